From an optimization exercise on the open Yosys and OpenROAD flow, aimed at small area, a short achievable clock period and few clock cycles per item; shortcuts taken in it are not production practice.
Function was checked by simulation only, so behaviour that the tests miss may differ from the original.
Order is by start time. A run may have started before the one above it ended, and the first run may already hold edits.
The series may have gaps, and a smaller design here may also do less where the tests do not look.

==> design.v <==
module crust_sbox (
    input  wire [7:0] a,
    output wire [7:0] y
);
    wire U0 = a[7], U1 = a[6], U2 = a[5], U3 = a[4], U4 = a[3], U5 = a[2], U6 = a[1], U7 = a[0];
    wire T1 = U0 ^ U3;
    wire T2 = U0 ^ U5;
    wire T3 = U0 ^ U6;
    wire T4 = U3 ^ U5;
    wire T5 = U4 ^ U6;
    wire T6 = T1 ^ T5;
    wire T7 = U1 ^ U2;
    wire T8 = U7 ^ T6;
    wire T9 = U7 ^ T7;
    wire T10 = T6 ^ T7;
    wire T11 = U1 ^ U5;
    wire T12 = U2 ^ U5;
    wire T13 = T3 ^ T4;
    wire T14 = T6 ^ T11;
    wire T15 = T5 ^ T11;
    wire T16 = T5 ^ T12;
    wire T17 = T9 ^ T16;
    wire T18 = U3 ^ U7;
    wire T19 = T7 ^ T18;
    wire T20 = T1 ^ T19;
    wire T21 = U6 ^ U7;
    wire T22 = T7 ^ T21;
    wire T23 = T2 ^ T22;
    wire T24 = T2 ^ T10;
    wire T25 = T20 ^ T17;
    wire T26 = T3 ^ T16;
    wire T27 = T1 ^ T12;
    wire M1 = T13 & T6;
    wire M2 = T23 & T8;
    wire M3 = T14 ^ M1;
    wire M4 = T19 & U7;
    wire M5 = M4 ^ M1;
    wire M6 = T3 & T16;
    wire M7 = T22 & T9;
    wire M8 = T26 ^ M6;
    wire M9 = T20 & T17;
    wire M10 = M9 ^ M6;
    wire M11 = T1 & T15;
    wire M12 = T4 & T27;
    wire M13 = M12 ^ M11;
    wire M14 = T2 & T10;
    wire M15 = M14 ^ M11;
    wire M16 = M3 ^ M2;
    wire M17 = M5 ^ T24;
    wire M18 = M8 ^ M7;
    wire M19 = M10 ^ M15;
    wire M20 = M16 ^ M13;
    wire M21 = M17 ^ M15;
    wire M22 = M18 ^ M13;
    wire M23 = M19 ^ T25;
    wire M24 = M22 ^ M23;
    wire M25 = M22 & M20;
    wire M26 = M21 ^ M25;
    wire M27 = M20 ^ M21;
    wire M28 = M23 ^ M25;
    wire M29 = M28 & M27;
    wire M30 = M26 & M24;
    wire M31 = M20 & M23;
    wire M32 = M27 & M31;
    wire M33 = M27 ^ M25;
    wire M34 = M21 & M22;
    wire M35 = M24 & M34;
    wire M36 = M24 ^ M25;
    wire M37 = M21 ^ M29;
    wire M38 = M32 ^ M33;
    wire M39 = M23 ^ M30;
    wire M40 = M35 ^ M36;
    wire M41 = M38 ^ M40;
    wire M42 = M37 ^ M39;
    wire M43 = M37 ^ M38;
    wire M44 = M39 ^ M40;
    wire M45 = M42 ^ M41;
    wire M46 = M44 & T6;
    wire M47 = M40 & T8;
    wire M48 = M39 & U7;
    wire M49 = M43 & T16;
    wire M50 = M38 & T9;
    wire M51 = M37 & T17;
    wire M52 = M42 & T15;
    wire M53 = M45 & T27;
    wire M54 = M41 & T10;
    wire M55 = M44 & T13;
    wire M56 = M40 & T23;
    wire M57 = M39 & T19;
    wire M58 = M43 & T3;
    wire M59 = M38 & T22;
    wire M60 = M37 & T20;
    wire M61 = M42 & T1;
    wire M62 = M45 & T4;
    wire M63 = M41 & T2;
    wire L0 = M61 ^ M62;
    wire L1 = M50 ^ M56;
    wire L2 = M46 ^ M48;
    wire L3 = M47 ^ M55;
    wire L4 = M54 ^ M58;
    wire L5 = M49 ^ M61;
    wire L6 = M62 ^ L5;
    wire L7 = M46 ^ L3;
    wire L8 = M51 ^ M59;
    wire L9 = M52 ^ M53;
    wire L10 = M53 ^ L4;
    wire L11 = M60 ^ L2;
    wire L12 = M48 ^ M51;
    wire L13 = M50 ^ L0;
    wire L14 = M52 ^ M61;
    wire L15 = M55 ^ L1;
    wire L16 = M56 ^ L0;
    wire L17 = M57 ^ L1;
    wire L18 = M58 ^ L8;
    wire L19 = M63 ^ L4;
    wire L20 = L0 ^ L1;
    wire L21 = L1 ^ L7;
    wire L22 = L3 ^ L12;
    wire L23 = L18 ^ L2;
    wire L24 = L15 ^ L9;
    wire L25 = L6 ^ L10;
    wire L26 = L7 ^ L9;
    wire L27 = L8 ^ L10;
    wire L28 = L11 ^ L14;
    wire L29 = L11 ^ L17;
    wire S0 = L6 ^ L24;
    wire S1 = ~(L16 ^ L26);
    wire S2 = ~(L19 ^ L28);
    wire S3 = L6 ^ L21;
    wire S4 = L20 ^ L22;
    wire S5 = L25 ^ L29;
    wire S6 = ~(L13 ^ L27);
    wire S7 = ~(L6 ^ L23);
    assign y = {S0, S1, S2, S3, S4, S5, S6, S7};
endmodule
module crust_aes_round (
    input  wire [127:0] state_in,
    input  wire [127:0] rk_cur,      
    input  wire [127:0] rk_prev,     
    input  wire         last,        
    input  wire         even_next,   
    input  wire [7:0]   rcon,        
    output wire [127:0] state_out,
    output wire [127:0] rk_next      
);
    wire [127:0] sb;
    genvar i;
    generate
        for (i = 0; i < 16; i = i + 1) begin : g_sub
            crust_sbox u_sbox (.a(state_in[127-8*i -: 8]), .y(sb[127-8*i -: 8]));
        end
    endgenerate
    wire [127:0] sr;
    generate
        for (i = 0; i < 16; i = i + 1) begin : g_shift
            localparam integer R = i % 4;
            localparam integer C = i / 4;
            localparam integer SRC = 4 * ((C + R) % 4) + R;
            assign sr[127-8*i -: 8] = sb[127-8*SRC -: 8];
        end
    endgenerate
    function [7:0] xtime(input [7:0] b);
        xtime = {b[6:0], 1'b0} ^ (b[7] ? 8'h1b : 8'h00);
    endfunction
    wire [127:0] mc;
    generate
        for (i = 0; i < 4; i = i + 1) begin : g_mix
            wire [7:0] a0 = sr[127-32*i -: 8];
            wire [7:0] a1 = sr[119-32*i -: 8];
            wire [7:0] a2 = sr[111-32*i -: 8];
            wire [7:0] a3 = sr[103-32*i -: 8];
            wire [7:0] t  = a0 ^ a1 ^ a2 ^ a3;
            assign mc[127-32*i -: 8] = a0 ^ t ^ xtime(a0 ^ a1);
            assign mc[119-32*i -: 8] = a1 ^ t ^ xtime(a1 ^ a2);
            assign mc[111-32*i -: 8] = a2 ^ t ^ xtime(a2 ^ a3);
            assign mc[103-32*i -: 8] = a3 ^ t ^ xtime(a3 ^ a0);
        end
    endgenerate
    assign state_out = (last ? sr : mc) ^ rk_cur;
    wire [31:0] w_last = rk_cur[31:0];
    wire [31:0] w_in   = even_next ? {w_last[23:0], w_last[31:24]} : w_last;
    wire [31:0] w_sub;
    generate
        for (i = 0; i < 4; i = i + 1) begin : g_ksub
            crust_sbox u_sbox (.a(w_in[31-8*i -: 8]), .y(w_sub[31-8*i -: 8]));
        end
    endgenerate
    wire [31:0] t  = w_sub ^ (even_next ? {rcon, 24'h0} : 32'h0);
    wire [31:0] p1 = rk_prev[127:96] ^ rk_prev[95:64];
    wire [31:0] p2 = p1 ^ rk_prev[63:32];
    wire [31:0] p3 = p2 ^ rk_prev[31:0];
    wire [31:0] n0 = rk_prev[127:96] ^ t;
    wire [31:0] n1 = p1 ^ t;
    wire [31:0] n2 = p2 ^ t;
    wire [31:0] n3 = p3 ^ t;
    assign rk_next = {n0, n1, n2, n3};
endmodule
module crust_ghash_step (
    input  wire [127:0] z_in,
    input  wire [127:0] h,
    input  wire [31:0]  x_bits,
    input  wire         first,
    output wire [127:0] z_out
);
    wire [127:0] zg = z_in & {128{~first}};
    wire t0 = x_bits[31] & h[127];
    wire t1 = x_bits[31] & h[126];
    wire t2 = x_bits[30] & h[127];
    wire t3 = t1 ^ t2;
    wire t4 = x_bits[31] & h[125];
    wire t5 = x_bits[30] & h[126];
    wire t6 = x_bits[29] & h[127];
    wire t7 = t4 ^ t5;
    wire t8 = t6 ^ t7;
    wire t9 = x_bits[31] & h[124];
    wire t10 = x_bits[30] & h[125];
    wire t11 = x_bits[29] & h[126];
    wire t12 = x_bits[28] & h[127];
    wire t13 = t9 ^ t10;
    wire t14 = t11 ^ t12;
    wire t15 = t13 ^ t14;
    wire t16 = x_bits[30] & h[124];
    wire t17 = x_bits[29] & h[125];
    wire t18 = x_bits[28] & h[126];
    wire t19 = t16 ^ t17;
    wire t20 = t18 ^ t19;
    wire t21 = x_bits[29] & h[124];
    wire t22 = x_bits[28] & h[125];
    wire t23 = t21 ^ t22;
    wire t24 = x_bits[28] & h[124];
    wire t25 = x_bits[27] & h[123];
    wire t26 = x_bits[27] & h[122];
    wire t27 = x_bits[26] & h[123];
    wire t28 = t26 ^ t27;
    wire t29 = x_bits[27] & h[121];
    wire t30 = x_bits[26] & h[122];
    wire t31 = x_bits[25] & h[123];
    wire t32 = t29 ^ t30;
    wire t33 = t31 ^ t32;
    wire t34 = x_bits[27] & h[120];
    wire t35 = x_bits[26] & h[121];
    wire t36 = x_bits[25] & h[122];
    wire t37 = x_bits[24] & h[123];
    wire t38 = t34 ^ t35;
    wire t39 = t36 ^ t37;
    wire t40 = t38 ^ t39;
    wire t41 = x_bits[26] & h[120];
    wire t42 = x_bits[25] & h[121];
    wire t43 = x_bits[24] & h[122];
    wire t44 = t41 ^ t42;
    wire t45 = t43 ^ t44;
    wire t46 = x_bits[25] & h[120];
    wire t47 = x_bits[24] & h[121];
    wire t48 = t46 ^ t47;
    wire t49 = x_bits[24] & h[120];
    wire t50 = x_bits[31] ^ x_bits[27];
    wire t51 = x_bits[30] ^ x_bits[26];
    wire t52 = x_bits[29] ^ x_bits[25];
    wire t53 = x_bits[28] ^ x_bits[24];
    wire t54 = h[127] ^ h[123];
    wire t55 = h[126] ^ h[122];
    wire t56 = h[125] ^ h[121];
    wire t57 = h[124] ^ h[120];
    wire t58 = t50 & t54;
    wire t59 = t50 & t55;
    wire t60 = t51 & t54;
    wire t61 = t59 ^ t60;
    wire t62 = t50 & t56;
    wire t63 = t51 & t55;
    wire t64 = t52 & t54;
    wire t65 = t62 ^ t63;
    wire t66 = t64 ^ t65;
    wire t67 = t50 & t57;
    wire t68 = t51 & t56;
    wire t69 = t52 & t55;
    wire t70 = t53 & t54;
    wire t71 = t67 ^ t68;
    wire t72 = t69 ^ t70;
    wire t73 = t71 ^ t72;
    wire t74 = t51 & t57;
    wire t75 = t52 & t56;
    wire t76 = t53 & t55;
    wire t77 = t74 ^ t75;
    wire t78 = t76 ^ t77;
    wire t79 = t52 & t57;
    wire t80 = t53 & t56;
    wire t81 = t79 ^ t80;
    wire t82 = t53 & t57;
    wire t83 = t25 ^ t20;
    wire t84 = t23 ^ t28;
    wire t85 = t24 ^ t33;
    wire t86 = t0 ^ t58;
    wire t87 = t86 ^ t83;
    wire t88 = t3 ^ t84;
    wire t89 = t61 ^ t88;
    wire t90 = t8 ^ t85;
    wire t91 = t66 ^ t90;
    wire t92 = t40 ^ t15;
    wire t93 = t73 ^ t92;
    wire t94 = t45 ^ t83;
    wire t95 = t78 ^ t94;
    wire t96 = t48 ^ t84;
    wire t97 = t81 ^ t96;
    wire t98 = t49 ^ t82;
    wire t99 = t98 ^ t85;
    wire t100 = x_bits[23] & h[119];
    wire t101 = x_bits[23] & h[118];
    wire t102 = x_bits[22] & h[119];
    wire t103 = t101 ^ t102;
    wire t104 = x_bits[23] & h[117];
    wire t105 = x_bits[22] & h[118];
    wire t106 = x_bits[21] & h[119];
    wire t107 = t104 ^ t105;
    wire t108 = t106 ^ t107;
    wire t109 = x_bits[23] & h[116];
    wire t110 = x_bits[22] & h[117];
    wire t111 = x_bits[21] & h[118];
    wire t112 = x_bits[20] & h[119];
    wire t113 = t109 ^ t110;
    wire t114 = t111 ^ t112;
    wire t115 = t113 ^ t114;
    wire t116 = x_bits[22] & h[116];
    wire t117 = x_bits[21] & h[117];
    wire t118 = x_bits[20] & h[118];
    wire t119 = t116 ^ t117;
    wire t120 = t118 ^ t119;
    wire t121 = x_bits[21] & h[116];
    wire t122 = x_bits[20] & h[117];
    wire t123 = t121 ^ t122;
    wire t124 = x_bits[20] & h[116];
    wire t125 = x_bits[19] & h[115];
    wire t126 = x_bits[19] & h[114];
    wire t127 = x_bits[18] & h[115];
    wire t128 = t126 ^ t127;
    wire t129 = x_bits[19] & h[113];
    wire t130 = x_bits[18] & h[114];
    wire t131 = x_bits[17] & h[115];
    wire t132 = t129 ^ t130;
    wire t133 = t131 ^ t132;
    wire t134 = x_bits[19] & h[112];
    wire t135 = x_bits[18] & h[113];
    wire t136 = x_bits[17] & h[114];
    wire t137 = x_bits[16] & h[115];
    wire t138 = t134 ^ t135;
    wire t139 = t136 ^ t137;
    wire t140 = t138 ^ t139;
    wire t141 = x_bits[18] & h[112];
    wire t142 = x_bits[17] & h[113];
    wire t143 = x_bits[16] & h[114];
    wire t144 = t141 ^ t142;
    wire t145 = t143 ^ t144;
    wire t146 = x_bits[17] & h[112];
    wire t147 = x_bits[16] & h[113];
    wire t148 = t146 ^ t147;
    wire t149 = x_bits[16] & h[112];
    wire t150 = x_bits[23] ^ x_bits[19];
    wire t151 = x_bits[22] ^ x_bits[18];
    wire t152 = x_bits[21] ^ x_bits[17];
    wire t153 = x_bits[20] ^ x_bits[16];
    wire t154 = h[119] ^ h[115];
    wire t155 = h[118] ^ h[114];
    wire t156 = h[117] ^ h[113];
    wire t157 = h[116] ^ h[112];
    wire t158 = t150 & t154;
    wire t159 = t150 & t155;
    wire t160 = t151 & t154;
    wire t161 = t159 ^ t160;
    wire t162 = t150 & t156;
    wire t163 = t151 & t155;
    wire t164 = t152 & t154;
    wire t165 = t162 ^ t163;
    wire t166 = t164 ^ t165;
    wire t167 = t150 & t157;
    wire t168 = t151 & t156;
    wire t169 = t152 & t155;
    wire t170 = t153 & t154;
    wire t171 = t167 ^ t168;
    wire t172 = t169 ^ t170;
    wire t173 = t171 ^ t172;
    wire t174 = t151 & t157;
    wire t175 = t152 & t156;
    wire t176 = t153 & t155;
    wire t177 = t174 ^ t175;
    wire t178 = t176 ^ t177;
    wire t179 = t152 & t157;
    wire t180 = t153 & t156;
    wire t181 = t179 ^ t180;
    wire t182 = t153 & t157;
    wire t183 = t125 ^ t120;
    wire t184 = t123 ^ t128;
    wire t185 = t124 ^ t133;
    wire t186 = t100 ^ t158;
    wire t187 = t186 ^ t183;
    wire t188 = t103 ^ t184;
    wire t189 = t161 ^ t188;
    wire t190 = t108 ^ t185;
    wire t191 = t166 ^ t190;
    wire t192 = t140 ^ t115;
    wire t193 = t173 ^ t192;
    wire t194 = t145 ^ t183;
    wire t195 = t178 ^ t194;
    wire t196 = t148 ^ t184;
    wire t197 = t181 ^ t196;
    wire t198 = t149 ^ t182;
    wire t199 = t198 ^ t185;
    wire t200 = x_bits[31] ^ x_bits[23];
    wire t201 = x_bits[30] ^ x_bits[22];
    wire t202 = x_bits[29] ^ x_bits[21];
    wire t203 = x_bits[28] ^ x_bits[20];
    wire t204 = x_bits[27] ^ x_bits[19];
    wire t205 = x_bits[26] ^ x_bits[18];
    wire t206 = x_bits[25] ^ x_bits[17];
    wire t207 = x_bits[24] ^ x_bits[16];
    wire t208 = h[127] ^ h[119];
    wire t209 = h[126] ^ h[118];
    wire t210 = h[125] ^ h[117];
    wire t211 = h[124] ^ h[116];
    wire t212 = h[123] ^ h[115];
    wire t213 = h[122] ^ h[114];
    wire t214 = h[121] ^ h[113];
    wire t215 = h[120] ^ h[112];
    wire t216 = t200 & t208;
    wire t217 = t200 & t209;
    wire t218 = t201 & t208;
    wire t219 = t217 ^ t218;
    wire t220 = t200 & t210;
    wire t221 = t201 & t209;
    wire t222 = t202 & t208;
    wire t223 = t220 ^ t221;
    wire t224 = t222 ^ t223;
    wire t225 = t200 & t211;
    wire t226 = t201 & t210;
    wire t227 = t202 & t209;
    wire t228 = t203 & t208;
    wire t229 = t225 ^ t226;
    wire t230 = t227 ^ t228;
    wire t231 = t229 ^ t230;
    wire t232 = t201 & t211;
    wire t233 = t202 & t210;
    wire t234 = t203 & t209;
    wire t235 = t232 ^ t233;
    wire t236 = t234 ^ t235;
    wire t237 = t202 & t211;
    wire t238 = t203 & t210;
    wire t239 = t237 ^ t238;
    wire t240 = t203 & t211;
    wire t241 = t204 & t212;
    wire t242 = t204 & t213;
    wire t243 = t205 & t212;
    wire t244 = t242 ^ t243;
    wire t245 = t204 & t214;
    wire t246 = t205 & t213;
    wire t247 = t206 & t212;
    wire t248 = t245 ^ t246;
    wire t249 = t247 ^ t248;
    wire t250 = t204 & t215;
    wire t251 = t205 & t214;
    wire t252 = t206 & t213;
    wire t253 = t207 & t212;
    wire t254 = t250 ^ t251;
    wire t255 = t252 ^ t253;
    wire t256 = t254 ^ t255;
    wire t257 = t205 & t215;
    wire t258 = t206 & t214;
    wire t259 = t207 & t213;
    wire t260 = t257 ^ t258;
    wire t261 = t259 ^ t260;
    wire t262 = t206 & t215;
    wire t263 = t207 & t214;
    wire t264 = t262 ^ t263;
    wire t265 = t207 & t215;
    wire t266 = t200 ^ t204;
    wire t267 = t201 ^ t205;
    wire t268 = t202 ^ t206;
    wire t269 = t203 ^ t207;
    wire t270 = t208 ^ t212;
    wire t271 = t209 ^ t213;
    wire t272 = t210 ^ t214;
    wire t273 = t211 ^ t215;
    wire t274 = t266 & t270;
    wire t275 = t266 & t271;
    wire t276 = t267 & t270;
    wire t277 = t275 ^ t276;
    wire t278 = t266 & t272;
    wire t279 = t267 & t271;
    wire t280 = t268 & t270;
    wire t281 = t278 ^ t279;
    wire t282 = t280 ^ t281;
    wire t283 = t266 & t273;
    wire t284 = t267 & t272;
    wire t285 = t268 & t271;
    wire t286 = t269 & t270;
    wire t287 = t283 ^ t284;
    wire t288 = t285 ^ t286;
    wire t289 = t287 ^ t288;
    wire t290 = t267 & t273;
    wire t291 = t268 & t272;
    wire t292 = t269 & t271;
    wire t293 = t290 ^ t291;
    wire t294 = t292 ^ t293;
    wire t295 = t268 & t273;
    wire t296 = t269 & t272;
    wire t297 = t295 ^ t296;
    wire t298 = t269 & t273;
    wire t299 = t241 ^ t236;
    wire t300 = t239 ^ t244;
    wire t301 = t240 ^ t249;
    wire t302 = t216 ^ t274;
    wire t303 = t302 ^ t299;
    wire t304 = t219 ^ t300;
    wire t305 = t277 ^ t304;
    wire t306 = t224 ^ t301;
    wire t307 = t282 ^ t306;
    wire t308 = t256 ^ t231;
    wire t309 = t289 ^ t308;
    wire t310 = t261 ^ t299;
    wire t311 = t294 ^ t310;
    wire t312 = t264 ^ t300;
    wire t313 = t297 ^ t312;
    wire t314 = t265 ^ t298;
    wire t315 = t314 ^ t301;
    wire t316 = t100 ^ t95;
    wire t317 = t103 ^ t97;
    wire t318 = t108 ^ t99;
    wire t319 = t40 ^ t115;
    wire t320 = t45 ^ t187;
    wire t321 = t48 ^ t189;
    wire t322 = t49 ^ t191;
    wire t323 = t0 ^ t216;
    wire t324 = t323 ^ t316;
    wire t325 = t3 ^ t219;
    wire t326 = t325 ^ t317;
    wire t327 = t8 ^ t224;
    wire t328 = t327 ^ t318;
    wire t329 = t15 ^ t319;
    wire t330 = t231 ^ t329;
    wire t331 = t87 ^ t320;
    wire t332 = t303 ^ t331;
    wire t333 = t89 ^ t321;
    wire t334 = t305 ^ t333;
    wire t335 = t91 ^ t322;
    wire t336 = t307 ^ t335;
    wire t337 = t193 ^ t93;
    wire t338 = t309 ^ t337;
    wire t339 = t195 ^ t316;
    wire t340 = t311 ^ t339;
    wire t341 = t197 ^ t317;
    wire t342 = t313 ^ t341;
    wire t343 = t199 ^ t318;
    wire t344 = t315 ^ t343;
    wire t345 = t140 ^ t319;
    wire t346 = t256 ^ t345;
    wire t347 = t145 ^ t261;
    wire t348 = t347 ^ t320;
    wire t349 = t148 ^ t264;
    wire t350 = t349 ^ t321;
    wire t351 = t149 ^ t265;
    wire t352 = t351 ^ t322;
    wire t353 = x_bits[15] & h[111];
    wire t354 = x_bits[15] & h[110];
    wire t355 = x_bits[14] & h[111];
    wire t356 = t354 ^ t355;
    wire t357 = x_bits[15] & h[109];
    wire t358 = x_bits[14] & h[110];
    wire t359 = x_bits[13] & h[111];
    wire t360 = t357 ^ t358;
    wire t361 = t359 ^ t360;
    wire t362 = x_bits[15] & h[108];
    wire t363 = x_bits[14] & h[109];
    wire t364 = x_bits[13] & h[110];
    wire t365 = x_bits[12] & h[111];
    wire t366 = t362 ^ t363;
    wire t367 = t364 ^ t365;
    wire t368 = t366 ^ t367;
    wire t369 = x_bits[14] & h[108];
    wire t370 = x_bits[13] & h[109];
    wire t371 = x_bits[12] & h[110];
    wire t372 = t369 ^ t370;
    wire t373 = t371 ^ t372;
    wire t374 = x_bits[13] & h[108];
    wire t375 = x_bits[12] & h[109];
    wire t376 = t374 ^ t375;
    wire t377 = x_bits[12] & h[108];
    wire t378 = x_bits[11] & h[107];
    wire t379 = x_bits[11] & h[106];
    wire t380 = x_bits[10] & h[107];
    wire t381 = t379 ^ t380;
    wire t382 = x_bits[11] & h[105];
    wire t383 = x_bits[10] & h[106];
    wire t384 = x_bits[9] & h[107];
    wire t385 = t382 ^ t383;
    wire t386 = t384 ^ t385;
    wire t387 = x_bits[11] & h[104];
    wire t388 = x_bits[10] & h[105];
    wire t389 = x_bits[9] & h[106];
    wire t390 = x_bits[8] & h[107];
    wire t391 = t387 ^ t388;
    wire t392 = t389 ^ t390;
    wire t393 = t391 ^ t392;
    wire t394 = x_bits[10] & h[104];
    wire t395 = x_bits[9] & h[105];
    wire t396 = x_bits[8] & h[106];
    wire t397 = t394 ^ t395;
    wire t398 = t396 ^ t397;
    wire t399 = x_bits[9] & h[104];
    wire t400 = x_bits[8] & h[105];
    wire t401 = t399 ^ t400;
    wire t402 = x_bits[8] & h[104];
    wire t403 = x_bits[15] ^ x_bits[11];
    wire t404 = x_bits[14] ^ x_bits[10];
    wire t405 = x_bits[13] ^ x_bits[9];
    wire t406 = x_bits[12] ^ x_bits[8];
    wire t407 = h[111] ^ h[107];
    wire t408 = h[110] ^ h[106];
    wire t409 = h[109] ^ h[105];
    wire t410 = h[108] ^ h[104];
    wire t411 = t403 & t407;
    wire t412 = t403 & t408;
    wire t413 = t404 & t407;
    wire t414 = t412 ^ t413;
    wire t415 = t403 & t409;
    wire t416 = t404 & t408;
    wire t417 = t405 & t407;
    wire t418 = t415 ^ t416;
    wire t419 = t417 ^ t418;
    wire t420 = t403 & t410;
    wire t421 = t404 & t409;
    wire t422 = t405 & t408;
    wire t423 = t406 & t407;
    wire t424 = t420 ^ t421;
    wire t425 = t422 ^ t423;
    wire t426 = t424 ^ t425;
    wire t427 = t404 & t410;
    wire t428 = t405 & t409;
    wire t429 = t406 & t408;
    wire t430 = t427 ^ t428;
    wire t431 = t429 ^ t430;
    wire t432 = t405 & t410;
    wire t433 = t406 & t409;
    wire t434 = t432 ^ t433;
    wire t435 = t406 & t410;
    wire t436 = t378 ^ t373;
    wire t437 = t376 ^ t381;
    wire t438 = t377 ^ t386;
    wire t439 = t353 ^ t411;
    wire t440 = t439 ^ t436;
    wire t441 = t356 ^ t437;
    wire t442 = t414 ^ t441;
    wire t443 = t361 ^ t438;
    wire t444 = t419 ^ t443;
    wire t445 = t393 ^ t368;
    wire t446 = t426 ^ t445;
    wire t447 = t398 ^ t436;
    wire t448 = t431 ^ t447;
    wire t449 = t401 ^ t437;
    wire t450 = t434 ^ t449;
    wire t451 = t402 ^ t435;
    wire t452 = t451 ^ t438;
    wire t453 = x_bits[7] & h[103];
    wire t454 = x_bits[7] & h[102];
    wire t455 = x_bits[6] & h[103];
    wire t456 = t454 ^ t455;
    wire t457 = x_bits[7] & h[101];
    wire t458 = x_bits[6] & h[102];
    wire t459 = x_bits[5] & h[103];
    wire t460 = t457 ^ t458;
    wire t461 = t459 ^ t460;
    wire t462 = x_bits[7] & h[100];
    wire t463 = x_bits[6] & h[101];
    wire t464 = x_bits[5] & h[102];
    wire t465 = x_bits[4] & h[103];
    wire t466 = t462 ^ t463;
    wire t467 = t464 ^ t465;
    wire t468 = t466 ^ t467;
    wire t469 = x_bits[6] & h[100];
    wire t470 = x_bits[5] & h[101];
    wire t471 = x_bits[4] & h[102];
    wire t472 = t469 ^ t470;
    wire t473 = t471 ^ t472;
    wire t474 = x_bits[5] & h[100];
    wire t475 = x_bits[4] & h[101];
    wire t476 = t474 ^ t475;
    wire t477 = x_bits[4] & h[100];
    wire t478 = x_bits[3] & h[99];
    wire t479 = x_bits[3] & h[98];
    wire t480 = x_bits[2] & h[99];
    wire t481 = t479 ^ t480;
    wire t482 = x_bits[3] & h[97];
    wire t483 = x_bits[2] & h[98];
    wire t484 = x_bits[1] & h[99];
    wire t485 = t482 ^ t483;
    wire t486 = t484 ^ t485;
    wire t487 = x_bits[3] & h[96];
    wire t488 = x_bits[2] & h[97];
    wire t489 = x_bits[1] & h[98];
    wire t490 = x_bits[0] & h[99];
    wire t491 = t487 ^ t488;
    wire t492 = t489 ^ t490;
    wire t493 = t491 ^ t492;
    wire t494 = x_bits[2] & h[96];
    wire t495 = x_bits[1] & h[97];
    wire t496 = x_bits[0] & h[98];
    wire t497 = t494 ^ t495;
    wire t498 = t496 ^ t497;
    wire t499 = x_bits[1] & h[96];
    wire t500 = x_bits[0] & h[97];
    wire t501 = t499 ^ t500;
    wire t502 = x_bits[0] & h[96];
    wire t503 = x_bits[7] ^ x_bits[3];
    wire t504 = x_bits[6] ^ x_bits[2];
    wire t505 = x_bits[5] ^ x_bits[1];
    wire t506 = x_bits[4] ^ x_bits[0];
    wire t507 = h[103] ^ h[99];
    wire t508 = h[102] ^ h[98];
    wire t509 = h[101] ^ h[97];
    wire t510 = h[100] ^ h[96];
    wire t511 = t503 & t507;
    wire t512 = t503 & t508;
    wire t513 = t504 & t507;
    wire t514 = t512 ^ t513;
    wire t515 = t503 & t509;
    wire t516 = t504 & t508;
    wire t517 = t505 & t507;
    wire t518 = t515 ^ t516;
    wire t519 = t517 ^ t518;
    wire t520 = t503 & t510;
    wire t521 = t504 & t509;
    wire t522 = t505 & t508;
    wire t523 = t506 & t507;
    wire t524 = t520 ^ t521;
    wire t525 = t522 ^ t523;
    wire t526 = t524 ^ t525;
    wire t527 = t504 & t510;
    wire t528 = t505 & t509;
    wire t529 = t506 & t508;
    wire t530 = t527 ^ t528;
    wire t531 = t529 ^ t530;
    wire t532 = t505 & t510;
    wire t533 = t506 & t509;
    wire t534 = t532 ^ t533;
    wire t535 = t506 & t510;
    wire t536 = t478 ^ t473;
    wire t537 = t476 ^ t481;
    wire t538 = t477 ^ t486;
    wire t539 = t453 ^ t511;
    wire t540 = t539 ^ t536;
    wire t541 = t456 ^ t537;
    wire t542 = t514 ^ t541;
    wire t543 = t461 ^ t538;
    wire t544 = t519 ^ t543;
    wire t545 = t493 ^ t468;
    wire t546 = t526 ^ t545;
    wire t547 = t498 ^ t536;
    wire t548 = t531 ^ t547;
    wire t549 = t501 ^ t537;
    wire t550 = t534 ^ t549;
    wire t551 = t502 ^ t535;
    wire t552 = t551 ^ t538;
    wire t553 = x_bits[15] ^ x_bits[7];
    wire t554 = x_bits[14] ^ x_bits[6];
    wire t555 = x_bits[13] ^ x_bits[5];
    wire t556 = x_bits[12] ^ x_bits[4];
    wire t557 = x_bits[11] ^ x_bits[3];
    wire t558 = x_bits[10] ^ x_bits[2];
    wire t559 = x_bits[9] ^ x_bits[1];
    wire t560 = x_bits[8] ^ x_bits[0];
    wire t561 = h[111] ^ h[103];
    wire t562 = h[110] ^ h[102];
    wire t563 = h[109] ^ h[101];
    wire t564 = h[108] ^ h[100];
    wire t565 = h[107] ^ h[99];
    wire t566 = h[106] ^ h[98];
    wire t567 = h[105] ^ h[97];
    wire t568 = h[104] ^ h[96];
    wire t569 = t553 & t561;
    wire t570 = t553 & t562;
    wire t571 = t554 & t561;
    wire t572 = t570 ^ t571;
    wire t573 = t553 & t563;
    wire t574 = t554 & t562;
    wire t575 = t555 & t561;
    wire t576 = t573 ^ t574;
    wire t577 = t575 ^ t576;
    wire t578 = t553 & t564;
    wire t579 = t554 & t563;
    wire t580 = t555 & t562;
    wire t581 = t556 & t561;
    wire t582 = t578 ^ t579;
    wire t583 = t580 ^ t581;
    wire t584 = t582 ^ t583;
    wire t585 = t554 & t564;
    wire t586 = t555 & t563;
    wire t587 = t556 & t562;
    wire t588 = t585 ^ t586;
    wire t589 = t587 ^ t588;
    wire t590 = t555 & t564;
    wire t591 = t556 & t563;
    wire t592 = t590 ^ t591;
    wire t593 = t556 & t564;
    wire t594 = t557 & t565;
    wire t595 = t557 & t566;
    wire t596 = t558 & t565;
    wire t597 = t595 ^ t596;
    wire t598 = t557 & t567;
    wire t599 = t558 & t566;
    wire t600 = t559 & t565;
    wire t601 = t598 ^ t599;
    wire t602 = t600 ^ t601;
    wire t603 = t557 & t568;
    wire t604 = t558 & t567;
    wire t605 = t559 & t566;
    wire t606 = t560 & t565;
    wire t607 = t603 ^ t604;
    wire t608 = t605 ^ t606;
    wire t609 = t607 ^ t608;
    wire t610 = t558 & t568;
    wire t611 = t559 & t567;
    wire t612 = t560 & t566;
    wire t613 = t610 ^ t611;
    wire t614 = t612 ^ t613;
    wire t615 = t559 & t568;
    wire t616 = t560 & t567;
    wire t617 = t615 ^ t616;
    wire t618 = t560 & t568;
    wire t619 = t553 ^ t557;
    wire t620 = t554 ^ t558;
    wire t621 = t555 ^ t559;
    wire t622 = t556 ^ t560;
    wire t623 = t561 ^ t565;
    wire t624 = t562 ^ t566;
    wire t625 = t563 ^ t567;
    wire t626 = t564 ^ t568;
    wire t627 = t619 & t623;
    wire t628 = t619 & t624;
    wire t629 = t620 & t623;
    wire t630 = t628 ^ t629;
    wire t631 = t619 & t625;
    wire t632 = t620 & t624;
    wire t633 = t621 & t623;
    wire t634 = t631 ^ t632;
    wire t635 = t633 ^ t634;
    wire t636 = t619 & t626;
    wire t637 = t620 & t625;
    wire t638 = t621 & t624;
    wire t639 = t622 & t623;
    wire t640 = t636 ^ t637;
    wire t641 = t638 ^ t639;
    wire t642 = t640 ^ t641;
    wire t643 = t620 & t626;
    wire t644 = t621 & t625;
    wire t645 = t622 & t624;
    wire t646 = t643 ^ t644;
    wire t647 = t645 ^ t646;
    wire t648 = t621 & t626;
    wire t649 = t622 & t625;
    wire t650 = t648 ^ t649;
    wire t651 = t622 & t626;
    wire t652 = t594 ^ t589;
    wire t653 = t592 ^ t597;
    wire t654 = t593 ^ t602;
    wire t655 = t569 ^ t627;
    wire t656 = t655 ^ t652;
    wire t657 = t572 ^ t653;
    wire t658 = t630 ^ t657;
    wire t659 = t577 ^ t654;
    wire t660 = t635 ^ t659;
    wire t661 = t609 ^ t584;
    wire t662 = t642 ^ t661;
    wire t663 = t614 ^ t652;
    wire t664 = t647 ^ t663;
    wire t665 = t617 ^ t653;
    wire t666 = t650 ^ t665;
    wire t667 = t618 ^ t651;
    wire t668 = t667 ^ t654;
    wire t669 = t453 ^ t448;
    wire t670 = t456 ^ t450;
    wire t671 = t461 ^ t452;
    wire t672 = t393 ^ t468;
    wire t673 = t398 ^ t540;
    wire t674 = t401 ^ t542;
    wire t675 = t402 ^ t544;
    wire t676 = t353 ^ t569;
    wire t677 = t676 ^ t669;
    wire t678 = t356 ^ t572;
    wire t679 = t678 ^ t670;
    wire t680 = t361 ^ t577;
    wire t681 = t680 ^ t671;
    wire t682 = t368 ^ t672;
    wire t683 = t584 ^ t682;
    wire t684 = t440 ^ t673;
    wire t685 = t656 ^ t684;
    wire t686 = t442 ^ t674;
    wire t687 = t658 ^ t686;
    wire t688 = t444 ^ t675;
    wire t689 = t660 ^ t688;
    wire t690 = t546 ^ t446;
    wire t691 = t662 ^ t690;
    wire t692 = t548 ^ t669;
    wire t693 = t664 ^ t692;
    wire t694 = t550 ^ t670;
    wire t695 = t666 ^ t694;
    wire t696 = t552 ^ t671;
    wire t697 = t668 ^ t696;
    wire t698 = t493 ^ t672;
    wire t699 = t609 ^ t698;
    wire t700 = t498 ^ t614;
    wire t701 = t700 ^ t673;
    wire t702 = t501 ^ t617;
    wire t703 = t702 ^ t674;
    wire t704 = t502 ^ t618;
    wire t705 = t704 ^ t675;
    wire t706 = x_bits[31] ^ x_bits[15];
    wire t707 = x_bits[30] ^ x_bits[14];
    wire t708 = x_bits[29] ^ x_bits[13];
    wire t709 = x_bits[28] ^ x_bits[12];
    wire t710 = x_bits[27] ^ x_bits[11];
    wire t711 = x_bits[26] ^ x_bits[10];
    wire t712 = x_bits[25] ^ x_bits[9];
    wire t713 = x_bits[24] ^ x_bits[8];
    wire t714 = x_bits[23] ^ x_bits[7];
    wire t715 = x_bits[22] ^ x_bits[6];
    wire t716 = x_bits[21] ^ x_bits[5];
    wire t717 = x_bits[20] ^ x_bits[4];
    wire t718 = x_bits[19] ^ x_bits[3];
    wire t719 = x_bits[18] ^ x_bits[2];
    wire t720 = x_bits[17] ^ x_bits[1];
    wire t721 = x_bits[16] ^ x_bits[0];
    wire t722 = h[127] ^ h[111];
    wire t723 = h[126] ^ h[110];
    wire t724 = h[125] ^ h[109];
    wire t725 = h[124] ^ h[108];
    wire t726 = h[123] ^ h[107];
    wire t727 = h[122] ^ h[106];
    wire t728 = h[121] ^ h[105];
    wire t729 = h[120] ^ h[104];
    wire t730 = h[119] ^ h[103];
    wire t731 = h[118] ^ h[102];
    wire t732 = h[117] ^ h[101];
    wire t733 = h[116] ^ h[100];
    wire t734 = h[115] ^ h[99];
    wire t735 = h[114] ^ h[98];
    wire t736 = h[113] ^ h[97];
    wire t737 = h[112] ^ h[96];
    wire t738 = t706 & t722;
    wire t739 = t706 & t723;
    wire t740 = t707 & t722;
    wire t741 = t739 ^ t740;
    wire t742 = t706 & t724;
    wire t743 = t707 & t723;
    wire t744 = t708 & t722;
    wire t745 = t742 ^ t743;
    wire t746 = t744 ^ t745;
    wire t747 = t706 & t725;
    wire t748 = t707 & t724;
    wire t749 = t708 & t723;
    wire t750 = t709 & t722;
    wire t751 = t747 ^ t748;
    wire t752 = t749 ^ t750;
    wire t753 = t751 ^ t752;
    wire t754 = t707 & t725;
    wire t755 = t708 & t724;
    wire t756 = t709 & t723;
    wire t757 = t754 ^ t755;
    wire t758 = t756 ^ t757;
    wire t759 = t708 & t725;
    wire t760 = t709 & t724;
    wire t761 = t759 ^ t760;
    wire t762 = t709 & t725;
    wire t763 = t710 & t726;
    wire t764 = t710 & t727;
    wire t765 = t711 & t726;
    wire t766 = t764 ^ t765;
    wire t767 = t710 & t728;
    wire t768 = t711 & t727;
    wire t769 = t712 & t726;
    wire t770 = t767 ^ t768;
    wire t771 = t769 ^ t770;
    wire t772 = t710 & t729;
    wire t773 = t711 & t728;
    wire t774 = t712 & t727;
    wire t775 = t713 & t726;
    wire t776 = t772 ^ t773;
    wire t777 = t774 ^ t775;
    wire t778 = t776 ^ t777;
    wire t779 = t711 & t729;
    wire t780 = t712 & t728;
    wire t781 = t713 & t727;
    wire t782 = t779 ^ t780;
    wire t783 = t781 ^ t782;
    wire t784 = t712 & t729;
    wire t785 = t713 & t728;
    wire t786 = t784 ^ t785;
    wire t787 = t713 & t729;
    wire t788 = t706 ^ t710;
    wire t789 = t707 ^ t711;
    wire t790 = t708 ^ t712;
    wire t791 = t709 ^ t713;
    wire t792 = t722 ^ t726;
    wire t793 = t723 ^ t727;
    wire t794 = t724 ^ t728;
    wire t795 = t725 ^ t729;
    wire t796 = t788 & t792;
    wire t797 = t788 & t793;
    wire t798 = t789 & t792;
    wire t799 = t797 ^ t798;
    wire t800 = t788 & t794;
    wire t801 = t789 & t793;
    wire t802 = t790 & t792;
    wire t803 = t800 ^ t801;
    wire t804 = t802 ^ t803;
    wire t805 = t788 & t795;
    wire t806 = t789 & t794;
    wire t807 = t790 & t793;
    wire t808 = t791 & t792;
    wire t809 = t805 ^ t806;
    wire t810 = t807 ^ t808;
    wire t811 = t809 ^ t810;
    wire t812 = t789 & t795;
    wire t813 = t790 & t794;
    wire t814 = t791 & t793;
    wire t815 = t812 ^ t813;
    wire t816 = t814 ^ t815;
    wire t817 = t790 & t795;
    wire t818 = t791 & t794;
    wire t819 = t817 ^ t818;
    wire t820 = t791 & t795;
    wire t821 = t763 ^ t758;
    wire t822 = t761 ^ t766;
    wire t823 = t762 ^ t771;
    wire t824 = t738 ^ t796;
    wire t825 = t824 ^ t821;
    wire t826 = t741 ^ t822;
    wire t827 = t799 ^ t826;
    wire t828 = t746 ^ t823;
    wire t829 = t804 ^ t828;
    wire t830 = t778 ^ t753;
    wire t831 = t811 ^ t830;
    wire t832 = t783 ^ t821;
    wire t833 = t816 ^ t832;
    wire t834 = t786 ^ t822;
    wire t835 = t819 ^ t834;
    wire t836 = t787 ^ t820;
    wire t837 = t836 ^ t823;
    wire t838 = t714 & t730;
    wire t839 = t714 & t731;
    wire t840 = t715 & t730;
    wire t841 = t839 ^ t840;
    wire t842 = t714 & t732;
    wire t843 = t715 & t731;
    wire t844 = t716 & t730;
    wire t845 = t842 ^ t843;
    wire t846 = t844 ^ t845;
    wire t847 = t714 & t733;
    wire t848 = t715 & t732;
    wire t849 = t716 & t731;
    wire t850 = t717 & t730;
    wire t851 = t847 ^ t848;
    wire t852 = t849 ^ t850;
    wire t853 = t851 ^ t852;
    wire t854 = t715 & t733;
    wire t855 = t716 & t732;
    wire t856 = t717 & t731;
    wire t857 = t854 ^ t855;
    wire t858 = t856 ^ t857;
    wire t859 = t716 & t733;
    wire t860 = t717 & t732;
    wire t861 = t859 ^ t860;
    wire t862 = t717 & t733;
    wire t863 = t718 & t734;
    wire t864 = t718 & t735;
    wire t865 = t719 & t734;
    wire t866 = t864 ^ t865;
    wire t867 = t718 & t736;
    wire t868 = t719 & t735;
    wire t869 = t720 & t734;
    wire t870 = t867 ^ t868;
    wire t871 = t869 ^ t870;
    wire t872 = t718 & t737;
    wire t873 = t719 & t736;
    wire t874 = t720 & t735;
    wire t875 = t721 & t734;
    wire t876 = t872 ^ t873;
    wire t877 = t874 ^ t875;
    wire t878 = t876 ^ t877;
    wire t879 = t719 & t737;
    wire t880 = t720 & t736;
    wire t881 = t721 & t735;
    wire t882 = t879 ^ t880;
    wire t883 = t881 ^ t882;
    wire t884 = t720 & t737;
    wire t885 = t721 & t736;
    wire t886 = t884 ^ t885;
    wire t887 = t721 & t737;
    wire t888 = t714 ^ t718;
    wire t889 = t715 ^ t719;
    wire t890 = t716 ^ t720;
    wire t891 = t717 ^ t721;
    wire t892 = t730 ^ t734;
    wire t893 = t731 ^ t735;
    wire t894 = t732 ^ t736;
    wire t895 = t733 ^ t737;
    wire t896 = t888 & t892;
    wire t897 = t888 & t893;
    wire t898 = t889 & t892;
    wire t899 = t897 ^ t898;
    wire t900 = t888 & t894;
    wire t901 = t889 & t893;
    wire t902 = t890 & t892;
    wire t903 = t900 ^ t901;
    wire t904 = t902 ^ t903;
    wire t905 = t888 & t895;
    wire t906 = t889 & t894;
    wire t907 = t890 & t893;
    wire t908 = t891 & t892;
    wire t909 = t905 ^ t906;
    wire t910 = t907 ^ t908;
    wire t911 = t909 ^ t910;
    wire t912 = t889 & t895;
    wire t913 = t890 & t894;
    wire t914 = t891 & t893;
    wire t915 = t912 ^ t913;
    wire t916 = t914 ^ t915;
    wire t917 = t890 & t895;
    wire t918 = t891 & t894;
    wire t919 = t917 ^ t918;
    wire t920 = t891 & t895;
    wire t921 = t863 ^ t858;
    wire t922 = t861 ^ t866;
    wire t923 = t862 ^ t871;
    wire t924 = t838 ^ t896;
    wire t925 = t924 ^ t921;
    wire t926 = t841 ^ t922;
    wire t927 = t899 ^ t926;
    wire t928 = t846 ^ t923;
    wire t929 = t904 ^ t928;
    wire t930 = t878 ^ t853;
    wire t931 = t911 ^ t930;
    wire t932 = t883 ^ t921;
    wire t933 = t916 ^ t932;
    wire t934 = t886 ^ t922;
    wire t935 = t919 ^ t934;
    wire t936 = t887 ^ t920;
    wire t937 = t936 ^ t923;
    wire t938 = t706 ^ t714;
    wire t939 = t707 ^ t715;
    wire t940 = t708 ^ t716;
    wire t941 = t709 ^ t717;
    wire t942 = t710 ^ t718;
    wire t943 = t711 ^ t719;
    wire t944 = t712 ^ t720;
    wire t945 = t713 ^ t721;
    wire t946 = t722 ^ t730;
    wire t947 = t723 ^ t731;
    wire t948 = t724 ^ t732;
    wire t949 = t725 ^ t733;
    wire t950 = t726 ^ t734;
    wire t951 = t727 ^ t735;
    wire t952 = t728 ^ t736;
    wire t953 = t729 ^ t737;
    wire t954 = t938 & t946;
    wire t955 = t938 & t947;
    wire t956 = t939 & t946;
    wire t957 = t955 ^ t956;
    wire t958 = t938 & t948;
    wire t959 = t939 & t947;
    wire t960 = t940 & t946;
    wire t961 = t958 ^ t959;
    wire t962 = t960 ^ t961;
    wire t963 = t938 & t949;
    wire t964 = t939 & t948;
    wire t965 = t940 & t947;
    wire t966 = t941 & t946;
    wire t967 = t963 ^ t964;
    wire t968 = t965 ^ t966;
    wire t969 = t967 ^ t968;
    wire t970 = t939 & t949;
    wire t971 = t940 & t948;
    wire t972 = t941 & t947;
    wire t973 = t970 ^ t971;
    wire t974 = t972 ^ t973;
    wire t975 = t940 & t949;
    wire t976 = t941 & t948;
    wire t977 = t975 ^ t976;
    wire t978 = t941 & t949;
    wire t979 = t942 & t950;
    wire t980 = t942 & t951;
    wire t981 = t943 & t950;
    wire t982 = t980 ^ t981;
    wire t983 = t942 & t952;
    wire t984 = t943 & t951;
    wire t985 = t944 & t950;
    wire t986 = t983 ^ t984;
    wire t987 = t985 ^ t986;
    wire t988 = t942 & t953;
    wire t989 = t943 & t952;
    wire t990 = t944 & t951;
    wire t991 = t945 & t950;
    wire t992 = t988 ^ t989;
    wire t993 = t990 ^ t991;
    wire t994 = t992 ^ t993;
    wire t995 = t943 & t953;
    wire t996 = t944 & t952;
    wire t997 = t945 & t951;
    wire t998 = t995 ^ t996;
    wire t999 = t997 ^ t998;
    wire t1000 = t944 & t953;
    wire t1001 = t945 & t952;
    wire t1002 = t1000 ^ t1001;
    wire t1003 = t945 & t953;
    wire t1004 = t938 ^ t942;
    wire t1005 = t939 ^ t943;
    wire t1006 = t940 ^ t944;
    wire t1007 = t941 ^ t945;
    wire t1008 = t946 ^ t950;
    wire t1009 = t947 ^ t951;
    wire t1010 = t948 ^ t952;
    wire t1011 = t949 ^ t953;
    wire t1012 = t1004 & t1008;
    wire t1013 = t1004 & t1009;
    wire t1014 = t1005 & t1008;
    wire t1015 = t1013 ^ t1014;
    wire t1016 = t1004 & t1010;
    wire t1017 = t1005 & t1009;
    wire t1018 = t1006 & t1008;
    wire t1019 = t1016 ^ t1017;
    wire t1020 = t1018 ^ t1019;
    wire t1021 = t1004 & t1011;
    wire t1022 = t1005 & t1010;
    wire t1023 = t1006 & t1009;
    wire t1024 = t1007 & t1008;
    wire t1025 = t1021 ^ t1022;
    wire t1026 = t1023 ^ t1024;
    wire t1027 = t1025 ^ t1026;
    wire t1028 = t1005 & t1011;
    wire t1029 = t1006 & t1010;
    wire t1030 = t1007 & t1009;
    wire t1031 = t1028 ^ t1029;
    wire t1032 = t1030 ^ t1031;
    wire t1033 = t1006 & t1011;
    wire t1034 = t1007 & t1010;
    wire t1035 = t1033 ^ t1034;
    wire t1036 = t1007 & t1011;
    wire t1037 = t979 ^ t974;
    wire t1038 = t977 ^ t982;
    wire t1039 = t978 ^ t987;
    wire t1040 = t954 ^ t1012;
    wire t1041 = t1040 ^ t1037;
    wire t1042 = t957 ^ t1038;
    wire t1043 = t1015 ^ t1042;
    wire t1044 = t962 ^ t1039;
    wire t1045 = t1020 ^ t1044;
    wire t1046 = t994 ^ t969;
    wire t1047 = t1027 ^ t1046;
    wire t1048 = t999 ^ t1037;
    wire t1049 = t1032 ^ t1048;
    wire t1050 = t1002 ^ t1038;
    wire t1051 = t1035 ^ t1050;
    wire t1052 = t1003 ^ t1036;
    wire t1053 = t1052 ^ t1039;
    wire t1054 = t838 ^ t833;
    wire t1055 = t841 ^ t835;
    wire t1056 = t846 ^ t837;
    wire t1057 = t778 ^ t853;
    wire t1058 = t783 ^ t925;
    wire t1059 = t786 ^ t927;
    wire t1060 = t787 ^ t929;
    wire t1061 = t738 ^ t954;
    wire t1062 = t1061 ^ t1054;
    wire t1063 = t741 ^ t957;
    wire t1064 = t1063 ^ t1055;
    wire t1065 = t746 ^ t962;
    wire t1066 = t1065 ^ t1056;
    wire t1067 = t753 ^ t1057;
    wire t1068 = t969 ^ t1067;
    wire t1069 = t825 ^ t1058;
    wire t1070 = t1041 ^ t1069;
    wire t1071 = t827 ^ t1059;
    wire t1072 = t1043 ^ t1071;
    wire t1073 = t829 ^ t1060;
    wire t1074 = t1045 ^ t1073;
    wire t1075 = t931 ^ t831;
    wire t1076 = t1047 ^ t1075;
    wire t1077 = t933 ^ t1054;
    wire t1078 = t1049 ^ t1077;
    wire t1079 = t935 ^ t1055;
    wire t1080 = t1051 ^ t1079;
    wire t1081 = t937 ^ t1056;
    wire t1082 = t1053 ^ t1081;
    wire t1083 = t878 ^ t1057;
    wire t1084 = t994 ^ t1083;
    wire t1085 = t883 ^ t999;
    wire t1086 = t1085 ^ t1058;
    wire t1087 = t886 ^ t1002;
    wire t1088 = t1087 ^ t1059;
    wire t1089 = t887 ^ t1003;
    wire t1090 = t1089 ^ t1060;
    wire t1091 = t353 ^ t340;
    wire t1092 = t356 ^ t342;
    wire t1093 = t361 ^ t344;
    wire t1094 = t368 ^ t346;
    wire t1095 = t440 ^ t348;
    wire t1096 = t442 ^ t350;
    wire t1097 = t444 ^ t352;
    wire t1098 = t193 ^ t446;
    wire t1099 = t195 ^ t677;
    wire t1100 = t197 ^ t679;
    wire t1101 = t199 ^ t681;
    wire t1102 = t140 ^ t683;
    wire t1103 = t145 ^ t685;
    wire t1104 = t148 ^ t687;
    wire t1105 = t149 ^ t689;
    wire t1106 = t0 ^ t738;
    wire t1107 = t1106 ^ t1091;
    wire t1108 = t3 ^ t741;
    wire t1109 = t1108 ^ t1092;
    wire t1110 = t8 ^ t746;
    wire t1111 = t1110 ^ t1093;
    wire t1112 = t15 ^ t753;
    wire t1113 = t1112 ^ t1094;
    wire t1114 = t87 ^ t825;
    wire t1115 = t1114 ^ t1095;
    wire t1116 = t89 ^ t827;
    wire t1117 = t1116 ^ t1096;
    wire t1118 = t91 ^ t829;
    wire t1119 = t1118 ^ t1097;
    wire t1120 = t93 ^ t1098;
    wire t1121 = t831 ^ t1120;
    wire t1122 = t324 ^ t1099;
    wire t1123 = t1062 ^ t1122;
    wire t1124 = t326 ^ t1100;
    wire t1125 = t1064 ^ t1124;
    wire t1126 = t328 ^ t1101;
    wire t1127 = t1066 ^ t1126;
    wire t1128 = t330 ^ t1102;
    wire t1129 = t1068 ^ t1128;
    wire t1130 = t332 ^ t1103;
    wire t1131 = t1070 ^ t1130;
    wire t1132 = t334 ^ t1104;
    wire t1133 = t1072 ^ t1132;
    wire t1134 = t336 ^ t1105;
    wire t1135 = t1074 ^ t1134;
    wire t1136 = t691 ^ t338;
    wire t1137 = t1076 ^ t1136;
    wire t1138 = t693 ^ t1091;
    wire t1139 = t1078 ^ t1138;
    wire t1140 = t695 ^ t1092;
    wire t1141 = t1080 ^ t1140;
    wire t1142 = t697 ^ t1093;
    wire t1143 = t1082 ^ t1142;
    wire t1144 = t699 ^ t1094;
    wire t1145 = t1084 ^ t1144;
    wire t1146 = t701 ^ t1095;
    wire t1147 = t1086 ^ t1146;
    wire t1148 = t703 ^ t1096;
    wire t1149 = t1088 ^ t1148;
    wire t1150 = t705 ^ t1097;
    wire t1151 = t1090 ^ t1150;
    wire t1152 = t546 ^ t1098;
    wire t1153 = t931 ^ t1152;
    wire t1154 = t548 ^ t933;
    wire t1155 = t1154 ^ t1099;
    wire t1156 = t550 ^ t935;
    wire t1157 = t1156 ^ t1100;
    wire t1158 = t552 ^ t937;
    wire t1159 = t1158 ^ t1101;
    wire t1160 = t493 ^ t878;
    wire t1161 = t1160 ^ t1102;
    wire t1162 = t498 ^ t883;
    wire t1163 = t1162 ^ t1103;
    wire t1164 = t501 ^ t886;
    wire t1165 = t1164 ^ t1104;
    wire t1166 = t502 ^ t887;
    wire t1167 = t1166 ^ t1105;
    wire t1168 = x_bits[31] & h[95];
    wire t1169 = x_bits[31] & h[94];
    wire t1170 = x_bits[30] & h[95];
    wire t1171 = t1169 ^ t1170;
    wire t1172 = x_bits[31] & h[93];
    wire t1173 = x_bits[30] & h[94];
    wire t1174 = x_bits[29] & h[95];
    wire t1175 = t1172 ^ t1173;
    wire t1176 = t1174 ^ t1175;
    wire t1177 = x_bits[31] & h[92];
    wire t1178 = x_bits[30] & h[93];
    wire t1179 = x_bits[29] & h[94];
    wire t1180 = x_bits[28] & h[95];
    wire t1181 = t1177 ^ t1178;
    wire t1182 = t1179 ^ t1180;
    wire t1183 = t1181 ^ t1182;
    wire t1184 = x_bits[30] & h[92];
    wire t1185 = x_bits[29] & h[93];
    wire t1186 = x_bits[28] & h[94];
    wire t1187 = t1184 ^ t1185;
    wire t1188 = t1186 ^ t1187;
    wire t1189 = x_bits[29] & h[92];
    wire t1190 = x_bits[28] & h[93];
    wire t1191 = t1189 ^ t1190;
    wire t1192 = x_bits[28] & h[92];
    wire t1193 = x_bits[27] & h[91];
    wire t1194 = x_bits[27] & h[90];
    wire t1195 = x_bits[26] & h[91];
    wire t1196 = t1194 ^ t1195;
    wire t1197 = x_bits[27] & h[89];
    wire t1198 = x_bits[26] & h[90];
    wire t1199 = x_bits[25] & h[91];
    wire t1200 = t1197 ^ t1198;
    wire t1201 = t1199 ^ t1200;
    wire t1202 = x_bits[27] & h[88];
    wire t1203 = x_bits[26] & h[89];
    wire t1204 = x_bits[25] & h[90];
    wire t1205 = x_bits[24] & h[91];
    wire t1206 = t1202 ^ t1203;
    wire t1207 = t1204 ^ t1205;
    wire t1208 = t1206 ^ t1207;
    wire t1209 = x_bits[26] & h[88];
    wire t1210 = x_bits[25] & h[89];
    wire t1211 = x_bits[24] & h[90];
    wire t1212 = t1209 ^ t1210;
    wire t1213 = t1211 ^ t1212;
    wire t1214 = x_bits[25] & h[88];
    wire t1215 = x_bits[24] & h[89];
    wire t1216 = t1214 ^ t1215;
    wire t1217 = x_bits[24] & h[88];
    wire t1218 = h[95] ^ h[91];
    wire t1219 = h[94] ^ h[90];
    wire t1220 = h[93] ^ h[89];
    wire t1221 = h[92] ^ h[88];
    wire t1222 = t50 & t1218;
    wire t1223 = t50 & t1219;
    wire t1224 = t51 & t1218;
    wire t1225 = t1223 ^ t1224;
    wire t1226 = t50 & t1220;
    wire t1227 = t51 & t1219;
    wire t1228 = t52 & t1218;
    wire t1229 = t1226 ^ t1227;
    wire t1230 = t1228 ^ t1229;
    wire t1231 = t50 & t1221;
    wire t1232 = t51 & t1220;
    wire t1233 = t52 & t1219;
    wire t1234 = t53 & t1218;
    wire t1235 = t1231 ^ t1232;
    wire t1236 = t1233 ^ t1234;
    wire t1237 = t1235 ^ t1236;
    wire t1238 = t51 & t1221;
    wire t1239 = t52 & t1220;
    wire t1240 = t53 & t1219;
    wire t1241 = t1238 ^ t1239;
    wire t1242 = t1240 ^ t1241;
    wire t1243 = t52 & t1221;
    wire t1244 = t53 & t1220;
    wire t1245 = t1243 ^ t1244;
    wire t1246 = t53 & t1221;
    wire t1247 = t1193 ^ t1188;
    wire t1248 = t1191 ^ t1196;
    wire t1249 = t1192 ^ t1201;
    wire t1250 = t1168 ^ t1222;
    wire t1251 = t1250 ^ t1247;
    wire t1252 = t1171 ^ t1248;
    wire t1253 = t1225 ^ t1252;
    wire t1254 = t1176 ^ t1249;
    wire t1255 = t1230 ^ t1254;
    wire t1256 = t1208 ^ t1183;
    wire t1257 = t1237 ^ t1256;
    wire t1258 = t1213 ^ t1247;
    wire t1259 = t1242 ^ t1258;
    wire t1260 = t1216 ^ t1248;
    wire t1261 = t1245 ^ t1260;
    wire t1262 = t1217 ^ t1246;
    wire t1263 = t1262 ^ t1249;
    wire t1264 = x_bits[23] & h[87];
    wire t1265 = x_bits[23] & h[86];
    wire t1266 = x_bits[22] & h[87];
    wire t1267 = t1265 ^ t1266;
    wire t1268 = x_bits[23] & h[85];
    wire t1269 = x_bits[22] & h[86];
    wire t1270 = x_bits[21] & h[87];
    wire t1271 = t1268 ^ t1269;
    wire t1272 = t1270 ^ t1271;
    wire t1273 = x_bits[23] & h[84];
    wire t1274 = x_bits[22] & h[85];
    wire t1275 = x_bits[21] & h[86];
    wire t1276 = x_bits[20] & h[87];
    wire t1277 = t1273 ^ t1274;
    wire t1278 = t1275 ^ t1276;
    wire t1279 = t1277 ^ t1278;
    wire t1280 = x_bits[22] & h[84];
    wire t1281 = x_bits[21] & h[85];
    wire t1282 = x_bits[20] & h[86];
    wire t1283 = t1280 ^ t1281;
    wire t1284 = t1282 ^ t1283;
    wire t1285 = x_bits[21] & h[84];
    wire t1286 = x_bits[20] & h[85];
    wire t1287 = t1285 ^ t1286;
    wire t1288 = x_bits[20] & h[84];
    wire t1289 = x_bits[19] & h[83];
    wire t1290 = x_bits[19] & h[82];
    wire t1291 = x_bits[18] & h[83];
    wire t1292 = t1290 ^ t1291;
    wire t1293 = x_bits[19] & h[81];
    wire t1294 = x_bits[18] & h[82];
    wire t1295 = x_bits[17] & h[83];
    wire t1296 = t1293 ^ t1294;
    wire t1297 = t1295 ^ t1296;
    wire t1298 = x_bits[19] & h[80];
    wire t1299 = x_bits[18] & h[81];
    wire t1300 = x_bits[17] & h[82];
    wire t1301 = x_bits[16] & h[83];
    wire t1302 = t1298 ^ t1299;
    wire t1303 = t1300 ^ t1301;
    wire t1304 = t1302 ^ t1303;
    wire t1305 = x_bits[18] & h[80];
    wire t1306 = x_bits[17] & h[81];
    wire t1307 = x_bits[16] & h[82];
    wire t1308 = t1305 ^ t1306;
    wire t1309 = t1307 ^ t1308;
    wire t1310 = x_bits[17] & h[80];
    wire t1311 = x_bits[16] & h[81];
    wire t1312 = t1310 ^ t1311;
    wire t1313 = x_bits[16] & h[80];
    wire t1314 = h[87] ^ h[83];
    wire t1315 = h[86] ^ h[82];
    wire t1316 = h[85] ^ h[81];
    wire t1317 = h[84] ^ h[80];
    wire t1318 = t150 & t1314;
    wire t1319 = t150 & t1315;
    wire t1320 = t151 & t1314;
    wire t1321 = t1319 ^ t1320;
    wire t1322 = t150 & t1316;
    wire t1323 = t151 & t1315;
    wire t1324 = t152 & t1314;
    wire t1325 = t1322 ^ t1323;
    wire t1326 = t1324 ^ t1325;
    wire t1327 = t150 & t1317;
    wire t1328 = t151 & t1316;
    wire t1329 = t152 & t1315;
    wire t1330 = t153 & t1314;
    wire t1331 = t1327 ^ t1328;
    wire t1332 = t1329 ^ t1330;
    wire t1333 = t1331 ^ t1332;
    wire t1334 = t151 & t1317;
    wire t1335 = t152 & t1316;
    wire t1336 = t153 & t1315;
    wire t1337 = t1334 ^ t1335;
    wire t1338 = t1336 ^ t1337;
    wire t1339 = t152 & t1317;
    wire t1340 = t153 & t1316;
    wire t1341 = t1339 ^ t1340;
    wire t1342 = t153 & t1317;
    wire t1343 = t1289 ^ t1284;
    wire t1344 = t1287 ^ t1292;
    wire t1345 = t1288 ^ t1297;
    wire t1346 = t1264 ^ t1318;
    wire t1347 = t1346 ^ t1343;
    wire t1348 = t1267 ^ t1344;
    wire t1349 = t1321 ^ t1348;
    wire t1350 = t1272 ^ t1345;
    wire t1351 = t1326 ^ t1350;
    wire t1352 = t1304 ^ t1279;
    wire t1353 = t1333 ^ t1352;
    wire t1354 = t1309 ^ t1343;
    wire t1355 = t1338 ^ t1354;
    wire t1356 = t1312 ^ t1344;
    wire t1357 = t1341 ^ t1356;
    wire t1358 = t1313 ^ t1342;
    wire t1359 = t1358 ^ t1345;
    wire t1360 = h[95] ^ h[87];
    wire t1361 = h[94] ^ h[86];
    wire t1362 = h[93] ^ h[85];
    wire t1363 = h[92] ^ h[84];
    wire t1364 = h[91] ^ h[83];
    wire t1365 = h[90] ^ h[82];
    wire t1366 = h[89] ^ h[81];
    wire t1367 = h[88] ^ h[80];
    wire t1368 = t200 & t1360;
    wire t1369 = t200 & t1361;
    wire t1370 = t201 & t1360;
    wire t1371 = t1369 ^ t1370;
    wire t1372 = t200 & t1362;
    wire t1373 = t201 & t1361;
    wire t1374 = t202 & t1360;
    wire t1375 = t1372 ^ t1373;
    wire t1376 = t1374 ^ t1375;
    wire t1377 = t200 & t1363;
    wire t1378 = t201 & t1362;
    wire t1379 = t202 & t1361;
    wire t1380 = t203 & t1360;
    wire t1381 = t1377 ^ t1378;
    wire t1382 = t1379 ^ t1380;
    wire t1383 = t1381 ^ t1382;
    wire t1384 = t201 & t1363;
    wire t1385 = t202 & t1362;
    wire t1386 = t203 & t1361;
    wire t1387 = t1384 ^ t1385;
    wire t1388 = t1386 ^ t1387;
    wire t1389 = t202 & t1363;
    wire t1390 = t203 & t1362;
    wire t1391 = t1389 ^ t1390;
    wire t1392 = t203 & t1363;
    wire t1393 = t204 & t1364;
    wire t1394 = t204 & t1365;
    wire t1395 = t205 & t1364;
    wire t1396 = t1394 ^ t1395;
    wire t1397 = t204 & t1366;
    wire t1398 = t205 & t1365;
    wire t1399 = t206 & t1364;
    wire t1400 = t1397 ^ t1398;
    wire t1401 = t1399 ^ t1400;
    wire t1402 = t204 & t1367;
    wire t1403 = t205 & t1366;
    wire t1404 = t206 & t1365;
    wire t1405 = t207 & t1364;
    wire t1406 = t1402 ^ t1403;
    wire t1407 = t1404 ^ t1405;
    wire t1408 = t1406 ^ t1407;
    wire t1409 = t205 & t1367;
    wire t1410 = t206 & t1366;
    wire t1411 = t207 & t1365;
    wire t1412 = t1409 ^ t1410;
    wire t1413 = t1411 ^ t1412;
    wire t1414 = t206 & t1367;
    wire t1415 = t207 & t1366;
    wire t1416 = t1414 ^ t1415;
    wire t1417 = t207 & t1367;
    wire t1418 = t1360 ^ t1364;
    wire t1419 = t1361 ^ t1365;
    wire t1420 = t1362 ^ t1366;
    wire t1421 = t1363 ^ t1367;
    wire t1422 = t266 & t1418;
    wire t1423 = t266 & t1419;
    wire t1424 = t267 & t1418;
    wire t1425 = t1423 ^ t1424;
    wire t1426 = t266 & t1420;
    wire t1427 = t267 & t1419;
    wire t1428 = t268 & t1418;
    wire t1429 = t1426 ^ t1427;
    wire t1430 = t1428 ^ t1429;
    wire t1431 = t266 & t1421;
    wire t1432 = t267 & t1420;
    wire t1433 = t268 & t1419;
    wire t1434 = t269 & t1418;
    wire t1435 = t1431 ^ t1432;
    wire t1436 = t1433 ^ t1434;
    wire t1437 = t1435 ^ t1436;
    wire t1438 = t267 & t1421;
    wire t1439 = t268 & t1420;
    wire t1440 = t269 & t1419;
    wire t1441 = t1438 ^ t1439;
    wire t1442 = t1440 ^ t1441;
    wire t1443 = t268 & t1421;
    wire t1444 = t269 & t1420;
    wire t1445 = t1443 ^ t1444;
    wire t1446 = t269 & t1421;
    wire t1447 = t1393 ^ t1388;
    wire t1448 = t1391 ^ t1396;
    wire t1449 = t1392 ^ t1401;
    wire t1450 = t1368 ^ t1422;
    wire t1451 = t1450 ^ t1447;
    wire t1452 = t1371 ^ t1448;
    wire t1453 = t1425 ^ t1452;
    wire t1454 = t1376 ^ t1449;
    wire t1455 = t1430 ^ t1454;
    wire t1456 = t1408 ^ t1383;
    wire t1457 = t1437 ^ t1456;
    wire t1458 = t1413 ^ t1447;
    wire t1459 = t1442 ^ t1458;
    wire t1460 = t1416 ^ t1448;
    wire t1461 = t1445 ^ t1460;
    wire t1462 = t1417 ^ t1446;
    wire t1463 = t1462 ^ t1449;
    wire t1464 = t1264 ^ t1259;
    wire t1465 = t1267 ^ t1261;
    wire t1466 = t1272 ^ t1263;
    wire t1467 = t1208 ^ t1279;
    wire t1468 = t1213 ^ t1347;
    wire t1469 = t1216 ^ t1349;
    wire t1470 = t1217 ^ t1351;
    wire t1471 = t1168 ^ t1368;
    wire t1472 = t1471 ^ t1464;
    wire t1473 = t1171 ^ t1371;
    wire t1474 = t1473 ^ t1465;
    wire t1475 = t1176 ^ t1376;
    wire t1476 = t1475 ^ t1466;
    wire t1477 = t1183 ^ t1467;
    wire t1478 = t1383 ^ t1477;
    wire t1479 = t1251 ^ t1468;
    wire t1480 = t1451 ^ t1479;
    wire t1481 = t1253 ^ t1469;
    wire t1482 = t1453 ^ t1481;
    wire t1483 = t1255 ^ t1470;
    wire t1484 = t1455 ^ t1483;
    wire t1485 = t1353 ^ t1257;
    wire t1486 = t1457 ^ t1485;
    wire t1487 = t1355 ^ t1464;
    wire t1488 = t1459 ^ t1487;
    wire t1489 = t1357 ^ t1465;
    wire t1490 = t1461 ^ t1489;
    wire t1491 = t1359 ^ t1466;
    wire t1492 = t1463 ^ t1491;
    wire t1493 = t1304 ^ t1467;
    wire t1494 = t1408 ^ t1493;
    wire t1495 = t1309 ^ t1413;
    wire t1496 = t1495 ^ t1468;
    wire t1497 = t1312 ^ t1416;
    wire t1498 = t1497 ^ t1469;
    wire t1499 = t1313 ^ t1417;
    wire t1500 = t1499 ^ t1470;
    wire t1501 = x_bits[15] & h[79];
    wire t1502 = x_bits[15] & h[78];
    wire t1503 = x_bits[14] & h[79];
    wire t1504 = t1502 ^ t1503;
    wire t1505 = x_bits[15] & h[77];
    wire t1506 = x_bits[14] & h[78];
    wire t1507 = x_bits[13] & h[79];
    wire t1508 = t1505 ^ t1506;
    wire t1509 = t1507 ^ t1508;
    wire t1510 = x_bits[15] & h[76];
    wire t1511 = x_bits[14] & h[77];
    wire t1512 = x_bits[13] & h[78];
    wire t1513 = x_bits[12] & h[79];
    wire t1514 = t1510 ^ t1511;
    wire t1515 = t1512 ^ t1513;
    wire t1516 = t1514 ^ t1515;
    wire t1517 = x_bits[14] & h[76];
    wire t1518 = x_bits[13] & h[77];
    wire t1519 = x_bits[12] & h[78];
    wire t1520 = t1517 ^ t1518;
    wire t1521 = t1519 ^ t1520;
    wire t1522 = x_bits[13] & h[76];
    wire t1523 = x_bits[12] & h[77];
    wire t1524 = t1522 ^ t1523;
    wire t1525 = x_bits[12] & h[76];
    wire t1526 = x_bits[11] & h[75];
    wire t1527 = x_bits[11] & h[74];
    wire t1528 = x_bits[10] & h[75];
    wire t1529 = t1527 ^ t1528;
    wire t1530 = x_bits[11] & h[73];
    wire t1531 = x_bits[10] & h[74];
    wire t1532 = x_bits[9] & h[75];
    wire t1533 = t1530 ^ t1531;
    wire t1534 = t1532 ^ t1533;
    wire t1535 = x_bits[11] & h[72];
    wire t1536 = x_bits[10] & h[73];
    wire t1537 = x_bits[9] & h[74];
    wire t1538 = x_bits[8] & h[75];
    wire t1539 = t1535 ^ t1536;
    wire t1540 = t1537 ^ t1538;
    wire t1541 = t1539 ^ t1540;
    wire t1542 = x_bits[10] & h[72];
    wire t1543 = x_bits[9] & h[73];
    wire t1544 = x_bits[8] & h[74];
    wire t1545 = t1542 ^ t1543;
    wire t1546 = t1544 ^ t1545;
    wire t1547 = x_bits[9] & h[72];
    wire t1548 = x_bits[8] & h[73];
    wire t1549 = t1547 ^ t1548;
    wire t1550 = x_bits[8] & h[72];
    wire t1551 = h[79] ^ h[75];
    wire t1552 = h[78] ^ h[74];
    wire t1553 = h[77] ^ h[73];
    wire t1554 = h[76] ^ h[72];
    wire t1555 = t403 & t1551;
    wire t1556 = t403 & t1552;
    wire t1557 = t404 & t1551;
    wire t1558 = t1556 ^ t1557;
    wire t1559 = t403 & t1553;
    wire t1560 = t404 & t1552;
    wire t1561 = t405 & t1551;
    wire t1562 = t1559 ^ t1560;
    wire t1563 = t1561 ^ t1562;
    wire t1564 = t403 & t1554;
    wire t1565 = t404 & t1553;
    wire t1566 = t405 & t1552;
    wire t1567 = t406 & t1551;
    wire t1568 = t1564 ^ t1565;
    wire t1569 = t1566 ^ t1567;
    wire t1570 = t1568 ^ t1569;
    wire t1571 = t404 & t1554;
    wire t1572 = t405 & t1553;
    wire t1573 = t406 & t1552;
    wire t1574 = t1571 ^ t1572;
    wire t1575 = t1573 ^ t1574;
    wire t1576 = t405 & t1554;
    wire t1577 = t406 & t1553;
    wire t1578 = t1576 ^ t1577;
    wire t1579 = t406 & t1554;
    wire t1580 = t1526 ^ t1521;
    wire t1581 = t1524 ^ t1529;
    wire t1582 = t1525 ^ t1534;
    wire t1583 = t1501 ^ t1555;
    wire t1584 = t1583 ^ t1580;
    wire t1585 = t1504 ^ t1581;
    wire t1586 = t1558 ^ t1585;
    wire t1587 = t1509 ^ t1582;
    wire t1588 = t1563 ^ t1587;
    wire t1589 = t1541 ^ t1516;
    wire t1590 = t1570 ^ t1589;
    wire t1591 = t1546 ^ t1580;
    wire t1592 = t1575 ^ t1591;
    wire t1593 = t1549 ^ t1581;
    wire t1594 = t1578 ^ t1593;
    wire t1595 = t1550 ^ t1579;
    wire t1596 = t1595 ^ t1582;
    wire t1597 = x_bits[7] & h[71];
    wire t1598 = x_bits[7] & h[70];
    wire t1599 = x_bits[6] & h[71];
    wire t1600 = t1598 ^ t1599;
    wire t1601 = x_bits[7] & h[69];
    wire t1602 = x_bits[6] & h[70];
    wire t1603 = x_bits[5] & h[71];
    wire t1604 = t1601 ^ t1602;
    wire t1605 = t1603 ^ t1604;
    wire t1606 = x_bits[7] & h[68];
    wire t1607 = x_bits[6] & h[69];
    wire t1608 = x_bits[5] & h[70];
    wire t1609 = x_bits[4] & h[71];
    wire t1610 = t1606 ^ t1607;
    wire t1611 = t1608 ^ t1609;
    wire t1612 = t1610 ^ t1611;
    wire t1613 = x_bits[6] & h[68];
    wire t1614 = x_bits[5] & h[69];
    wire t1615 = x_bits[4] & h[70];
    wire t1616 = t1613 ^ t1614;
    wire t1617 = t1615 ^ t1616;
    wire t1618 = x_bits[5] & h[68];
    wire t1619 = x_bits[4] & h[69];
    wire t1620 = t1618 ^ t1619;
    wire t1621 = x_bits[4] & h[68];
    wire t1622 = x_bits[3] & h[67];
    wire t1623 = x_bits[3] & h[66];
    wire t1624 = x_bits[2] & h[67];
    wire t1625 = t1623 ^ t1624;
    wire t1626 = x_bits[3] & h[65];
    wire t1627 = x_bits[2] & h[66];
    wire t1628 = x_bits[1] & h[67];
    wire t1629 = t1626 ^ t1627;
    wire t1630 = t1628 ^ t1629;
    wire t1631 = x_bits[3] & h[64];
    wire t1632 = x_bits[2] & h[65];
    wire t1633 = x_bits[1] & h[66];
    wire t1634 = x_bits[0] & h[67];
    wire t1635 = t1631 ^ t1632;
    wire t1636 = t1633 ^ t1634;
    wire t1637 = t1635 ^ t1636;
    wire t1638 = x_bits[2] & h[64];
    wire t1639 = x_bits[1] & h[65];
    wire t1640 = x_bits[0] & h[66];
    wire t1641 = t1638 ^ t1639;
    wire t1642 = t1640 ^ t1641;
    wire t1643 = x_bits[1] & h[64];
    wire t1644 = x_bits[0] & h[65];
    wire t1645 = t1643 ^ t1644;
    wire t1646 = x_bits[0] & h[64];
    wire t1647 = h[71] ^ h[67];
    wire t1648 = h[70] ^ h[66];
    wire t1649 = h[69] ^ h[65];
    wire t1650 = h[68] ^ h[64];
    wire t1651 = t503 & t1647;
    wire t1652 = t503 & t1648;
    wire t1653 = t504 & t1647;
    wire t1654 = t1652 ^ t1653;
    wire t1655 = t503 & t1649;
    wire t1656 = t504 & t1648;
    wire t1657 = t505 & t1647;
    wire t1658 = t1655 ^ t1656;
    wire t1659 = t1657 ^ t1658;
    wire t1660 = t503 & t1650;
    wire t1661 = t504 & t1649;
    wire t1662 = t505 & t1648;
    wire t1663 = t506 & t1647;
    wire t1664 = t1660 ^ t1661;
    wire t1665 = t1662 ^ t1663;
    wire t1666 = t1664 ^ t1665;
    wire t1667 = t504 & t1650;
    wire t1668 = t505 & t1649;
    wire t1669 = t506 & t1648;
    wire t1670 = t1667 ^ t1668;
    wire t1671 = t1669 ^ t1670;
    wire t1672 = t505 & t1650;
    wire t1673 = t506 & t1649;
    wire t1674 = t1672 ^ t1673;
    wire t1675 = t506 & t1650;
    wire t1676 = t1622 ^ t1617;
    wire t1677 = t1620 ^ t1625;
    wire t1678 = t1621 ^ t1630;
    wire t1679 = t1597 ^ t1651;
    wire t1680 = t1679 ^ t1676;
    wire t1681 = t1600 ^ t1677;
    wire t1682 = t1654 ^ t1681;
    wire t1683 = t1605 ^ t1678;
    wire t1684 = t1659 ^ t1683;
    wire t1685 = t1637 ^ t1612;
    wire t1686 = t1666 ^ t1685;
    wire t1687 = t1642 ^ t1676;
    wire t1688 = t1671 ^ t1687;
    wire t1689 = t1645 ^ t1677;
    wire t1690 = t1674 ^ t1689;
    wire t1691 = t1646 ^ t1675;
    wire t1692 = t1691 ^ t1678;
    wire t1693 = h[79] ^ h[71];
    wire t1694 = h[78] ^ h[70];
    wire t1695 = h[77] ^ h[69];
    wire t1696 = h[76] ^ h[68];
    wire t1697 = h[75] ^ h[67];
    wire t1698 = h[74] ^ h[66];
    wire t1699 = h[73] ^ h[65];
    wire t1700 = h[72] ^ h[64];
    wire t1701 = t553 & t1693;
    wire t1702 = t553 & t1694;
    wire t1703 = t554 & t1693;
    wire t1704 = t1702 ^ t1703;
    wire t1705 = t553 & t1695;
    wire t1706 = t554 & t1694;
    wire t1707 = t555 & t1693;
    wire t1708 = t1705 ^ t1706;
    wire t1709 = t1707 ^ t1708;
    wire t1710 = t553 & t1696;
    wire t1711 = t554 & t1695;
    wire t1712 = t555 & t1694;
    wire t1713 = t556 & t1693;
    wire t1714 = t1710 ^ t1711;
    wire t1715 = t1712 ^ t1713;
    wire t1716 = t1714 ^ t1715;
    wire t1717 = t554 & t1696;
    wire t1718 = t555 & t1695;
    wire t1719 = t556 & t1694;
    wire t1720 = t1717 ^ t1718;
    wire t1721 = t1719 ^ t1720;
    wire t1722 = t555 & t1696;
    wire t1723 = t556 & t1695;
    wire t1724 = t1722 ^ t1723;
    wire t1725 = t556 & t1696;
    wire t1726 = t557 & t1697;
    wire t1727 = t557 & t1698;
    wire t1728 = t558 & t1697;
    wire t1729 = t1727 ^ t1728;
    wire t1730 = t557 & t1699;
    wire t1731 = t558 & t1698;
    wire t1732 = t559 & t1697;
    wire t1733 = t1730 ^ t1731;
    wire t1734 = t1732 ^ t1733;
    wire t1735 = t557 & t1700;
    wire t1736 = t558 & t1699;
    wire t1737 = t559 & t1698;
    wire t1738 = t560 & t1697;
    wire t1739 = t1735 ^ t1736;
    wire t1740 = t1737 ^ t1738;
    wire t1741 = t1739 ^ t1740;
    wire t1742 = t558 & t1700;
    wire t1743 = t559 & t1699;
    wire t1744 = t560 & t1698;
    wire t1745 = t1742 ^ t1743;
    wire t1746 = t1744 ^ t1745;
    wire t1747 = t559 & t1700;
    wire t1748 = t560 & t1699;
    wire t1749 = t1747 ^ t1748;
    wire t1750 = t560 & t1700;
    wire t1751 = t1693 ^ t1697;
    wire t1752 = t1694 ^ t1698;
    wire t1753 = t1695 ^ t1699;
    wire t1754 = t1696 ^ t1700;
    wire t1755 = t619 & t1751;
    wire t1756 = t619 & t1752;
    wire t1757 = t620 & t1751;
    wire t1758 = t1756 ^ t1757;
    wire t1759 = t619 & t1753;
    wire t1760 = t620 & t1752;
    wire t1761 = t621 & t1751;
    wire t1762 = t1759 ^ t1760;
    wire t1763 = t1761 ^ t1762;
    wire t1764 = t619 & t1754;
    wire t1765 = t620 & t1753;
    wire t1766 = t621 & t1752;
    wire t1767 = t622 & t1751;
    wire t1768 = t1764 ^ t1765;
    wire t1769 = t1766 ^ t1767;
    wire t1770 = t1768 ^ t1769;
    wire t1771 = t620 & t1754;
    wire t1772 = t621 & t1753;
    wire t1773 = t622 & t1752;
    wire t1774 = t1771 ^ t1772;
    wire t1775 = t1773 ^ t1774;
    wire t1776 = t621 & t1754;
    wire t1777 = t622 & t1753;
    wire t1778 = t1776 ^ t1777;
    wire t1779 = t622 & t1754;
    wire t1780 = t1726 ^ t1721;
    wire t1781 = t1724 ^ t1729;
    wire t1782 = t1725 ^ t1734;
    wire t1783 = t1701 ^ t1755;
    wire t1784 = t1783 ^ t1780;
    wire t1785 = t1704 ^ t1781;
    wire t1786 = t1758 ^ t1785;
    wire t1787 = t1709 ^ t1782;
    wire t1788 = t1763 ^ t1787;
    wire t1789 = t1741 ^ t1716;
    wire t1790 = t1770 ^ t1789;
    wire t1791 = t1746 ^ t1780;
    wire t1792 = t1775 ^ t1791;
    wire t1793 = t1749 ^ t1781;
    wire t1794 = t1778 ^ t1793;
    wire t1795 = t1750 ^ t1779;
    wire t1796 = t1795 ^ t1782;
    wire t1797 = t1597 ^ t1592;
    wire t1798 = t1600 ^ t1594;
    wire t1799 = t1605 ^ t1596;
    wire t1800 = t1541 ^ t1612;
    wire t1801 = t1546 ^ t1680;
    wire t1802 = t1549 ^ t1682;
    wire t1803 = t1550 ^ t1684;
    wire t1804 = t1501 ^ t1701;
    wire t1805 = t1804 ^ t1797;
    wire t1806 = t1504 ^ t1704;
    wire t1807 = t1806 ^ t1798;
    wire t1808 = t1509 ^ t1709;
    wire t1809 = t1808 ^ t1799;
    wire t1810 = t1516 ^ t1800;
    wire t1811 = t1716 ^ t1810;
    wire t1812 = t1584 ^ t1801;
    wire t1813 = t1784 ^ t1812;
    wire t1814 = t1586 ^ t1802;
    wire t1815 = t1786 ^ t1814;
    wire t1816 = t1588 ^ t1803;
    wire t1817 = t1788 ^ t1816;
    wire t1818 = t1686 ^ t1590;
    wire t1819 = t1790 ^ t1818;
    wire t1820 = t1688 ^ t1797;
    wire t1821 = t1792 ^ t1820;
    wire t1822 = t1690 ^ t1798;
    wire t1823 = t1794 ^ t1822;
    wire t1824 = t1692 ^ t1799;
    wire t1825 = t1796 ^ t1824;
    wire t1826 = t1637 ^ t1800;
    wire t1827 = t1741 ^ t1826;
    wire t1828 = t1642 ^ t1746;
    wire t1829 = t1828 ^ t1801;
    wire t1830 = t1645 ^ t1749;
    wire t1831 = t1830 ^ t1802;
    wire t1832 = t1646 ^ t1750;
    wire t1833 = t1832 ^ t1803;
    wire t1834 = h[95] ^ h[79];
    wire t1835 = h[94] ^ h[78];
    wire t1836 = h[93] ^ h[77];
    wire t1837 = h[92] ^ h[76];
    wire t1838 = h[91] ^ h[75];
    wire t1839 = h[90] ^ h[74];
    wire t1840 = h[89] ^ h[73];
    wire t1841 = h[88] ^ h[72];
    wire t1842 = h[87] ^ h[71];
    wire t1843 = h[86] ^ h[70];
    wire t1844 = h[85] ^ h[69];
    wire t1845 = h[84] ^ h[68];
    wire t1846 = h[83] ^ h[67];
    wire t1847 = h[82] ^ h[66];
    wire t1848 = h[81] ^ h[65];
    wire t1849 = h[80] ^ h[64];
    wire t1850 = t706 & t1834;
    wire t1851 = t706 & t1835;
    wire t1852 = t707 & t1834;
    wire t1853 = t1851 ^ t1852;
    wire t1854 = t706 & t1836;
    wire t1855 = t707 & t1835;
    wire t1856 = t708 & t1834;
    wire t1857 = t1854 ^ t1855;
    wire t1858 = t1856 ^ t1857;
    wire t1859 = t706 & t1837;
    wire t1860 = t707 & t1836;
    wire t1861 = t708 & t1835;
    wire t1862 = t709 & t1834;
    wire t1863 = t1859 ^ t1860;
    wire t1864 = t1861 ^ t1862;
    wire t1865 = t1863 ^ t1864;
    wire t1866 = t707 & t1837;
    wire t1867 = t708 & t1836;
    wire t1868 = t709 & t1835;
    wire t1869 = t1866 ^ t1867;
    wire t1870 = t1868 ^ t1869;
    wire t1871 = t708 & t1837;
    wire t1872 = t709 & t1836;
    wire t1873 = t1871 ^ t1872;
    wire t1874 = t709 & t1837;
    wire t1875 = t710 & t1838;
    wire t1876 = t710 & t1839;
    wire t1877 = t711 & t1838;
    wire t1878 = t1876 ^ t1877;
    wire t1879 = t710 & t1840;
    wire t1880 = t711 & t1839;
    wire t1881 = t712 & t1838;
    wire t1882 = t1879 ^ t1880;
    wire t1883 = t1881 ^ t1882;
    wire t1884 = t710 & t1841;
    wire t1885 = t711 & t1840;
    wire t1886 = t712 & t1839;
    wire t1887 = t713 & t1838;
    wire t1888 = t1884 ^ t1885;
    wire t1889 = t1886 ^ t1887;
    wire t1890 = t1888 ^ t1889;
    wire t1891 = t711 & t1841;
    wire t1892 = t712 & t1840;
    wire t1893 = t713 & t1839;
    wire t1894 = t1891 ^ t1892;
    wire t1895 = t1893 ^ t1894;
    wire t1896 = t712 & t1841;
    wire t1897 = t713 & t1840;
    wire t1898 = t1896 ^ t1897;
    wire t1899 = t713 & t1841;
    wire t1900 = t1834 ^ t1838;
    wire t1901 = t1835 ^ t1839;
    wire t1902 = t1836 ^ t1840;
    wire t1903 = t1837 ^ t1841;
    wire t1904 = t788 & t1900;
    wire t1905 = t788 & t1901;
    wire t1906 = t789 & t1900;
    wire t1907 = t1905 ^ t1906;
    wire t1908 = t788 & t1902;
    wire t1909 = t789 & t1901;
    wire t1910 = t790 & t1900;
    wire t1911 = t1908 ^ t1909;
    wire t1912 = t1910 ^ t1911;
    wire t1913 = t788 & t1903;
    wire t1914 = t789 & t1902;
    wire t1915 = t790 & t1901;
    wire t1916 = t791 & t1900;
    wire t1917 = t1913 ^ t1914;
    wire t1918 = t1915 ^ t1916;
    wire t1919 = t1917 ^ t1918;
    wire t1920 = t789 & t1903;
    wire t1921 = t790 & t1902;
    wire t1922 = t791 & t1901;
    wire t1923 = t1920 ^ t1921;
    wire t1924 = t1922 ^ t1923;
    wire t1925 = t790 & t1903;
    wire t1926 = t791 & t1902;
    wire t1927 = t1925 ^ t1926;
    wire t1928 = t791 & t1903;
    wire t1929 = t1875 ^ t1870;
    wire t1930 = t1873 ^ t1878;
    wire t1931 = t1874 ^ t1883;
    wire t1932 = t1850 ^ t1904;
    wire t1933 = t1932 ^ t1929;
    wire t1934 = t1853 ^ t1930;
    wire t1935 = t1907 ^ t1934;
    wire t1936 = t1858 ^ t1931;
    wire t1937 = t1912 ^ t1936;
    wire t1938 = t1890 ^ t1865;
    wire t1939 = t1919 ^ t1938;
    wire t1940 = t1895 ^ t1929;
    wire t1941 = t1924 ^ t1940;
    wire t1942 = t1898 ^ t1930;
    wire t1943 = t1927 ^ t1942;
    wire t1944 = t1899 ^ t1928;
    wire t1945 = t1944 ^ t1931;
    wire t1946 = t714 & t1842;
    wire t1947 = t714 & t1843;
    wire t1948 = t715 & t1842;
    wire t1949 = t1947 ^ t1948;
    wire t1950 = t714 & t1844;
    wire t1951 = t715 & t1843;
    wire t1952 = t716 & t1842;
    wire t1953 = t1950 ^ t1951;
    wire t1954 = t1952 ^ t1953;
    wire t1955 = t714 & t1845;
    wire t1956 = t715 & t1844;
    wire t1957 = t716 & t1843;
    wire t1958 = t717 & t1842;
    wire t1959 = t1955 ^ t1956;
    wire t1960 = t1957 ^ t1958;
    wire t1961 = t1959 ^ t1960;
    wire t1962 = t715 & t1845;
    wire t1963 = t716 & t1844;
    wire t1964 = t717 & t1843;
    wire t1965 = t1962 ^ t1963;
    wire t1966 = t1964 ^ t1965;
    wire t1967 = t716 & t1845;
    wire t1968 = t717 & t1844;
    wire t1969 = t1967 ^ t1968;
    wire t1970 = t717 & t1845;
    wire t1971 = t718 & t1846;
    wire t1972 = t718 & t1847;
    wire t1973 = t719 & t1846;
    wire t1974 = t1972 ^ t1973;
    wire t1975 = t718 & t1848;
    wire t1976 = t719 & t1847;
    wire t1977 = t720 & t1846;
    wire t1978 = t1975 ^ t1976;
    wire t1979 = t1977 ^ t1978;
    wire t1980 = t718 & t1849;
    wire t1981 = t719 & t1848;
    wire t1982 = t720 & t1847;
    wire t1983 = t721 & t1846;
    wire t1984 = t1980 ^ t1981;
    wire t1985 = t1982 ^ t1983;
    wire t1986 = t1984 ^ t1985;
    wire t1987 = t719 & t1849;
    wire t1988 = t720 & t1848;
    wire t1989 = t721 & t1847;
    wire t1990 = t1987 ^ t1988;
    wire t1991 = t1989 ^ t1990;
    wire t1992 = t720 & t1849;
    wire t1993 = t721 & t1848;
    wire t1994 = t1992 ^ t1993;
    wire t1995 = t721 & t1849;
    wire t1996 = t1842 ^ t1846;
    wire t1997 = t1843 ^ t1847;
    wire t1998 = t1844 ^ t1848;
    wire t1999 = t1845 ^ t1849;
    wire t2000 = t888 & t1996;
    wire t2001 = t888 & t1997;
    wire t2002 = t889 & t1996;
    wire t2003 = t2001 ^ t2002;
    wire t2004 = t888 & t1998;
    wire t2005 = t889 & t1997;
    wire t2006 = t890 & t1996;
    wire t2007 = t2004 ^ t2005;
    wire t2008 = t2006 ^ t2007;
    wire t2009 = t888 & t1999;
    wire t2010 = t889 & t1998;
    wire t2011 = t890 & t1997;
    wire t2012 = t891 & t1996;
    wire t2013 = t2009 ^ t2010;
    wire t2014 = t2011 ^ t2012;
    wire t2015 = t2013 ^ t2014;
    wire t2016 = t889 & t1999;
    wire t2017 = t890 & t1998;
    wire t2018 = t891 & t1997;
    wire t2019 = t2016 ^ t2017;
    wire t2020 = t2018 ^ t2019;
    wire t2021 = t890 & t1999;
    wire t2022 = t891 & t1998;
    wire t2023 = t2021 ^ t2022;
    wire t2024 = t891 & t1999;
    wire t2025 = t1971 ^ t1966;
    wire t2026 = t1969 ^ t1974;
    wire t2027 = t1970 ^ t1979;
    wire t2028 = t1946 ^ t2000;
    wire t2029 = t2028 ^ t2025;
    wire t2030 = t1949 ^ t2026;
    wire t2031 = t2003 ^ t2030;
    wire t2032 = t1954 ^ t2027;
    wire t2033 = t2008 ^ t2032;
    wire t2034 = t1986 ^ t1961;
    wire t2035 = t2015 ^ t2034;
    wire t2036 = t1991 ^ t2025;
    wire t2037 = t2020 ^ t2036;
    wire t2038 = t1994 ^ t2026;
    wire t2039 = t2023 ^ t2038;
    wire t2040 = t1995 ^ t2024;
    wire t2041 = t2040 ^ t2027;
    wire t2042 = t1834 ^ t1842;
    wire t2043 = t1835 ^ t1843;
    wire t2044 = t1836 ^ t1844;
    wire t2045 = t1837 ^ t1845;
    wire t2046 = t1838 ^ t1846;
    wire t2047 = t1839 ^ t1847;
    wire t2048 = t1840 ^ t1848;
    wire t2049 = t1841 ^ t1849;
    wire t2050 = t938 & t2042;
    wire t2051 = t938 & t2043;
    wire t2052 = t939 & t2042;
    wire t2053 = t2051 ^ t2052;
    wire t2054 = t938 & t2044;
    wire t2055 = t939 & t2043;
    wire t2056 = t940 & t2042;
    wire t2057 = t2054 ^ t2055;
    wire t2058 = t2056 ^ t2057;
    wire t2059 = t938 & t2045;
    wire t2060 = t939 & t2044;
    wire t2061 = t940 & t2043;
    wire t2062 = t941 & t2042;
    wire t2063 = t2059 ^ t2060;
    wire t2064 = t2061 ^ t2062;
    wire t2065 = t2063 ^ t2064;
    wire t2066 = t939 & t2045;
    wire t2067 = t940 & t2044;
    wire t2068 = t941 & t2043;
    wire t2069 = t2066 ^ t2067;
    wire t2070 = t2068 ^ t2069;
    wire t2071 = t940 & t2045;
    wire t2072 = t941 & t2044;
    wire t2073 = t2071 ^ t2072;
    wire t2074 = t941 & t2045;
    wire t2075 = t942 & t2046;
    wire t2076 = t942 & t2047;
    wire t2077 = t943 & t2046;
    wire t2078 = t2076 ^ t2077;
    wire t2079 = t942 & t2048;
    wire t2080 = t943 & t2047;
    wire t2081 = t944 & t2046;
    wire t2082 = t2079 ^ t2080;
    wire t2083 = t2081 ^ t2082;
    wire t2084 = t942 & t2049;
    wire t2085 = t943 & t2048;
    wire t2086 = t944 & t2047;
    wire t2087 = t945 & t2046;
    wire t2088 = t2084 ^ t2085;
    wire t2089 = t2086 ^ t2087;
    wire t2090 = t2088 ^ t2089;
    wire t2091 = t943 & t2049;
    wire t2092 = t944 & t2048;
    wire t2093 = t945 & t2047;
    wire t2094 = t2091 ^ t2092;
    wire t2095 = t2093 ^ t2094;
    wire t2096 = t944 & t2049;
    wire t2097 = t945 & t2048;
    wire t2098 = t2096 ^ t2097;
    wire t2099 = t945 & t2049;
    wire t2100 = t2042 ^ t2046;
    wire t2101 = t2043 ^ t2047;
    wire t2102 = t2044 ^ t2048;
    wire t2103 = t2045 ^ t2049;
    wire t2104 = t1004 & t2100;
    wire t2105 = t1004 & t2101;
    wire t2106 = t1005 & t2100;
    wire t2107 = t2105 ^ t2106;
    wire t2108 = t1004 & t2102;
    wire t2109 = t1005 & t2101;
    wire t2110 = t1006 & t2100;
    wire t2111 = t2108 ^ t2109;
    wire t2112 = t2110 ^ t2111;
    wire t2113 = t1004 & t2103;
    wire t2114 = t1005 & t2102;
    wire t2115 = t1006 & t2101;
    wire t2116 = t1007 & t2100;
    wire t2117 = t2113 ^ t2114;
    wire t2118 = t2115 ^ t2116;
    wire t2119 = t2117 ^ t2118;
    wire t2120 = t1005 & t2103;
    wire t2121 = t1006 & t2102;
    wire t2122 = t1007 & t2101;
    wire t2123 = t2120 ^ t2121;
    wire t2124 = t2122 ^ t2123;
    wire t2125 = t1006 & t2103;
    wire t2126 = t1007 & t2102;
    wire t2127 = t2125 ^ t2126;
    wire t2128 = t1007 & t2103;
    wire t2129 = t2075 ^ t2070;
    wire t2130 = t2073 ^ t2078;
    wire t2131 = t2074 ^ t2083;
    wire t2132 = t2050 ^ t2104;
    wire t2133 = t2132 ^ t2129;
    wire t2134 = t2053 ^ t2130;
    wire t2135 = t2107 ^ t2134;
    wire t2136 = t2058 ^ t2131;
    wire t2137 = t2112 ^ t2136;
    wire t2138 = t2090 ^ t2065;
    wire t2139 = t2119 ^ t2138;
    wire t2140 = t2095 ^ t2129;
    wire t2141 = t2124 ^ t2140;
    wire t2142 = t2098 ^ t2130;
    wire t2143 = t2127 ^ t2142;
    wire t2144 = t2099 ^ t2128;
    wire t2145 = t2144 ^ t2131;
    wire t2146 = t1946 ^ t1941;
    wire t2147 = t1949 ^ t1943;
    wire t2148 = t1954 ^ t1945;
    wire t2149 = t1890 ^ t1961;
    wire t2150 = t1895 ^ t2029;
    wire t2151 = t1898 ^ t2031;
    wire t2152 = t1899 ^ t2033;
    wire t2153 = t1850 ^ t2050;
    wire t2154 = t2153 ^ t2146;
    wire t2155 = t1853 ^ t2053;
    wire t2156 = t2155 ^ t2147;
    wire t2157 = t1858 ^ t2058;
    wire t2158 = t2157 ^ t2148;
    wire t2159 = t1865 ^ t2149;
    wire t2160 = t2065 ^ t2159;
    wire t2161 = t1933 ^ t2150;
    wire t2162 = t2133 ^ t2161;
    wire t2163 = t1935 ^ t2151;
    wire t2164 = t2135 ^ t2163;
    wire t2165 = t1937 ^ t2152;
    wire t2166 = t2137 ^ t2165;
    wire t2167 = t2035 ^ t1939;
    wire t2168 = t2139 ^ t2167;
    wire t2169 = t2037 ^ t2146;
    wire t2170 = t2141 ^ t2169;
    wire t2171 = t2039 ^ t2147;
    wire t2172 = t2143 ^ t2171;
    wire t2173 = t2041 ^ t2148;
    wire t2174 = t2145 ^ t2173;
    wire t2175 = t1986 ^ t2149;
    wire t2176 = t2090 ^ t2175;
    wire t2177 = t1991 ^ t2095;
    wire t2178 = t2177 ^ t2150;
    wire t2179 = t1994 ^ t2098;
    wire t2180 = t2179 ^ t2151;
    wire t2181 = t1995 ^ t2099;
    wire t2182 = t2181 ^ t2152;
    wire t2183 = t1501 ^ t1488;
    wire t2184 = t1504 ^ t1490;
    wire t2185 = t1509 ^ t1492;
    wire t2186 = t1516 ^ t1494;
    wire t2187 = t1584 ^ t1496;
    wire t2188 = t1586 ^ t1498;
    wire t2189 = t1588 ^ t1500;
    wire t2190 = t1353 ^ t1590;
    wire t2191 = t1355 ^ t1805;
    wire t2192 = t1357 ^ t1807;
    wire t2193 = t1359 ^ t1809;
    wire t2194 = t1304 ^ t1811;
    wire t2195 = t1309 ^ t1813;
    wire t2196 = t1312 ^ t1815;
    wire t2197 = t1313 ^ t1817;
    wire t2198 = t1168 ^ t1850;
    wire t2199 = t2198 ^ t2183;
    wire t2200 = t1171 ^ t1853;
    wire t2201 = t2200 ^ t2184;
    wire t2202 = t1176 ^ t1858;
    wire t2203 = t2202 ^ t2185;
    wire t2204 = t1183 ^ t1865;
    wire t2205 = t2204 ^ t2186;
    wire t2206 = t1251 ^ t1933;
    wire t2207 = t2206 ^ t2187;
    wire t2208 = t1253 ^ t1935;
    wire t2209 = t2208 ^ t2188;
    wire t2210 = t1255 ^ t1937;
    wire t2211 = t2210 ^ t2189;
    wire t2212 = t1257 ^ t2190;
    wire t2213 = t1939 ^ t2212;
    wire t2214 = t1472 ^ t2191;
    wire t2215 = t2154 ^ t2214;
    wire t2216 = t1474 ^ t2192;
    wire t2217 = t2156 ^ t2216;
    wire t2218 = t1476 ^ t2193;
    wire t2219 = t2158 ^ t2218;
    wire t2220 = t1478 ^ t2194;
    wire t2221 = t2160 ^ t2220;
    wire t2222 = t1480 ^ t2195;
    wire t2223 = t2162 ^ t2222;
    wire t2224 = t1482 ^ t2196;
    wire t2225 = t2164 ^ t2224;
    wire t2226 = t1484 ^ t2197;
    wire t2227 = t2166 ^ t2226;
    wire t2228 = t1819 ^ t1486;
    wire t2229 = t2168 ^ t2228;
    wire t2230 = t1821 ^ t2183;
    wire t2231 = t2170 ^ t2230;
    wire t2232 = t1823 ^ t2184;
    wire t2233 = t2172 ^ t2232;
    wire t2234 = t1825 ^ t2185;
    wire t2235 = t2174 ^ t2234;
    wire t2236 = t1827 ^ t2186;
    wire t2237 = t2176 ^ t2236;
    wire t2238 = t1829 ^ t2187;
    wire t2239 = t2178 ^ t2238;
    wire t2240 = t1831 ^ t2188;
    wire t2241 = t2180 ^ t2240;
    wire t2242 = t1833 ^ t2189;
    wire t2243 = t2182 ^ t2242;
    wire t2244 = t1686 ^ t2190;
    wire t2245 = t2035 ^ t2244;
    wire t2246 = t1688 ^ t2037;
    wire t2247 = t2246 ^ t2191;
    wire t2248 = t1690 ^ t2039;
    wire t2249 = t2248 ^ t2192;
    wire t2250 = t1692 ^ t2041;
    wire t2251 = t2250 ^ t2193;
    wire t2252 = t1637 ^ t1986;
    wire t2253 = t2252 ^ t2194;
    wire t2254 = t1642 ^ t1991;
    wire t2255 = t2254 ^ t2195;
    wire t2256 = t1645 ^ t1994;
    wire t2257 = t2256 ^ t2196;
    wire t2258 = t1646 ^ t1995;
    wire t2259 = t2258 ^ t2197;
    wire t2260 = x_bits[31] & h[63];
    wire t2261 = x_bits[31] & h[62];
    wire t2262 = x_bits[30] & h[63];
    wire t2263 = t2261 ^ t2262;
    wire t2264 = x_bits[31] & h[61];
    wire t2265 = x_bits[30] & h[62];
    wire t2266 = x_bits[29] & h[63];
    wire t2267 = t2264 ^ t2265;
    wire t2268 = t2266 ^ t2267;
    wire t2269 = x_bits[31] & h[60];
    wire t2270 = x_bits[30] & h[61];
    wire t2271 = x_bits[29] & h[62];
    wire t2272 = x_bits[28] & h[63];
    wire t2273 = t2269 ^ t2270;
    wire t2274 = t2271 ^ t2272;
    wire t2275 = t2273 ^ t2274;
    wire t2276 = x_bits[30] & h[60];
    wire t2277 = x_bits[29] & h[61];
    wire t2278 = x_bits[28] & h[62];
    wire t2279 = t2276 ^ t2277;
    wire t2280 = t2278 ^ t2279;
    wire t2281 = x_bits[29] & h[60];
    wire t2282 = x_bits[28] & h[61];
    wire t2283 = t2281 ^ t2282;
    wire t2284 = x_bits[28] & h[60];
    wire t2285 = x_bits[27] & h[59];
    wire t2286 = x_bits[27] & h[58];
    wire t2287 = x_bits[26] & h[59];
    wire t2288 = t2286 ^ t2287;
    wire t2289 = x_bits[27] & h[57];
    wire t2290 = x_bits[26] & h[58];
    wire t2291 = x_bits[25] & h[59];
    wire t2292 = t2289 ^ t2290;
    wire t2293 = t2291 ^ t2292;
    wire t2294 = x_bits[27] & h[56];
    wire t2295 = x_bits[26] & h[57];
    wire t2296 = x_bits[25] & h[58];
    wire t2297 = x_bits[24] & h[59];
    wire t2298 = t2294 ^ t2295;
    wire t2299 = t2296 ^ t2297;
    wire t2300 = t2298 ^ t2299;
    wire t2301 = x_bits[26] & h[56];
    wire t2302 = x_bits[25] & h[57];
    wire t2303 = x_bits[24] & h[58];
    wire t2304 = t2301 ^ t2302;
    wire t2305 = t2303 ^ t2304;
    wire t2306 = x_bits[25] & h[56];
    wire t2307 = x_bits[24] & h[57];
    wire t2308 = t2306 ^ t2307;
    wire t2309 = x_bits[24] & h[56];
    wire t2310 = h[63] ^ h[59];
    wire t2311 = h[62] ^ h[58];
    wire t2312 = h[61] ^ h[57];
    wire t2313 = h[60] ^ h[56];
    wire t2314 = t50 & t2310;
    wire t2315 = t50 & t2311;
    wire t2316 = t51 & t2310;
    wire t2317 = t2315 ^ t2316;
    wire t2318 = t50 & t2312;
    wire t2319 = t51 & t2311;
    wire t2320 = t52 & t2310;
    wire t2321 = t2318 ^ t2319;
    wire t2322 = t2320 ^ t2321;
    wire t2323 = t50 & t2313;
    wire t2324 = t51 & t2312;
    wire t2325 = t52 & t2311;
    wire t2326 = t53 & t2310;
    wire t2327 = t2323 ^ t2324;
    wire t2328 = t2325 ^ t2326;
    wire t2329 = t2327 ^ t2328;
    wire t2330 = t51 & t2313;
    wire t2331 = t52 & t2312;
    wire t2332 = t53 & t2311;
    wire t2333 = t2330 ^ t2331;
    wire t2334 = t2332 ^ t2333;
    wire t2335 = t52 & t2313;
    wire t2336 = t53 & t2312;
    wire t2337 = t2335 ^ t2336;
    wire t2338 = t53 & t2313;
    wire t2339 = t2285 ^ t2280;
    wire t2340 = t2283 ^ t2288;
    wire t2341 = t2284 ^ t2293;
    wire t2342 = t2260 ^ t2314;
    wire t2343 = t2342 ^ t2339;
    wire t2344 = t2263 ^ t2340;
    wire t2345 = t2317 ^ t2344;
    wire t2346 = t2268 ^ t2341;
    wire t2347 = t2322 ^ t2346;
    wire t2348 = t2300 ^ t2275;
    wire t2349 = t2329 ^ t2348;
    wire t2350 = t2305 ^ t2339;
    wire t2351 = t2334 ^ t2350;
    wire t2352 = t2308 ^ t2340;
    wire t2353 = t2337 ^ t2352;
    wire t2354 = t2309 ^ t2338;
    wire t2355 = t2354 ^ t2341;
    wire t2356 = x_bits[23] & h[55];
    wire t2357 = x_bits[23] & h[54];
    wire t2358 = x_bits[22] & h[55];
    wire t2359 = t2357 ^ t2358;
    wire t2360 = x_bits[23] & h[53];
    wire t2361 = x_bits[22] & h[54];
    wire t2362 = x_bits[21] & h[55];
    wire t2363 = t2360 ^ t2361;
    wire t2364 = t2362 ^ t2363;
    wire t2365 = x_bits[23] & h[52];
    wire t2366 = x_bits[22] & h[53];
    wire t2367 = x_bits[21] & h[54];
    wire t2368 = x_bits[20] & h[55];
    wire t2369 = t2365 ^ t2366;
    wire t2370 = t2367 ^ t2368;
    wire t2371 = t2369 ^ t2370;
    wire t2372 = x_bits[22] & h[52];
    wire t2373 = x_bits[21] & h[53];
    wire t2374 = x_bits[20] & h[54];
    wire t2375 = t2372 ^ t2373;
    wire t2376 = t2374 ^ t2375;
    wire t2377 = x_bits[21] & h[52];
    wire t2378 = x_bits[20] & h[53];
    wire t2379 = t2377 ^ t2378;
    wire t2380 = x_bits[20] & h[52];
    wire t2381 = x_bits[19] & h[51];
    wire t2382 = x_bits[19] & h[50];
    wire t2383 = x_bits[18] & h[51];
    wire t2384 = t2382 ^ t2383;
    wire t2385 = x_bits[19] & h[49];
    wire t2386 = x_bits[18] & h[50];
    wire t2387 = x_bits[17] & h[51];
    wire t2388 = t2385 ^ t2386;
    wire t2389 = t2387 ^ t2388;
    wire t2390 = x_bits[19] & h[48];
    wire t2391 = x_bits[18] & h[49];
    wire t2392 = x_bits[17] & h[50];
    wire t2393 = x_bits[16] & h[51];
    wire t2394 = t2390 ^ t2391;
    wire t2395 = t2392 ^ t2393;
    wire t2396 = t2394 ^ t2395;
    wire t2397 = x_bits[18] & h[48];
    wire t2398 = x_bits[17] & h[49];
    wire t2399 = x_bits[16] & h[50];
    wire t2400 = t2397 ^ t2398;
    wire t2401 = t2399 ^ t2400;
    wire t2402 = x_bits[17] & h[48];
    wire t2403 = x_bits[16] & h[49];
    wire t2404 = t2402 ^ t2403;
    wire t2405 = x_bits[16] & h[48];
    wire t2406 = h[55] ^ h[51];
    wire t2407 = h[54] ^ h[50];
    wire t2408 = h[53] ^ h[49];
    wire t2409 = h[52] ^ h[48];
    wire t2410 = t150 & t2406;
    wire t2411 = t150 & t2407;
    wire t2412 = t151 & t2406;
    wire t2413 = t2411 ^ t2412;
    wire t2414 = t150 & t2408;
    wire t2415 = t151 & t2407;
    wire t2416 = t152 & t2406;
    wire t2417 = t2414 ^ t2415;
    wire t2418 = t2416 ^ t2417;
    wire t2419 = t150 & t2409;
    wire t2420 = t151 & t2408;
    wire t2421 = t152 & t2407;
    wire t2422 = t153 & t2406;
    wire t2423 = t2419 ^ t2420;
    wire t2424 = t2421 ^ t2422;
    wire t2425 = t2423 ^ t2424;
    wire t2426 = t151 & t2409;
    wire t2427 = t152 & t2408;
    wire t2428 = t153 & t2407;
    wire t2429 = t2426 ^ t2427;
    wire t2430 = t2428 ^ t2429;
    wire t2431 = t152 & t2409;
    wire t2432 = t153 & t2408;
    wire t2433 = t2431 ^ t2432;
    wire t2434 = t153 & t2409;
    wire t2435 = t2381 ^ t2376;
    wire t2436 = t2379 ^ t2384;
    wire t2437 = t2380 ^ t2389;
    wire t2438 = t2356 ^ t2410;
    wire t2439 = t2438 ^ t2435;
    wire t2440 = t2359 ^ t2436;
    wire t2441 = t2413 ^ t2440;
    wire t2442 = t2364 ^ t2437;
    wire t2443 = t2418 ^ t2442;
    wire t2444 = t2396 ^ t2371;
    wire t2445 = t2425 ^ t2444;
    wire t2446 = t2401 ^ t2435;
    wire t2447 = t2430 ^ t2446;
    wire t2448 = t2404 ^ t2436;
    wire t2449 = t2433 ^ t2448;
    wire t2450 = t2405 ^ t2434;
    wire t2451 = t2450 ^ t2437;
    wire t2452 = h[63] ^ h[55];
    wire t2453 = h[62] ^ h[54];
    wire t2454 = h[61] ^ h[53];
    wire t2455 = h[60] ^ h[52];
    wire t2456 = h[59] ^ h[51];
    wire t2457 = h[58] ^ h[50];
    wire t2458 = h[57] ^ h[49];
    wire t2459 = h[56] ^ h[48];
    wire t2460 = t200 & t2452;
    wire t2461 = t200 & t2453;
    wire t2462 = t201 & t2452;
    wire t2463 = t2461 ^ t2462;
    wire t2464 = t200 & t2454;
    wire t2465 = t201 & t2453;
    wire t2466 = t202 & t2452;
    wire t2467 = t2464 ^ t2465;
    wire t2468 = t2466 ^ t2467;
    wire t2469 = t200 & t2455;
    wire t2470 = t201 & t2454;
    wire t2471 = t202 & t2453;
    wire t2472 = t203 & t2452;
    wire t2473 = t2469 ^ t2470;
    wire t2474 = t2471 ^ t2472;
    wire t2475 = t2473 ^ t2474;
    wire t2476 = t201 & t2455;
    wire t2477 = t202 & t2454;
    wire t2478 = t203 & t2453;
    wire t2479 = t2476 ^ t2477;
    wire t2480 = t2478 ^ t2479;
    wire t2481 = t202 & t2455;
    wire t2482 = t203 & t2454;
    wire t2483 = t2481 ^ t2482;
    wire t2484 = t203 & t2455;
    wire t2485 = t204 & t2456;
    wire t2486 = t204 & t2457;
    wire t2487 = t205 & t2456;
    wire t2488 = t2486 ^ t2487;
    wire t2489 = t204 & t2458;
    wire t2490 = t205 & t2457;
    wire t2491 = t206 & t2456;
    wire t2492 = t2489 ^ t2490;
    wire t2493 = t2491 ^ t2492;
    wire t2494 = t204 & t2459;
    wire t2495 = t205 & t2458;
    wire t2496 = t206 & t2457;
    wire t2497 = t207 & t2456;
    wire t2498 = t2494 ^ t2495;
    wire t2499 = t2496 ^ t2497;
    wire t2500 = t2498 ^ t2499;
    wire t2501 = t205 & t2459;
    wire t2502 = t206 & t2458;
    wire t2503 = t207 & t2457;
    wire t2504 = t2501 ^ t2502;
    wire t2505 = t2503 ^ t2504;
    wire t2506 = t206 & t2459;
    wire t2507 = t207 & t2458;
    wire t2508 = t2506 ^ t2507;
    wire t2509 = t207 & t2459;
    wire t2510 = t2452 ^ t2456;
    wire t2511 = t2453 ^ t2457;
    wire t2512 = t2454 ^ t2458;
    wire t2513 = t2455 ^ t2459;
    wire t2514 = t266 & t2510;
    wire t2515 = t266 & t2511;
    wire t2516 = t267 & t2510;
    wire t2517 = t2515 ^ t2516;
    wire t2518 = t266 & t2512;
    wire t2519 = t267 & t2511;
    wire t2520 = t268 & t2510;
    wire t2521 = t2518 ^ t2519;
    wire t2522 = t2520 ^ t2521;
    wire t2523 = t266 & t2513;
    wire t2524 = t267 & t2512;
    wire t2525 = t268 & t2511;
    wire t2526 = t269 & t2510;
    wire t2527 = t2523 ^ t2524;
    wire t2528 = t2525 ^ t2526;
    wire t2529 = t2527 ^ t2528;
    wire t2530 = t267 & t2513;
    wire t2531 = t268 & t2512;
    wire t2532 = t269 & t2511;
    wire t2533 = t2530 ^ t2531;
    wire t2534 = t2532 ^ t2533;
    wire t2535 = t268 & t2513;
    wire t2536 = t269 & t2512;
    wire t2537 = t2535 ^ t2536;
    wire t2538 = t269 & t2513;
    wire t2539 = t2485 ^ t2480;
    wire t2540 = t2483 ^ t2488;
    wire t2541 = t2484 ^ t2493;
    wire t2542 = t2460 ^ t2514;
    wire t2543 = t2542 ^ t2539;
    wire t2544 = t2463 ^ t2540;
    wire t2545 = t2517 ^ t2544;
    wire t2546 = t2468 ^ t2541;
    wire t2547 = t2522 ^ t2546;
    wire t2548 = t2500 ^ t2475;
    wire t2549 = t2529 ^ t2548;
    wire t2550 = t2505 ^ t2539;
    wire t2551 = t2534 ^ t2550;
    wire t2552 = t2508 ^ t2540;
    wire t2553 = t2537 ^ t2552;
    wire t2554 = t2509 ^ t2538;
    wire t2555 = t2554 ^ t2541;
    wire t2556 = t2356 ^ t2351;
    wire t2557 = t2359 ^ t2353;
    wire t2558 = t2364 ^ t2355;
    wire t2559 = t2300 ^ t2371;
    wire t2560 = t2305 ^ t2439;
    wire t2561 = t2308 ^ t2441;
    wire t2562 = t2309 ^ t2443;
    wire t2563 = t2260 ^ t2460;
    wire t2564 = t2563 ^ t2556;
    wire t2565 = t2263 ^ t2463;
    wire t2566 = t2565 ^ t2557;
    wire t2567 = t2268 ^ t2468;
    wire t2568 = t2567 ^ t2558;
    wire t2569 = t2275 ^ t2559;
    wire t2570 = t2475 ^ t2569;
    wire t2571 = t2343 ^ t2560;
    wire t2572 = t2543 ^ t2571;
    wire t2573 = t2345 ^ t2561;
    wire t2574 = t2545 ^ t2573;
    wire t2575 = t2347 ^ t2562;
    wire t2576 = t2547 ^ t2575;
    wire t2577 = t2445 ^ t2349;
    wire t2578 = t2549 ^ t2577;
    wire t2579 = t2447 ^ t2556;
    wire t2580 = t2551 ^ t2579;
    wire t2581 = t2449 ^ t2557;
    wire t2582 = t2553 ^ t2581;
    wire t2583 = t2451 ^ t2558;
    wire t2584 = t2555 ^ t2583;
    wire t2585 = t2396 ^ t2559;
    wire t2586 = t2500 ^ t2585;
    wire t2587 = t2401 ^ t2505;
    wire t2588 = t2587 ^ t2560;
    wire t2589 = t2404 ^ t2508;
    wire t2590 = t2589 ^ t2561;
    wire t2591 = t2405 ^ t2509;
    wire t2592 = t2591 ^ t2562;
    wire t2593 = x_bits[15] & h[47];
    wire t2594 = x_bits[15] & h[46];
    wire t2595 = x_bits[14] & h[47];
    wire t2596 = t2594 ^ t2595;
    wire t2597 = x_bits[15] & h[45];
    wire t2598 = x_bits[14] & h[46];
    wire t2599 = x_bits[13] & h[47];
    wire t2600 = t2597 ^ t2598;
    wire t2601 = t2599 ^ t2600;
    wire t2602 = x_bits[15] & h[44];
    wire t2603 = x_bits[14] & h[45];
    wire t2604 = x_bits[13] & h[46];
    wire t2605 = x_bits[12] & h[47];
    wire t2606 = t2602 ^ t2603;
    wire t2607 = t2604 ^ t2605;
    wire t2608 = t2606 ^ t2607;
    wire t2609 = x_bits[14] & h[44];
    wire t2610 = x_bits[13] & h[45];
    wire t2611 = x_bits[12] & h[46];
    wire t2612 = t2609 ^ t2610;
    wire t2613 = t2611 ^ t2612;
    wire t2614 = x_bits[13] & h[44];
    wire t2615 = x_bits[12] & h[45];
    wire t2616 = t2614 ^ t2615;
    wire t2617 = x_bits[12] & h[44];
    wire t2618 = x_bits[11] & h[43];
    wire t2619 = x_bits[11] & h[42];
    wire t2620 = x_bits[10] & h[43];
    wire t2621 = t2619 ^ t2620;
    wire t2622 = x_bits[11] & h[41];
    wire t2623 = x_bits[10] & h[42];
    wire t2624 = x_bits[9] & h[43];
    wire t2625 = t2622 ^ t2623;
    wire t2626 = t2624 ^ t2625;
    wire t2627 = x_bits[11] & h[40];
    wire t2628 = x_bits[10] & h[41];
    wire t2629 = x_bits[9] & h[42];
    wire t2630 = x_bits[8] & h[43];
    wire t2631 = t2627 ^ t2628;
    wire t2632 = t2629 ^ t2630;
    wire t2633 = t2631 ^ t2632;
    wire t2634 = x_bits[10] & h[40];
    wire t2635 = x_bits[9] & h[41];
    wire t2636 = x_bits[8] & h[42];
    wire t2637 = t2634 ^ t2635;
    wire t2638 = t2636 ^ t2637;
    wire t2639 = x_bits[9] & h[40];
    wire t2640 = x_bits[8] & h[41];
    wire t2641 = t2639 ^ t2640;
    wire t2642 = x_bits[8] & h[40];
    wire t2643 = h[47] ^ h[43];
    wire t2644 = h[46] ^ h[42];
    wire t2645 = h[45] ^ h[41];
    wire t2646 = h[44] ^ h[40];
    wire t2647 = t403 & t2643;
    wire t2648 = t403 & t2644;
    wire t2649 = t404 & t2643;
    wire t2650 = t2648 ^ t2649;
    wire t2651 = t403 & t2645;
    wire t2652 = t404 & t2644;
    wire t2653 = t405 & t2643;
    wire t2654 = t2651 ^ t2652;
    wire t2655 = t2653 ^ t2654;
    wire t2656 = t403 & t2646;
    wire t2657 = t404 & t2645;
    wire t2658 = t405 & t2644;
    wire t2659 = t406 & t2643;
    wire t2660 = t2656 ^ t2657;
    wire t2661 = t2658 ^ t2659;
    wire t2662 = t2660 ^ t2661;
    wire t2663 = t404 & t2646;
    wire t2664 = t405 & t2645;
    wire t2665 = t406 & t2644;
    wire t2666 = t2663 ^ t2664;
    wire t2667 = t2665 ^ t2666;
    wire t2668 = t405 & t2646;
    wire t2669 = t406 & t2645;
    wire t2670 = t2668 ^ t2669;
    wire t2671 = t406 & t2646;
    wire t2672 = t2618 ^ t2613;
    wire t2673 = t2616 ^ t2621;
    wire t2674 = t2617 ^ t2626;
    wire t2675 = t2593 ^ t2647;
    wire t2676 = t2675 ^ t2672;
    wire t2677 = t2596 ^ t2673;
    wire t2678 = t2650 ^ t2677;
    wire t2679 = t2601 ^ t2674;
    wire t2680 = t2655 ^ t2679;
    wire t2681 = t2633 ^ t2608;
    wire t2682 = t2662 ^ t2681;
    wire t2683 = t2638 ^ t2672;
    wire t2684 = t2667 ^ t2683;
    wire t2685 = t2641 ^ t2673;
    wire t2686 = t2670 ^ t2685;
    wire t2687 = t2642 ^ t2671;
    wire t2688 = t2687 ^ t2674;
    wire t2689 = x_bits[7] & h[39];
    wire t2690 = x_bits[7] & h[38];
    wire t2691 = x_bits[6] & h[39];
    wire t2692 = t2690 ^ t2691;
    wire t2693 = x_bits[7] & h[37];
    wire t2694 = x_bits[6] & h[38];
    wire t2695 = x_bits[5] & h[39];
    wire t2696 = t2693 ^ t2694;
    wire t2697 = t2695 ^ t2696;
    wire t2698 = x_bits[7] & h[36];
    wire t2699 = x_bits[6] & h[37];
    wire t2700 = x_bits[5] & h[38];
    wire t2701 = x_bits[4] & h[39];
    wire t2702 = t2698 ^ t2699;
    wire t2703 = t2700 ^ t2701;
    wire t2704 = t2702 ^ t2703;
    wire t2705 = x_bits[6] & h[36];
    wire t2706 = x_bits[5] & h[37];
    wire t2707 = x_bits[4] & h[38];
    wire t2708 = t2705 ^ t2706;
    wire t2709 = t2707 ^ t2708;
    wire t2710 = x_bits[5] & h[36];
    wire t2711 = x_bits[4] & h[37];
    wire t2712 = t2710 ^ t2711;
    wire t2713 = x_bits[4] & h[36];
    wire t2714 = x_bits[3] & h[35];
    wire t2715 = x_bits[3] & h[34];
    wire t2716 = x_bits[2] & h[35];
    wire t2717 = t2715 ^ t2716;
    wire t2718 = x_bits[3] & h[33];
    wire t2719 = x_bits[2] & h[34];
    wire t2720 = x_bits[1] & h[35];
    wire t2721 = t2718 ^ t2719;
    wire t2722 = t2720 ^ t2721;
    wire t2723 = x_bits[3] & h[32];
    wire t2724 = x_bits[2] & h[33];
    wire t2725 = x_bits[1] & h[34];
    wire t2726 = x_bits[0] & h[35];
    wire t2727 = t2723 ^ t2724;
    wire t2728 = t2725 ^ t2726;
    wire t2729 = t2727 ^ t2728;
    wire t2730 = x_bits[2] & h[32];
    wire t2731 = x_bits[1] & h[33];
    wire t2732 = x_bits[0] & h[34];
    wire t2733 = t2730 ^ t2731;
    wire t2734 = t2732 ^ t2733;
    wire t2735 = x_bits[1] & h[32];
    wire t2736 = x_bits[0] & h[33];
    wire t2737 = t2735 ^ t2736;
    wire t2738 = x_bits[0] & h[32];
    wire t2739 = h[39] ^ h[35];
    wire t2740 = h[38] ^ h[34];
    wire t2741 = h[37] ^ h[33];
    wire t2742 = h[36] ^ h[32];
    wire t2743 = t503 & t2739;
    wire t2744 = t503 & t2740;
    wire t2745 = t504 & t2739;
    wire t2746 = t2744 ^ t2745;
    wire t2747 = t503 & t2741;
    wire t2748 = t504 & t2740;
    wire t2749 = t505 & t2739;
    wire t2750 = t2747 ^ t2748;
    wire t2751 = t2749 ^ t2750;
    wire t2752 = t503 & t2742;
    wire t2753 = t504 & t2741;
    wire t2754 = t505 & t2740;
    wire t2755 = t506 & t2739;
    wire t2756 = t2752 ^ t2753;
    wire t2757 = t2754 ^ t2755;
    wire t2758 = t2756 ^ t2757;
    wire t2759 = t504 & t2742;
    wire t2760 = t505 & t2741;
    wire t2761 = t506 & t2740;
    wire t2762 = t2759 ^ t2760;
    wire t2763 = t2761 ^ t2762;
    wire t2764 = t505 & t2742;
    wire t2765 = t506 & t2741;
    wire t2766 = t2764 ^ t2765;
    wire t2767 = t506 & t2742;
    wire t2768 = t2714 ^ t2709;
    wire t2769 = t2712 ^ t2717;
    wire t2770 = t2713 ^ t2722;
    wire t2771 = t2689 ^ t2743;
    wire t2772 = t2771 ^ t2768;
    wire t2773 = t2692 ^ t2769;
    wire t2774 = t2746 ^ t2773;
    wire t2775 = t2697 ^ t2770;
    wire t2776 = t2751 ^ t2775;
    wire t2777 = t2729 ^ t2704;
    wire t2778 = t2758 ^ t2777;
    wire t2779 = t2734 ^ t2768;
    wire t2780 = t2763 ^ t2779;
    wire t2781 = t2737 ^ t2769;
    wire t2782 = t2766 ^ t2781;
    wire t2783 = t2738 ^ t2767;
    wire t2784 = t2783 ^ t2770;
    wire t2785 = h[47] ^ h[39];
    wire t2786 = h[46] ^ h[38];
    wire t2787 = h[45] ^ h[37];
    wire t2788 = h[44] ^ h[36];
    wire t2789 = h[43] ^ h[35];
    wire t2790 = h[42] ^ h[34];
    wire t2791 = h[41] ^ h[33];
    wire t2792 = h[40] ^ h[32];
    wire t2793 = t553 & t2785;
    wire t2794 = t553 & t2786;
    wire t2795 = t554 & t2785;
    wire t2796 = t2794 ^ t2795;
    wire t2797 = t553 & t2787;
    wire t2798 = t554 & t2786;
    wire t2799 = t555 & t2785;
    wire t2800 = t2797 ^ t2798;
    wire t2801 = t2799 ^ t2800;
    wire t2802 = t553 & t2788;
    wire t2803 = t554 & t2787;
    wire t2804 = t555 & t2786;
    wire t2805 = t556 & t2785;
    wire t2806 = t2802 ^ t2803;
    wire t2807 = t2804 ^ t2805;
    wire t2808 = t2806 ^ t2807;
    wire t2809 = t554 & t2788;
    wire t2810 = t555 & t2787;
    wire t2811 = t556 & t2786;
    wire t2812 = t2809 ^ t2810;
    wire t2813 = t2811 ^ t2812;
    wire t2814 = t555 & t2788;
    wire t2815 = t556 & t2787;
    wire t2816 = t2814 ^ t2815;
    wire t2817 = t556 & t2788;
    wire t2818 = t557 & t2789;
    wire t2819 = t557 & t2790;
    wire t2820 = t558 & t2789;
    wire t2821 = t2819 ^ t2820;
    wire t2822 = t557 & t2791;
    wire t2823 = t558 & t2790;
    wire t2824 = t559 & t2789;
    wire t2825 = t2822 ^ t2823;
    wire t2826 = t2824 ^ t2825;
    wire t2827 = t557 & t2792;
    wire t2828 = t558 & t2791;
    wire t2829 = t559 & t2790;
    wire t2830 = t560 & t2789;
    wire t2831 = t2827 ^ t2828;
    wire t2832 = t2829 ^ t2830;
    wire t2833 = t2831 ^ t2832;
    wire t2834 = t558 & t2792;
    wire t2835 = t559 & t2791;
    wire t2836 = t560 & t2790;
    wire t2837 = t2834 ^ t2835;
    wire t2838 = t2836 ^ t2837;
    wire t2839 = t559 & t2792;
    wire t2840 = t560 & t2791;
    wire t2841 = t2839 ^ t2840;
    wire t2842 = t560 & t2792;
    wire t2843 = t2785 ^ t2789;
    wire t2844 = t2786 ^ t2790;
    wire t2845 = t2787 ^ t2791;
    wire t2846 = t2788 ^ t2792;
    wire t2847 = t619 & t2843;
    wire t2848 = t619 & t2844;
    wire t2849 = t620 & t2843;
    wire t2850 = t2848 ^ t2849;
    wire t2851 = t619 & t2845;
    wire t2852 = t620 & t2844;
    wire t2853 = t621 & t2843;
    wire t2854 = t2851 ^ t2852;
    wire t2855 = t2853 ^ t2854;
    wire t2856 = t619 & t2846;
    wire t2857 = t620 & t2845;
    wire t2858 = t621 & t2844;
    wire t2859 = t622 & t2843;
    wire t2860 = t2856 ^ t2857;
    wire t2861 = t2858 ^ t2859;
    wire t2862 = t2860 ^ t2861;
    wire t2863 = t620 & t2846;
    wire t2864 = t621 & t2845;
    wire t2865 = t622 & t2844;
    wire t2866 = t2863 ^ t2864;
    wire t2867 = t2865 ^ t2866;
    wire t2868 = t621 & t2846;
    wire t2869 = t622 & t2845;
    wire t2870 = t2868 ^ t2869;
    wire t2871 = t622 & t2846;
    wire t2872 = t2818 ^ t2813;
    wire t2873 = t2816 ^ t2821;
    wire t2874 = t2817 ^ t2826;
    wire t2875 = t2793 ^ t2847;
    wire t2876 = t2875 ^ t2872;
    wire t2877 = t2796 ^ t2873;
    wire t2878 = t2850 ^ t2877;
    wire t2879 = t2801 ^ t2874;
    wire t2880 = t2855 ^ t2879;
    wire t2881 = t2833 ^ t2808;
    wire t2882 = t2862 ^ t2881;
    wire t2883 = t2838 ^ t2872;
    wire t2884 = t2867 ^ t2883;
    wire t2885 = t2841 ^ t2873;
    wire t2886 = t2870 ^ t2885;
    wire t2887 = t2842 ^ t2871;
    wire t2888 = t2887 ^ t2874;
    wire t2889 = t2689 ^ t2684;
    wire t2890 = t2692 ^ t2686;
    wire t2891 = t2697 ^ t2688;
    wire t2892 = t2633 ^ t2704;
    wire t2893 = t2638 ^ t2772;
    wire t2894 = t2641 ^ t2774;
    wire t2895 = t2642 ^ t2776;
    wire t2896 = t2593 ^ t2793;
    wire t2897 = t2896 ^ t2889;
    wire t2898 = t2596 ^ t2796;
    wire t2899 = t2898 ^ t2890;
    wire t2900 = t2601 ^ t2801;
    wire t2901 = t2900 ^ t2891;
    wire t2902 = t2608 ^ t2892;
    wire t2903 = t2808 ^ t2902;
    wire t2904 = t2676 ^ t2893;
    wire t2905 = t2876 ^ t2904;
    wire t2906 = t2678 ^ t2894;
    wire t2907 = t2878 ^ t2906;
    wire t2908 = t2680 ^ t2895;
    wire t2909 = t2880 ^ t2908;
    wire t2910 = t2778 ^ t2682;
    wire t2911 = t2882 ^ t2910;
    wire t2912 = t2780 ^ t2889;
    wire t2913 = t2884 ^ t2912;
    wire t2914 = t2782 ^ t2890;
    wire t2915 = t2886 ^ t2914;
    wire t2916 = t2784 ^ t2891;
    wire t2917 = t2888 ^ t2916;
    wire t2918 = t2729 ^ t2892;
    wire t2919 = t2833 ^ t2918;
    wire t2920 = t2734 ^ t2838;
    wire t2921 = t2920 ^ t2893;
    wire t2922 = t2737 ^ t2841;
    wire t2923 = t2922 ^ t2894;
    wire t2924 = t2738 ^ t2842;
    wire t2925 = t2924 ^ t2895;
    wire t2926 = h[63] ^ h[47];
    wire t2927 = h[62] ^ h[46];
    wire t2928 = h[61] ^ h[45];
    wire t2929 = h[60] ^ h[44];
    wire t2930 = h[59] ^ h[43];
    wire t2931 = h[58] ^ h[42];
    wire t2932 = h[57] ^ h[41];
    wire t2933 = h[56] ^ h[40];
    wire t2934 = h[55] ^ h[39];
    wire t2935 = h[54] ^ h[38];
    wire t2936 = h[53] ^ h[37];
    wire t2937 = h[52] ^ h[36];
    wire t2938 = h[51] ^ h[35];
    wire t2939 = h[50] ^ h[34];
    wire t2940 = h[49] ^ h[33];
    wire t2941 = h[48] ^ h[32];
    wire t2942 = t706 & t2926;
    wire t2943 = t706 & t2927;
    wire t2944 = t707 & t2926;
    wire t2945 = t2943 ^ t2944;
    wire t2946 = t706 & t2928;
    wire t2947 = t707 & t2927;
    wire t2948 = t708 & t2926;
    wire t2949 = t2946 ^ t2947;
    wire t2950 = t2948 ^ t2949;
    wire t2951 = t706 & t2929;
    wire t2952 = t707 & t2928;
    wire t2953 = t708 & t2927;
    wire t2954 = t709 & t2926;
    wire t2955 = t2951 ^ t2952;
    wire t2956 = t2953 ^ t2954;
    wire t2957 = t2955 ^ t2956;
    wire t2958 = t707 & t2929;
    wire t2959 = t708 & t2928;
    wire t2960 = t709 & t2927;
    wire t2961 = t2958 ^ t2959;
    wire t2962 = t2960 ^ t2961;
    wire t2963 = t708 & t2929;
    wire t2964 = t709 & t2928;
    wire t2965 = t2963 ^ t2964;
    wire t2966 = t709 & t2929;
    wire t2967 = t710 & t2930;
    wire t2968 = t710 & t2931;
    wire t2969 = t711 & t2930;
    wire t2970 = t2968 ^ t2969;
    wire t2971 = t710 & t2932;
    wire t2972 = t711 & t2931;
    wire t2973 = t712 & t2930;
    wire t2974 = t2971 ^ t2972;
    wire t2975 = t2973 ^ t2974;
    wire t2976 = t710 & t2933;
    wire t2977 = t711 & t2932;
    wire t2978 = t712 & t2931;
    wire t2979 = t713 & t2930;
    wire t2980 = t2976 ^ t2977;
    wire t2981 = t2978 ^ t2979;
    wire t2982 = t2980 ^ t2981;
    wire t2983 = t711 & t2933;
    wire t2984 = t712 & t2932;
    wire t2985 = t713 & t2931;
    wire t2986 = t2983 ^ t2984;
    wire t2987 = t2985 ^ t2986;
    wire t2988 = t712 & t2933;
    wire t2989 = t713 & t2932;
    wire t2990 = t2988 ^ t2989;
    wire t2991 = t713 & t2933;
    wire t2992 = t2926 ^ t2930;
    wire t2993 = t2927 ^ t2931;
    wire t2994 = t2928 ^ t2932;
    wire t2995 = t2929 ^ t2933;
    wire t2996 = t788 & t2992;
    wire t2997 = t788 & t2993;
    wire t2998 = t789 & t2992;
    wire t2999 = t2997 ^ t2998;
    wire t3000 = t788 & t2994;
    wire t3001 = t789 & t2993;
    wire t3002 = t790 & t2992;
    wire t3003 = t3000 ^ t3001;
    wire t3004 = t3002 ^ t3003;
    wire t3005 = t788 & t2995;
    wire t3006 = t789 & t2994;
    wire t3007 = t790 & t2993;
    wire t3008 = t791 & t2992;
    wire t3009 = t3005 ^ t3006;
    wire t3010 = t3007 ^ t3008;
    wire t3011 = t3009 ^ t3010;
    wire t3012 = t789 & t2995;
    wire t3013 = t790 & t2994;
    wire t3014 = t791 & t2993;
    wire t3015 = t3012 ^ t3013;
    wire t3016 = t3014 ^ t3015;
    wire t3017 = t790 & t2995;
    wire t3018 = t791 & t2994;
    wire t3019 = t3017 ^ t3018;
    wire t3020 = t791 & t2995;
    wire t3021 = t2967 ^ t2962;
    wire t3022 = t2965 ^ t2970;
    wire t3023 = t2966 ^ t2975;
    wire t3024 = t2942 ^ t2996;
    wire t3025 = t3024 ^ t3021;
    wire t3026 = t2945 ^ t3022;
    wire t3027 = t2999 ^ t3026;
    wire t3028 = t2950 ^ t3023;
    wire t3029 = t3004 ^ t3028;
    wire t3030 = t2982 ^ t2957;
    wire t3031 = t3011 ^ t3030;
    wire t3032 = t2987 ^ t3021;
    wire t3033 = t3016 ^ t3032;
    wire t3034 = t2990 ^ t3022;
    wire t3035 = t3019 ^ t3034;
    wire t3036 = t2991 ^ t3020;
    wire t3037 = t3036 ^ t3023;
    wire t3038 = t714 & t2934;
    wire t3039 = t714 & t2935;
    wire t3040 = t715 & t2934;
    wire t3041 = t3039 ^ t3040;
    wire t3042 = t714 & t2936;
    wire t3043 = t715 & t2935;
    wire t3044 = t716 & t2934;
    wire t3045 = t3042 ^ t3043;
    wire t3046 = t3044 ^ t3045;
    wire t3047 = t714 & t2937;
    wire t3048 = t715 & t2936;
    wire t3049 = t716 & t2935;
    wire t3050 = t717 & t2934;
    wire t3051 = t3047 ^ t3048;
    wire t3052 = t3049 ^ t3050;
    wire t3053 = t3051 ^ t3052;
    wire t3054 = t715 & t2937;
    wire t3055 = t716 & t2936;
    wire t3056 = t717 & t2935;
    wire t3057 = t3054 ^ t3055;
    wire t3058 = t3056 ^ t3057;
    wire t3059 = t716 & t2937;
    wire t3060 = t717 & t2936;
    wire t3061 = t3059 ^ t3060;
    wire t3062 = t717 & t2937;
    wire t3063 = t718 & t2938;
    wire t3064 = t718 & t2939;
    wire t3065 = t719 & t2938;
    wire t3066 = t3064 ^ t3065;
    wire t3067 = t718 & t2940;
    wire t3068 = t719 & t2939;
    wire t3069 = t720 & t2938;
    wire t3070 = t3067 ^ t3068;
    wire t3071 = t3069 ^ t3070;
    wire t3072 = t718 & t2941;
    wire t3073 = t719 & t2940;
    wire t3074 = t720 & t2939;
    wire t3075 = t721 & t2938;
    wire t3076 = t3072 ^ t3073;
    wire t3077 = t3074 ^ t3075;
    wire t3078 = t3076 ^ t3077;
    wire t3079 = t719 & t2941;
    wire t3080 = t720 & t2940;
    wire t3081 = t721 & t2939;
    wire t3082 = t3079 ^ t3080;
    wire t3083 = t3081 ^ t3082;
    wire t3084 = t720 & t2941;
    wire t3085 = t721 & t2940;
    wire t3086 = t3084 ^ t3085;
    wire t3087 = t721 & t2941;
    wire t3088 = t2934 ^ t2938;
    wire t3089 = t2935 ^ t2939;
    wire t3090 = t2936 ^ t2940;
    wire t3091 = t2937 ^ t2941;
    wire t3092 = t888 & t3088;
    wire t3093 = t888 & t3089;
    wire t3094 = t889 & t3088;
    wire t3095 = t3093 ^ t3094;
    wire t3096 = t888 & t3090;
    wire t3097 = t889 & t3089;
    wire t3098 = t890 & t3088;
    wire t3099 = t3096 ^ t3097;
    wire t3100 = t3098 ^ t3099;
    wire t3101 = t888 & t3091;
    wire t3102 = t889 & t3090;
    wire t3103 = t890 & t3089;
    wire t3104 = t891 & t3088;
    wire t3105 = t3101 ^ t3102;
    wire t3106 = t3103 ^ t3104;
    wire t3107 = t3105 ^ t3106;
    wire t3108 = t889 & t3091;
    wire t3109 = t890 & t3090;
    wire t3110 = t891 & t3089;
    wire t3111 = t3108 ^ t3109;
    wire t3112 = t3110 ^ t3111;
    wire t3113 = t890 & t3091;
    wire t3114 = t891 & t3090;
    wire t3115 = t3113 ^ t3114;
    wire t3116 = t891 & t3091;
    wire t3117 = t3063 ^ t3058;
    wire t3118 = t3061 ^ t3066;
    wire t3119 = t3062 ^ t3071;
    wire t3120 = t3038 ^ t3092;
    wire t3121 = t3120 ^ t3117;
    wire t3122 = t3041 ^ t3118;
    wire t3123 = t3095 ^ t3122;
    wire t3124 = t3046 ^ t3119;
    wire t3125 = t3100 ^ t3124;
    wire t3126 = t3078 ^ t3053;
    wire t3127 = t3107 ^ t3126;
    wire t3128 = t3083 ^ t3117;
    wire t3129 = t3112 ^ t3128;
    wire t3130 = t3086 ^ t3118;
    wire t3131 = t3115 ^ t3130;
    wire t3132 = t3087 ^ t3116;
    wire t3133 = t3132 ^ t3119;
    wire t3134 = t2926 ^ t2934;
    wire t3135 = t2927 ^ t2935;
    wire t3136 = t2928 ^ t2936;
    wire t3137 = t2929 ^ t2937;
    wire t3138 = t2930 ^ t2938;
    wire t3139 = t2931 ^ t2939;
    wire t3140 = t2932 ^ t2940;
    wire t3141 = t2933 ^ t2941;
    wire t3142 = t938 & t3134;
    wire t3143 = t938 & t3135;
    wire t3144 = t939 & t3134;
    wire t3145 = t3143 ^ t3144;
    wire t3146 = t938 & t3136;
    wire t3147 = t939 & t3135;
    wire t3148 = t940 & t3134;
    wire t3149 = t3146 ^ t3147;
    wire t3150 = t3148 ^ t3149;
    wire t3151 = t938 & t3137;
    wire t3152 = t939 & t3136;
    wire t3153 = t940 & t3135;
    wire t3154 = t941 & t3134;
    wire t3155 = t3151 ^ t3152;
    wire t3156 = t3153 ^ t3154;
    wire t3157 = t3155 ^ t3156;
    wire t3158 = t939 & t3137;
    wire t3159 = t940 & t3136;
    wire t3160 = t941 & t3135;
    wire t3161 = t3158 ^ t3159;
    wire t3162 = t3160 ^ t3161;
    wire t3163 = t940 & t3137;
    wire t3164 = t941 & t3136;
    wire t3165 = t3163 ^ t3164;
    wire t3166 = t941 & t3137;
    wire t3167 = t942 & t3138;
    wire t3168 = t942 & t3139;
    wire t3169 = t943 & t3138;
    wire t3170 = t3168 ^ t3169;
    wire t3171 = t942 & t3140;
    wire t3172 = t943 & t3139;
    wire t3173 = t944 & t3138;
    wire t3174 = t3171 ^ t3172;
    wire t3175 = t3173 ^ t3174;
    wire t3176 = t942 & t3141;
    wire t3177 = t943 & t3140;
    wire t3178 = t944 & t3139;
    wire t3179 = t945 & t3138;
    wire t3180 = t3176 ^ t3177;
    wire t3181 = t3178 ^ t3179;
    wire t3182 = t3180 ^ t3181;
    wire t3183 = t943 & t3141;
    wire t3184 = t944 & t3140;
    wire t3185 = t945 & t3139;
    wire t3186 = t3183 ^ t3184;
    wire t3187 = t3185 ^ t3186;
    wire t3188 = t944 & t3141;
    wire t3189 = t945 & t3140;
    wire t3190 = t3188 ^ t3189;
    wire t3191 = t945 & t3141;
    wire t3192 = t3134 ^ t3138;
    wire t3193 = t3135 ^ t3139;
    wire t3194 = t3136 ^ t3140;
    wire t3195 = t3137 ^ t3141;
    wire t3196 = t1004 & t3192;
    wire t3197 = t1004 & t3193;
    wire t3198 = t1005 & t3192;
    wire t3199 = t3197 ^ t3198;
    wire t3200 = t1004 & t3194;
    wire t3201 = t1005 & t3193;
    wire t3202 = t1006 & t3192;
    wire t3203 = t3200 ^ t3201;
    wire t3204 = t3202 ^ t3203;
    wire t3205 = t1004 & t3195;
    wire t3206 = t1005 & t3194;
    wire t3207 = t1006 & t3193;
    wire t3208 = t1007 & t3192;
    wire t3209 = t3205 ^ t3206;
    wire t3210 = t3207 ^ t3208;
    wire t3211 = t3209 ^ t3210;
    wire t3212 = t1005 & t3195;
    wire t3213 = t1006 & t3194;
    wire t3214 = t1007 & t3193;
    wire t3215 = t3212 ^ t3213;
    wire t3216 = t3214 ^ t3215;
    wire t3217 = t1006 & t3195;
    wire t3218 = t1007 & t3194;
    wire t3219 = t3217 ^ t3218;
    wire t3220 = t1007 & t3195;
    wire t3221 = t3167 ^ t3162;
    wire t3222 = t3165 ^ t3170;
    wire t3223 = t3166 ^ t3175;
    wire t3224 = t3142 ^ t3196;
    wire t3225 = t3224 ^ t3221;
    wire t3226 = t3145 ^ t3222;
    wire t3227 = t3199 ^ t3226;
    wire t3228 = t3150 ^ t3223;
    wire t3229 = t3204 ^ t3228;
    wire t3230 = t3182 ^ t3157;
    wire t3231 = t3211 ^ t3230;
    wire t3232 = t3187 ^ t3221;
    wire t3233 = t3216 ^ t3232;
    wire t3234 = t3190 ^ t3222;
    wire t3235 = t3219 ^ t3234;
    wire t3236 = t3191 ^ t3220;
    wire t3237 = t3236 ^ t3223;
    wire t3238 = t3038 ^ t3033;
    wire t3239 = t3041 ^ t3035;
    wire t3240 = t3046 ^ t3037;
    wire t3241 = t2982 ^ t3053;
    wire t3242 = t2987 ^ t3121;
    wire t3243 = t2990 ^ t3123;
    wire t3244 = t2991 ^ t3125;
    wire t3245 = t2942 ^ t3142;
    wire t3246 = t3245 ^ t3238;
    wire t3247 = t2945 ^ t3145;
    wire t3248 = t3247 ^ t3239;
    wire t3249 = t2950 ^ t3150;
    wire t3250 = t3249 ^ t3240;
    wire t3251 = t2957 ^ t3241;
    wire t3252 = t3157 ^ t3251;
    wire t3253 = t3025 ^ t3242;
    wire t3254 = t3225 ^ t3253;
    wire t3255 = t3027 ^ t3243;
    wire t3256 = t3227 ^ t3255;
    wire t3257 = t3029 ^ t3244;
    wire t3258 = t3229 ^ t3257;
    wire t3259 = t3127 ^ t3031;
    wire t3260 = t3231 ^ t3259;
    wire t3261 = t3129 ^ t3238;
    wire t3262 = t3233 ^ t3261;
    wire t3263 = t3131 ^ t3239;
    wire t3264 = t3235 ^ t3263;
    wire t3265 = t3133 ^ t3240;
    wire t3266 = t3237 ^ t3265;
    wire t3267 = t3078 ^ t3241;
    wire t3268 = t3182 ^ t3267;
    wire t3269 = t3083 ^ t3187;
    wire t3270 = t3269 ^ t3242;
    wire t3271 = t3086 ^ t3190;
    wire t3272 = t3271 ^ t3243;
    wire t3273 = t3087 ^ t3191;
    wire t3274 = t3273 ^ t3244;
    wire t3275 = t2593 ^ t2580;
    wire t3276 = t2596 ^ t2582;
    wire t3277 = t2601 ^ t2584;
    wire t3278 = t2608 ^ t2586;
    wire t3279 = t2676 ^ t2588;
    wire t3280 = t2678 ^ t2590;
    wire t3281 = t2680 ^ t2592;
    wire t3282 = t2445 ^ t2682;
    wire t3283 = t2447 ^ t2897;
    wire t3284 = t2449 ^ t2899;
    wire t3285 = t2451 ^ t2901;
    wire t3286 = t2396 ^ t2903;
    wire t3287 = t2401 ^ t2905;
    wire t3288 = t2404 ^ t2907;
    wire t3289 = t2405 ^ t2909;
    wire t3290 = t2260 ^ t2942;
    wire t3291 = t3290 ^ t3275;
    wire t3292 = t2263 ^ t2945;
    wire t3293 = t3292 ^ t3276;
    wire t3294 = t2268 ^ t2950;
    wire t3295 = t3294 ^ t3277;
    wire t3296 = t2275 ^ t2957;
    wire t3297 = t3296 ^ t3278;
    wire t3298 = t2343 ^ t3025;
    wire t3299 = t3298 ^ t3279;
    wire t3300 = t2345 ^ t3027;
    wire t3301 = t3300 ^ t3280;
    wire t3302 = t2347 ^ t3029;
    wire t3303 = t3302 ^ t3281;
    wire t3304 = t2349 ^ t3282;
    wire t3305 = t3031 ^ t3304;
    wire t3306 = t2564 ^ t3283;
    wire t3307 = t3246 ^ t3306;
    wire t3308 = t2566 ^ t3284;
    wire t3309 = t3248 ^ t3308;
    wire t3310 = t2568 ^ t3285;
    wire t3311 = t3250 ^ t3310;
    wire t3312 = t2570 ^ t3286;
    wire t3313 = t3252 ^ t3312;
    wire t3314 = t2572 ^ t3287;
    wire t3315 = t3254 ^ t3314;
    wire t3316 = t2574 ^ t3288;
    wire t3317 = t3256 ^ t3316;
    wire t3318 = t2576 ^ t3289;
    wire t3319 = t3258 ^ t3318;
    wire t3320 = t2911 ^ t2578;
    wire t3321 = t3260 ^ t3320;
    wire t3322 = t2913 ^ t3275;
    wire t3323 = t3262 ^ t3322;
    wire t3324 = t2915 ^ t3276;
    wire t3325 = t3264 ^ t3324;
    wire t3326 = t2917 ^ t3277;
    wire t3327 = t3266 ^ t3326;
    wire t3328 = t2919 ^ t3278;
    wire t3329 = t3268 ^ t3328;
    wire t3330 = t2921 ^ t3279;
    wire t3331 = t3270 ^ t3330;
    wire t3332 = t2923 ^ t3280;
    wire t3333 = t3272 ^ t3332;
    wire t3334 = t2925 ^ t3281;
    wire t3335 = t3274 ^ t3334;
    wire t3336 = t2778 ^ t3282;
    wire t3337 = t3127 ^ t3336;
    wire t3338 = t2780 ^ t3129;
    wire t3339 = t3338 ^ t3283;
    wire t3340 = t2782 ^ t3131;
    wire t3341 = t3340 ^ t3284;
    wire t3342 = t2784 ^ t3133;
    wire t3343 = t3342 ^ t3285;
    wire t3344 = t2729 ^ t3078;
    wire t3345 = t3344 ^ t3286;
    wire t3346 = t2734 ^ t3083;
    wire t3347 = t3346 ^ t3287;
    wire t3348 = t2737 ^ t3086;
    wire t3349 = t3348 ^ t3288;
    wire t3350 = t2738 ^ t3087;
    wire t3351 = t3350 ^ t3289;
    wire t3352 = x_bits[31] & h[31];
    wire t3353 = x_bits[31] & h[30];
    wire t3354 = x_bits[30] & h[31];
    wire t3355 = t3353 ^ t3354;
    wire t3356 = x_bits[31] & h[29];
    wire t3357 = x_bits[30] & h[30];
    wire t3358 = x_bits[29] & h[31];
    wire t3359 = t3356 ^ t3357;
    wire t3360 = t3358 ^ t3359;
    wire t3361 = x_bits[31] & h[28];
    wire t3362 = x_bits[30] & h[29];
    wire t3363 = x_bits[29] & h[30];
    wire t3364 = x_bits[28] & h[31];
    wire t3365 = t3361 ^ t3362;
    wire t3366 = t3363 ^ t3364;
    wire t3367 = t3365 ^ t3366;
    wire t3368 = x_bits[30] & h[28];
    wire t3369 = x_bits[29] & h[29];
    wire t3370 = x_bits[28] & h[30];
    wire t3371 = t3368 ^ t3369;
    wire t3372 = t3370 ^ t3371;
    wire t3373 = x_bits[29] & h[28];
    wire t3374 = x_bits[28] & h[29];
    wire t3375 = t3373 ^ t3374;
    wire t3376 = x_bits[28] & h[28];
    wire t3377 = x_bits[27] & h[27];
    wire t3378 = x_bits[27] & h[26];
    wire t3379 = x_bits[26] & h[27];
    wire t3380 = t3378 ^ t3379;
    wire t3381 = x_bits[27] & h[25];
    wire t3382 = x_bits[26] & h[26];
    wire t3383 = x_bits[25] & h[27];
    wire t3384 = t3381 ^ t3382;
    wire t3385 = t3383 ^ t3384;
    wire t3386 = x_bits[27] & h[24];
    wire t3387 = x_bits[26] & h[25];
    wire t3388 = x_bits[25] & h[26];
    wire t3389 = x_bits[24] & h[27];
    wire t3390 = t3386 ^ t3387;
    wire t3391 = t3388 ^ t3389;
    wire t3392 = t3390 ^ t3391;
    wire t3393 = x_bits[26] & h[24];
    wire t3394 = x_bits[25] & h[25];
    wire t3395 = x_bits[24] & h[26];
    wire t3396 = t3393 ^ t3394;
    wire t3397 = t3395 ^ t3396;
    wire t3398 = x_bits[25] & h[24];
    wire t3399 = x_bits[24] & h[25];
    wire t3400 = t3398 ^ t3399;
    wire t3401 = x_bits[24] & h[24];
    wire t3402 = h[31] ^ h[27];
    wire t3403 = h[30] ^ h[26];
    wire t3404 = h[29] ^ h[25];
    wire t3405 = h[28] ^ h[24];
    wire t3406 = t50 & t3402;
    wire t3407 = t50 & t3403;
    wire t3408 = t51 & t3402;
    wire t3409 = t3407 ^ t3408;
    wire t3410 = t50 & t3404;
    wire t3411 = t51 & t3403;
    wire t3412 = t52 & t3402;
    wire t3413 = t3410 ^ t3411;
    wire t3414 = t3412 ^ t3413;
    wire t3415 = t50 & t3405;
    wire t3416 = t51 & t3404;
    wire t3417 = t52 & t3403;
    wire t3418 = t53 & t3402;
    wire t3419 = t3415 ^ t3416;
    wire t3420 = t3417 ^ t3418;
    wire t3421 = t3419 ^ t3420;
    wire t3422 = t51 & t3405;
    wire t3423 = t52 & t3404;
    wire t3424 = t53 & t3403;
    wire t3425 = t3422 ^ t3423;
    wire t3426 = t3424 ^ t3425;
    wire t3427 = t52 & t3405;
    wire t3428 = t53 & t3404;
    wire t3429 = t3427 ^ t3428;
    wire t3430 = t53 & t3405;
    wire t3431 = t3377 ^ t3372;
    wire t3432 = t3375 ^ t3380;
    wire t3433 = t3376 ^ t3385;
    wire t3434 = t3352 ^ t3406;
    wire t3435 = t3434 ^ t3431;
    wire t3436 = t3355 ^ t3432;
    wire t3437 = t3409 ^ t3436;
    wire t3438 = t3360 ^ t3433;
    wire t3439 = t3414 ^ t3438;
    wire t3440 = t3392 ^ t3367;
    wire t3441 = t3421 ^ t3440;
    wire t3442 = t3397 ^ t3431;
    wire t3443 = t3426 ^ t3442;
    wire t3444 = t3400 ^ t3432;
    wire t3445 = t3429 ^ t3444;
    wire t3446 = t3401 ^ t3430;
    wire t3447 = t3446 ^ t3433;
    wire t3448 = x_bits[23] & h[23];
    wire t3449 = x_bits[23] & h[22];
    wire t3450 = x_bits[22] & h[23];
    wire t3451 = t3449 ^ t3450;
    wire t3452 = x_bits[23] & h[21];
    wire t3453 = x_bits[22] & h[22];
    wire t3454 = x_bits[21] & h[23];
    wire t3455 = t3452 ^ t3453;
    wire t3456 = t3454 ^ t3455;
    wire t3457 = x_bits[23] & h[20];
    wire t3458 = x_bits[22] & h[21];
    wire t3459 = x_bits[21] & h[22];
    wire t3460 = x_bits[20] & h[23];
    wire t3461 = t3457 ^ t3458;
    wire t3462 = t3459 ^ t3460;
    wire t3463 = t3461 ^ t3462;
    wire t3464 = x_bits[22] & h[20];
    wire t3465 = x_bits[21] & h[21];
    wire t3466 = x_bits[20] & h[22];
    wire t3467 = t3464 ^ t3465;
    wire t3468 = t3466 ^ t3467;
    wire t3469 = x_bits[21] & h[20];
    wire t3470 = x_bits[20] & h[21];
    wire t3471 = t3469 ^ t3470;
    wire t3472 = x_bits[20] & h[20];
    wire t3473 = x_bits[19] & h[19];
    wire t3474 = x_bits[19] & h[18];
    wire t3475 = x_bits[18] & h[19];
    wire t3476 = t3474 ^ t3475;
    wire t3477 = x_bits[19] & h[17];
    wire t3478 = x_bits[18] & h[18];
    wire t3479 = x_bits[17] & h[19];
    wire t3480 = t3477 ^ t3478;
    wire t3481 = t3479 ^ t3480;
    wire t3482 = x_bits[19] & h[16];
    wire t3483 = x_bits[18] & h[17];
    wire t3484 = x_bits[17] & h[18];
    wire t3485 = x_bits[16] & h[19];
    wire t3486 = t3482 ^ t3483;
    wire t3487 = t3484 ^ t3485;
    wire t3488 = t3486 ^ t3487;
    wire t3489 = x_bits[18] & h[16];
    wire t3490 = x_bits[17] & h[17];
    wire t3491 = x_bits[16] & h[18];
    wire t3492 = t3489 ^ t3490;
    wire t3493 = t3491 ^ t3492;
    wire t3494 = x_bits[17] & h[16];
    wire t3495 = x_bits[16] & h[17];
    wire t3496 = t3494 ^ t3495;
    wire t3497 = x_bits[16] & h[16];
    wire t3498 = h[23] ^ h[19];
    wire t3499 = h[22] ^ h[18];
    wire t3500 = h[21] ^ h[17];
    wire t3501 = h[20] ^ h[16];
    wire t3502 = t150 & t3498;
    wire t3503 = t150 & t3499;
    wire t3504 = t151 & t3498;
    wire t3505 = t3503 ^ t3504;
    wire t3506 = t150 & t3500;
    wire t3507 = t151 & t3499;
    wire t3508 = t152 & t3498;
    wire t3509 = t3506 ^ t3507;
    wire t3510 = t3508 ^ t3509;
    wire t3511 = t150 & t3501;
    wire t3512 = t151 & t3500;
    wire t3513 = t152 & t3499;
    wire t3514 = t153 & t3498;
    wire t3515 = t3511 ^ t3512;
    wire t3516 = t3513 ^ t3514;
    wire t3517 = t3515 ^ t3516;
    wire t3518 = t151 & t3501;
    wire t3519 = t152 & t3500;
    wire t3520 = t153 & t3499;
    wire t3521 = t3518 ^ t3519;
    wire t3522 = t3520 ^ t3521;
    wire t3523 = t152 & t3501;
    wire t3524 = t153 & t3500;
    wire t3525 = t3523 ^ t3524;
    wire t3526 = t153 & t3501;
    wire t3527 = t3473 ^ t3468;
    wire t3528 = t3471 ^ t3476;
    wire t3529 = t3472 ^ t3481;
    wire t3530 = t3448 ^ t3502;
    wire t3531 = t3530 ^ t3527;
    wire t3532 = t3451 ^ t3528;
    wire t3533 = t3505 ^ t3532;
    wire t3534 = t3456 ^ t3529;
    wire t3535 = t3510 ^ t3534;
    wire t3536 = t3488 ^ t3463;
    wire t3537 = t3517 ^ t3536;
    wire t3538 = t3493 ^ t3527;
    wire t3539 = t3522 ^ t3538;
    wire t3540 = t3496 ^ t3528;
    wire t3541 = t3525 ^ t3540;
    wire t3542 = t3497 ^ t3526;
    wire t3543 = t3542 ^ t3529;
    wire t3544 = h[31] ^ h[23];
    wire t3545 = h[30] ^ h[22];
    wire t3546 = h[29] ^ h[21];
    wire t3547 = h[28] ^ h[20];
    wire t3548 = h[27] ^ h[19];
    wire t3549 = h[26] ^ h[18];
    wire t3550 = h[25] ^ h[17];
    wire t3551 = h[24] ^ h[16];
    wire t3552 = t200 & t3544;
    wire t3553 = t200 & t3545;
    wire t3554 = t201 & t3544;
    wire t3555 = t3553 ^ t3554;
    wire t3556 = t200 & t3546;
    wire t3557 = t201 & t3545;
    wire t3558 = t202 & t3544;
    wire t3559 = t3556 ^ t3557;
    wire t3560 = t3558 ^ t3559;
    wire t3561 = t200 & t3547;
    wire t3562 = t201 & t3546;
    wire t3563 = t202 & t3545;
    wire t3564 = t203 & t3544;
    wire t3565 = t3561 ^ t3562;
    wire t3566 = t3563 ^ t3564;
    wire t3567 = t3565 ^ t3566;
    wire t3568 = t201 & t3547;
    wire t3569 = t202 & t3546;
    wire t3570 = t203 & t3545;
    wire t3571 = t3568 ^ t3569;
    wire t3572 = t3570 ^ t3571;
    wire t3573 = t202 & t3547;
    wire t3574 = t203 & t3546;
    wire t3575 = t3573 ^ t3574;
    wire t3576 = t203 & t3547;
    wire t3577 = t204 & t3548;
    wire t3578 = t204 & t3549;
    wire t3579 = t205 & t3548;
    wire t3580 = t3578 ^ t3579;
    wire t3581 = t204 & t3550;
    wire t3582 = t205 & t3549;
    wire t3583 = t206 & t3548;
    wire t3584 = t3581 ^ t3582;
    wire t3585 = t3583 ^ t3584;
    wire t3586 = t204 & t3551;
    wire t3587 = t205 & t3550;
    wire t3588 = t206 & t3549;
    wire t3589 = t207 & t3548;
    wire t3590 = t3586 ^ t3587;
    wire t3591 = t3588 ^ t3589;
    wire t3592 = t3590 ^ t3591;
    wire t3593 = t205 & t3551;
    wire t3594 = t206 & t3550;
    wire t3595 = t207 & t3549;
    wire t3596 = t3593 ^ t3594;
    wire t3597 = t3595 ^ t3596;
    wire t3598 = t206 & t3551;
    wire t3599 = t207 & t3550;
    wire t3600 = t3598 ^ t3599;
    wire t3601 = t207 & t3551;
    wire t3602 = t3544 ^ t3548;
    wire t3603 = t3545 ^ t3549;
    wire t3604 = t3546 ^ t3550;
    wire t3605 = t3547 ^ t3551;
    wire t3606 = t266 & t3602;
    wire t3607 = t266 & t3603;
    wire t3608 = t267 & t3602;
    wire t3609 = t3607 ^ t3608;
    wire t3610 = t266 & t3604;
    wire t3611 = t267 & t3603;
    wire t3612 = t268 & t3602;
    wire t3613 = t3610 ^ t3611;
    wire t3614 = t3612 ^ t3613;
    wire t3615 = t266 & t3605;
    wire t3616 = t267 & t3604;
    wire t3617 = t268 & t3603;
    wire t3618 = t269 & t3602;
    wire t3619 = t3615 ^ t3616;
    wire t3620 = t3617 ^ t3618;
    wire t3621 = t3619 ^ t3620;
    wire t3622 = t267 & t3605;
    wire t3623 = t268 & t3604;
    wire t3624 = t269 & t3603;
    wire t3625 = t3622 ^ t3623;
    wire t3626 = t3624 ^ t3625;
    wire t3627 = t268 & t3605;
    wire t3628 = t269 & t3604;
    wire t3629 = t3627 ^ t3628;
    wire t3630 = t269 & t3605;
    wire t3631 = t3577 ^ t3572;
    wire t3632 = t3575 ^ t3580;
    wire t3633 = t3576 ^ t3585;
    wire t3634 = t3552 ^ t3606;
    wire t3635 = t3634 ^ t3631;
    wire t3636 = t3555 ^ t3632;
    wire t3637 = t3609 ^ t3636;
    wire t3638 = t3560 ^ t3633;
    wire t3639 = t3614 ^ t3638;
    wire t3640 = t3592 ^ t3567;
    wire t3641 = t3621 ^ t3640;
    wire t3642 = t3597 ^ t3631;
    wire t3643 = t3626 ^ t3642;
    wire t3644 = t3600 ^ t3632;
    wire t3645 = t3629 ^ t3644;
    wire t3646 = t3601 ^ t3630;
    wire t3647 = t3646 ^ t3633;
    wire t3648 = t3448 ^ t3443;
    wire t3649 = t3451 ^ t3445;
    wire t3650 = t3456 ^ t3447;
    wire t3651 = t3392 ^ t3463;
    wire t3652 = t3397 ^ t3531;
    wire t3653 = t3400 ^ t3533;
    wire t3654 = t3401 ^ t3535;
    wire t3655 = t3352 ^ t3552;
    wire t3656 = t3655 ^ t3648;
    wire t3657 = t3355 ^ t3555;
    wire t3658 = t3657 ^ t3649;
    wire t3659 = t3360 ^ t3560;
    wire t3660 = t3659 ^ t3650;
    wire t3661 = t3367 ^ t3651;
    wire t3662 = t3567 ^ t3661;
    wire t3663 = t3435 ^ t3652;
    wire t3664 = t3635 ^ t3663;
    wire t3665 = t3437 ^ t3653;
    wire t3666 = t3637 ^ t3665;
    wire t3667 = t3439 ^ t3654;
    wire t3668 = t3639 ^ t3667;
    wire t3669 = t3537 ^ t3441;
    wire t3670 = t3641 ^ t3669;
    wire t3671 = t3539 ^ t3648;
    wire t3672 = t3643 ^ t3671;
    wire t3673 = t3541 ^ t3649;
    wire t3674 = t3645 ^ t3673;
    wire t3675 = t3543 ^ t3650;
    wire t3676 = t3647 ^ t3675;
    wire t3677 = t3488 ^ t3651;
    wire t3678 = t3592 ^ t3677;
    wire t3679 = t3493 ^ t3597;
    wire t3680 = t3679 ^ t3652;
    wire t3681 = t3496 ^ t3600;
    wire t3682 = t3681 ^ t3653;
    wire t3683 = t3497 ^ t3601;
    wire t3684 = t3683 ^ t3654;
    wire t3685 = x_bits[15] & h[15];
    wire t3686 = x_bits[15] & h[14];
    wire t3687 = x_bits[14] & h[15];
    wire t3688 = t3686 ^ t3687;
    wire t3689 = x_bits[15] & h[13];
    wire t3690 = x_bits[14] & h[14];
    wire t3691 = x_bits[13] & h[15];
    wire t3692 = t3689 ^ t3690;
    wire t3693 = t3691 ^ t3692;
    wire t3694 = x_bits[15] & h[12];
    wire t3695 = x_bits[14] & h[13];
    wire t3696 = x_bits[13] & h[14];
    wire t3697 = x_bits[12] & h[15];
    wire t3698 = t3694 ^ t3695;
    wire t3699 = t3696 ^ t3697;
    wire t3700 = t3698 ^ t3699;
    wire t3701 = x_bits[14] & h[12];
    wire t3702 = x_bits[13] & h[13];
    wire t3703 = x_bits[12] & h[14];
    wire t3704 = t3701 ^ t3702;
    wire t3705 = t3703 ^ t3704;
    wire t3706 = x_bits[13] & h[12];
    wire t3707 = x_bits[12] & h[13];
    wire t3708 = t3706 ^ t3707;
    wire t3709 = x_bits[12] & h[12];
    wire t3710 = x_bits[11] & h[11];
    wire t3711 = x_bits[11] & h[10];
    wire t3712 = x_bits[10] & h[11];
    wire t3713 = t3711 ^ t3712;
    wire t3714 = x_bits[11] & h[9];
    wire t3715 = x_bits[10] & h[10];
    wire t3716 = x_bits[9] & h[11];
    wire t3717 = t3714 ^ t3715;
    wire t3718 = t3716 ^ t3717;
    wire t3719 = x_bits[11] & h[8];
    wire t3720 = x_bits[10] & h[9];
    wire t3721 = x_bits[9] & h[10];
    wire t3722 = x_bits[8] & h[11];
    wire t3723 = t3719 ^ t3720;
    wire t3724 = t3721 ^ t3722;
    wire t3725 = t3723 ^ t3724;
    wire t3726 = x_bits[10] & h[8];
    wire t3727 = x_bits[9] & h[9];
    wire t3728 = x_bits[8] & h[10];
    wire t3729 = t3726 ^ t3727;
    wire t3730 = t3728 ^ t3729;
    wire t3731 = x_bits[9] & h[8];
    wire t3732 = x_bits[8] & h[9];
    wire t3733 = t3731 ^ t3732;
    wire t3734 = x_bits[8] & h[8];
    wire t3735 = h[15] ^ h[11];
    wire t3736 = h[14] ^ h[10];
    wire t3737 = h[13] ^ h[9];
    wire t3738 = h[12] ^ h[8];
    wire t3739 = t403 & t3735;
    wire t3740 = t403 & t3736;
    wire t3741 = t404 & t3735;
    wire t3742 = t3740 ^ t3741;
    wire t3743 = t403 & t3737;
    wire t3744 = t404 & t3736;
    wire t3745 = t405 & t3735;
    wire t3746 = t3743 ^ t3744;
    wire t3747 = t3745 ^ t3746;
    wire t3748 = t403 & t3738;
    wire t3749 = t404 & t3737;
    wire t3750 = t405 & t3736;
    wire t3751 = t406 & t3735;
    wire t3752 = t3748 ^ t3749;
    wire t3753 = t3750 ^ t3751;
    wire t3754 = t3752 ^ t3753;
    wire t3755 = t404 & t3738;
    wire t3756 = t405 & t3737;
    wire t3757 = t406 & t3736;
    wire t3758 = t3755 ^ t3756;
    wire t3759 = t3757 ^ t3758;
    wire t3760 = t405 & t3738;
    wire t3761 = t406 & t3737;
    wire t3762 = t3760 ^ t3761;
    wire t3763 = t406 & t3738;
    wire t3764 = t3710 ^ t3705;
    wire t3765 = t3708 ^ t3713;
    wire t3766 = t3709 ^ t3718;
    wire t3767 = t3685 ^ t3739;
    wire t3768 = t3767 ^ t3764;
    wire t3769 = t3688 ^ t3765;
    wire t3770 = t3742 ^ t3769;
    wire t3771 = t3693 ^ t3766;
    wire t3772 = t3747 ^ t3771;
    wire t3773 = t3725 ^ t3700;
    wire t3774 = t3754 ^ t3773;
    wire t3775 = t3730 ^ t3764;
    wire t3776 = t3759 ^ t3775;
    wire t3777 = t3733 ^ t3765;
    wire t3778 = t3762 ^ t3777;
    wire t3779 = t3734 ^ t3763;
    wire t3780 = t3779 ^ t3766;
    wire t3781 = x_bits[7] & h[7];
    wire t3782 = x_bits[7] & h[6];
    wire t3783 = x_bits[6] & h[7];
    wire t3784 = t3782 ^ t3783;
    wire t3785 = x_bits[7] & h[5];
    wire t3786 = x_bits[6] & h[6];
    wire t3787 = x_bits[5] & h[7];
    wire t3788 = t3785 ^ t3786;
    wire t3789 = t3787 ^ t3788;
    wire t3790 = x_bits[7] & h[4];
    wire t3791 = x_bits[6] & h[5];
    wire t3792 = x_bits[5] & h[6];
    wire t3793 = x_bits[4] & h[7];
    wire t3794 = t3790 ^ t3791;
    wire t3795 = t3792 ^ t3793;
    wire t3796 = t3794 ^ t3795;
    wire t3797 = x_bits[6] & h[4];
    wire t3798 = x_bits[5] & h[5];
    wire t3799 = x_bits[4] & h[6];
    wire t3800 = t3797 ^ t3798;
    wire t3801 = t3799 ^ t3800;
    wire t3802 = x_bits[5] & h[4];
    wire t3803 = x_bits[4] & h[5];
    wire t3804 = t3802 ^ t3803;
    wire t3805 = x_bits[4] & h[4];
    wire t3806 = x_bits[3] & h[3];
    wire t3807 = x_bits[3] & h[2];
    wire t3808 = x_bits[2] & h[3];
    wire t3809 = t3807 ^ t3808;
    wire t3810 = x_bits[3] & h[1];
    wire t3811 = x_bits[2] & h[2];
    wire t3812 = x_bits[1] & h[3];
    wire t3813 = t3810 ^ t3811;
    wire t3814 = t3812 ^ t3813;
    wire t3815 = x_bits[3] & h[0];
    wire t3816 = x_bits[2] & h[1];
    wire t3817 = x_bits[1] & h[2];
    wire t3818 = x_bits[0] & h[3];
    wire t3819 = t3815 ^ t3816;
    wire t3820 = t3817 ^ t3818;
    wire t3821 = t3819 ^ t3820;
    wire t3822 = x_bits[2] & h[0];
    wire t3823 = x_bits[1] & h[1];
    wire t3824 = x_bits[0] & h[2];
    wire t3825 = t3822 ^ t3823;
    wire t3826 = t3824 ^ t3825;
    wire t3827 = x_bits[1] & h[0];
    wire t3828 = x_bits[0] & h[1];
    wire t3829 = t3827 ^ t3828;
    wire t3830 = x_bits[0] & h[0];
    wire t3831 = h[7] ^ h[3];
    wire t3832 = h[6] ^ h[2];
    wire t3833 = h[5] ^ h[1];
    wire t3834 = h[4] ^ h[0];
    wire t3835 = t503 & t3831;
    wire t3836 = t503 & t3832;
    wire t3837 = t504 & t3831;
    wire t3838 = t3836 ^ t3837;
    wire t3839 = t503 & t3833;
    wire t3840 = t504 & t3832;
    wire t3841 = t505 & t3831;
    wire t3842 = t3839 ^ t3840;
    wire t3843 = t3841 ^ t3842;
    wire t3844 = t503 & t3834;
    wire t3845 = t504 & t3833;
    wire t3846 = t505 & t3832;
    wire t3847 = t506 & t3831;
    wire t3848 = t3844 ^ t3845;
    wire t3849 = t3846 ^ t3847;
    wire t3850 = t3848 ^ t3849;
    wire t3851 = t504 & t3834;
    wire t3852 = t505 & t3833;
    wire t3853 = t506 & t3832;
    wire t3854 = t3851 ^ t3852;
    wire t3855 = t3853 ^ t3854;
    wire t3856 = t505 & t3834;
    wire t3857 = t506 & t3833;
    wire t3858 = t3856 ^ t3857;
    wire t3859 = t506 & t3834;
    wire t3860 = t3806 ^ t3801;
    wire t3861 = t3804 ^ t3809;
    wire t3862 = t3805 ^ t3814;
    wire t3863 = t3781 ^ t3835;
    wire t3864 = t3863 ^ t3860;
    wire t3865 = t3784 ^ t3861;
    wire t3866 = t3838 ^ t3865;
    wire t3867 = t3789 ^ t3862;
    wire t3868 = t3843 ^ t3867;
    wire t3869 = t3821 ^ t3796;
    wire t3870 = t3850 ^ t3869;
    wire t3871 = t3826 ^ t3860;
    wire t3872 = t3855 ^ t3871;
    wire t3873 = t3829 ^ t3861;
    wire t3874 = t3858 ^ t3873;
    wire t3875 = t3830 ^ t3859;
    wire t3876 = t3875 ^ t3862;
    wire t3877 = h[15] ^ h[7];
    wire t3878 = h[14] ^ h[6];
    wire t3879 = h[13] ^ h[5];
    wire t3880 = h[12] ^ h[4];
    wire t3881 = h[11] ^ h[3];
    wire t3882 = h[10] ^ h[2];
    wire t3883 = h[9] ^ h[1];
    wire t3884 = h[8] ^ h[0];
    wire t3885 = t553 & t3877;
    wire t3886 = t553 & t3878;
    wire t3887 = t554 & t3877;
    wire t3888 = t3886 ^ t3887;
    wire t3889 = t553 & t3879;
    wire t3890 = t554 & t3878;
    wire t3891 = t555 & t3877;
    wire t3892 = t3889 ^ t3890;
    wire t3893 = t3891 ^ t3892;
    wire t3894 = t553 & t3880;
    wire t3895 = t554 & t3879;
    wire t3896 = t555 & t3878;
    wire t3897 = t556 & t3877;
    wire t3898 = t3894 ^ t3895;
    wire t3899 = t3896 ^ t3897;
    wire t3900 = t3898 ^ t3899;
    wire t3901 = t554 & t3880;
    wire t3902 = t555 & t3879;
    wire t3903 = t556 & t3878;
    wire t3904 = t3901 ^ t3902;
    wire t3905 = t3903 ^ t3904;
    wire t3906 = t555 & t3880;
    wire t3907 = t556 & t3879;
    wire t3908 = t3906 ^ t3907;
    wire t3909 = t556 & t3880;
    wire t3910 = t557 & t3881;
    wire t3911 = t557 & t3882;
    wire t3912 = t558 & t3881;
    wire t3913 = t3911 ^ t3912;
    wire t3914 = t557 & t3883;
    wire t3915 = t558 & t3882;
    wire t3916 = t559 & t3881;
    wire t3917 = t3914 ^ t3915;
    wire t3918 = t3916 ^ t3917;
    wire t3919 = t557 & t3884;
    wire t3920 = t558 & t3883;
    wire t3921 = t559 & t3882;
    wire t3922 = t560 & t3881;
    wire t3923 = t3919 ^ t3920;
    wire t3924 = t3921 ^ t3922;
    wire t3925 = t3923 ^ t3924;
    wire t3926 = t558 & t3884;
    wire t3927 = t559 & t3883;
    wire t3928 = t560 & t3882;
    wire t3929 = t3926 ^ t3927;
    wire t3930 = t3928 ^ t3929;
    wire t3931 = t559 & t3884;
    wire t3932 = t560 & t3883;
    wire t3933 = t3931 ^ t3932;
    wire t3934 = t560 & t3884;
    wire t3935 = t3877 ^ t3881;
    wire t3936 = t3878 ^ t3882;
    wire t3937 = t3879 ^ t3883;
    wire t3938 = t3880 ^ t3884;
    wire t3939 = t619 & t3935;
    wire t3940 = t619 & t3936;
    wire t3941 = t620 & t3935;
    wire t3942 = t3940 ^ t3941;
    wire t3943 = t619 & t3937;
    wire t3944 = t620 & t3936;
    wire t3945 = t621 & t3935;
    wire t3946 = t3943 ^ t3944;
    wire t3947 = t3945 ^ t3946;
    wire t3948 = t619 & t3938;
    wire t3949 = t620 & t3937;
    wire t3950 = t621 & t3936;
    wire t3951 = t622 & t3935;
    wire t3952 = t3948 ^ t3949;
    wire t3953 = t3950 ^ t3951;
    wire t3954 = t3952 ^ t3953;
    wire t3955 = t620 & t3938;
    wire t3956 = t621 & t3937;
    wire t3957 = t622 & t3936;
    wire t3958 = t3955 ^ t3956;
    wire t3959 = t3957 ^ t3958;
    wire t3960 = t621 & t3938;
    wire t3961 = t622 & t3937;
    wire t3962 = t3960 ^ t3961;
    wire t3963 = t622 & t3938;
    wire t3964 = t3910 ^ t3905;
    wire t3965 = t3908 ^ t3913;
    wire t3966 = t3909 ^ t3918;
    wire t3967 = t3885 ^ t3939;
    wire t3968 = t3967 ^ t3964;
    wire t3969 = t3888 ^ t3965;
    wire t3970 = t3942 ^ t3969;
    wire t3971 = t3893 ^ t3966;
    wire t3972 = t3947 ^ t3971;
    wire t3973 = t3925 ^ t3900;
    wire t3974 = t3954 ^ t3973;
    wire t3975 = t3930 ^ t3964;
    wire t3976 = t3959 ^ t3975;
    wire t3977 = t3933 ^ t3965;
    wire t3978 = t3962 ^ t3977;
    wire t3979 = t3934 ^ t3963;
    wire t3980 = t3979 ^ t3966;
    wire t3981 = t3781 ^ t3776;
    wire t3982 = t3784 ^ t3778;
    wire t3983 = t3789 ^ t3780;
    wire t3984 = t3725 ^ t3796;
    wire t3985 = t3730 ^ t3864;
    wire t3986 = t3733 ^ t3866;
    wire t3987 = t3734 ^ t3868;
    wire t3988 = t3685 ^ t3885;
    wire t3989 = t3988 ^ t3981;
    wire t3990 = t3688 ^ t3888;
    wire t3991 = t3990 ^ t3982;
    wire t3992 = t3693 ^ t3893;
    wire t3993 = t3992 ^ t3983;
    wire t3994 = t3700 ^ t3984;
    wire t3995 = t3900 ^ t3994;
    wire t3996 = t3768 ^ t3985;
    wire t3997 = t3968 ^ t3996;
    wire t3998 = t3770 ^ t3986;
    wire t3999 = t3970 ^ t3998;
    wire t4000 = t3772 ^ t3987;
    wire t4001 = t3972 ^ t4000;
    wire t4002 = t3870 ^ t3774;
    wire t4003 = t3974 ^ t4002;
    wire t4004 = t3872 ^ t3981;
    wire t4005 = t3976 ^ t4004;
    wire t4006 = t3874 ^ t3982;
    wire t4007 = t3978 ^ t4006;
    wire t4008 = t3876 ^ t3983;
    wire t4009 = t3980 ^ t4008;
    wire t4010 = t3821 ^ t3984;
    wire t4011 = t3925 ^ t4010;
    wire t4012 = t3826 ^ t3930;
    wire t4013 = t4012 ^ t3985;
    wire t4014 = t3829 ^ t3933;
    wire t4015 = t4014 ^ t3986;
    wire t4016 = t3830 ^ t3934;
    wire t4017 = t4016 ^ t3987;
    wire t4018 = h[31] ^ h[15];
    wire t4019 = h[30] ^ h[14];
    wire t4020 = h[29] ^ h[13];
    wire t4021 = h[28] ^ h[12];
    wire t4022 = h[27] ^ h[11];
    wire t4023 = h[26] ^ h[10];
    wire t4024 = h[25] ^ h[9];
    wire t4025 = h[24] ^ h[8];
    wire t4026 = h[23] ^ h[7];
    wire t4027 = h[22] ^ h[6];
    wire t4028 = h[21] ^ h[5];
    wire t4029 = h[20] ^ h[4];
    wire t4030 = h[19] ^ h[3];
    wire t4031 = h[18] ^ h[2];
    wire t4032 = h[17] ^ h[1];
    wire t4033 = h[16] ^ h[0];
    wire t4034 = t706 & t4018;
    wire t4035 = t706 & t4019;
    wire t4036 = t707 & t4018;
    wire t4037 = t4035 ^ t4036;
    wire t4038 = t706 & t4020;
    wire t4039 = t707 & t4019;
    wire t4040 = t708 & t4018;
    wire t4041 = t4038 ^ t4039;
    wire t4042 = t4040 ^ t4041;
    wire t4043 = t706 & t4021;
    wire t4044 = t707 & t4020;
    wire t4045 = t708 & t4019;
    wire t4046 = t709 & t4018;
    wire t4047 = t4043 ^ t4044;
    wire t4048 = t4045 ^ t4046;
    wire t4049 = t4047 ^ t4048;
    wire t4050 = t707 & t4021;
    wire t4051 = t708 & t4020;
    wire t4052 = t709 & t4019;
    wire t4053 = t4050 ^ t4051;
    wire t4054 = t4052 ^ t4053;
    wire t4055 = t708 & t4021;
    wire t4056 = t709 & t4020;
    wire t4057 = t4055 ^ t4056;
    wire t4058 = t709 & t4021;
    wire t4059 = t710 & t4022;
    wire t4060 = t710 & t4023;
    wire t4061 = t711 & t4022;
    wire t4062 = t4060 ^ t4061;
    wire t4063 = t710 & t4024;
    wire t4064 = t711 & t4023;
    wire t4065 = t712 & t4022;
    wire t4066 = t4063 ^ t4064;
    wire t4067 = t4065 ^ t4066;
    wire t4068 = t710 & t4025;
    wire t4069 = t711 & t4024;
    wire t4070 = t712 & t4023;
    wire t4071 = t713 & t4022;
    wire t4072 = t4068 ^ t4069;
    wire t4073 = t4070 ^ t4071;
    wire t4074 = t4072 ^ t4073;
    wire t4075 = t711 & t4025;
    wire t4076 = t712 & t4024;
    wire t4077 = t713 & t4023;
    wire t4078 = t4075 ^ t4076;
    wire t4079 = t4077 ^ t4078;
    wire t4080 = t712 & t4025;
    wire t4081 = t713 & t4024;
    wire t4082 = t4080 ^ t4081;
    wire t4083 = t713 & t4025;
    wire t4084 = t4018 ^ t4022;
    wire t4085 = t4019 ^ t4023;
    wire t4086 = t4020 ^ t4024;
    wire t4087 = t4021 ^ t4025;
    wire t4088 = t788 & t4084;
    wire t4089 = t788 & t4085;
    wire t4090 = t789 & t4084;
    wire t4091 = t4089 ^ t4090;
    wire t4092 = t788 & t4086;
    wire t4093 = t789 & t4085;
    wire t4094 = t790 & t4084;
    wire t4095 = t4092 ^ t4093;
    wire t4096 = t4094 ^ t4095;
    wire t4097 = t788 & t4087;
    wire t4098 = t789 & t4086;
    wire t4099 = t790 & t4085;
    wire t4100 = t791 & t4084;
    wire t4101 = t4097 ^ t4098;
    wire t4102 = t4099 ^ t4100;
    wire t4103 = t4101 ^ t4102;
    wire t4104 = t789 & t4087;
    wire t4105 = t790 & t4086;
    wire t4106 = t791 & t4085;
    wire t4107 = t4104 ^ t4105;
    wire t4108 = t4106 ^ t4107;
    wire t4109 = t790 & t4087;
    wire t4110 = t791 & t4086;
    wire t4111 = t4109 ^ t4110;
    wire t4112 = t791 & t4087;
    wire t4113 = t4059 ^ t4054;
    wire t4114 = t4057 ^ t4062;
    wire t4115 = t4058 ^ t4067;
    wire t4116 = t4034 ^ t4088;
    wire t4117 = t4116 ^ t4113;
    wire t4118 = t4037 ^ t4114;
    wire t4119 = t4091 ^ t4118;
    wire t4120 = t4042 ^ t4115;
    wire t4121 = t4096 ^ t4120;
    wire t4122 = t4074 ^ t4049;
    wire t4123 = t4103 ^ t4122;
    wire t4124 = t4079 ^ t4113;
    wire t4125 = t4108 ^ t4124;
    wire t4126 = t4082 ^ t4114;
    wire t4127 = t4111 ^ t4126;
    wire t4128 = t4083 ^ t4112;
    wire t4129 = t4128 ^ t4115;
    wire t4130 = t714 & t4026;
    wire t4131 = t714 & t4027;
    wire t4132 = t715 & t4026;
    wire t4133 = t4131 ^ t4132;
    wire t4134 = t714 & t4028;
    wire t4135 = t715 & t4027;
    wire t4136 = t716 & t4026;
    wire t4137 = t4134 ^ t4135;
    wire t4138 = t4136 ^ t4137;
    wire t4139 = t714 & t4029;
    wire t4140 = t715 & t4028;
    wire t4141 = t716 & t4027;
    wire t4142 = t717 & t4026;
    wire t4143 = t4139 ^ t4140;
    wire t4144 = t4141 ^ t4142;
    wire t4145 = t4143 ^ t4144;
    wire t4146 = t715 & t4029;
    wire t4147 = t716 & t4028;
    wire t4148 = t717 & t4027;
    wire t4149 = t4146 ^ t4147;
    wire t4150 = t4148 ^ t4149;
    wire t4151 = t716 & t4029;
    wire t4152 = t717 & t4028;
    wire t4153 = t4151 ^ t4152;
    wire t4154 = t717 & t4029;
    wire t4155 = t718 & t4030;
    wire t4156 = t718 & t4031;
    wire t4157 = t719 & t4030;
    wire t4158 = t4156 ^ t4157;
    wire t4159 = t718 & t4032;
    wire t4160 = t719 & t4031;
    wire t4161 = t720 & t4030;
    wire t4162 = t4159 ^ t4160;
    wire t4163 = t4161 ^ t4162;
    wire t4164 = t718 & t4033;
    wire t4165 = t719 & t4032;
    wire t4166 = t720 & t4031;
    wire t4167 = t721 & t4030;
    wire t4168 = t4164 ^ t4165;
    wire t4169 = t4166 ^ t4167;
    wire t4170 = t4168 ^ t4169;
    wire t4171 = t719 & t4033;
    wire t4172 = t720 & t4032;
    wire t4173 = t721 & t4031;
    wire t4174 = t4171 ^ t4172;
    wire t4175 = t4173 ^ t4174;
    wire t4176 = t720 & t4033;
    wire t4177 = t721 & t4032;
    wire t4178 = t4176 ^ t4177;
    wire t4179 = t721 & t4033;
    wire t4180 = t4026 ^ t4030;
    wire t4181 = t4027 ^ t4031;
    wire t4182 = t4028 ^ t4032;
    wire t4183 = t4029 ^ t4033;
    wire t4184 = t888 & t4180;
    wire t4185 = t888 & t4181;
    wire t4186 = t889 & t4180;
    wire t4187 = t4185 ^ t4186;
    wire t4188 = t888 & t4182;
    wire t4189 = t889 & t4181;
    wire t4190 = t890 & t4180;
    wire t4191 = t4188 ^ t4189;
    wire t4192 = t4190 ^ t4191;
    wire t4193 = t888 & t4183;
    wire t4194 = t889 & t4182;
    wire t4195 = t890 & t4181;
    wire t4196 = t891 & t4180;
    wire t4197 = t4193 ^ t4194;
    wire t4198 = t4195 ^ t4196;
    wire t4199 = t4197 ^ t4198;
    wire t4200 = t889 & t4183;
    wire t4201 = t890 & t4182;
    wire t4202 = t891 & t4181;
    wire t4203 = t4200 ^ t4201;
    wire t4204 = t4202 ^ t4203;
    wire t4205 = t890 & t4183;
    wire t4206 = t891 & t4182;
    wire t4207 = t4205 ^ t4206;
    wire t4208 = t891 & t4183;
    wire t4209 = t4155 ^ t4150;
    wire t4210 = t4153 ^ t4158;
    wire t4211 = t4154 ^ t4163;
    wire t4212 = t4130 ^ t4184;
    wire t4213 = t4212 ^ t4209;
    wire t4214 = t4133 ^ t4210;
    wire t4215 = t4187 ^ t4214;
    wire t4216 = t4138 ^ t4211;
    wire t4217 = t4192 ^ t4216;
    wire t4218 = t4170 ^ t4145;
    wire t4219 = t4199 ^ t4218;
    wire t4220 = t4175 ^ t4209;
    wire t4221 = t4204 ^ t4220;
    wire t4222 = t4178 ^ t4210;
    wire t4223 = t4207 ^ t4222;
    wire t4224 = t4179 ^ t4208;
    wire t4225 = t4224 ^ t4211;
    wire t4226 = t4018 ^ t4026;
    wire t4227 = t4019 ^ t4027;
    wire t4228 = t4020 ^ t4028;
    wire t4229 = t4021 ^ t4029;
    wire t4230 = t4022 ^ t4030;
    wire t4231 = t4023 ^ t4031;
    wire t4232 = t4024 ^ t4032;
    wire t4233 = t4025 ^ t4033;
    wire t4234 = t938 & t4226;
    wire t4235 = t938 & t4227;
    wire t4236 = t939 & t4226;
    wire t4237 = t4235 ^ t4236;
    wire t4238 = t938 & t4228;
    wire t4239 = t939 & t4227;
    wire t4240 = t940 & t4226;
    wire t4241 = t4238 ^ t4239;
    wire t4242 = t4240 ^ t4241;
    wire t4243 = t938 & t4229;
    wire t4244 = t939 & t4228;
    wire t4245 = t940 & t4227;
    wire t4246 = t941 & t4226;
    wire t4247 = t4243 ^ t4244;
    wire t4248 = t4245 ^ t4246;
    wire t4249 = t4247 ^ t4248;
    wire t4250 = t939 & t4229;
    wire t4251 = t940 & t4228;
    wire t4252 = t941 & t4227;
    wire t4253 = t4250 ^ t4251;
    wire t4254 = t4252 ^ t4253;
    wire t4255 = t940 & t4229;
    wire t4256 = t941 & t4228;
    wire t4257 = t4255 ^ t4256;
    wire t4258 = t941 & t4229;
    wire t4259 = t942 & t4230;
    wire t4260 = t942 & t4231;
    wire t4261 = t943 & t4230;
    wire t4262 = t4260 ^ t4261;
    wire t4263 = t942 & t4232;
    wire t4264 = t943 & t4231;
    wire t4265 = t944 & t4230;
    wire t4266 = t4263 ^ t4264;
    wire t4267 = t4265 ^ t4266;
    wire t4268 = t942 & t4233;
    wire t4269 = t943 & t4232;
    wire t4270 = t944 & t4231;
    wire t4271 = t945 & t4230;
    wire t4272 = t4268 ^ t4269;
    wire t4273 = t4270 ^ t4271;
    wire t4274 = t4272 ^ t4273;
    wire t4275 = t943 & t4233;
    wire t4276 = t944 & t4232;
    wire t4277 = t945 & t4231;
    wire t4278 = t4275 ^ t4276;
    wire t4279 = t4277 ^ t4278;
    wire t4280 = t944 & t4233;
    wire t4281 = t945 & t4232;
    wire t4282 = t4280 ^ t4281;
    wire t4283 = t945 & t4233;
    wire t4284 = t4226 ^ t4230;
    wire t4285 = t4227 ^ t4231;
    wire t4286 = t4228 ^ t4232;
    wire t4287 = t4229 ^ t4233;
    wire t4288 = t1004 & t4284;
    wire t4289 = t1004 & t4285;
    wire t4290 = t1005 & t4284;
    wire t4291 = t4289 ^ t4290;
    wire t4292 = t1004 & t4286;
    wire t4293 = t1005 & t4285;
    wire t4294 = t1006 & t4284;
    wire t4295 = t4292 ^ t4293;
    wire t4296 = t4294 ^ t4295;
    wire t4297 = t1004 & t4287;
    wire t4298 = t1005 & t4286;
    wire t4299 = t1006 & t4285;
    wire t4300 = t1007 & t4284;
    wire t4301 = t4297 ^ t4298;
    wire t4302 = t4299 ^ t4300;
    wire t4303 = t4301 ^ t4302;
    wire t4304 = t1005 & t4287;
    wire t4305 = t1006 & t4286;
    wire t4306 = t1007 & t4285;
    wire t4307 = t4304 ^ t4305;
    wire t4308 = t4306 ^ t4307;
    wire t4309 = t1006 & t4287;
    wire t4310 = t1007 & t4286;
    wire t4311 = t4309 ^ t4310;
    wire t4312 = t1007 & t4287;
    wire t4313 = t4259 ^ t4254;
    wire t4314 = t4257 ^ t4262;
    wire t4315 = t4258 ^ t4267;
    wire t4316 = t4234 ^ t4288;
    wire t4317 = t4316 ^ t4313;
    wire t4318 = t4237 ^ t4314;
    wire t4319 = t4291 ^ t4318;
    wire t4320 = t4242 ^ t4315;
    wire t4321 = t4296 ^ t4320;
    wire t4322 = t4274 ^ t4249;
    wire t4323 = t4303 ^ t4322;
    wire t4324 = t4279 ^ t4313;
    wire t4325 = t4308 ^ t4324;
    wire t4326 = t4282 ^ t4314;
    wire t4327 = t4311 ^ t4326;
    wire t4328 = t4283 ^ t4312;
    wire t4329 = t4328 ^ t4315;
    wire t4330 = t4130 ^ t4125;
    wire t4331 = t4133 ^ t4127;
    wire t4332 = t4138 ^ t4129;
    wire t4333 = t4074 ^ t4145;
    wire t4334 = t4079 ^ t4213;
    wire t4335 = t4082 ^ t4215;
    wire t4336 = t4083 ^ t4217;
    wire t4337 = t4034 ^ t4234;
    wire t4338 = t4337 ^ t4330;
    wire t4339 = t4037 ^ t4237;
    wire t4340 = t4339 ^ t4331;
    wire t4341 = t4042 ^ t4242;
    wire t4342 = t4341 ^ t4332;
    wire t4343 = t4049 ^ t4333;
    wire t4344 = t4249 ^ t4343;
    wire t4345 = t4117 ^ t4334;
    wire t4346 = t4317 ^ t4345;
    wire t4347 = t4119 ^ t4335;
    wire t4348 = t4319 ^ t4347;
    wire t4349 = t4121 ^ t4336;
    wire t4350 = t4321 ^ t4349;
    wire t4351 = t4219 ^ t4123;
    wire t4352 = t4323 ^ t4351;
    wire t4353 = t4221 ^ t4330;
    wire t4354 = t4325 ^ t4353;
    wire t4355 = t4223 ^ t4331;
    wire t4356 = t4327 ^ t4355;
    wire t4357 = t4225 ^ t4332;
    wire t4358 = t4329 ^ t4357;
    wire t4359 = t4170 ^ t4333;
    wire t4360 = t4274 ^ t4359;
    wire t4361 = t4175 ^ t4279;
    wire t4362 = t4361 ^ t4334;
    wire t4363 = t4178 ^ t4282;
    wire t4364 = t4363 ^ t4335;
    wire t4365 = t4179 ^ t4283;
    wire t4366 = t4365 ^ t4336;
    wire t4367 = t3685 ^ t3672;
    wire t4368 = t3688 ^ t3674;
    wire t4369 = t3693 ^ t3676;
    wire t4370 = t3700 ^ t3678;
    wire t4371 = t3768 ^ t3680;
    wire t4372 = t3770 ^ t3682;
    wire t4373 = t3772 ^ t3684;
    wire t4374 = t3537 ^ t3774;
    wire t4375 = t3539 ^ t3989;
    wire t4376 = t3541 ^ t3991;
    wire t4377 = t3543 ^ t3993;
    wire t4378 = t3488 ^ t3995;
    wire t4379 = t3493 ^ t3997;
    wire t4380 = t3496 ^ t3999;
    wire t4381 = t3497 ^ t4001;
    wire t4382 = t3352 ^ t4034;
    wire t4383 = t4382 ^ t4367;
    wire t4384 = t3355 ^ t4037;
    wire t4385 = t4384 ^ t4368;
    wire t4386 = t3360 ^ t4042;
    wire t4387 = t4386 ^ t4369;
    wire t4388 = t3367 ^ t4049;
    wire t4389 = t4388 ^ t4370;
    wire t4390 = t3435 ^ t4117;
    wire t4391 = t4390 ^ t4371;
    wire t4392 = t3437 ^ t4119;
    wire t4393 = t4392 ^ t4372;
    wire t4394 = t3439 ^ t4121;
    wire t4395 = t4394 ^ t4373;
    wire t4396 = t3441 ^ t4374;
    wire t4397 = t4123 ^ t4396;
    wire t4398 = t3656 ^ t4375;
    wire t4399 = t4338 ^ t4398;
    wire t4400 = t3658 ^ t4376;
    wire t4401 = t4340 ^ t4400;
    wire t4402 = t3660 ^ t4377;
    wire t4403 = t4342 ^ t4402;
    wire t4404 = t3662 ^ t4378;
    wire t4405 = t4344 ^ t4404;
    wire t4406 = t3664 ^ t4379;
    wire t4407 = t4346 ^ t4406;
    wire t4408 = t3666 ^ t4380;
    wire t4409 = t4348 ^ t4408;
    wire t4410 = t3668 ^ t4381;
    wire t4411 = t4350 ^ t4410;
    wire t4412 = t4003 ^ t3670;
    wire t4413 = t4352 ^ t4412;
    wire t4414 = t4005 ^ t4367;
    wire t4415 = t4354 ^ t4414;
    wire t4416 = t4007 ^ t4368;
    wire t4417 = t4356 ^ t4416;
    wire t4418 = t4009 ^ t4369;
    wire t4419 = t4358 ^ t4418;
    wire t4420 = t4011 ^ t4370;
    wire t4421 = t4360 ^ t4420;
    wire t4422 = t4013 ^ t4371;
    wire t4423 = t4362 ^ t4422;
    wire t4424 = t4015 ^ t4372;
    wire t4425 = t4364 ^ t4424;
    wire t4426 = t4017 ^ t4373;
    wire t4427 = t4366 ^ t4426;
    wire t4428 = t3870 ^ t4374;
    wire t4429 = t4219 ^ t4428;
    wire t4430 = t3872 ^ t4221;
    wire t4431 = t4430 ^ t4375;
    wire t4432 = t3874 ^ t4223;
    wire t4433 = t4432 ^ t4376;
    wire t4434 = t3876 ^ t4225;
    wire t4435 = t4434 ^ t4377;
    wire t4436 = t3821 ^ t4170;
    wire t4437 = t4436 ^ t4378;
    wire t4438 = t3826 ^ t4175;
    wire t4439 = t4438 ^ t4379;
    wire t4440 = t3829 ^ t4178;
    wire t4441 = t4440 ^ t4380;
    wire t4442 = t3830 ^ t4179;
    wire t4443 = t4442 ^ t4381;
    wire t4444 = zg[31] ^ t4415;
    wire t4445 = zg[30] ^ t4417;
    wire t4446 = zg[29] ^ t4419;
    wire t4447 = zg[28] ^ t4421;
    wire t4448 = zg[27] ^ t4423;
    wire t4449 = zg[26] ^ t4425;
    wire t4450 = zg[25] ^ t4427;
    wire t4451 = zg[24] ^ t4429;
    wire t4452 = zg[23] ^ t4431;
    wire t4453 = zg[22] ^ t4433;
    wire t4454 = zg[21] ^ t4435;
    wire t4455 = zg[20] ^ t4437;
    wire t4456 = zg[19] ^ t4439;
    wire t4457 = zg[18] ^ t4441;
    wire t4458 = zg[17] ^ t4443;
    wire t4459 = zg[16] ^ t4003;
    wire t4460 = zg[15] ^ t4005;
    wire t4461 = zg[14] ^ t4007;
    wire t4462 = zg[13] ^ t4009;
    wire t4463 = zg[12] ^ t4011;
    wire t4464 = zg[11] ^ t4013;
    wire t4465 = zg[10] ^ t4015;
    wire t4466 = zg[9] ^ t4017;
    wire t4467 = zg[8] ^ t3870;
    wire t4468 = zg[7] ^ t3872;
    wire t4469 = zg[6] ^ t3874;
    wire t4470 = zg[5] ^ t3876;
    wire t4471 = zg[4] ^ t3821;
    wire t4472 = zg[3] ^ t3826;
    wire t4473 = zg[2] ^ t3829;
    wire t4474 = t3830 ^ zg[1];
    wire t4475 = t0 ^ t4444;
    wire t4476 = t3 ^ t4445;
    wire t4477 = t4444 ^ t4476;
    wire t4478 = t8 ^ t4445;
    wire t4479 = t4446 ^ t4444;
    wire t4480 = t4478 ^ t4479;
    wire t4481 = t15 ^ t4447;
    wire t4482 = t4481 ^ t4445;
    wire t4483 = t4446 ^ t4482;
    wire t4484 = t87 ^ t4447;
    wire t4485 = t4448 ^ t4484;
    wire t4486 = t4446 ^ t4485;
    wire t4487 = t89 ^ t4447;
    wire t4488 = t4448 ^ t4449;
    wire t4489 = t4487 ^ t4488;
    wire t4490 = t91 ^ t4448;
    wire t4491 = t4449 ^ t4450;
    wire t4492 = t4490 ^ t4491;
    wire t4493 = t93 ^ t4451;
    wire t4494 = t4493 ^ t4449;
    wire t4495 = t4450 ^ t4494;
    wire t4496 = t4444 ^ t4495;
    wire t4497 = t324 ^ t4451;
    wire t4498 = t4497 ^ t4452;
    wire t4499 = t4445 ^ t4450;
    wire t4500 = t4498 ^ t4499;
    wire t4501 = t326 ^ t4451;
    wire t4502 = t4453 ^ t4501;
    wire t4503 = t4452 ^ t4502;
    wire t4504 = t4446 ^ t4503;
    wire t4505 = t328 ^ t4447;
    wire t4506 = t4453 ^ t4454;
    wire t4507 = t4452 ^ t4505;
    wire t4508 = t4506 ^ t4507;
    wire t4509 = t330 ^ t4455;
    wire t4510 = t4509 ^ t4448;
    wire t4511 = t4506 ^ t4510;
    wire t4512 = t332 ^ t4455;
    wire t4513 = t4454 ^ t4512;
    wire t4514 = t4449 ^ t4456;
    wire t4515 = t4513 ^ t4514;
    wire t4516 = t334 ^ t4455;
    wire t4517 = t4516 ^ t4456;
    wire t4518 = t4457 ^ t4450;
    wire t4519 = t4517 ^ t4518;
    wire t4520 = t336 ^ t4451;
    wire t4521 = t4520 ^ t4456;
    wire t4522 = t4457 ^ t4458;
    wire t4523 = t4521 ^ t4522;
    wire t4524 = t338 ^ t4459;
    wire t4525 = t4524 ^ t4452;
    wire t4526 = t4525 ^ t4522;
    wire t4527 = t4459 ^ t4453;
    wire t4528 = t4460 ^ t1107;
    wire t4529 = t4527 ^ t4458;
    wire t4530 = t4528 ^ t4529;
    wire t4531 = t4459 ^ t4461;
    wire t4532 = t1109 ^ t4454;
    wire t4533 = t4460 ^ t4531;
    wire t4534 = t4532 ^ t4533;
    wire t4535 = t4455 ^ t4461;
    wire t4536 = t4462 ^ t1111;
    wire t4537 = t4460 ^ t4535;
    wire t4538 = t4536 ^ t4537;
    wire t4539 = t4463 ^ t1113;
    wire t4540 = t4461 ^ t4462;
    wire t4541 = t4539 ^ t4540;
    wire t4542 = t4456 ^ t4541;
    wire t4543 = t4463 ^ t4464;
    wire t4544 = t1115 ^ t4462;
    wire t4545 = t4543 ^ t4544;
    wire t4546 = t4457 ^ t4545;
    wire t4547 = t4465 ^ t1117;
    wire t4548 = t4543 ^ t4547;
    wire t4549 = t4548 ^ t4458;
    wire t4550 = t4459 ^ t4464;
    wire t4551 = t4465 ^ t4466;
    wire t4552 = t4550 ^ t1119;
    wire t4553 = t4551 ^ t4552;
    wire t4554 = t4467 ^ t1121;
    wire t4555 = t4554 ^ t4460;
    wire t4556 = t4551 ^ t4555;
    wire t4557 = t4467 ^ t4468;
    wire t4558 = t4557 ^ t4461;
    wire t4559 = t4466 ^ t4558;
    wire t4560 = t1123 ^ t4559;
    wire t4561 = t4467 ^ t4469;
    wire t4562 = t4468 ^ t4561;
    wire t4563 = t4562 ^ t4462;
    wire t4564 = t1125 ^ t4563;
    wire t4565 = t4469 ^ t4470;
    wire t4566 = t4463 ^ t4468;
    wire t4567 = t4565 ^ t4566;
    wire t4568 = t4567 ^ t1127;
    wire t4569 = t4471 ^ t4469;
    wire t4570 = t4470 ^ t4569;
    wire t4571 = t4464 ^ t4570;
    wire t4572 = t1129 ^ t4571;
    wire t4573 = t4471 ^ t4472;
    wire t4574 = t4573 ^ t4470;
    wire t4575 = t4574 ^ t4465;
    wire t4576 = t4575 ^ t1131;
    wire t4577 = t4473 ^ t4471;
    wire t4578 = t4472 ^ t4577;
    wire t4579 = t4578 ^ t4466;
    wire t4580 = t4579 ^ t1133;
    wire t4581 = t4474 ^ t4473;
    wire t4582 = t4472 ^ t4581;
    wire t4583 = t4582 ^ t4467;
    wire t4584 = t4583 ^ t1135;
    wire t4585 = zg[0] ^ t4474;
    wire t4586 = t4473 ^ t4585;
    wire t4587 = t4586 ^ t4468;
    wire t4588 = t4587 ^ t1137;
    wire t4589 = t1168 ^ zg[127];
    wire t4590 = t4589 ^ t4585;
    wire t4591 = t4590 ^ t4469;
    wire t4592 = t4591 ^ t1139;
    wire t4593 = zg[126] ^ zg[0];
    wire t4594 = t1171 ^ t4593;
    wire t4595 = t4594 ^ t4470;
    wire t4596 = t4595 ^ t1141;
    wire t4597 = zg[125] ^ t1176;
    wire t4598 = t4471 ^ t4597;
    wire t4599 = t4598 ^ t1143;
    wire t4600 = zg[124] ^ t1183;
    wire t4601 = t4472 ^ t4600;
    wire t4602 = t4601 ^ t1145;
    wire t4603 = zg[123] ^ t4473;
    wire t4604 = t4603 ^ t1251;
    wire t4605 = t4604 ^ t1147;
    wire t4606 = zg[122] ^ t4474;
    wire t4607 = t4606 ^ t1253;
    wire t4608 = t4607 ^ t1149;
    wire t4609 = zg[121] ^ zg[0];
    wire t4610 = t4609 ^ t1255;
    wire t4611 = t4610 ^ t1151;
    wire t4612 = zg[120] ^ t1257;
    wire t4613 = t4612 ^ t1153;
    wire t4614 = zg[119] ^ t1472;
    wire t4615 = t4614 ^ t1155;
    wire t4616 = zg[118] ^ t1474;
    wire t4617 = t4616 ^ t1157;
    wire t4618 = zg[117] ^ t1476;
    wire t4619 = t4618 ^ t1159;
    wire t4620 = zg[116] ^ t1478;
    wire t4621 = t4620 ^ t1161;
    wire t4622 = zg[115] ^ t1480;
    wire t4623 = t4622 ^ t1163;
    wire t4624 = zg[114] ^ t1482;
    wire t4625 = t4624 ^ t1165;
    wire t4626 = zg[113] ^ t1484;
    wire t4627 = t4626 ^ t1167;
    wire t4628 = zg[112] ^ t691;
    wire t4629 = t1486 ^ t4628;
    wire t4630 = zg[111] ^ t693;
    wire t4631 = t4630 ^ t2199;
    wire t4632 = zg[110] ^ t695;
    wire t4633 = t4632 ^ t2201;
    wire t4634 = zg[109] ^ t697;
    wire t4635 = t4634 ^ t2203;
    wire t4636 = zg[108] ^ t699;
    wire t4637 = t4636 ^ t2205;
    wire t4638 = zg[107] ^ t701;
    wire t4639 = t4638 ^ t2207;
    wire t4640 = zg[106] ^ t703;
    wire t4641 = t4640 ^ t2209;
    wire t4642 = zg[105] ^ t705;
    wire t4643 = t4642 ^ t2211;
    wire t4644 = zg[104] ^ t546;
    wire t4645 = t4644 ^ t2213;
    wire t4646 = zg[103] ^ t548;
    wire t4647 = t4646 ^ t2215;
    wire t4648 = zg[102] ^ t550;
    wire t4649 = t4648 ^ t2217;
    wire t4650 = zg[101] ^ t552;
    wire t4651 = t4650 ^ t2219;
    wire t4652 = zg[100] ^ t493;
    wire t4653 = t4652 ^ t2221;
    wire t4654 = zg[99] ^ t498;
    wire t4655 = t4654 ^ t2223;
    wire t4656 = zg[98] ^ t501;
    wire t4657 = t4656 ^ t2225;
    wire t4658 = t502 ^ zg[97];
    wire t4659 = t4658 ^ t2227;
    wire t4660 = zg[96] ^ t2229;
    wire t4661 = t2260 ^ zg[95];
    wire t4662 = t4661 ^ t2231;
    wire t4663 = zg[94] ^ t2263;
    wire t4664 = t4663 ^ t2233;
    wire t4665 = zg[93] ^ t2268;
    wire t4666 = t4665 ^ t2235;
    wire t4667 = zg[92] ^ t2275;
    wire t4668 = t4667 ^ t2237;
    wire t4669 = zg[91] ^ t2343;
    wire t4670 = t4669 ^ t2239;
    wire t4671 = zg[90] ^ t2345;
    wire t4672 = t4671 ^ t2241;
    wire t4673 = zg[89] ^ t2347;
    wire t4674 = t4673 ^ t2243;
    wire t4675 = zg[88] ^ t2349;
    wire t4676 = t4675 ^ t2245;
    wire t4677 = zg[87] ^ t2564;
    wire t4678 = t4677 ^ t2247;
    wire t4679 = zg[86] ^ t2566;
    wire t4680 = t4679 ^ t2249;
    wire t4681 = zg[85] ^ t2568;
    wire t4682 = t4681 ^ t2251;
    wire t4683 = zg[84] ^ t2570;
    wire t4684 = t4683 ^ t2253;
    wire t4685 = zg[83] ^ t2572;
    wire t4686 = t4685 ^ t2255;
    wire t4687 = zg[82] ^ t2574;
    wire t4688 = t4687 ^ t2257;
    wire t4689 = zg[81] ^ t2576;
    wire t4690 = t4689 ^ t2259;
    wire t4691 = zg[80] ^ t1819;
    wire t4692 = t2578 ^ t4691;
    wire t4693 = zg[79] ^ t1821;
    wire t4694 = t4693 ^ t3291;
    wire t4695 = zg[78] ^ t1823;
    wire t4696 = t4695 ^ t3293;
    wire t4697 = zg[77] ^ t1825;
    wire t4698 = t4697 ^ t3295;
    wire t4699 = zg[76] ^ t1827;
    wire t4700 = t4699 ^ t3297;
    wire t4701 = zg[75] ^ t1829;
    wire t4702 = t4701 ^ t3299;
    wire t4703 = zg[74] ^ t1831;
    wire t4704 = t4703 ^ t3301;
    wire t4705 = zg[73] ^ t1833;
    wire t4706 = t4705 ^ t3303;
    wire t4707 = zg[72] ^ t1686;
    wire t4708 = t4707 ^ t3305;
    wire t4709 = zg[71] ^ t1688;
    wire t4710 = t4709 ^ t3307;
    wire t4711 = zg[70] ^ t1690;
    wire t4712 = t4711 ^ t3309;
    wire t4713 = zg[69] ^ t1692;
    wire t4714 = t4713 ^ t3311;
    wire t4715 = zg[68] ^ t1637;
    wire t4716 = t4715 ^ t3313;
    wire t4717 = zg[67] ^ t1642;
    wire t4718 = t4717 ^ t3315;
    wire t4719 = zg[66] ^ t1645;
    wire t4720 = t4719 ^ t3317;
    wire t4721 = t1646 ^ zg[65];
    wire t4722 = t4721 ^ t3319;
    wire t4723 = zg[64] ^ t3321;
    wire t4724 = t3352 ^ zg[63];
    wire t4725 = t4724 ^ t3323;
    wire t4726 = zg[62] ^ t3355;
    wire t4727 = t4726 ^ t3325;
    wire t4728 = zg[61] ^ t3360;
    wire t4729 = t4728 ^ t3327;
    wire t4730 = zg[60] ^ t3367;
    wire t4731 = t4730 ^ t3329;
    wire t4732 = zg[59] ^ t3435;
    wire t4733 = t4732 ^ t3331;
    wire t4734 = zg[58] ^ t3437;
    wire t4735 = t4734 ^ t3333;
    wire t4736 = zg[57] ^ t3439;
    wire t4737 = t4736 ^ t3335;
    wire t4738 = zg[56] ^ t3441;
    wire t4739 = t4738 ^ t3337;
    wire t4740 = zg[55] ^ t3656;
    wire t4741 = t4740 ^ t3339;
    wire t4742 = zg[54] ^ t3658;
    wire t4743 = t4742 ^ t3341;
    wire t4744 = zg[53] ^ t3660;
    wire t4745 = t4744 ^ t3343;
    wire t4746 = zg[52] ^ t3662;
    wire t4747 = t4746 ^ t3345;
    wire t4748 = zg[51] ^ t3664;
    wire t4749 = t4748 ^ t3347;
    wire t4750 = zg[50] ^ t3666;
    wire t4751 = t4750 ^ t3349;
    wire t4752 = zg[49] ^ t3668;
    wire t4753 = t4752 ^ t3351;
    wire t4754 = zg[48] ^ t2911;
    wire t4755 = t3670 ^ t4754;
    wire t4756 = zg[47] ^ t2913;
    wire t4757 = t4756 ^ t4383;
    wire t4758 = zg[46] ^ t2915;
    wire t4759 = t4758 ^ t4385;
    wire t4760 = zg[45] ^ t2917;
    wire t4761 = t4760 ^ t4387;
    wire t4762 = zg[44] ^ t2919;
    wire t4763 = t4762 ^ t4389;
    wire t4764 = zg[43] ^ t2921;
    wire t4765 = t4764 ^ t4391;
    wire t4766 = zg[42] ^ t2923;
    wire t4767 = t4766 ^ t4393;
    wire t4768 = zg[41] ^ t2925;
    wire t4769 = t4768 ^ t4395;
    wire t4770 = zg[40] ^ t2778;
    wire t4771 = t4770 ^ t4397;
    wire t4772 = zg[39] ^ t2780;
    wire t4773 = t4772 ^ t4399;
    wire t4774 = zg[38] ^ t2782;
    wire t4775 = t4774 ^ t4401;
    wire t4776 = zg[37] ^ t2784;
    wire t4777 = t4776 ^ t4403;
    wire t4778 = zg[36] ^ t2729;
    wire t4779 = t4778 ^ t4405;
    wire t4780 = zg[35] ^ t2734;
    wire t4781 = t4780 ^ t4407;
    wire t4782 = zg[34] ^ t2737;
    wire t4783 = t4782 ^ t4409;
    wire t4784 = t2738 ^ zg[33];
    wire t4785 = t4784 ^ t4411;
    wire t4786 = zg[32] ^ t4413;
    assign z_out[127] = t4475;
    assign z_out[126] = t4477;
    assign z_out[125] = t4480;
    assign z_out[124] = t4483;
    assign z_out[123] = t4486;
    assign z_out[122] = t4489;
    assign z_out[121] = t4492;
    assign z_out[120] = t4496;
    assign z_out[119] = t4500;
    assign z_out[118] = t4504;
    assign z_out[117] = t4508;
    assign z_out[116] = t4511;
    assign z_out[115] = t4515;
    assign z_out[114] = t4519;
    assign z_out[113] = t4523;
    assign z_out[112] = t4526;
    assign z_out[111] = t4530;
    assign z_out[110] = t4534;
    assign z_out[109] = t4538;
    assign z_out[108] = t4542;
    assign z_out[107] = t4546;
    assign z_out[106] = t4549;
    assign z_out[105] = t4553;
    assign z_out[104] = t4556;
    assign z_out[103] = t4560;
    assign z_out[102] = t4564;
    assign z_out[101] = t4568;
    assign z_out[100] = t4572;
    assign z_out[99] = t4576;
    assign z_out[98] = t4580;
    assign z_out[97] = t4584;
    assign z_out[96] = t4588;
    assign z_out[95] = t4592;
    assign z_out[94] = t4596;
    assign z_out[93] = t4599;
    assign z_out[92] = t4602;
    assign z_out[91] = t4605;
    assign z_out[90] = t4608;
    assign z_out[89] = t4611;
    assign z_out[88] = t4613;
    assign z_out[87] = t4615;
    assign z_out[86] = t4617;
    assign z_out[85] = t4619;
    assign z_out[84] = t4621;
    assign z_out[83] = t4623;
    assign z_out[82] = t4625;
    assign z_out[81] = t4627;
    assign z_out[80] = t4629;
    assign z_out[79] = t4631;
    assign z_out[78] = t4633;
    assign z_out[77] = t4635;
    assign z_out[76] = t4637;
    assign z_out[75] = t4639;
    assign z_out[74] = t4641;
    assign z_out[73] = t4643;
    assign z_out[72] = t4645;
    assign z_out[71] = t4647;
    assign z_out[70] = t4649;
    assign z_out[69] = t4651;
    assign z_out[68] = t4653;
    assign z_out[67] = t4655;
    assign z_out[66] = t4657;
    assign z_out[65] = t4659;
    assign z_out[64] = t4660;
    assign z_out[63] = t4662;
    assign z_out[62] = t4664;
    assign z_out[61] = t4666;
    assign z_out[60] = t4668;
    assign z_out[59] = t4670;
    assign z_out[58] = t4672;
    assign z_out[57] = t4674;
    assign z_out[56] = t4676;
    assign z_out[55] = t4678;
    assign z_out[54] = t4680;
    assign z_out[53] = t4682;
    assign z_out[52] = t4684;
    assign z_out[51] = t4686;
    assign z_out[50] = t4688;
    assign z_out[49] = t4690;
    assign z_out[48] = t4692;
    assign z_out[47] = t4694;
    assign z_out[46] = t4696;
    assign z_out[45] = t4698;
    assign z_out[44] = t4700;
    assign z_out[43] = t4702;
    assign z_out[42] = t4704;
    assign z_out[41] = t4706;
    assign z_out[40] = t4708;
    assign z_out[39] = t4710;
    assign z_out[38] = t4712;
    assign z_out[37] = t4714;
    assign z_out[36] = t4716;
    assign z_out[35] = t4718;
    assign z_out[34] = t4720;
    assign z_out[33] = t4722;
    assign z_out[32] = t4723;
    assign z_out[31] = t4725;
    assign z_out[30] = t4727;
    assign z_out[29] = t4729;
    assign z_out[28] = t4731;
    assign z_out[27] = t4733;
    assign z_out[26] = t4735;
    assign z_out[25] = t4737;
    assign z_out[24] = t4739;
    assign z_out[23] = t4741;
    assign z_out[22] = t4743;
    assign z_out[21] = t4745;
    assign z_out[20] = t4747;
    assign z_out[19] = t4749;
    assign z_out[18] = t4751;
    assign z_out[17] = t4753;
    assign z_out[16] = t4755;
    assign z_out[15] = t4757;
    assign z_out[14] = t4759;
    assign z_out[13] = t4761;
    assign z_out[12] = t4763;
    assign z_out[11] = t4765;
    assign z_out[10] = t4767;
    assign z_out[9] = t4769;
    assign z_out[8] = t4771;
    assign z_out[7] = t4773;
    assign z_out[6] = t4775;
    assign z_out[5] = t4777;
    assign z_out[4] = t4779;
    assign z_out[3] = t4781;
    assign z_out[2] = t4783;
    assign z_out[1] = t4785;
    assign z_out[0] = t4786;
endmodule
module crust_tag (
    input  wire         clk,
    input  wire         rst,         
    input  wire         start,       
    input  wire [255:0] key,         
    input  wire [511:0] line,        
    input  wire [49:0]  addr,        
    input  wire [5:0]   kr,          
    output wire         ready,
    output reg          done,
    output wire [55:0]  tag
);
    localparam integer D    = 32;            
    localparam integer NDIG = 128 / D;       
    localparam integer LDIG = 2;             
    localparam [1:0] S_IDLE  = 2'd0,
                     S_AES_H = 2'd1,
                     S_GHASH = 2'd2,
                     S_AES_T = 2'd3;
    reg [1:0]   fsm;
    reg [3:0]   round;       
    reg [2:0]   blk;         
    reg [LDIG-1:0] dig;      
    reg [127:0] aes_st;      
    reg [127:0] rk_prev;     
    reg [127:0] rk_cur;      
    function [127:0] line_block(input [511:0] l, input [1:0] j);
        integer b;
        begin
            for (b = 0; b < 16; b = b + 1)
                line_block[127-8*b -: 8] = l[8*(16*j+b) +: 8];
        end
    endfunction
    wire [55:0]  a_bytes = {6'b0, addr};
    wire [127:0] blk_a;
    genvar gi;
    generate
        for (gi = 0; gi < 7; gi = gi + 1) begin : g_ablk
            assign blk_a[127-8*gi -: 8] = a_bytes[8*gi +: 8];
        end
    endgenerate
    assign blk_a[71:64] = {2'b00, kr};
    assign blk_a[63:0]  = 64'h0;
    reg [127:0] next_block;
    always @(*) begin
        case (blk)
            3'd0:    next_block = line_block(line, 2'd1);
            3'd1:    next_block = line_block(line, 2'd2);
            3'd2:    next_block = line_block(line, 2'd3);
            default: next_block = blk_a;
        endcase
    end
    function [7:0] rcon_of(input [3:0] r);
        case (r)
            4'd1:    rcon_of = 8'h01;
            4'd3:    rcon_of = 8'h02;
            4'd5:    rcon_of = 8'h04;
            4'd7:    rcon_of = 8'h08;
            4'd9:    rcon_of = 8'h10;
            4'd11:   rcon_of = 8'h20;
            4'd13:   rcon_of = 8'h40;
            default: rcon_of = 8'h00;
        endcase
    endfunction
    wire [127:0] round_out;
    wire [127:0] rk_next;
    crust_aes_round u_round (
        .state_in  (aes_st),
        .rk_cur    (rk_cur),
        .rk_prev   (rk_prev),
        .last      (round == 4'd14),
        .even_next (round[0]),
        .rcon      (rcon_of(round)),
        .state_out (round_out),
        .rk_next   (rk_next)
    );
    wire [127:0] gz_next;
    crust_ghash_step u_ghash (
        .z_in   (rk_prev),
        .h      (aes_st),
        .x_bits (rk_cur[D-1:0]),
        .first  (dig == {LDIG{1'b0}}),
        .z_out  (gz_next)
    );
    assign ready = (fsm == S_IDLE);
    generate
        for (gi = 0; gi < 7; gi = gi + 1) begin : g_tag
            assign tag[8*gi +: 8] = aes_st[127-8*gi -: 8];
        end
    endgenerate
    always @(posedge clk) begin
        if (rst) begin
            fsm  <= S_IDLE;
            done <= 1'b0;
        end else begin
            done <= 1'b0;
            case (fsm)
                S_IDLE: begin
                    if (start) begin
                        aes_st  <= key[255:128];     
                        rk_prev <= key[255:128];
                        rk_cur  <= key[127:0];
                        round   <= 4'd1;
                        fsm     <= S_AES_H;
                    end
                end
                S_AES_H: begin
                    aes_st  <= round_out;
                    rk_prev <= rk_cur;
                    rk_cur  <= rk_next;
                    round   <= round + 4'd1;
                    if (round == 4'd14) begin
                        rk_cur <= line_block(line, 2'd0);
                        blk    <= 3'd0;
                        dig    <= {LDIG{1'b0}};
                        fsm    <= S_GHASH;
                    end
                end
                S_GHASH: begin
                    dig     <= dig + 1'b1;
                    rk_prev <= gz_next;
                    rk_cur  <= rk_cur >> D;
                    if (dig == NDIG - 1) begin
                        rk_cur <= gz_next ^ next_block;
                        blk    <= blk + 3'd1;
                        if (blk == 3'd4) begin
                            aes_st  <= gz_next ^ {8'h01, 120'h0} ^ key[255:128];
                            rk_prev <= key[255:128];
                            rk_cur  <= key[127:0];
                            round   <= 4'd1;
                            fsm     <= S_AES_T;
                        end
                    end
                end
                S_AES_T: begin
                    aes_st  <= round_out;
                    rk_prev <= rk_cur;
                    rk_cur  <= rk_next;
                    round   <= round + 4'd1;
                    if (round == 4'd14) begin
                        done <= 1'b1;
                        fsm  <= S_IDLE;
                    end
                end
                default: fsm <= S_IDLE;
            endcase
        end
    end
endmodule
==> flow/run.sh <==
#!/bin/bash
# The standard ORFS layout with one change: Yosys's ABC maps the
# combinational logic with an area-oriented script (flow/abc_map.script)
# instead of ORFS's speed script. The synthesis otherwise runs unchanged
# (same synth.tcl, registers and names), and every later step is the
# standard flow; timing is then fixed by the flow's own repair.
set -euo pipefail
W=$(pwd)
rm -rf "$W/scripts"
cp -r "$FLOW_HOME/scripts" "$W/scripts"
cp "$W/flow/abc_map.script" "$W/scripts/abc_speed.script"
bash standard.sh synth SCRIPTS_DIR="$W/scripts" > "$W/synth.log" 2>&1
bash standard.sh finish SCRIPTS_DIR="$W/scripts" > "$W/layout.log" 2>&1
test -f "$W/out/final.def"
==> flow/abc_map.script <==
strash
dch
map -a
topo
==> standard.sh <==
#!/bin/bash
# synth_recipe.tcl (not shown) runs the flow's synth.tcl, then flattens the netlist and writes it again
# the make line also repeats each setting of config.mk as NAME=value (left out here)
make -C /OpenROAD-flow-scripts/flow DESIGN_CONFIG=/design/flow/config.mk WORK_HOME=/design/flow/orfs CLKGATE_MAP_FILE= SYNTH_SCRIPT=/design/flow/synth_recipe.tcl "${@:-finish}"
==> config.mk <==
export PLATFORM = sky130hd
export DESIGN_NAME = crust_tag
export DESIGN_NICKNAME = crust_tag
export VERILOG_FILES = /design/flow/design.v
export SDC_FILE = /design/flow/constraint.sdc
export NUM_CORES = 4
export LEC_CHECK = 0
export CAP_MARGIN = 20
export CORE_MARGIN = 2
export CORE_UTILIZATION = 50
export PLACE_DENSITY = 0.65
export SETUP_SLACK_MARGIN = 4
export SLEW_MARGIN = 20
==> constraint.sdc <==
create_clock -name core_clock -period 10.0 [get_ports {clk}]
set_input_delay 2.0000 -clock core_clock [delete_from_list [all_inputs] [get_ports {clk}]]
set_output_delay 2.0000 -clock core_clock [all_outputs]
set_load 0.01 [all_outputs]
==> reports/qor.yml, run 1 <==
placement:
  dp_hpwl_um: 494600
  dpl_worst_slack_ps: 1254
  place_congestion: 1.352
  dpl.cell_count: 17309
  portBuffers: 884
synth:
  avgSynthCellArea_um2: 6.619
  synthCells: 13746
  synthArstFlopShare_pct: 0
  synth.distinct_cells: 37
  synth_area_leaders: "xor2_1 (27%), xnor2_1 (18%), nand2_1 (15%), edfxtp_1 (13%), nor2_1 (5.6%)"
  synth.largest_area_cell: "xor2_1"
  synth_top_area_share_pct: 26.80
  syn_area_mm2: 0.09098
  yosys_warnings: 2
  synth_common_cells: "nand2_1 (3743), xor2_1 (2784), xnor2_1 (1910), nor2_1 (1346), clkinv_1 (1164)"
  synth_ff_type: "edfxtp_1"
  ys_seq_area_share_pct: 13.04
  syn_nets: 14626
  yosysMostFrequentCell: "nand2_1"
  ys_ff_latch: 396
  synth_edf_count: 393
clocking:
  cts_root_buffer: "clkbuf_16"
  cts_buffers: 57
  numClockSinks: 396
  clockBufferDepth: 3
  htreeDepth: 2
floorplan:
  die_y_um: 430.6
  start_util_pct: 50.34
  ioPinCount: 885
  die_x_um: 430.6
  rows: 156
sta:
  endpoint_type: "sequential cell input"
  postGrtWorstEndpoint: "rk_cur[14]$_DFFE_PP_/D"
outcome:
  status: "stopped before the end"
  error_line: "[ERROR GRT-0232] Routing congestion too high. Check the congestion heatmap in the GUI."
  lastStage: "global routing (5_1_grt)"
global_route:
  grt_start_max_net_pins: 104
-- metrics by stage --
stage	instance area [um2]	hold slack, ps
after floorplan	91140	575.4
after global placement	105600	634.1
after detailed placement	105700	643.5
after CTS	124800	651.8
-- what timing repair did --
item | CTS
hold buffers | 0
cloned | 4
pin swaps | 579
setup buffers | 738
endpoints found under the hold margin | 0
gates resized for setup | 2211
setup endpoints to repair | 339
-- cell families after synthesis --
| logic type | after synthesis | share of synthesized area (%) |
|---|---|---|
| AND/OR/NAND/NOR | 5433 | 23.15 |
| XOR/XNOR | 4694 | 45.19 |
| AO/OA/AOI/OAI | 1948 | 12.62 |
| buffers and inverters | 1221 | 5.268 |
| flip-flops | 396 | 13.04 |
| adder cells (fa/ha/maj) | 53 | 0.7288 |
| multiplexers | 1 | 0.01100 |
-- worst min-delay path by stage --
stage	to	slack, ps
2_1_floorplan	dig[0]$_SDFFCE_PN0P_	580
3_3_place_gp	blk[0]$_SDFFCE_PN0P_	630
3_5_place_dp	blk[0]$_SDFFCE_PN0P_	640
4_1_cts	blk[0]$_SDFFCE_PN0P_	650
Testbench counts, summed over its fixed seeds: cycles 18,816, items 384.
==> run 2: changes to the inputs <==
--- a/design.v
+++ b/design.v
@@ -5216,55 +5216,49 @@
         end else begin
             done <= 1'b0;
             case (fsm)
-                S_IDLE: begin
-                    if (start) begin
-                        aes_st  <= key[255:128];     
+                S_IDLE:  if (start) fsm <= S_AES_H;
+                S_AES_H: if (round == 4'd14) fsm <= S_GHASH;
+                S_GHASH: if (dig == NDIG - 1 && blk == 3'd4) fsm <= S_AES_T;
+                default: if (round == 4'd14) begin
+                             done <= 1'b1;
+                             fsm  <= S_IDLE;
+                         end
+            endcase
+        end
+    end
+    always @(posedge clk) begin
+        case (fsm)
+            S_IDLE: begin
+                aes_st  <= key[255:128];     
+                rk_prev <= key[255:128];
+                rk_cur  <= key[127:0];
+                round   <= 4'd1;
+                blk     <= 3'd0;
+                dig     <= {LDIG{1'b0}};
+            end
+            S_GHASH: begin
+                dig     <= dig + 1'b1;
+                rk_prev <= gz_next;
+                rk_cur  <= rk_cur >> D;
+                round   <= 4'd1;
+                if (dig == NDIG - 1) begin
+                    rk_cur <= gz_next ^ next_block;
+                    blk    <= blk + 3'd1;
+                    if (blk == 3'd4) begin
+                        aes_st  <= gz_next ^ {8'h01, 120'h0} ^ key[255:128];
                         rk_prev <= key[255:128];
                         rk_cur  <= key[127:0];
-                        round   <= 4'd1;
-                        fsm     <= S_AES_H;
                     end
                 end
-                S_AES_H: begin
-                    aes_st  <= round_out;
-                    rk_prev <= rk_cur;
-                    rk_cur  <= rk_next;
-                    round   <= round + 4'd1;
-                    if (round == 4'd14) begin
-                        rk_cur <= line_block(line, 2'd0);
-                        blk    <= 3'd0;
-                        dig    <= {LDIG{1'b0}};
-                        fsm    <= S_GHASH;
-                    end
-                end
-                S_GHASH: begin
-                    dig     <= dig + 1'b1;
-                    rk_prev <= gz_next;
-                    rk_cur  <= rk_cur >> D;
-                    if (dig == NDIG - 1) begin
-                        rk_cur <= gz_next ^ next_block;
-                        blk    <= blk + 3'd1;
-                        if (blk == 3'd4) begin
-                            aes_st  <= gz_next ^ {8'h01, 120'h0} ^ key[255:128];
-                            rk_prev <= key[255:128];
-                            rk_cur  <= key[127:0];
-                            round   <= 4'd1;
-                            fsm     <= S_AES_T;
-                        end
-                    end
-                end
-                S_AES_T: begin
-                    aes_st  <= round_out;
-                    rk_prev <= rk_cur;
-                    rk_cur  <= rk_next;
-                    round   <= round + 4'd1;
-                    if (round == 4'd14) begin
-                        done <= 1'b1;
-                        fsm  <= S_IDLE;
-                    end
-                end
-                default: fsm <= S_IDLE;
-            endcase
-        end
+            end
+            default: begin
+                aes_st  <= round_out;
+                rk_prev <= rk_cur;
+                rk_cur  <= (fsm == S_AES_H && round == 4'd14) ? line_block(line, 2'd0) : rk_next;
+                round   <= round + 4'd1;
+                blk     <= 3'd0;
+                dig     <= {LDIG{1'b0}};
+            end
+        endcase
     end
 endmodule
==> flow/abc_map.script (replaced) <==
strash
&get -n
&dch
&nf -R 1000
&put
topo
--- a/config.mk
+++ b/config.mk
@@ -7,7 +7,7 @@
 export LEC_CHECK = 0
 export CAP_MARGIN = 20
 export CORE_MARGIN = 2
-export CORE_UTILIZATION = 50
-export PLACE_DENSITY = 0.65
+export CORE_UTILIZATION = 30
+export PLACE_DENSITY = 0.5
 export SETUP_SLACK_MARGIN = 4
 export SLEW_MARGIN = 20
==> reports/qor.yml, run 2 <==
outcome:
  status: "timing/DRC/antenna clean"
worst_setup_path:
  worstSetupStartpointType: "flop"
  crit_family: "XOR/XNOR gates"
  critPathMaxStageDelay_ps: 980
  crit_path_top_delay_cell: "xnor2_1"
  crit_chain: "buf_6 -> buf_4 -> xnor2_2 -> buf_4 -> nor2_1 -> xor2_1 -> xnor2_1 -> xnor2_1 -> xnor2_1 -> xnor2_1 -> xnor2_1 -> xnor2_1 -> xnor2_1 -> a22oi_1 -> o21ai_0"
  worst_ep_required_time_ps: 10490
  end_kind: "flop"
  critPathKind: "reg -> reg"
  critPathBufInv: 3
  path_common_cell: "xnor2_1"
  critPathMaxFanout: 17
  worst_ep_arrival_time_ps: 6800
synth:
  synth_area_leaders: "xnor2_1 (44%), xor2_1 (14%), nor2_1 (7.6%), dfxtp_1 (6.5%), nand2_1 (5.2%)"
  synthArstFlopShare_pct: 0  # unchanged
  synth_ff_type: "dfxtp_1"
  synth_top_area_share_pct: 43.86  # +17 points
  synth.largest_area_cell: "xnor2_1"
  yosys_warnings: 2  # unchanged
  yosysMostFrequentCell: "xnor2_1"
  synth_edf_count: 128  # -67%
  syn_area_mm2: 0.08245  # -9.4%
  synthCells: 11095  # -19%
  ys_ff_latch: 396  # unchanged
  syn_nets: 11974  # -18%
  synth.distinct_cells: 42  # +14%
  synth_common_cells: "xnor2_1 (4129), nor2_1 (1667), xor2_1 (1338), nand2_1 (1145), o21ai_0 (756)"
  avgSynthCellArea_um2: 7.431  # +12%
  ys_seq_area_share_pct: 11.17  # -1.9 points
sta:
  setup_viol: 0
  report.final.slew_viol_count: 0
  fmax_mhz: 158.4
  worst_pin_slew_ps: 1371
  period_share_pct: 63.12
  rsz0062_at_grt: "yes"
  setup_ws_ps: 3688
  hold_violations: 0
  min_period_ps: 6312
  maxSlewHeadroom_pct: 7.930
  finClkSkew_ps: 44.59
clocking:
  clock_latency_ps: 780
  cts_buffers: 61  # +7.0%
  cts_hold_buf: 0  # unchanged
  cts_root_buffer: "clkbuf_16"
  cts_tree: "built"
  path_clk_slew_ps: 70
  clockBufferDepth: 3  # unchanged
  htreeDepth: 2  # unchanged
  numClockSinks: 396  # unchanged
placement:
  portBuffers: 884  # unchanged
  dpl_worst_slack_ps: 2080  # +825.7 ps
  dpl.cell_count: 15976  # -7.7%
  place_congestion: 1.149  # -15%
  dp_hpwl_um: 455800  # -7.8%
layout:
  layout-drive-gt1-share_pct: 20.35
  layout_common_cells: "xnor2_1 (3360), nor2_1 (1609), nand2_1 (1124)"
  fill_cells: 27285
  top_regs: "aes_st: 128 flops, rk_cur: 128 flops, rk_prev: 128 flops"
  finalNetCount: 14085
  syn_to_final_growth_pct: 47.01
  mostFrequentLayoutCell: "xnor2_1"
  fin_cells: 16876
  fin_util_pct: 44.30
detailed_routing:
  vias_per_cell: 5.475
  vias: 92391
  drt_iter0_markers: 12402
  wirelength_um: 569500
  ant_nets: 0
  dr.pass1.iters: 6
  wl_per_cell_um: 33.74
  drc: 0
floorplan:
  die_x_um: 528.2  # +23%
  die_y_um: 528.2  # +23%
  die_area_mm2: 0.2790
  core_mm2: 0.2736
  start_util_pct: 30.13  # -20 points
  ioPinCount: 885  # unchanged
  rows: 192  # +23%
worst_hold_path:
  min_path_type: "reg -> reg"
global_route:
  grt_start_max_net_pins: 142
  grt_usage_pct: 38.33
  grt_pass1_wl_um: 737200
  grt_overflow: 0
  antenna_found_initial: 56
  first_global_vias: 83701
job:
  drv_cap: 0
run 2: cell families (layout without fill, tap and decap cells):
kind of cell / after synthesis / in the layout / share of synthesized area [%]
compound gates: 1868 / 1868 / 13.18
other cells: 0 / 28 / 0
flops: 396 / 396 / 11.17
simple gates: 3119 / 3119 / 15.04
buf+inv: 140 / 2303 / 0.8923
fa+ha+maj: 52 / 52 / 0.7891
mux: 39 / 39 / 0.4750
xor+xnor: 5481 / 5482 / 58.46
run 2: worst paths after layout:
path / start / endpoint / slack (ps) / cells past startpoint
worst max register to register: rk_cur[12]$_DFF_P_ / aes_st[36]$_DFFE_PP_ / 3690 / 15
worst max-delay path: rk_cur[12]$_DFF_P_ / aes_st[36]$_DFFE_PP_ / 3690 / 15
worst min register to register: dig[0]$_SDFF_PN0_ / dig[0]$_SDFF_PN0_ / 500 / 1
worst min-delay path: dig[0]$_SDFF_PN0_ / dig[0]$_SDFF_PN0_ / 500 / 1
run 2: repair_timing:
item	CTS	global route
cloned	1	4
gates resized for setup	878	983
setup endpoints to repair	274	218
setup buffers	304	447
pin swaps	194	505
run 2: stage by stage:
stage	hold slack (ps)	cell area (um2)	TNS, ps
final	499.5	121200	0
after detailed placement	482.9	99780	0
after floorplan	458.8	82680	-17460
after global placement	477.4	99590	0
after global routing	523.7	121200	0
after CTS	499.0	110800	0
run 2: per-layer routing:
metal | routed length (um) | vias to the layer above | GRT usage (%)
met5 | 201 | - | 0.05195
met4 | 45610 | 28 | 24.00
met3 | 69480 | 1261 | 11.53
met2 | 230200 | 5989 | 55.09
met1 | 224000 | 44816 | 49.62
li1 | - | 40297 | -
run 2: area by class of cell:
cell class / instances / area, um2 / area share [%]
diodes: 28 / 70.07 / 0.05781
clock buffers: 83 / 1787 / 1.474
clock inverters: 33 / 319.1 / 0.2632
inverters: 84 / 321.6 / 0.2653
multi-input cells: 10560 / 85500 / 70.54
flip-flops and latches: 396 / 9249 / 7.630
well taps: 3589 / 4491 / 3.705
repair buffers: 2103 / 19480 / 16.07
Testbench counts for the RTL of run 2, summed over its fixed seeds: cycles 18,816, items 384.
Power of run 2 is left out: the tool's default activity adds up to more than one toggle a clock period on the data nets, which glitch-free logic cannot reach.
==> run 3: changes to the inputs <==
--- a/config.mk
+++ b/config.mk
@@ -7,7 +7,7 @@
 export LEC_CHECK = 0
 export CAP_MARGIN = 20
 export CORE_MARGIN = 2
-export CORE_UTILIZATION = 30
-export PLACE_DENSITY = 0.5
+export CORE_UTILIZATION = 25
+export PLACE_DENSITY = 0.4
 export SETUP_SLACK_MARGIN = 4
 export SLEW_MARGIN = 20
==> reports/qor.yml, run 3 <==
outcome:
  status: "timing/DRC/antenna clean"
global_route:
  grt_usage_pct: 33.20  # -5.1 points
  grt_util_met1_pct: 44.73  # -4.9 points
  antenna_found_initial: 53  # -5.4%
  grt_overflow: 0  # unchanged
  top_usage_layer: "met2"
  met2_usage_pct: 49.04  # -6.0 points
  grt_start_max_net_pins: 122  # -14%
  met3_usage_pct: 7.967  # -3.6 points
  grt_pass1_wl_um: 758100  # +2.8%
  first_global_vias: 83042  # -0.79%
worst_setup_path:
  crit_chain: "buf_4 -> buf_4 -> nand2_1 -> xor2_1 -> xnor2_2 -> xor2_1 -> xnor2_1 -> xnor2_1 -> xnor2_1 -> xnor2_1 -> xnor2_1 -> xnor2_1 -> a22oi_1 -> o21ai_0"
  critPathBufInv: 2  # -1
  critPathKind: "reg -> reg"
  crit_path_top_delay_cell: "xnor2_1"
  path_common_cell: "xnor2_1"
  crit_family: "XOR/XNOR gates"
  crit_start: "rk_cur[31]$_DFF_P_"
  worstSetupStartpointType: "flop"
  end_kind: "flop"
  timing.rr.end: "aes_st[1]$_DFFE_PP_"
  critPathMaxFanout: 13  # -4
  reg2reg_slack_ps: 3690  # about the same
  critPathMaxStageDelay_ps: 930  # -50 ps
  worst_ep_required_time_ps: 10370  # -120 ps
  worst_ep_arrival_time_ps: 6680  # -120 ps
  worstReg2RegStart: "rk_cur[31]$_DFF_P_"
  r2r_cells: 14  # -1
placement:
  place_congestion: 1.075  # -6.5%
  post_dp_cell_area_mm2: 0.1009  # +1.1%
  dpl.cell_count: 16752  # +4.9%
  dp_hpwl_um: 474100  # +4.0%
  portBuffers: 884  # unchanged
  dpl_worst_slack_ps: 1839  # -241.2 ps
sta:
  setup_ws_ps: 3691  # +3.550 ps
  hold_ws_ps: 496.1  # -3.370 ps
  hold_violations: 0  # unchanged
  report.final.slew_viol_count: 0  # unchanged
  min_period_ps: 6309  # -3.550 ps
  worst_pin_slew_ps: 1332  # -39.42 ps
  finClkSkew_ps: 38.79  # -5.796 ps
  fmax_mhz: 158.5  # about the same
  setup_viol: 0  # unchanged
  period_share_pct: 63.09  # about the same
  maxSlewHeadroom_pct: 10.58  # +2.6 points
  rsz0062_at_grt: "yes"
synth:
  syn_area_mm2: 0.08245  # unchanged
  syn_nets: 11974  # unchanged
  synth_top_area_share_pct: 43.86  # unchanged
  ys_seq_area_share_pct: 11.17  # unchanged
  synthCells: 11095  # unchanged
  synth.distinct_cells: 42  # unchanged
  yosys_warnings: 2  # unchanged
  synth_ff_type: "dfxtp_1"
  synth.largest_area_cell: "xnor2_1"
  yosysMostFrequentCell: "xnor2_1"
  avgSynthCellArea_um2: 7.431  # unchanged
  synthArstFlopShare_pct: 0  # unchanged
  synth_common_cells: "xnor2_1 (4129), nor2_1 (1667), xor2_1 (1338), nand2_1 (1145), o21ai_0 (756)"
  synth_edf_count: 128  # unchanged
  synth_area_leaders: "xnor2_1 (44%), xor2_1 (14%), nor2_1 (7.6%), dfxtp_1 (6.5%), nand2_1 (5.2%)"
  ys_ff_latch: 396  # unchanged
floorplan:
  rows: 210  # +9.4%
  die_x_um: 578.3  # +9.5%
  ioPinCount: 885  # unchanged
  die_area_mm2: 0.3344  # +20%
  die_y_um: 578.3  # +9.5%
  core_mm2: 0.3277  # +20%
  start_util_pct: 25.16  # -5.0 points
detailed_routing:
  vias: 91010  # -1.5%
  drc: 0  # unchanged
  wirelength_um: 583600  # +2.5%
  ant_nets: 0  # unchanged
  drt_iter0_markers: 11239  # -9.4%
  vias_per_cell: 5.148  # -6.0%
  wl_per_cell_um: 33.01  # -2.2%
  dr.pass1.iters: 6  # unchanged
worst_hold_path:
  min_path_type: "reg -> reg"
  hp-start: "dig[0]$_SDFF_PN0_"
  min_delay_path_depth: 1  # unchanged
  hold_end: "dig[0]$_SDFF_PN0_"
clocking:
  cts_tree: "built"
  cts_hold_buf: 0  # unchanged
  cts_root_buffer: "clkbuf_16"
  htreeDepth: 3  # +1
  clock_latency_ps: 730  # -50 ps
  numClockSinks: 396  # unchanged
  path_clk_slew_ps: 60  # about the same
  cts_buffers: 68  # +11%
  clockBufferDepth: 3  # unchanged
layout:
  mostFrequentLayoutCell: "xnor2_1"
  fin_cells: 17679  # +4.8%
  syn_to_final_growth_pct: 49.03
  finalNetCount: 14142  # +0.40%
  layout_common_cells: "xnor2_1 (3343), nor2_1 (1611), nand2_1 (1122)"
  final_area_mm2: 0.1229  # +1.4%
  layout-drive-gt1-share_pct: 20.73  # +0.39 points
  top_regs: "aes_st: 128 flops, rk_cur: 128 flops, rk_prev: 128 flops"
job:
  drv_cap: 0  # unchanged
run 3: cell counts after synthesis:
No cell type changed its count.
run 3: cells by family after synthesis:
logic type | count (synthesis) | share of synthesized area (%)
flops | 396 | 11.17
simple gates | 3119 | 15.04
buf+inv | 140 | 0.8923
xor+xnor | 5481 | 58.46
mux | 39 | 0.4750
compound gates | 1868 | 13.18
fa+ha+maj | 52 | 0.7891
run 3: what timing repair did:
item,in CTS,in global routing
pin swaps,234,474
cloned,1,2
setup endpoints to repair,267,205
gates resized for setup,961,890
setup buffers,381,403
run 3: area by class of cell:
type / count / area (um2)
Antenna cell: 17 / 42.54
Clock buffer: 98 / 2002
Clock inverter: 25 / 274.0
Fill cell: 34146 / 204800
Inverter: 84 / 319.1
Multi-Input combinational cell: 10559 / 85420
Sequential cell: 396 / 9261
Tap cell: 4346 / 5438
Timing Repair Buffer: 2154 / 20120
run 3: per-layer routing:
layer,up-vias,share of wire (%)
met5,-,0.034
met4,32,6.2
met3,837,10
met2,4830,42
met1,44867,42
li1,40444,-
run 3: worst max path at each step:
stage                                        to  slack, ps  cells past startpoint
after global routing      aes_st[127]$_DFFE_PP_       3710                     28
after detailed placement     rk_cur[14]$_DFF_P_       1840                     24
after CTS                    rk_cur[14]$_DFF_P_       3920                     30
after floorplan             fsm[0]$_SDFFE_PP0P_       -310                      8
final                       aes_st[1]$_DFFE_PP_       3690                     14
after global placement       rk_cur[14]$_DFF_P_       1680                     24
run 3: through the flow:
step / util [%] / TNS (ps)
2_1_floorplan: - / -17460
3_3_place_gp: 30.76 / 0
3_5_place_dp: 30.79 / 0
4_1_cts: 34.66 / 0
5_1_grt: 37.49 / 0
6_report: 37.50 / 0
Power of run 3 is left out for the same reason.
==> run 4: changes to the inputs <==
--- a/config.mk
+++ b/config.mk
@@ -9,5 +9,5 @@
 export CORE_MARGIN = 2
 export CORE_UTILIZATION = 25
 export PLACE_DENSITY = 0.4
-export SETUP_SLACK_MARGIN = 4
+export SETUP_SLACK_MARGIN = 3.5
 export SLEW_MARGIN = 20
==> reports/qor.yml, run 4 <==
outcome:
  status: "timing/DRC/antenna clean"
synth:
  yosys_warnings: 2  # unchanged
  avgSynthCellArea_um2: 7.431  # unchanged
  synth.largest_area_cell: "xnor2_1"
  synth_common_cells: "xnor2_1 (4129), nor2_1 (1667), xor2_1 (1338), nand2_1 (1145), o21ai_0 (756)"
  syn_nets: 11974  # unchanged
  synth_top_area_share_pct: 43.86  # unchanged
  synth.distinct_cells: 42  # unchanged
  syn_area_mm2: 0.08245  # unchanged
  ys_seq_area_share_pct: 11.17  # unchanged
  synthArstFlopShare_pct: 0  # unchanged
  ys_ff_latch: 396  # unchanged
  synth_area_leaders: "xnor2_1 (44%), xor2_1 (14%), nor2_1 (7.6%), dfxtp_1 (6.5%), nand2_1 (5.2%)"
  synth_ff_type: "dfxtp_1"
  yosysMostFrequentCell: "xnor2_1"
  synth_edf_count: 128  # unchanged
  synthCells: 11095  # unchanged
layout:
  fill_cells: 35117  # +2.8%
  fin_cells: 17236  # -2.5%
  seqCellArea_mm2: 0.009246  # -0.16%
  layout_common_cells: "xnor2_1 (3626), nor2_1 (1657), xor2_1 (1190)"
  layout-drive-gt1-share_pct: 13.38  # -7.4 points
  mostFrequentLayoutCell: "xnor2_1"
  fin_util_pct: 34.48  # -3.0 points
  finalNetCount: 13686  # -3.2%
  multi_input_area_mm2: 0.07985  # -6.5%
  syn_to_final_growth_pct: 37.03
  top_regs: "aes_st: 128 flops, rk_cur: 128 flops, rk_prev: 128 flops"
  final_area_mm2: 0.1130  # -8.0%
floorplan:
  core_mm2: 0.3277  # unchanged
  die_y_um: 578.3  # unchanged
  die_x_um: 578.3  # unchanged
  ioPinCount: 885  # unchanged
  die_area_mm2: 0.3344  # unchanged
  start_util_pct: 25.16  # unchanged
  rows: 210  # unchanged
sta:
  finClkSkew_ps: 47.24  # +8.446 ps
  setup_ws_ps: 3283  # -408.0 ps
  worst_pin_slew_ps: 1320  # -11.36 ps
  maxSlewHeadroom_pct: 11.34  # +0.76 points
  period_share_pct: 67.17  # +4.1 points
  rsz0062_at_grt: "yes"
  report.final.slew_viol_count: 0  # unchanged
  fmax_mhz: 148.9  # -6.1%
  hold_violations: 0  # unchanged
  min_period_ps: 6717  # +408.0 ps
  setup_viol: 0  # unchanged
detailed_routing:
  dr.pass1.iters: 6  # unchanged
  drt_iter0_markers: 10820  # -3.7%
  vias: 88577  # -2.7%
  wl_per_cell_um: 34.08  # +3.2%
  ant_nets: 0  # unchanged
  wirelength_um: 587300  # +0.64%
  drc: 0  # unchanged
  vias_per_cell: 5.139  # -0.17%
worst_setup_path:
  end_kind: "flop"
  worstSetupStartpointType: "flop"
  critPathKind: "reg -> reg"
  worst_ep_arrival_time_ps: 7160  # +480 ps
  worst_ep_required_time_ps: 10450  # +80 ps
  critPathMaxFanout: 11  # -2
placement:
  dp_hpwl_um: 485400  # +2.4%
  dpl_worst_slack_ps: 1724  # -115.2 ps
  portBuffers: 884  # unchanged
  post_dp_cell_area_mm2: 0.1008  # about the same
  dpl.cell_count: 16757  # +0.030%
  place_congestion: 1.071  # -0.39%
clocking:
  cts_hold_buf: 0  # unchanged
  cts_root_buffer: "clkbuf_16"
  clock_latency_ps: 730  # about the same
  clockBufferDepth: 3  # unchanged
  htreeDepth: 3  # unchanged
  cts_buffers: 69  # +1.5%
  cts_tree: "built"
  numClockSinks: 396  # unchanged
  path_clk_slew_ps: 50  # about the same
global_route:
  grt_pass1_wl_um: 764400  # +0.84%
  grt_usage_pct: 33.65  # +0.45 points
  grt_overflow: 0  # unchanged
  first_global_vias: 82246  # -0.96%
  antenna_found_initial: 58  # +9.4%
  grt_start_max_net_pins: 105  # -14%
worst_hold_path:
  min_path_type: "reg -> reg"
job:
  drv_cap: 0  # unchanged
## run 4: cell counts after synthesis
Identical to the previous run, type by type.
## run 4: layer usage
layer,GRT usage [%],part of all wire (%)
met3,7.728,9.5
met2,49.90,42
met1,45.58,43
met5,0,0.053
met4,16.22,5.8
## run 4: stage by stage
stage	hold WS, ps	TNS [ps]
finish	507.2	0
global route	517.2	0
CTS	501.5	0
detailed placement	482.9	0
global placement	475.6	0
floorplan	458.8	-17460
## run 4: critical path, stage by stage, from the launching register on
cell and delay [ps]:
dfxtp_2 670, buf_4 330, buf_4 320, nand2_1 100, xor2_1 760, xor2_1 180
xnor2_1 190, xnor2_1 940, xnor2_1 170, xnor2_1 570, xnor2_1 410, xnor2_1 250
xnor2_1 930, xnor2_1 140, a22oi_1 310, o21ai_0 140
## run 4: final timing paths
check | endpoint | depth (start not counted) | from | slack, ps
max | aes_st[62]$_DFFE_PP_ | 15 | rk_cur[1]$_DFF_P_ | 3280
min | dig[0]$_SDFF_PN0_ | 1 | dig[0]$_SDFF_PN0_ | 510
max reg2reg | aes_st[62]$_DFFE_PP_ | 15 | rk_cur[1]$_DFF_P_ | 3280
min reg2reg | dig[0]$_SDFF_PN0_ | 1 | dig[0]$_SDFF_PN0_ | 510
## run 4: what timing repair did
item,CTS,global route
pin swaps,52,126
gates resized for setup,470,455
gates cloned,0,3
setup buffers,136,185
setup endpoints to repair,256,204
## run 4: final cells by class
type	count	share of cell area (%)
Multi-Input combinational cell	10560	70.68
Antenna cell	28	0.06202
Clock inverter	24	0.1761
Tap cell	4346	4.813
Sequential cell	396	8.184
Timing Repair Buffer	1696	14.00
Clock buffer	102	1.811
Inverter	84	0.2813
## run 4: cells by family after synthesis
kind of cell	after synthesis	synth area share [%]
mux	39	0.4750
compound gates	1868	13.18
buf+inv	140	0.8923
fa+ha+maj	52	0.7891
simple gates	3119	15.04
xor+xnor	5481	58.46
flops	396	11.17
Power of run 4 is left out for the same reason.
==> run 5: changes to the inputs <==
==> config.mk (replaced) <==
export PLATFORM = sky130hd
export DESIGN_NAME = crust_tag
export DESIGN_NICKNAME = crust_tag
export VERILOG_FILES = /design/flow/design.v
export SDC_FILE = /design/flow/constraint.sdc
export NUM_CORES = 4
export LEC_CHECK = 0
export CAP_MARGIN = 10
export CORE_MARGIN = 2
export CORE_UTILIZATION = 25
export PLACE_DENSITY = 0.4
export SETUP_SLACK_MARGIN = 4
export SLEW_MARGIN = 10
==> reports/qor.yml, run 5 <==
outcome:
  status: "complete, but fails checks"
  violations: "max-capacitance violations, max-slew violations"
layout:
  final_area_mm2: 0.1238  # +9.6%
  layout-drive-gt1-share_pct: 21.33  # +8.0 points
  finalNetCount: 14203  # +3.8%
  fill_cells: 33923  # -3.4%
  mostFrequentLayoutCell: "xnor2_1"
  top_regs: "aes_st: 128 flops, rk_cur: 128 flops, rk_prev: 128 flops"
  syn_to_final_growth_pct: 50.15
  layout_common_cells: "xnor2_1 (3339), nor2_1 (1621), buf_4 (1129)"
detailed_routing:
  wl_per_cell_um: 32.95  # -3.3%
  wirelength_um: 584500  # -0.48%
  ant_nets: 0  # unchanged
  drc: 0  # unchanged
  drt_iter0_markers: 11654  # +7.7%
  vias: 91177  # +2.9%
  dr.pass1.iters: 6  # unchanged
  vias_per_cell: 5.139  # about the same
synth:
  synth.largest_area_cell: "xnor2_1"
  synth_comb_area_leader: "XOR/XNOR gates"
  synth_common_cells: "xnor2_1 (4129), nor2_1 (1667), xor2_1 (1338), nand2_1 (1145), o21ai_0 (756)"
  synth_fa_ha_area_share_pct: 0.7891  # unchanged
  synthMuxAreaShare_pct: 0.4750  # unchanged
  synthCells: 11095  # unchanged
  synth_edf_count: 128  # unchanged
  ys_seq_area_share_pct: 11.17  # unchanged
  avgSynthCellArea_um2: 7.431  # unchanged
  syn_area_mm2: 0.08245  # unchanged
  synth_xor_area_share_pct: 58.46  # unchanged
  synth.distinct_cells: 42  # unchanged
  synthSimpleGateAreaFrac_pct: 15.04  # unchanged
  ys_ff_latch: 396  # unchanged
  synth_area_leaders: "xnor2_1 (44%), xor2_1 (14%), nor2_1 (7.6%), dfxtp_1 (6.5%), nand2_1 (5.2%)"
  synth_top_area_share_pct: 43.86  # unchanged
  synthArstFlopShare_pct: 0  # unchanged
  syn_nets: 11974  # unchanged
  synth_ff_type: "dfxtp_1"
  synth_compound_area_share_pct: 13.18  # unchanged
  yosys_warnings: 2  # unchanged
  yosysMostFrequentCell: "xnor2_1"
sta:
  rsz0062_at_grt: "yes"
  min_period_ps: 6258  # -458.9 ps
  fmax_mhz: 159.8  # +7.3%
  maxSlewHeadroom_pct: -0.03824  # -11 points
  finClkSkew_ps: 45.40  # -1.832 ps
  setup_viol: 0  # unchanged
  worst_pin_slew_ps: 1490  # +169.4 ps
  period_share_pct: 62.58  # -4.6 points
  hold_violations: 0  # unchanged
  report.final.slew_viol_count: 1  # +1
worst_setup_path:
  worst_ep_required_time_ps: 10410  # -40 ps
  crit_chain: "buf_4 -> buf_4 -> nand2_1 -> xor2_1 -> xnor2_1 -> xor2_1 -> xnor2_1 -> xor2_1 -> xnor2_1 -> xnor2_2 -> xnor2_1 -> xnor3_1 -> xnor2_1 -> a22oi_1 -> o311ai_1"
  reg2reg_slack_ps: 3740  # +460 ps
  critPathKind: "reg -> reg"
  critPathBufInv: 2  # unchanged
  end_kind: "flop"
  critPathMaxFanout: 21  # +10
  worst_ep_arrival_time_ps: 6670  # -490 ps
  critPathMaxStageDelay_ps: 950  # about the same
  worstSetupStartpointType: "flop"
  crit_path_top_delay_cell: "xnor2_1"
  crit_family: "XOR/XNOR gates"
  path_common_cell: "xnor2_1"
floorplan:
  ioPinCount: 885  # unchanged
  start_util_pct: 25.16  # unchanged
  die_y_um: 578.3  # unchanged
  rows: 210  # unchanged
  die_x_um: 578.3  # unchanged
  core_mm2: 0.3277  # unchanged
  die_area_mm2: 0.3344  # unchanged
worst_hold_path:
  min_path_type: "reg -> reg"
global_route:
  first_global_vias: 83236  # +1.2%
  grt_overflow: 0  # unchanged
  antenna_found_initial: 52  # -10%
  grt_pass1_wl_um: 756800  # -1.0%
  grt_usage_pct: 33.15  # -0.51 points
  grt_start_max_net_pins: 122  # +16%
clocking:
  path_clk_slew_ps: 60  # about the same
  cts_hold_buf: 0  # unchanged
  htreeDepth: 3  # unchanged
  clock_latency_ps: 730  # about the same
  clockBufferDepth: 3  # unchanged
  cts_buffers: 66  # -4.3%
  cts_root_buffer: "clkbuf_16"
  numClockSinks: 396  # unchanged
  cts_tree: "built"
placement:
  dp_hpwl_um: 474100  # -2.3%
  place_congestion: 1.075  # +0.39%
  post_dp_cell_area_mm2: 0.1008  # about the same
  portBuffers: 884  # unchanged
job:
  drv_cap: 1  # +1
[run 5: logic make-up (layout without fill, tap and decap cells)]
kind of cell             Yosys count  in the layout
XOR/XNOR                        5481           5481
AND/OR/NAND/NOR                 3119           3119
AO/OA/AOI/OAI                   1868           1868
flip-flops                       396            396
buffers and inverters            140           2423
adder cells (fa/ha/maj)           52             52
multiplexers                      39             39
other                              0             18
[run 5: area by class of cell]
type / count / area, um2 / share of cell area (%)
Inverter: 84 / 320.3 / 0.2587
Timing Repair Buffer: 2217 / 20630 / 16.67
Clock buffer: 95 / 1873 / 1.513
Clock inverter: 27 / 315.3 / 0.2547
Sequential cell: 396 / 9259 / 7.479
Multi-Input combinational cell: 10559 / 85920 / 69.40
Tap cell: 4346 / 5438 / 4.392
Antenna cell: 18 / 45.04 / 0.03638
[run 5: final timing paths]
check                     startpoint              endpoint  cells after the start
hold / removal     dig[0]$_SDFF_PN0_     dig[0]$_SDFF_PN0_                      1
setup reg to reg  rk_cur[15]$_DFF_P_  aes_st[65]$_DFFE_PP_                     15
hold reg to reg    dig[0]$_SDFF_PN0_     dig[0]$_SDFF_PN0_                      1
setup / recovery  rk_cur[15]$_DFF_P_  aes_st[65]$_DFFE_PP_                     15
[run 5: through the flow]
stage	utilization [%]	instances	hold WS (ps)	TNS (ps)	setup WS [ps]
after CTS	34.62	17262	497.0	0	3930
after global placement	30.76	16751	479.6	0	1679
after floorplan	-	11095	458.8	-17460	-310.5
after detailed placement	30.77	16752	483.8	0	1830
after global routing	37.77	17727	547.2	0	3690
final	37.78	17742	493.1	0	3742
[run 5: layer usage]
metal  GRT usage [%]  part of all wire, %  vias to the layer above
met2           49.00                   42                     4960
met1           44.93                   42                    44866
met5               0                0.030                        -
li1                -                    -                    40516
met4           16.32                  6.2                       22
met3           7.555                   10                      813
[run 5: timing repair]
action                     CTS  global route
gates cloned                 2             0
pin swaps                  208           525
setup endpoints to repair  272           210
setup buffers              386           461
gates resized for setup    957           990
Power of run 5 is left out for the same reason.
==> run 6: changes to the inputs <==
==> config.mk (replaced) <==
export PLATFORM = sky130hd
export DESIGN_NAME = crust_tag
export DESIGN_NICKNAME = crust_tag
export VERILOG_FILES = /design/flow/design.v
export SDC_FILE = /design/flow/constraint.sdc
export NUM_CORES = 4
export LEC_CHECK = 0
export CAP_MARGIN = 20
export CORE_MARGIN = 2
export CORE_UTILIZATION = 30
export PLACE_DENSITY = 0.5
export SETUP_SLACK_MARGIN = 3
export SLEW_MARGIN = 20
==> reports/qor.yml, run 6 <==
synth:
  ys_ff_latch: 396  # unchanged
  syn_nets: 11974  # unchanged
  ys_seq_area_share_pct: 11.17  # unchanged
  avgSynthCellArea_um2: 7.431  # unchanged
  synth_xor_area_share_pct: 58.46  # unchanged
  yosysMostFrequentCell: "xnor2_1"
  synth_fa_ha_area_share_pct: 0.7891  # unchanged
  synth_compound_area_share_pct: 13.18  # unchanged
  synthMuxAreaShare_pct: 0.4750  # unchanged
  synth_common_cells: "xnor2_1 (4129), nor2_1 (1667), xor2_1 (1338), nand2_1 (1145), o21ai_0 (756)"
  synth.largest_area_cell: "xnor2_1"
  synth_area_leaders: "xnor2_1 (44%), xor2_1 (14%), nor2_1 (7.6%), dfxtp_1 (6.5%), nand2_1 (5.2%)"
  synthSimpleGateAreaFrac_pct: 15.04  # unchanged
  synth_comb_area_leader: "XOR/XNOR gates"
  synth_top_area_share_pct: 43.86  # unchanged
  syn_area_mm2: 0.08245  # unchanged
  synthArstFlopShare_pct: 0  # unchanged
  synthCells: 11095  # unchanged
  synth_edf_count: 128  # unchanged
  yosys_warnings: 2  # unchanged
  synth_ff_type: "dfxtp_1"
  synth.distinct_cells: 42  # unchanged
global_route:
  first_global_vias: 81211  # -2.4%
  grt_start_max_net_pins: 123  # +0.82%
  antenna_found_initial: 55  # +5.8%
  grt_pass1_wl_um: 730000  # -3.5%
  grt_usage_pct: 38.15  # +5.0 points
  grt_overflow: 0  # unchanged
detailed_routing:
  drc: 0  # unchanged
  wl_per_cell_um: 34.26  # +4.0%
  dr.pass1.iters: 6  # unchanged
  wirelength_um: 556500  # -4.8%
  vias: 88815  # -2.6%
  vias_per_cell: 5.467  # +6.4%
  ant_nets: 0  # unchanged
  drt_iter0_markers: 11993  # +2.9%
layout:
  fin_util_pct: 38.74  # +0.96 points
  finalNetCount: 13452  # -5.3%
  top_regs: "aes_st: 128 flops, rk_cur: 128 flops, rk_prev: 128 flops"
  layout_common_cells: "xnor2_1 (3838), nor2_1 (1665), xor2_1 (1259)"
  syn_to_final_growth_pct: 28.57
  fill_cells: 29040  # -14%
  seqCellArea_mm2: 0.009239  # -0.22%
  mostFrequentLayoutCell: "xnor2_1"
  layout-drive-gt1-share_pct: 9.037  # -12 points
  multi_input_area_mm2: 0.07611  # -11%
sta:
  hold_ws_ps: 510.7  # +17.59 ps
  worst_pin_slew_ps: 1387  # -103.3 ps
  rsz0062_at_grt: "yes"
  hold_violations: 0  # unchanged
  maxSlewHeadroom_pct: 6.897  # +6.9 points
  fmax_mhz: 138.1  # -14%
  setup_viol: 0  # unchanged
  report.final.slew_viol_count: 0  # -1
  min_period_ps: 7239  # +981.2 ps
  finClkSkew_ps: 53.96  # +8.552 ps
  period_share_pct: 72.39  # +9.8 points
  tns_ps: 0  # unchanged
worst_hold_path:
  min_path_type: "reg -> reg"
placement:
  portBuffers: 884  # unchanged
  place_congestion: 1.138  # +5.9%
  dp_hpwl_um: 460100  # -3.0%
worst_setup_path:
  critPathKind: "reg -> reg"
  worst_ep_required_time_ps: 10440  # +30 ps
  crit_chain: "buf_4 -> nand2_1 -> xor2_1 -> xnor2_1 -> xnor2_1 -> xnor2_1 -> xnor2_1 -> xnor2_1 -> xnor2_1 -> buf_4 -> xnor2_1 -> xnor2_1 -> xor2_1 -> a22oi_1 -> o21ai_0"
  critPathBufInv: 2  # unchanged
  worst_ep_arrival_time_ps: 7680  # +1010 ps
  worstSetupStartpointType: "flop"
  critPathMaxFanout: 9  # -57%
  critPathMaxStageDelay_ps: 1030  # +80 ps
  crit_family: "XOR/XNOR gates"
  path_common_cell: "xnor2_1"
  crit_path_top_delay_cell: "xor2_1"
  end_kind: "flop"
floorplan:
  ioPinCount: 885  # unchanged
  start_util_pct: 30.13  # +5.0 points
  die_area_mm2: 0.2790  # -17%
  die_y_um: 528.2  # -8.7%
  rows: 192  # -8.6%
  core_mm2: 0.2736  # -16%
  die_x_um: 528.2  # -8.7%
clocking:
  cts_tree: "built"
  path_clk_slew_ps: 60  # about the same
  numClockSinks: 396  # unchanged
  cts_buffers: 66  # unchanged
  cts_root_buffer: "clkbuf_16"
  cts_hold_buf: 0  # unchanged
  clock_latency_ps: 760  # +30 ps
  htreeDepth: 3  # unchanged
  clockBufferDepth: 3  # unchanged
job:
  drv_cap: 0  # -1
outcome:
  status: "timing/DRC/antenna clean"
-- run 6: changes by cell type in the layout (fill, tap and decap cells not counted), moves of 34 or more --
| cell | before | now |
|---|---|---|
| buf_12 | 108 | 21 |
| xnor2_2 | 574 | 267 |
| a21oi_1 | 601 | 646 |
| buf_6 | 88 | 4 |
| xnor2_4 | 216 | 24 |
| xor2_2 | 209 | 67 |
| o21ai_1 | 59 | 24 |
| nor2_2 | 35 | 1 |
| xnor2_1 | 3339 | 3838 |
| nor2_1 | 1621 | 1665 |
| o21ai_0 | 656 | 726 |
| xor2_4 | 93 | 12 |
| buf_4 | 1129 | 553 |
| xor2_1 | 1036 | 1259 |
-- run 6: stage by stage --
step / instances / instance area (um2) / setup slack, ps
2_1_floorplan: 11095 / 82500 / -310.5
3_3_place_gp: 15966 / 99420 / 1275
3_5_place_dp: 15973 / 99620 / 1911
4_1_cts: 16141 / 103500 / 2834
5_1_grt: 16221 / 105900 / 2889
6_report: 16245 / 106000 / 2761
-- run 6: logic make-up (layout without fill, tap and decap cells) --
logic type                 after synthesis  in the layout
AOI/OAI and AO/OA                     1868           1868
xor gates and xnor gates              5481           5481
adders and majority gates               52             52
buffers and inverters                  140           1671
DFF                                    396            396
muxes                                   39             39
other                                    0             30
and+or+nand+nor                       3119           3119
-- run 6: final timing paths --
path                                              end  depth (start not counted)            startpoint  slack, ps
worst max-delay path            aes_st[126]$_DFFE_PP_                         15  aes_st[17]$_DFFE_PP_       2760
worst min-delay path                dig[0]$_SDFF_PN0_                          1     dig[0]$_SDFF_PN0_        510
worst max register to register  aes_st[126]$_DFFE_PP_                         15  aes_st[17]$_DFFE_PP_       2760
worst min register to register      dig[0]$_SDFF_PN0_                          1     dig[0]$_SDFF_PN0_        510
-- run 6: cell type report --
class,count,area share [%]
Multi-Input combinational cell,10559,71.79
Timing Repair Buffer,1466,12.74
Antenna cell,30,0.07082
Clock buffer,99,1.919
Sequential cell,396,8.715
Inverter,84,0.2998
Tap cell,3589,4.236
Clock inverter,22,0.2254
-- run 6: routing by layer --
layer	vias to the layer above	track usage, %	wire (um)
met3	1104	11.09	65160
met4	36	23.95	41970
met5	-	0	342
met2	5739	54.70	224000
li1	39140	-	-
met1	42796	49.65	225000
-- run 6: what timing repair did --
item                                    4_1_cts  5_1_grt
endpoints found under the setup margin      215      202
cloned                                        0        0
resized for setup                           182      248
pin swaps                                     3       19
setup buffers                                47       73
Power of run 6 is left out for the same reason.
==> run 7: changes to the inputs <==
--- a/config.mk
+++ b/config.mk
@@ -7,7 +7,7 @@
 export LEC_CHECK = 0
 export CAP_MARGIN = 20
 export CORE_MARGIN = 2
-export CORE_UTILIZATION = 30
-export PLACE_DENSITY = 0.5
+export CORE_UTILIZATION = 25
+export PLACE_DENSITY = 0.4
 export SETUP_SLACK_MARGIN = 3
 export SLEW_MARGIN = 20
==> reports/qor.yml, run 7 <==
clocking:
  htreeDepth: 3  # unchanged
  cts_root_buffer: "clkbuf_16"
  cts_buffers: 67  # +1.5%
  cts_tree: "built"
  path_clk_slew_ps: 60  # about the same
  numClockSinks: 396  # unchanged
  clockBufferDepth: 3  # unchanged
  clock_latency_ps: 740  # -20 ps
  cts_hold_buf: 0  # unchanged
worst_setup_path:
  worstReg2RegStart: "rk_cur[22]$_DFF_P_"
  crit_chain: "buf_4 -> buf_4 -> nand2_1 -> xor2_1 -> xnor2_1 -> xor2_1 -> xnor2_1 -> xnor2_1 -> xnor2_1 -> xnor2_1 -> xnor2_1 -> xnor2_2 -> xnor2_2 -> xor2_1 -> a22oi_1 -> o21ai_0"
  r2r_cells: 16  # +1
  end_kind: "flop"
  worst_ep_arrival_time_ps: 7510  # -170 ps
  critPathMaxFanout: 16  # +7
  reg2reg_slack_ps: 2900  # +140 ps
  timing.rr.end: "aes_st[126]$_DFFE_PP_"
  worstSetupStartpointType: "flop"
  crit_path_top_delay_cell: "xnor2_1"
  critPathMaxStageDelay_ps: 840  # -190 ps
  critPathKind: "reg -> reg"
  worst_ep_required_time_ps: 10410  # -30 ps
  path_common_cell: "xnor2_1"
synth:
  synth_compound_area_share_pct: 13.18  # unchanged
  avgSynthCellArea_um2: 7.431  # unchanged
  yosys_warnings: 2  # unchanged
  ys_seq_area_share_pct: 11.17  # unchanged
  synth_xor_area_share_pct: 58.46  # unchanged
  synth_common_cells: "xnor2_1 (4129), nor2_1 (1667), xor2_1 (1338), nand2_1 (1145), o21ai_0 (756)"
  synthSimpleGateAreaFrac_pct: 15.04  # unchanged
  ys_ff_latch: 396  # unchanged
  synth.largest_area_cell: "xnor2_1"
  yosysMostFrequentCell: "xnor2_1"
  synthMuxAreaShare_pct: 0.4750  # unchanged
  syn_area_mm2: 0.08245  # unchanged
  synth_top_area_share_pct: 43.86  # unchanged
  synth_fa_ha_area_share_pct: 0.7891  # unchanged
  synthCells: 11095  # unchanged
  synth.distinct_cells: 42  # unchanged
  syn_nets: 11974  # unchanged
  synth_comb_area_leader: "XOR/XNOR gates"
  synth_edf_count: 128  # unchanged
  synth_area_leaders: "xnor2_1 (44%), xor2_1 (14%), nor2_1 (7.6%), dfxtp_1 (6.5%), nand2_1 (5.2%)"
  synthArstFlopShare_pct: 0  # unchanged
  synth_ff_type: "dfxtp_1"
detailed_routing:
  dr.pass1.iters: 8  # +2
  wl_per_cell_um: 33.72  # -1.6%
  vias: 87242  # -1.8%
  wirelength_um: 574500  # +3.2%
  drc: 0  # unchanged
  vias_per_cell: 5.120  # -6.3%
  ant_nets: 0  # unchanged
  drt_iter0_markers: 10836  # -9.6%
sta:
  min_period_ps: 7100  # -139.1 ps
  setup_ws_ps: 2900  # +139.1 ps
  hold_ws_ps: 494.2  # -16.44 ps
  setup_viol: 0  # unchanged
  finClkSkew_ps: 67.29  # +13.34 ps
  worst_pin_slew_ps: 1401  # +14.89 ps
  period_share_pct: 71.00  # -1.4 points
  hold_violations: 0  # unchanged
  maxSlewHeadroom_pct: 5.897  # -1.0 points
  report.final.slew_viol_count: 0  # unchanged
  rsz0062_at_grt: "yes"
  fmax_mhz: 140.8  # +2.0%
layout:
  fill_cells: 35587  # +23%
  finalNetCount: 13487  # +0.26%
  fin_cells: 17038  # +4.9%
  top_regs: "aes_st: 128 flops, rk_cur: 128 flops, rk_prev: 128 flops"
  layout_common_cells: "xnor2_1 (3840), nor2_1 (1666), xor2_1 (1253)"
  layout-drive-gt1-share_pct: 9.258  # +0.22 points
  mostFrequentLayoutCell: "xnor2_1"
  final_area_mm2: 0.1073  # +1.2%
  syn_to_final_growth_pct: 30.18
floorplan:
  die_y_um: 578.3  # +9.5%
  rows: 210  # +9.4%
  die_area_mm2: 0.3344  # +20%
  ioPinCount: 885  # unchanged
  die_x_um: 578.3  # +9.5%
  start_util_pct: 25.16  # -5.0 points
  core_mm2: 0.3277  # +20%
global_route:
  first_global_vias: 80857  # -0.44%
  grt_overflow: 0  # unchanged
  grt_pass1_wl_um: 751100  # +2.9%
  grt_start_max_net_pins: 99  # -20%
  antenna_found_initial: 63  # +15%
  grt_usage_pct: 32.99  # -5.2 points
job:
  drv_cap: 0  # unchanged
worst_hold_path:
  hold_end: "dig[0]$_SDFF_PN0_"
  hp-start: "dig[0]$_SDFF_PN0_"
  min_path_type: "reg -> reg"
  min_delay_path_depth: 1  # unchanged
placement:
  dpl.cell_count: 16747  # +4.8%
  portBuffers: 884  # unchanged
  dpl_worst_slack_ps: 1497  # -414.0 ps
  post_dp_cell_area_mm2: 0.1007  # +1.1%
  place_congestion: 1.070  # -6.0%
  dp_hpwl_um: 476800  # +3.6%
outcome:
  status: "timing/DRC/antenna clean"
==> run 7: final cells by class <==
class	instances	area, um2	area share, %
Clock inverter	22	210.2	0.1958
Inverter	84	317.8	0.2961
Tap cell	4346	5438	5.066
Timing Repair Buffer	1500	13810	12.86
Antenna cell	32	80.08	0.07461
Clock buffer	99	1981	1.845
Multi-Input combinational cell	10559	76280	71.06
Sequential cell	396	9225	8.595
==> run 7: stage by stage <==
stage	TNS (ps)	utilization, %
CTS	0	31.95
detailed placement	0	30.73
global route	0	32.74
global placement	0	30.69
floorplan	-17460	-
finish	0	32.76
==> run 7: critical path, delay by kind of cell, from the launching register on <==
kind            cells  cell delay (ps)
xor+xnor           11             4550
buf+inv             2              700
compound gates      2              840
simple gates        1               90
flops               1              540
==> run 7: worst max path at each step <==
| stage | depth (start not counted) | slack [ps] | endpoint | startpoint |
|---|---|---|---|---|
| 2_1_floorplan | 8 | -310 | fsm[0]$_SDFFE_PP0P_ | fsm[1]$_SDFFE_PP0P_ |
| 3_3_place_gp | 23 | 1310 | aes_st[114]$_DFFE_PP_ | aes_st[3]$_DFFE_PP_ |
| 3_5_place_dp | 23 | 1500 | aes_st[114]$_DFFE_PP_ | aes_st[5]$_DFFE_PP_ |
| 4_1_cts | 25 | 2950 | aes_st[114]$_DFFE_PP_ | aes_st[4]$_DFFE_PP_ |
| 5_1_grt | 28 | 2890 | rk_cur[6]$_DFF_P_ | round[0]$_SDFF_PN1_ |
| 6_report | 16 | 2900 | aes_st[126]$_DFFE_PP_ | rk_cur[22]$_DFF_P_ |
==> run 7: what timing repair did <==
action                                  CTS  global route
setup buffers                            55            81
pin swaps                                 7            27
resized for setup                       189           247
endpoints found under the setup margin  225           203
==> run 7: kinds of logic (layout without fill, tap and decap cells) <==
family                     after synthesis  in the layout
adders and majority gates               52             52
other                                    0             32
muxes                                   39             39
xor gates and xnor gates              5481           5481
AOI/OAI and AO/OA                     1868           1868
DFF                                    396            396
buffers and inverters                  140           1705
and+or+nand+nor                       3119           3119
==> run 7: routing by layer <==
metal  vias to the layer above  GRT usage, %  share of wire, %
li1                      39211             -                 -
met1                     42562         44.40                43
met2                      4625         48.98                42
met3                       798         8.186                10
met4                        46         15.42               5.6
met5                         -             0             0.053
Power of run 7 is left out for the same reason.

==> separate check: timing with driven ports <==
In the flow no input, the clock included, has a driving cell. The finished layouts below were timed again as built, in two steps.
Step 1 sets driving cells, clkbuf_16 on the clock port and buf_2 on the other inputs (assumed; they add their load-dependent delay and slew).
Step 2 adds t to the input delays and takes it off the output delays; t is the mean of the earliest and latest rising clock arrival at the registers after step 1. Input paths then give back, and output paths get back, about the clock's delay inside the block.
a / b / c = ideal / step 1 / step 2; a / b = the first two.
run | shift t [ns] | setup slack, ns | clock arrival spread, ns | pins driven straight from the clock port
run 2 | 0.862 | 3.688 / 3.688 / 3.688 | 0.044 / 0.044 | 1
run 3 | 0.808 | 3.691 / 3.691 / 3.691 | 0.038 / 0.038 | 1
run 4 | 0.809 | 3.283 / 3.283 / 3.283 | 0.048 / 0.049 | 1
run 5 | 0.804 | 3.742 / 3.742 / 3.742 | 0.046 / 0.045 | 1
run 6 | 0.843 | 2.761 / 2.761 / 2.761 | 0.054 / 0.054 | 1
run 7 | 0.814 | 2.900 / 2.900 / 2.900 | 0.067 / 0.068 | 1
